This is an optimization exercise on Yosys and OpenROAD, whose aim is small area, not a production implementation.
The RTL was checked by simulation tests, not by an equivalence proof against the original design.
The runs stand in the order in which they began. Some may have run side by side, so a run need not build on the results above it, and the first need not be the original design.
The series may have gaps, and a smaller design here may also do less where the tests do not look.
Power is estimated from default activity; no workload was simulated.

`flow/design.v`:
```
module lane_lfsr_step (
    input  wire [1:0]  mode,       
    input  wire [4:0]  len_a,
    input  wire [4:0]  len_b,
    input  wire [26:0] a_poly,
    input  wire [26:0] a_init,
    input  wire [26:0] b_poly,
    input  wire [26:0] b_init,
    input  wire [26:0] b_out,
    input  wire [23:0] code_len,
    input  wire [23:0] arst,
    input  wire [23:0] g_in,       
    input  wire [26:0] a_in,
    input  wire [26:0] b_in,
    output wire        chip,       
    output reg  [23:0] g_out,
    output reg  [26:0] a_out,
    output reg  [26:0] b_out_state
);
    wire out_a = a_in[0];
    wire out_b = (b_out != 27'd0) ? ^(b_in & b_out) : b_in[0];
    assign chip = (mode == 2'd0) ? (out_a ^ out_b) : out_a;
    wire fa = ^(a_in & a_poly);
    wire fb = ^(b_in & b_poly);
    wire [26:0] top_a = 27'd1 << (len_a - 5'd1);
    wire [26:0] top_b = 27'd1 << (len_b - 5'd1);
    wire [26:0] a_step = (a_in >> 1) | (fa ? top_a : 27'd0);
    wire [26:0] b_step = (b_in >> 1) | (fb ? top_b : 27'd0);
    wire [23:0] g_next = g_in + 24'd1;
    always @(*) begin
        if (g_next == code_len) begin
            g_out       = 24'd0;
            a_out       = a_init;
            b_out_state = b_init;
        end else if (arst != 24'd0 && g_next == arst) begin
            g_out       = g_next;
            a_out       = a_init;
            b_out_state = b_step;
        end else begin
            g_out       = g_next;
            a_out       = a_step;
            b_out_state = b_step;
        end
    end
endmodule
module corr_lane (
    input  wire        clk,
    input  wire        rst,         
    input  wire        cfg_we,
    input  wire [5:0]  cfg_addr,
    input  wire [31:0] cfg_wdata,
    input  wire [5:0]  rd_addr,
    output reg  [31:0] rd_data,
    input  wire        start,
    input  wire        s_valid,
    input  wire [7:0]  s_data,      
    output reg         done
);
    reg [31:0] carr_phase, carr_rate;
    reg [31:0] code_frac, code_rate_frac;
    reg [23:0] code_chip;
    reg [1:0]  code_rate_int;
    reg [31:0] code_epoch;
    reg [4:0]  sec_idx;
    reg [9:0]  sym_len, sym_pos;
    reg [5:0]  wipe_idx, wipe_valid;
    reg [63:0] wipe_buf;
    reg        wipe_en;
    reg [1:0]  cg_mode;
    reg        cg_invert;
    reg [4:0]  len_a, len_b;
    reg [23:0] code_len;
    reg [26:0] a_poly, a_init, a_state;
    reg [26:0] b_poly, b_init, b_state;
    reg [26:0] b_out;
    reg [23:0] cg_arst;
    reg [23:0] gen_chip;
    reg [16:0] window;               
    reg [31:0] sec_code;
    reg [5:0]  sec_len;
    reg        sec_en;
    reg [2:0]  sc_mode;
    reg [4:0]  sc_half;
    reg [11:0] tap_off [0:7];
    reg [7:0]  tap_en;
    reg [15:0] sweep_len;
    reg        wipe_under;
    reg [23:0] acc_i [0:7];
    reg [23:0] acc_q [0:7];
    reg        active;
    reg [15:0] cnt;
    wire accept = active && s_valid;
    wire last   = accept && (cnt + 16'd1 == sweep_len);
    function [11:0] clamp_off;
        input [15:0] h;
        begin
            if ($signed(h) > 16'sd2047)
                clamp_off = 12'h7ff;
            else if ($signed(h) < -16'sd2048)
                clamp_off = 12'h800;
            else
                clamp_off = h[11:0];
        end
    endfunction
    reg signed [3:0] cw, sw;
    always @(*) begin
        case (carr_phase[31:26])
            6'd0: begin cw = 4'sd7; sw = 4'sd0; end
            6'd1: begin cw = 4'sd7; sw = 4'sd1; end
            6'd2: begin cw = 4'sd7; sw = 4'sd1; end
            6'd3: begin cw = 4'sd7; sw = 4'sd2; end
            6'd4: begin cw = 4'sd6; sw = 4'sd3; end
            6'd5: begin cw = 4'sd6; sw = 4'sd3; end
            6'd6: begin cw = 4'sd6; sw = 4'sd4; end
            6'd7: begin cw = 4'sd5; sw = 4'sd4; end
            6'd8: begin cw = 4'sd5; sw = 4'sd5; end
            6'd9: begin cw = 4'sd4; sw = 4'sd5; end
            6'd10: begin cw = 4'sd4; sw = 4'sd6; end
            6'd11: begin cw = 4'sd3; sw = 4'sd6; end
            6'd12: begin cw = 4'sd3; sw = 4'sd6; end
            6'd13: begin cw = 4'sd2; sw = 4'sd7; end
            6'd14: begin cw = 4'sd1; sw = 4'sd7; end
            6'd15: begin cw = 4'sd1; sw = 4'sd7; end
            6'd16: begin cw = 4'sd0; sw = 4'sd7; end
            6'd17: begin cw = -4'sd1; sw = 4'sd7; end
            6'd18: begin cw = -4'sd1; sw = 4'sd7; end
            6'd19: begin cw = -4'sd2; sw = 4'sd7; end
            6'd20: begin cw = -4'sd3; sw = 4'sd6; end
            6'd21: begin cw = -4'sd3; sw = 4'sd6; end
            6'd22: begin cw = -4'sd4; sw = 4'sd6; end
            6'd23: begin cw = -4'sd4; sw = 4'sd5; end
            6'd24: begin cw = -4'sd5; sw = 4'sd5; end
            6'd25: begin cw = -4'sd5; sw = 4'sd4; end
            6'd26: begin cw = -4'sd6; sw = 4'sd4; end
            6'd27: begin cw = -4'sd6; sw = 4'sd3; end
            6'd28: begin cw = -4'sd6; sw = 4'sd3; end
            6'd29: begin cw = -4'sd7; sw = 4'sd2; end
            6'd30: begin cw = -4'sd7; sw = 4'sd1; end
            6'd31: begin cw = -4'sd7; sw = 4'sd1; end
            6'd32: begin cw = -4'sd7; sw = 4'sd0; end
            6'd33: begin cw = -4'sd7; sw = -4'sd1; end
            6'd34: begin cw = -4'sd7; sw = -4'sd1; end
            6'd35: begin cw = -4'sd7; sw = -4'sd2; end
            6'd36: begin cw = -4'sd6; sw = -4'sd3; end
            6'd37: begin cw = -4'sd6; sw = -4'sd3; end
            6'd38: begin cw = -4'sd6; sw = -4'sd4; end
            6'd39: begin cw = -4'sd5; sw = -4'sd4; end
            6'd40: begin cw = -4'sd5; sw = -4'sd5; end
            6'd41: begin cw = -4'sd4; sw = -4'sd5; end
            6'd42: begin cw = -4'sd4; sw = -4'sd6; end
            6'd43: begin cw = -4'sd3; sw = -4'sd6; end
            6'd44: begin cw = -4'sd3; sw = -4'sd6; end
            6'd45: begin cw = -4'sd2; sw = -4'sd7; end
            6'd46: begin cw = -4'sd1; sw = -4'sd7; end
            6'd47: begin cw = -4'sd1; sw = -4'sd7; end
            6'd48: begin cw = 4'sd0; sw = -4'sd7; end
            6'd49: begin cw = 4'sd1; sw = -4'sd7; end
            6'd50: begin cw = 4'sd1; sw = -4'sd7; end
            6'd51: begin cw = 4'sd2; sw = -4'sd7; end
            6'd52: begin cw = 4'sd3; sw = -4'sd6; end
            6'd53: begin cw = 4'sd3; sw = -4'sd6; end
            6'd54: begin cw = 4'sd4; sw = -4'sd6; end
            6'd55: begin cw = 4'sd4; sw = -4'sd5; end
            6'd56: begin cw = 4'sd5; sw = -4'sd5; end
            6'd57: begin cw = 4'sd5; sw = -4'sd4; end
            6'd58: begin cw = 4'sd6; sw = -4'sd4; end
            6'd59: begin cw = 4'sd6; sw = -4'sd3; end
            6'd60: begin cw = 4'sd6; sw = -4'sd3; end
            6'd61: begin cw = 4'sd7; sw = -4'sd2; end
            6'd62: begin cw = 4'sd7; sw = -4'sd1; end
            6'd63: begin cw = 4'sd7; sw = -4'sd1; end
            default: begin cw = 4'sd0; sw = 4'sd0; end
        endcase
    end
    wire signed [3:0] s_i = s_data[3:0];
    wire signed [3:0] s_q = s_data[7:4];
    wire signed [7:0] wi = s_i * cw + s_q * sw;
    wire signed [7:0] wq = s_q * cw - s_i * sw;
    wire sec_neg  = sec_en & sec_code[sec_idx];
    wire wipe_neg = wipe_en & (wipe_valid != 6'd0) & wipe_buf[wipe_idx];
    wire epoch_neg = sec_neg ^ wipe_neg;
    wire signed [23:0] add_i [0:7];
    wire signed [23:0] add_q [0:7];
    genvar t;
    generate
        for (t = 0; t < 8; t = t + 1) begin : g_tap
            wire signed [36:0] ph = $signed({5'd0, code_frac}) +
                                    $signed({{1{tap_off[t][11]}}, tap_off[t], 24'd0});
            wire signed [4:0]  dchip = ph[36:32];        
            wire [4:0]  widx  = dchip + 5'sd8;
            wire        chip  = window[widx];
            wire [31:0] phi   = ph[31:0];                
            wire [36:0] ph_h  = phi * sc_half;
            wire [36:0] ph_hc = ph_h + 37'h0_8000_0000;
            reg         sc_neg;
            always @(*) begin
                case (sc_mode)
                    3'd1:    sc_neg = ph_h[32];
                    3'd2:    sc_neg = ph_hc[32];
                    default: sc_neg = 1'b0;
                endcase
            end
            wire neg = chip ^ cg_invert ^ sc_neg ^ epoch_neg;
            assign add_i[t] = !tap_en[t] ? 24'sd0 : (neg ? -{{16{wi[7]}}, wi} : {{16{wi[7]}}, wi});
            assign add_q[t] = !tap_en[t] ? 24'sd0 : (neg ? -{{16{wq[7]}}, wq} : {{16{wq[7]}}, wq});
        end
    endgenerate
    wire [32:0] frac_sum = {1'b0, code_frac} + {1'b0, code_rate_frac};
    wire [1:0]  adv      = code_rate_int + {1'b0, frac_sum[32]};    
    wire [24:0] chip_sum = {1'b0, code_chip} + {23'd0, adv};
    wire        wrap     = chip_sum >= {1'b0, code_len};
    wire [23:0] chip_nxt = wrap ? (chip_sum[23:0] - code_len) : chip_sum[23:0];
    wire        gc0, gc1, gc2;
    wire [23:0] g1, g2, g3;
    wire [26:0] a1, a2, a3, b1, b2, b3;
    lane_lfsr_step u_step0 (
        .mode(cg_mode), .len_a(len_a), .len_b(len_b), .a_poly(a_poly), .a_init(a_init),
        .b_poly(b_poly), .b_init(b_init), .b_out(b_out), .code_len(code_len), .arst(cg_arst),
        .g_in(gen_chip), .a_in(a_state), .b_in(b_state),
        .chip(gc0), .g_out(g1), .a_out(a1), .b_out_state(b1));
    lane_lfsr_step u_step1 (
        .mode(cg_mode), .len_a(len_a), .len_b(len_b), .a_poly(a_poly), .a_init(a_init),
        .b_poly(b_poly), .b_init(b_init), .b_out(b_out), .code_len(code_len), .arst(cg_arst),
        .g_in(g1), .a_in(a1), .b_in(b1),
        .chip(gc1), .g_out(g2), .a_out(a2), .b_out_state(b2));
    lane_lfsr_step u_step2 (
        .mode(cg_mode), .len_a(len_a), .len_b(len_b), .a_poly(a_poly), .a_init(a_init),
        .b_poly(b_poly), .b_init(b_init), .b_out(b_out), .code_len(code_len), .arst(cg_arst),
        .g_in(g2), .a_in(a2), .b_in(b2),
        .chip(gc2), .g_out(g3), .a_out(a3), .b_out_state(b3));
    wire [19:0] win_ext = {gc2, gc1, gc0, window};
    wire [19:0] win_sh  = win_ext >> adv;
    wire [16:0] win_nxt = win_sh[16:0];
    wire [5:0] sec_inc  = {1'b0, sec_idx} + 6'd1;
    wire [4:0] sec_nxt  = (sec_inc == sec_len) ? 5'd0 : sec_inc[4:0];
    wire [9:0] sym_inc  = sym_pos + 10'd1;
    wire       sym_wrap = (sym_inc == sym_len);
    wire [9:0] sym_nxt  = sym_wrap ? 10'd0 : sym_inc;
    integer k;
    always @(posedge clk) begin
        if (rst) begin
            active <= 1'b0;
            done   <= 1'b0;
        end else begin
            done <= last;
            if (!active && start) begin
                active     <= 1'b1;
                cnt        <= 16'd0;
                wipe_under <= 1'b0;
                for (k = 0; k < 8; k = k + 1) begin
                    acc_i[k] <= 24'd0;
                    acc_q[k] <= 24'd0;
                end
            end else if (accept) begin
                cnt <= cnt + 16'd1;
                if (last)
                    active <= 1'b0;
                for (k = 0; k < 8; k = k + 1) begin
                    acc_i[k] <= acc_i[k] + add_i[k];
                    acc_q[k] <= acc_q[k] + add_q[k];
                end
                if (wipe_en && wipe_valid == 6'd0)
                    wipe_under <= 1'b1;
                carr_phase <= carr_phase + carr_rate;
                code_frac  <= frac_sum[31:0];
                code_chip  <= chip_nxt;
                window     <= win_nxt;
                case (adv)
                    2'd0: begin gen_chip <= gen_chip; a_state <= a_state; b_state <= b_state; end
                    2'd1: begin gen_chip <= g1; a_state <= a1; b_state <= b1; end
                    2'd2: begin gen_chip <= g2; a_state <= a2; b_state <= b2; end
                    default: begin gen_chip <= g3; a_state <= a3; b_state <= b3; end
                endcase
                if (wrap) begin
                    code_epoch <= code_epoch + 32'd1;
                    sec_idx    <= sec_nxt;
                    sym_pos    <= sym_nxt;
                    if (sym_wrap && wipe_en) begin
                        wipe_idx   <= wipe_idx + 6'd1;
                        wipe_valid <= (wipe_valid == 6'd0) ? 6'd0 : wipe_valid - 6'd1;
                    end
                end
            end
        end
        if (cfg_we && !active) begin
            case (cfg_addr)
                6'd0:  carr_phase     <= cfg_wdata;
                6'd1:  carr_rate      <= cfg_wdata;
                6'd2:  code_frac      <= cfg_wdata;
                6'd3:  code_chip      <= cfg_wdata[23:0];
                6'd4:  code_rate_frac <= cfg_wdata;
                6'd5:  code_rate_int  <= cfg_wdata[1:0];
                6'd6:  code_epoch     <= cfg_wdata;
                6'd7:  sec_idx        <= cfg_wdata[4:0];
                6'd8: begin
                    sym_len    <= cfg_wdata[9:0];
                    sym_pos    <= cfg_wdata[19:10];
                    wipe_idx   <= cfg_wdata[25:20];
                    wipe_valid <= cfg_wdata[31:26];
                end
                6'd9:  wipe_buf[31:0]  <= cfg_wdata;
                6'd10: wipe_buf[63:32] <= cfg_wdata;
                6'd11: wipe_en        <= cfg_wdata[0];
                6'd12: begin
                    cg_mode   <= cfg_wdata[1:0];
                    cg_invert <= cfg_wdata[2];
                    len_a     <= cfg_wdata[7:3];
                    len_b     <= cfg_wdata[12:8];
                end
                6'd13: code_len <= cfg_wdata[23:0];
                6'd14: a_poly   <= cfg_wdata[26:0];
                6'd15: a_init   <= cfg_wdata[26:0];
                6'd16: a_state  <= cfg_wdata[26:0];
                6'd17: b_poly   <= cfg_wdata[26:0];
                6'd18: b_init   <= cfg_wdata[26:0];
                6'd19: b_state  <= cfg_wdata[26:0];
                6'd20: b_out    <= cfg_wdata[26:0];
                6'd21: cg_arst  <= cfg_wdata[23:0];
                6'd22: gen_chip <= cfg_wdata[23:0];
                6'd23: window   <= cfg_wdata[16:0];
                6'd24: sec_code <= cfg_wdata;
                6'd25: begin
                    sec_len <= cfg_wdata[5:0];
                    sec_en  <= cfg_wdata[12];
                end
                6'd26: begin
                    sc_mode <= cfg_wdata[2:0];
                    sc_half <= cfg_wdata[7:3];
                end
                6'd27: begin tap_off[0] <= clamp_off(cfg_wdata[15:0]); tap_off[1] <= clamp_off(cfg_wdata[31:16]); end
                6'd28: begin tap_off[2] <= clamp_off(cfg_wdata[15:0]); tap_off[3] <= clamp_off(cfg_wdata[31:16]); end
                6'd29: begin tap_off[4] <= clamp_off(cfg_wdata[15:0]); tap_off[5] <= clamp_off(cfg_wdata[31:16]); end
                6'd30: begin tap_off[6] <= clamp_off(cfg_wdata[15:0]); tap_off[7] <= clamp_off(cfg_wdata[31:16]); end
                6'd31: tap_en    <= cfg_wdata[7:0];
                6'd32: sweep_len <= cfg_wdata[15:0];
                default: ;
            endcase
        end
    end
    always @(*) begin
        rd_data = 32'd0;
        case (rd_addr)
            6'd0:  rd_data = carr_phase;
            6'd1:  rd_data = carr_rate;
            6'd2:  rd_data = code_frac;
            6'd3:  rd_data = {8'd0, code_chip};
            6'd4:  rd_data = code_rate_frac;
            6'd5:  rd_data = {30'd0, code_rate_int};
            6'd6:  rd_data = code_epoch;
            6'd7:  rd_data = {27'd0, sec_idx};
            6'd8:  rd_data = {wipe_valid, wipe_idx, sym_pos, sym_len};
            6'd9:  rd_data = wipe_buf[31:0];
            6'd10: rd_data = wipe_buf[63:32];
            6'd11: rd_data = {31'd0, wipe_en};
            6'd12: rd_data = {19'd0, len_b, len_a, cg_invert, cg_mode};
            6'd13: rd_data = {8'd0, code_len};
            6'd14: rd_data = {5'd0, a_poly};
            6'd15: rd_data = {5'd0, a_init};
            6'd16: rd_data = {5'd0, a_state};
            6'd17: rd_data = {5'd0, b_poly};
            6'd18: rd_data = {5'd0, b_init};
            6'd19: rd_data = {5'd0, b_state};
            6'd20: rd_data = {5'd0, b_out};
            6'd21: rd_data = {8'd0, cg_arst};
            6'd22: rd_data = {8'd0, gen_chip};
            6'd23: rd_data = {15'd0, window};
            6'd24: rd_data = sec_code;
            6'd25: rd_data = {19'd0, sec_en, 6'd0, sec_len};
            6'd26: rd_data = {24'd0, sc_half, sc_mode};
            6'd27: rd_data = {{4{tap_off[1][11]}}, tap_off[1], {4{tap_off[0][11]}}, tap_off[0]};
            6'd28: rd_data = {{4{tap_off[3][11]}}, tap_off[3], {4{tap_off[2][11]}}, tap_off[2]};
            6'd29: rd_data = {{4{tap_off[5][11]}}, tap_off[5], {4{tap_off[4][11]}}, tap_off[4]};
            6'd30: rd_data = {{4{tap_off[7][11]}}, tap_off[7], {4{tap_off[6][11]}}, tap_off[6]};
            6'd31: rd_data = {24'd0, tap_en};
            6'd32: rd_data = {16'd0, sweep_len};
            6'd33: rd_data = {31'd0, wipe_under};
            6'd34: rd_data = {{8{acc_i[0][23]}}, acc_i[0]};
            6'd35: rd_data = {{8{acc_q[0][23]}}, acc_q[0]};
            6'd36: rd_data = {{8{acc_i[1][23]}}, acc_i[1]};
            6'd37: rd_data = {{8{acc_q[1][23]}}, acc_q[1]};
            6'd38: rd_data = {{8{acc_i[2][23]}}, acc_i[2]};
            6'd39: rd_data = {{8{acc_q[2][23]}}, acc_q[2]};
            6'd40: rd_data = {{8{acc_i[3][23]}}, acc_i[3]};
            6'd41: rd_data = {{8{acc_q[3][23]}}, acc_q[3]};
            6'd42: rd_data = {{8{acc_i[4][23]}}, acc_i[4]};
            6'd43: rd_data = {{8{acc_q[4][23]}}, acc_q[4]};
            6'd44: rd_data = {{8{acc_i[5][23]}}, acc_i[5]};
            6'd45: rd_data = {{8{acc_q[5][23]}}, acc_q[5]};
            6'd46: rd_data = {{8{acc_i[6][23]}}, acc_i[6]};
            6'd47: rd_data = {{8{acc_q[6][23]}}, acc_q[6]};
            6'd48: rd_data = {{8{acc_i[7][23]}}, acc_i[7]};
            6'd49: rd_data = {{8{acc_q[7][23]}}, acc_q[7]};
            default: rd_data = 32'd0;
        endcase
    end
endmodule
```
`flow/run.sh`:
```
#!/bin/bash
# synth_recipe.tcl (not shown) runs the flow's synth.tcl, then flattens the netlist and writes it again
# the make line also repeats each setting of config.mk as NAME=value (left out here)
make -C /OpenROAD-flow-scripts/flow DESIGN_CONFIG=/design/flow/config.mk WORK_HOME=/design/flow/orfs CLKGATE_MAP_FILE= SYNTH_SCRIPT=/design/flow/synth_recipe.tcl finish
```
`flow/config.mk`:
```
export PLATFORM = sky130hd
export DESIGN_NAME = corr_lane
export DESIGN_NICKNAME = corr_lane
export VERILOG_FILES = /design/flow/design.v
export SDC_FILE = /design/flow/constraint.sdc
export NUM_CORES = 4
export LEC_CHECK = 0
export ABC_CLOCK_PERIOD_IN_PS = 11000
export CAP_MARGIN = 20
export CORE_MARGIN = 2
export CORE_UTILIZATION = 30
export SETUP_SLACK_MARGIN = 0.3
export SLEW_MARGIN = 20
```
`flow/constraint.sdc`:
```
create_clock -name core_clock -period 12.0 [get_ports {clk}]
set_input_delay 2.4000 -clock core_clock [delete_from_list [all_inputs] [get_ports {clk}]]
set_output_delay 2.4000 -clock core_clock [all_outputs]
set_load 0.01 [all_outputs]
```
==> qor.yml, run 1 <==
drt:
  vias_per_cell: 6.21
  via_count: 99600
  first_iter_violations: 17600
  drc: 0
  firstDrtPassIters: 10
  routed_wl_mm: 594
  ant_nets: 0
  drt-wirelength-per-cell_um: 37.0
timing:
  skew_ns: 0.103
  fin_tns_setup_ns: 0
  tightest_slew_ns: 1.37
  period_share_pct: 95.5
  setup_viol: 0
  maxSlewHeadroom_pct: 8.76
  max_freq_ghz: 0.0872
  slew_viol_final: 0
  rsz0062_at_grt: "false"
  hold_viol: 0
  period_minus_slack_ns: 11.46
final_layout:
  nNetsFinal: 12400
  fillers: 34900
  syn_to_final_growth_pct: 14.8
  register_area_um2: 32200
  final_common_cell: "nor2_1"
  drive_gt1_share_pct: 11.0
  multi_input_area_um2: 65200
  layout_common_cells: "nor2_1 (928), edfxtp_1 (905), nand2_1 (890)"
setup_path:
  cp-start-kind: "flop"
  crit_path_max_incr_delay_ns: 0.84
  r2r_start: "gen_chip[7]"
  slowest_stage: "or4_1"
  cp-end-kind: "flop"
  cp.required_ns: 12.74
  critPathLaunch: "gen_chip[7]"
  critPathKind: "flop to flop"
  cp_data_arrival_time_ns: 12.20
  cp_max_fo: 30
clock_network:
  htreeDepth: 4
  clk_latency_ns: 0.92
  cts_tree: "done"
  clk_pin_slew_ns: 0.07
  cts-root-buf: "clkbuf_16"
  cts_buffers: 153
  ctsLongestPathBuffers: 4
  cts_sinks: 1157
global_routing:
  grt_usage_pct: 33.5
  antenna_found_initial: 120
  grt_pass1_vias: 89600
  grt_max_degree: 141
  grt_overflow: 0
  grt_pass1_wl_mm: 786
synthesis:
  syn-num-nets: 12200
  synth_comb_area_leader: "compound AO/OA/AOI/OAI gates"
  seq_area_frac_synth_pct: 31.7
  synth_compound_area_share_pct: 20.3
  postSynthCellCount: 11100
  synth-edff-count: 905
  synthFlopType: "edfxtp_1"
  yosys.area_share.simple_pct: 15.9
  ys_ff_latch: 1157
  ys_types: 105
  synth_xor_area_share_pct: 9.92
  synthMuxAreaShare_pct: 2.63
  synth_area_um2: 102000
  synth_warnings: 5
  ys_async_sr_fraction_pct: 0
  post_synth.cell_area_avg_um2: 9.13
  synth_fa_ha_area_share_pct: 14.5
worst_hold_path:
  min_from: "carr_phase[23]"
  hold_path.class: "flop to flop"
die:
  pin_count: 90
  start_util_pct: 30.2
  dieArea_um2: 343000
  fp-row-count: 213
  die_w_um: 586
  core-area_um2: 337000
  die_height_um: 586
flow_run:
  maxCapViolations: 0
run_status:
  outcome: "finished clean"
placed_design:
  dp_hpwl_mm: 456
  place_congestion: 1.10
  place.port_buffers: 89
==> what timing repair did <==
item | 4_1_cts | 5_1_grt
setup buffers | 1 | 10
pin swaps | 0 | 5
hold buffers | 0 | 0
setup endpoints to repair | 17 | 218
resized for setup | 2 | 101
==> stage by stage <==
step | std cells | worst slack [ns] | util [%] | hold slack, ns | cell area (um^2)
finish | 16000 | 0.538 | 34.6 | 0.500 | 117000
detailed placement | 15700 | 0.250 | 32.9 | 0.497 | 111000
global route | 16000 | 0.282 | 34.6 | 0.550 | 116000
floorplan | 11100 | 0.989 | - | 0.466 | 102000
CTS | 16000 | 0.367 | 34.4 | 0.506 | 116000
global placement | 15700 | 0.333 | 32.9 | 0.494 | 111000
==> metal layers <==
metal / part of all wire (%) / global-route usage, % / vias up
met2: 39 / 45.5 / 7839
met5: 0.11 / 0 / -
met3: 15 / 14.8 / 1901
met1: 37 / 41.6 / 49000
met4: 9.0 / 24.6 / 78
li1: - / - / 40800
==> registers in the layout (all words and copies together), names as in the netlist, 17 cells and up <==
name,flops
window,17
wipe_buf,64
cg_arst,24
b_out,27
b_poly,27
gen_chip,24
a_poly,27
tap_off,96
acc_q,192
b_init,27
a_state,27
carr_rate,32
code_rate_frac,32
b_state,27
sec_code,32
code_epoch,32
a_init,27
acc_i,192
code_len,24
code_frac,32
code_chip,24
carr_phase,32
==> cell families after synthesis <==
family,count (synthesis)
simple gates,3358
flops,1157
compound gates,3058
xor+xnor,1082
buf+inv,1302
fa+ha+maj,989
mux,182
==> worst paths after layout <==
| check | end | slack [ns] | cells after the start |
|---|---|---|---|
| setup / recovery | a_state[24] | 0.54 | 38 |
| setup reg to reg | a_state[24] | 0.54 | 38 |
| hold reg to reg | carr_phase[23] | 0.50 | 2 |
| hold / removal | carr_phase[23] | 0.50 | 2 |
==> cell type report <==
type / instances / area share [%]
well taps: 4515 / 4.85
inverters: 645 / 2.08
clock inverters: 93 / 0.787
flip-flops and latches: 1157 / 27.6
multi-input cells: 8669 / 56.0
clock buffers: 176 / 3.44
diodes: 70 / 0.150
repair buffers: 719 / 5.08
==> synth_stat cells (53+ instances only) <==
cell type	count	area [um^2]
nor2_1	992	3720
edfxtp_1	905	27200
nand2_1	895	3360
xnor2_1	780	6830
a21oi_1	752	3760
ha_1	673	8420
inv_1	638	2390
clkbuf_1	513	1930
o21ai_0	475	2380
and2_1	324	2030
fa_1	312	6250
o21bai_1	289	2170
a22oi_1	269	2020
xor2_1	257	2250
dfxtp_1	252	5040
nand3_1	178	891
nor3_1	165	826
a221oi_1	160	1400
nor2b_1	148	926
nand4_1	147	920
a22o_1	144	1260
or3_1	108	676
a21boi_0	107	803
a211oi_1	105	788
o211ai_1	103	773
a21o_1	98	736
nand2b_1	94	588
and3_1	87	544
mux2i_1	84	841
o21a_1	81	608
a31oi_1	76	475
buf_1	66	248
mux4_2	65	1460
nor4_1	65	407
o22ai_1	61	382
o211a_1	55	551
buf_2	53	265
==> worst max-delay path, delay by kind of cell (launching register included) <==
family | cells | cell delay (ns)
adders and majority gates | 2 | 0.61
buffers and inverters | 5 | 1.03
DFF | 1 | 0.71
AOI/OAI and AO/OA | 10 | 2.28
xor gates and xnor gates | 5 | 1.10
and+or+nand+nor | 16 | 5.52
Power of run 1 is not shown: default switching activity piles up to over one toggle a cycle in this logic, so the estimate is an artifact.
==> inputs of run 2 (changes only) <==
==> flow/design.v (replaced) <==
module lane_lfsr_step (
    input  wire        gold,       
    input  wire        bo_nz,      
    input  wire [26:0] a_poly,
    input  wire [26:0] b_poly,
    input  wire [26:0] b_out,
    input  wire [26:0] top_a,      
    input  wire [26:0] top_b,      
    input  wire [26:0] a_in,
    input  wire [26:0] b_in,
    input  wire        rel_a,      
    input  wire        rel_b,      
    input  wire [26:0] a_init,
    input  wire [26:0] b_init,
    output wire        chip,       
    output wire [26:0] a_nxt,
    output wire [26:0] b_nxt
);
    wire out_b = bo_nz ? ^(b_in & b_out) : b_in[0];
    assign chip = a_in[0] ^ (gold & out_b);
    wire fa = ^(a_in & a_poly);
    wire fb = ^(b_in & b_poly);
    assign a_nxt = ({1'b0, a_in[26:1]} & {27{~rel_a}}) | (top_a & {27{fa & ~rel_a}}) |
                   (a_init & {27{rel_a}});
    assign b_nxt = ({1'b0, b_in[26:1]} & {27{~rel_b}}) | (top_b & {27{fb & ~rel_b}}) |
                   (b_init & {27{rel_b}});
endmodule
module lane_rca #(parameter W = 8) (
    input  wire [W-1:0] a,
    input  wire [W-1:0] b,
    input  wire         ci,
    output wire [W-1:0] s,
    output wire         co
);
    wire [W:0] c;
    assign c[0] = ci;
    genvar i;
    generate
        for (i = 0; i < W; i = i + 1) begin : g_b
            assign s[i]   = a[i] ^ b[i] ^ c[i];
            assign c[i+1] = (a[i] & b[i]) | (a[i] & c[i]) | (b[i] & c[i]);
        end
    endgenerate
    assign co = c[W];
endmodule
module lane_inc #(parameter W = 8) (
    input  wire [W-1:0] a,
    input  wire         ci,
    output wire [W-1:0] s,
    output wire         co
);
    wire [W:0] c;
    assign c[0] = ci;
    genvar i;
    generate
        for (i = 0; i < W; i = i + 1) begin : g_b
            assign s[i]   = a[i] ^ c[i];
            assign c[i+1] = a[i] & c[i];
        end
    endgenerate
    assign co = c[W];
endmodule
module lane_acc (
    input  wire [23:0] acc,
    input  wire        clr,
    input  wire [7:0]  u,
    input  wire        ci,
    output wire [23:0] nxt
);
    wire [23:0] a = acc & {24{~clr}};
    wire        c8;
    lane_rca #(8)  u_lo (.a(a[7:0]), .b(u), .ci(ci), .s(nxt[7:0]), .co(c8));
    lane_inc #(16) u_hi (.a(a[23:8]), .ci(c8), .s(nxt[23:8]), .co());
endmodule
module lane_csel #(parameter W = 32, parameter LO = 16) (
    input  wire [W-1:0] a,
    input  wire [W-1:0] b,
    output wire [W-1:0] s,
    output wire         co
);
    wire          c_lo, co0, co1;
    wire [W-LO-1:0] s0, s1;
    lane_rca #(LO)     u_lo (.a(a[LO-1:0]), .b(b[LO-1:0]), .ci(1'b0), .s(s[LO-1:0]), .co(c_lo));
    lane_rca #(W - LO) u_h0 (.a(a[W-1:LO]), .b(b[W-1:LO]), .ci(1'b0), .s(s0), .co(co0));
    lane_rca #(W - LO) u_h1 (.a(a[W-1:LO]), .b(b[W-1:LO]), .ci(1'b1), .s(s1), .co(co1));
    assign s[W-1:LO] = c_lo ? s1 : s0;
    assign co = c_lo ? co1 : co0;
endmodule
module lane_top9 (
    input  wire [8:0] a,
    input  wire [8:0] b,
    output wire       s8
);
    wire [8:0] c;
    assign c[0] = 1'b0;
    genvar i;
    generate
        for (i = 0; i < 8; i = i + 1) begin : g_b
            assign c[i+1] = (a[i] & b[i]) | (a[i] & c[i]) | (b[i] & c[i]);
        end
    endgenerate
    assign s8 = a[8] ^ b[8] ^ c[8];
endmodule
module lane_sc_mul (input wire [31:0] f, input wire [4:0] h, input wire m2,
                    output wire [8:0] g, output wire [8:0] lo);
    wire p1 = f[0] & h[0];
    wire p2 = f[1] & h[0];
    wire p3 = f[2] & h[0];
    wire p4 = f[3] & h[0];
    wire p5 = f[4] & h[0];
    wire p6 = f[5] & h[0];
    wire p7 = f[6] & h[0];
    wire p8 = f[7] & h[0];
    wire p9 = f[8] & h[0];
    wire p10 = f[9] & h[0];
    wire p11 = f[10] & h[0];
    wire p12 = f[11] & h[0];
    wire p13 = f[12] & h[0];
    wire p14 = f[13] & h[0];
    wire p15 = f[14] & h[0];
    wire p16 = f[15] & h[0];
    wire p17 = f[16] & h[0];
    wire p18 = f[17] & h[0];
    wire p19 = f[18] & h[0];
    wire p20 = f[19] & h[0];
    wire p21 = f[20] & h[0];
    wire p22 = f[21] & h[0];
    wire p23 = f[22] & h[0];
    wire p24 = f[23] & h[0];
    wire p25 = f[24] & h[0];
    wire p26 = f[25] & h[0];
    wire p27 = f[26] & h[0];
    wire p28 = f[27] & h[0];
    wire p29 = f[28] & h[0];
    wire p30 = f[29] & h[0];
    wire p31 = f[30] & h[0];
    wire p32 = f[31] & h[0];
    wire p33 = f[0] & h[1];
    wire p34 = f[1] & h[1];
    wire p35 = f[2] & h[1];
    wire p36 = f[3] & h[1];
    wire p37 = f[4] & h[1];
    wire p38 = f[5] & h[1];
    wire p39 = f[6] & h[1];
    wire p40 = f[7] & h[1];
    wire p41 = f[8] & h[1];
    wire p42 = f[9] & h[1];
    wire p43 = f[10] & h[1];
    wire p44 = f[11] & h[1];
    wire p45 = f[12] & h[1];
    wire p46 = f[13] & h[1];
    wire p47 = f[14] & h[1];
    wire p48 = f[15] & h[1];
    wire p49 = f[16] & h[1];
    wire p50 = f[17] & h[1];
    wire p51 = f[18] & h[1];
    wire p52 = f[19] & h[1];
    wire p53 = f[20] & h[1];
    wire p54 = f[21] & h[1];
    wire p55 = f[22] & h[1];
    wire p56 = f[23] & h[1];
    wire p57 = f[24] & h[1];
    wire p58 = f[25] & h[1];
    wire p59 = f[26] & h[1];
    wire p60 = f[27] & h[1];
    wire p61 = f[28] & h[1];
    wire p62 = f[29] & h[1];
    wire p63 = f[30] & h[1];
    wire p64 = f[31] & h[1];
    wire p65 = f[0] & h[2];
    wire p66 = f[1] & h[2];
    wire p67 = f[2] & h[2];
    wire p68 = f[3] & h[2];
    wire p69 = f[4] & h[2];
    wire p70 = f[5] & h[2];
    wire p71 = f[6] & h[2];
    wire p72 = f[7] & h[2];
    wire p73 = f[8] & h[2];
    wire p74 = f[9] & h[2];
    wire p75 = f[10] & h[2];
    wire p76 = f[11] & h[2];
    wire p77 = f[12] & h[2];
    wire p78 = f[13] & h[2];
    wire p79 = f[14] & h[2];
    wire p80 = f[15] & h[2];
    wire p81 = f[16] & h[2];
    wire p82 = f[17] & h[2];
    wire p83 = f[18] & h[2];
    wire p84 = f[19] & h[2];
    wire p85 = f[20] & h[2];
    wire p86 = f[21] & h[2];
    wire p87 = f[22] & h[2];
    wire p88 = f[23] & h[2];
    wire p89 = f[24] & h[2];
    wire p90 = f[25] & h[2];
    wire p91 = f[26] & h[2];
    wire p92 = f[27] & h[2];
    wire p93 = f[28] & h[2];
    wire p94 = f[29] & h[2];
    wire p95 = f[30] & h[2];
    wire p96 = f[0] & h[3];
    wire p97 = f[1] & h[3];
    wire p98 = f[2] & h[3];
    wire p99 = f[3] & h[3];
    wire p100 = f[4] & h[3];
    wire p101 = f[5] & h[3];
    wire p102 = f[6] & h[3];
    wire p103 = f[7] & h[3];
    wire p104 = f[8] & h[3];
    wire p105 = f[9] & h[3];
    wire p106 = f[10] & h[3];
    wire p107 = f[11] & h[3];
    wire p108 = f[12] & h[3];
    wire p109 = f[13] & h[3];
    wire p110 = f[14] & h[3];
    wire p111 = f[15] & h[3];
    wire p112 = f[16] & h[3];
    wire p113 = f[17] & h[3];
    wire p114 = f[18] & h[3];
    wire p115 = f[19] & h[3];
    wire p116 = f[20] & h[3];
    wire p117 = f[21] & h[3];
    wire p118 = f[22] & h[3];
    wire p119 = f[23] & h[3];
    wire p120 = f[24] & h[3];
    wire p121 = f[25] & h[3];
    wire p122 = f[26] & h[3];
    wire p123 = f[27] & h[3];
    wire p124 = f[28] & h[3];
    wire p125 = f[29] & h[3];
    wire p126 = f[0] & h[4];
    wire p127 = f[1] & h[4];
    wire p128 = f[2] & h[4];
    wire p129 = f[3] & h[4];
    wire p130 = f[4] & h[4];
    wire p131 = f[5] & h[4];
    wire p132 = f[6] & h[4];
    wire p133 = f[7] & h[4];
    wire p134 = f[8] & h[4];
    wire p135 = f[9] & h[4];
    wire p136 = f[10] & h[4];
    wire p137 = f[11] & h[4];
    wire p138 = f[12] & h[4];
    wire p139 = f[13] & h[4];
    wire p140 = f[14] & h[4];
    wire p141 = f[15] & h[4];
    wire p142 = f[16] & h[4];
    wire p143 = f[17] & h[4];
    wire p144 = f[18] & h[4];
    wire p145 = f[19] & h[4];
    wire p146 = f[20] & h[4];
    wire p147 = f[21] & h[4];
    wire p148 = f[22] & h[4];
    wire p149 = f[23] & h[4];
    wire p150 = f[24] & h[4];
    wire p151 = f[25] & h[4];
    wire p152 = f[26] & h[4];
    wire p153 = f[27] & h[4];
    wire p154 = f[28] & h[4];
    wire p155 = p3 ^ p34 ^ p65;
    wire p156 = (p3 & p34) | (p3 & p65) | (p34 & p65);
    wire p157 = p4 ^ p35 ^ p66;
    wire p158 = (p4 & p35) | (p4 & p66) | (p35 & p66);
    wire p159 = p5 ^ p36 ^ p67;
    wire p160 = (p5 & p36) | (p5 & p67) | (p36 & p67);
    wire p161 = p97 ^ p126;
    wire p162 = p97 & p126;
    wire p163 = p6 ^ p37 ^ p68;
    wire p164 = (p6 & p37) | (p6 & p68) | (p37 & p68);
    wire p165 = p98 ^ p127;
    wire p166 = p98 & p127;
    wire p167 = p7 ^ p38 ^ p69;
    wire p168 = (p7 & p38) | (p7 & p69) | (p38 & p69);
    wire p169 = p99 ^ p128;
    wire p170 = p99 & p128;
    wire p171 = p8 ^ p39 ^ p70;
    wire p172 = (p8 & p39) | (p8 & p70) | (p39 & p70);
    wire p173 = p100 ^ p129;
    wire p174 = p100 & p129;
    wire p175 = p9 ^ p40 ^ p71;
    wire p176 = (p9 & p40) | (p9 & p71) | (p40 & p71);
    wire p177 = p101 ^ p130;
    wire p178 = p101 & p130;
    wire p179 = p10 ^ p41 ^ p72;
    wire p180 = (p10 & p41) | (p10 & p72) | (p41 & p72);
    wire p181 = p102 ^ p131;
    wire p182 = p102 & p131;
    wire p183 = p11 ^ p42 ^ p73;
    wire p184 = (p11 & p42) | (p11 & p73) | (p42 & p73);
    wire p185 = p103 ^ p132;
    wire p186 = p103 & p132;
    wire p187 = p12 ^ p43 ^ p74;
    wire p188 = (p12 & p43) | (p12 & p74) | (p43 & p74);
    wire p189 = p104 ^ p133;
    wire p190 = p104 & p133;
    wire p191 = p13 ^ p44 ^ p75;
    wire p192 = (p13 & p44) | (p13 & p75) | (p44 & p75);
    wire p193 = p105 ^ p134;
    wire p194 = p105 & p134;
    wire p195 = p14 ^ p45 ^ p76;
    wire p196 = (p14 & p45) | (p14 & p76) | (p45 & p76);
    wire p197 = p106 ^ p135;
    wire p198 = p106 & p135;
    wire p199 = p15 ^ p46 ^ p77;
    wire p200 = (p15 & p46) | (p15 & p77) | (p46 & p77);
    wire p201 = p107 ^ p136;
    wire p202 = p107 & p136;
    wire p203 = p16 ^ p47 ^ p78;
    wire p204 = (p16 & p47) | (p16 & p78) | (p47 & p78);
    wire p205 = p108 ^ p137;
    wire p206 = p108 & p137;
    wire p207 = p17 ^ p48 ^ p79;
    wire p208 = (p17 & p48) | (p17 & p79) | (p48 & p79);
    wire p209 = p109 ^ p138;
    wire p210 = p109 & p138;
    wire p211 = p18 ^ p49 ^ p80;
    wire p212 = (p18 & p49) | (p18 & p80) | (p49 & p80);
    wire p213 = p110 ^ p139;
    wire p214 = p110 & p139;
    wire p215 = p19 ^ p50 ^ p81;
    wire p216 = (p19 & p50) | (p19 & p81) | (p50 & p81);
    wire p217 = p111 ^ p140;
    wire p218 = p111 & p140;
    wire p219 = p20 ^ p51 ^ p82;
    wire p220 = (p20 & p51) | (p20 & p82) | (p51 & p82);
    wire p221 = p112 ^ p141;
    wire p222 = p112 & p141;
    wire p223 = p21 ^ p52 ^ p83;
    wire p224 = (p21 & p52) | (p21 & p83) | (p52 & p83);
    wire p225 = p113 ^ p142;
    wire p226 = p113 & p142;
    wire p227 = p22 ^ p53 ^ p84;
    wire p228 = (p22 & p53) | (p22 & p84) | (p53 & p84);
    wire p229 = p114 ^ p143;
    wire p230 = p114 & p143;
    wire p231 = p23 ^ p54 ^ p85;
    wire p232 = (p23 & p54) | (p23 & p85) | (p54 & p85);
    wire p233 = p115 ^ p144;
    wire p234 = p115 & p144;
    wire p235 = p24 ^ p55 ^ p86;
    wire p236 = (p24 & p55) | (p24 & p86) | (p55 & p86);
    wire p237 = p116 ^ p145;
    wire p238 = p116 & p145;
    wire p239 = p25 ^ p56 ^ p87;
    wire p240 = (p25 & p56) | (p25 & p87) | (p56 & p87);
    wire p241 = p117 ^ p146;
    wire p242 = p117 & p146;
    wire p243 = p26 ^ p57 ^ p88;
    wire p244 = (p26 & p57) | (p26 & p88) | (p57 & p88);
    wire p245 = p118 ^ p147;
    wire p246 = p118 & p147;
    wire p247 = p27 ^ p58 ^ p89;
    wire p248 = (p27 & p58) | (p27 & p89) | (p58 & p89);
    wire p249 = p119 ^ p148;
    wire p250 = p119 & p148;
    wire p251 = p28 ^ p59 ^ p90;
    wire p252 = (p28 & p59) | (p28 & p90) | (p59 & p90);
    wire p253 = p120 ^ p149;
    wire p254 = p120 & p149;
    wire p255 = p29 ^ p60 ^ p91;
    wire p256 = (p29 & p60) | (p29 & p91) | (p60 & p91);
    wire p257 = p121 ^ p150;
    wire p258 = p121 & p150;
    wire p259 = p30 ^ p61 ^ p92;
    wire p260 = (p30 & p61) | (p30 & p92) | (p61 & p92);
    wire p261 = p122 ^ p151;
    wire p262 = p122 & p151;
    wire p263 = p31 ^ p62 ^ p93;
    wire p264 = (p31 & p62) | (p31 & p93) | (p62 & p93);
    wire p265 = p123 ^ p152;
    wire p266 = p123 & p152;
    wire p267 = p32 ^ p63 ^ p94;
    wire p268 = (p32 & p63) | (p32 & p94) | (p63 & p94);
    wire p269 = p124 ^ p153 ^ m2;
    wire p270 = (p124 & p153) | (p124 & m2) | (p153 & m2);
    wire p271 = p64 ^ p95 ^ p125;
    wire p272 = (p64 & p95) | (p64 & p125) | (p95 & p125);
    wire p273 = p156 ^ p157 ^ p96;
    wire p274 = (p156 & p157) | (p156 & p96) | (p157 & p96);
    wire p275 = p158 ^ p159 ^ p161;
    wire p276 = (p158 & p159) | (p158 & p161) | (p159 & p161);
    wire p277 = p160 ^ p162 ^ p163;
    wire p278 = (p160 & p162) | (p160 & p163) | (p162 & p163);
    wire p279 = p164 ^ p166 ^ p167;
    wire p280 = (p164 & p166) | (p164 & p167) | (p166 & p167);
    wire p281 = p168 ^ p170 ^ p171;
    wire p282 = (p168 & p170) | (p168 & p171) | (p170 & p171);
    wire p283 = p172 ^ p174 ^ p175;
    wire p284 = (p172 & p174) | (p172 & p175) | (p174 & p175);
    wire p285 = p176 ^ p178 ^ p179;
    wire p286 = (p176 & p178) | (p176 & p179) | (p178 & p179);
    wire p287 = p180 ^ p182 ^ p183;
    wire p288 = (p180 & p182) | (p180 & p183) | (p182 & p183);
    wire p289 = p184 ^ p186 ^ p187;
    wire p290 = (p184 & p186) | (p184 & p187) | (p186 & p187);
    wire p291 = p188 ^ p190 ^ p191;
    wire p292 = (p188 & p190) | (p188 & p191) | (p190 & p191);
    wire p293 = p192 ^ p194 ^ p195;
    wire p294 = (p192 & p194) | (p192 & p195) | (p194 & p195);
    wire p295 = p196 ^ p198 ^ p199;
    wire p296 = (p196 & p198) | (p196 & p199) | (p198 & p199);
    wire p297 = p200 ^ p202 ^ p203;
    wire p298 = (p200 & p202) | (p200 & p203) | (p202 & p203);
    wire p299 = p204 ^ p206 ^ p207;
    wire p300 = (p204 & p206) | (p204 & p207) | (p206 & p207);
    wire p301 = p208 ^ p210 ^ p211;
    wire p302 = (p208 & p210) | (p208 & p211) | (p210 & p211);
    wire p303 = p212 ^ p214 ^ p215;
    wire p304 = (p212 & p214) | (p212 & p215) | (p214 & p215);
    wire p305 = p216 ^ p218 ^ p219;
    wire p306 = (p216 & p218) | (p216 & p219) | (p218 & p219);
    wire p307 = p220 ^ p222 ^ p223;
    wire p308 = (p220 & p222) | (p220 & p223) | (p222 & p223);
    wire p309 = p224 ^ p226 ^ p227;
    wire p310 = (p224 & p226) | (p224 & p227) | (p226 & p227);
    wire p311 = p228 ^ p230 ^ p231;
    wire p312 = (p228 & p230) | (p228 & p231) | (p230 & p231);
    wire p313 = p232 ^ p234 ^ p235;
    wire p314 = (p232 & p234) | (p232 & p235) | (p234 & p235);
    wire p315 = p236 ^ p238 ^ p239;
    wire p316 = (p236 & p238) | (p236 & p239) | (p238 & p239);
    wire p317 = p240 ^ p242 ^ p243;
    wire p318 = (p240 & p242) | (p240 & p243) | (p242 & p243);
    wire p319 = p244 ^ p246 ^ p247;
    wire p320 = (p244 & p246) | (p244 & p247) | (p246 & p247);
    wire p321 = p248 ^ p250 ^ p251;
    wire p322 = (p248 & p250) | (p248 & p251) | (p250 & p251);
    wire p323 = p252 ^ p254 ^ p255;
    wire p324 = (p252 & p254) | (p252 & p255) | (p254 & p255);
    wire p325 = p256 ^ p258 ^ p259;
    wire p326 = (p256 & p258) | (p256 & p259) | (p258 & p259);
    wire p327 = p260 ^ p262 ^ p263;
    wire p328 = (p260 & p262) | (p260 & p263) | (p262 & p263);
    wire p329 = p264 ^ p266 ^ p267;
    wire p330 = (p264 & p266) | (p264 & p267) | (p266 & p267);
    wire p331 = p268 ^ p270 ^ p271;
    wire p332 = (p268 & p270) | (p268 & p271) | (p270 & p271);
    wire p333 = p276 ^ p277 ^ p165;
    wire p334 = (p276 & p277) | (p276 & p165) | (p277 & p165);
    wire p335 = p278 ^ p279 ^ p169;
    wire p336 = (p278 & p279) | (p278 & p169) | (p279 & p169);
    wire p337 = p280 ^ p281 ^ p173;
    wire p338 = (p280 & p281) | (p280 & p173) | (p281 & p173);
    wire p339 = p282 ^ p283 ^ p177;
    wire p340 = (p282 & p283) | (p282 & p177) | (p283 & p177);
    wire p341 = p284 ^ p285 ^ p181;
    wire p342 = (p284 & p285) | (p284 & p181) | (p285 & p181);
    wire p343 = p286 ^ p287 ^ p185;
    wire p344 = (p286 & p287) | (p286 & p185) | (p287 & p185);
    wire p345 = p288 ^ p289 ^ p189;
    wire p346 = (p288 & p289) | (p288 & p189) | (p289 & p189);
    wire p347 = p290 ^ p291 ^ p193;
    wire p348 = (p290 & p291) | (p290 & p193) | (p291 & p193);
    wire p349 = p292 ^ p293 ^ p197;
    wire p350 = (p292 & p293) | (p292 & p197) | (p293 & p197);
    wire p351 = p294 ^ p295 ^ p201;
    wire p352 = (p294 & p295) | (p294 & p201) | (p295 & p201);
    wire p353 = p296 ^ p297 ^ p205;
    wire p354 = (p296 & p297) | (p296 & p205) | (p297 & p205);
    wire p355 = p298 ^ p299 ^ p209;
    wire p356 = (p298 & p299) | (p298 & p209) | (p299 & p209);
    wire p357 = p300 ^ p301 ^ p213;
    wire p358 = (p300 & p301) | (p300 & p213) | (p301 & p213);
    wire p359 = p302 ^ p303 ^ p217;
    wire p360 = (p302 & p303) | (p302 & p217) | (p303 & p217);
    wire p361 = p304 ^ p305 ^ p221;
    wire p362 = (p304 & p305) | (p304 & p221) | (p305 & p221);
    wire p363 = p306 ^ p307 ^ p225;
    wire p364 = (p306 & p307) | (p306 & p225) | (p307 & p225);
    wire p365 = p308 ^ p309 ^ p229;
    wire p366 = (p308 & p309) | (p308 & p229) | (p309 & p229);
    wire p367 = p310 ^ p311 ^ p233;
    wire p368 = (p310 & p311) | (p310 & p233) | (p311 & p233);
    wire p369 = p312 ^ p313 ^ p237;
    wire p370 = (p312 & p313) | (p312 & p237) | (p313 & p237);
    wire p371 = p314 ^ p315 ^ p241;
    wire p372 = (p314 & p315) | (p314 & p241) | (p315 & p241);
    wire p373 = p316 ^ p317 ^ p245;
    wire p374 = (p316 & p317) | (p316 & p245) | (p317 & p245);
    wire p375 = p318 ^ p319 ^ p249;
    wire p376 = (p318 & p319) | (p318 & p249) | (p319 & p249);
    wire p377 = p320 ^ p321 ^ p253;
    wire p378 = (p320 & p321) | (p320 & p253) | (p321 & p253);
    wire p379 = p322 ^ p323 ^ p257;
    wire p380 = (p322 & p323) | (p322 & p257) | (p323 & p257);
    wire p381 = p324 ^ p325 ^ p261;
    wire p382 = (p324 & p325) | (p324 & p261) | (p325 & p261);
    wire p383 = p326 ^ p327 ^ p265;
    wire p384 = (p326 & p327) | (p326 & p265) | (p327 & p265);
    wire p385 = p328 ^ p329 ^ p269;
    wire p386 = (p328 & p329) | (p328 & p269) | (p329 & p269);
    wire p387 = p330 ^ p331 ^ p154;
    wire p388 = (p330 & p331) | (p330 & p154) | (p331 & p154);
    wire p389 = p332 ^ p272;
    wire p390 = p332 & p272;
    wire p391 = p2 ^ p33;
    wire p392 = p2 & p33;
    wire p393 = p155 ^ p392;
    wire p394 = p155 & p392;
    wire p395 = p273 ^ p394;
    wire p396 = p273 & p394;
    wire p397 = p274 ^ p275 ^ p396;
    wire p398 = (p274 & p275) | (p274 & p396) | (p275 & p396);
    wire p399 = p333 ^ p398;
    wire p400 = p333 & p398;
    wire p401 = p334 ^ p335 ^ p400;
    wire p402 = (p334 & p335) | (p334 & p400) | (p335 & p400);
    wire p403 = p336 ^ p337 ^ p402;
    wire p404 = (p336 & p337) | (p336 & p402) | (p337 & p402);
    wire p405 = p338 ^ p339 ^ p404;
    wire p406 = (p338 & p339) | (p338 & p404) | (p339 & p404);
    wire p407 = p340 ^ p341 ^ p406;
    wire p408 = (p340 & p341) | (p340 & p406) | (p341 & p406);
    wire p409 = p342 ^ p343 ^ p408;
    wire p410 = (p342 & p343) | (p342 & p408) | (p343 & p408);
    wire p411 = p344 ^ p345 ^ p410;
    wire p412 = (p344 & p345) | (p344 & p410) | (p345 & p410);
    wire p413 = (p346 & p347) | (p346 & 1'b0) | (p347 & 1'b0);
    wire p414 = (p348 & p349) | (p348 & p413) | (p349 & p413);
    wire p415 = (p350 & p351) | (p350 & p414) | (p351 & p414);
    wire p416 = (p352 & p353) | (p352 & p415) | (p353 & p415);
    wire p417 = (p354 & p355) | (p354 & p416) | (p355 & p416);
    wire p418 = (p356 & p357) | (p356 & p417) | (p357 & p417);
    wire p419 = (p346 & p347) | (p346 & 1'b1) | (p347 & 1'b1);
    wire p420 = (p348 & p349) | (p348 & p419) | (p349 & p419);
    wire p421 = (p350 & p351) | (p350 & p420) | (p351 & p420);
    wire p422 = (p352 & p353) | (p352 & p421) | (p353 & p421);
    wire p423 = (p354 & p355) | (p354 & p422) | (p355 & p422);
    wire p424 = (p356 & p357) | (p356 & p423) | (p357 & p423);
    wire p425 = p412 ? p424 : p418;
    wire p426 = (p358 & p359) | (p358 & 1'b0) | (p359 & 1'b0);
    wire p427 = (p360 & p361) | (p360 & p426) | (p361 & p426);
    wire p428 = (p362 & p363) | (p362 & p427) | (p363 & p427);
    wire p429 = (p364 & p365) | (p364 & p428) | (p365 & p428);
    wire p430 = (p366 & p367) | (p366 & p429) | (p367 & p429);
    wire p431 = (p368 & p369) | (p368 & p430) | (p369 & p430);
    wire p432 = (p358 & p359) | (p358 & 1'b1) | (p359 & 1'b1);
    wire p433 = (p360 & p361) | (p360 & p432) | (p361 & p432);
    wire p434 = (p362 & p363) | (p362 & p433) | (p363 & p433);
    wire p435 = (p364 & p365) | (p364 & p434) | (p365 & p434);
    wire p436 = (p366 & p367) | (p366 & p435) | (p367 & p435);
    wire p437 = (p368 & p369) | (p368 & p436) | (p369 & p436);
    wire p438 = p425 ? p437 : p431;
    wire p439 = p370 ^ p371 ^ 1'b0;
    wire p440 = (p370 & p371) | (p370 & 1'b0) | (p371 & 1'b0);
    wire p441 = p372 ^ p373 ^ p440;
    wire p442 = (p372 & p373) | (p372 & p440) | (p373 & p440);
    wire p443 = p374 ^ p375 ^ p442;
    wire p444 = (p374 & p375) | (p374 & p442) | (p375 & p442);
    wire p445 = p376 ^ p377 ^ p444;
    wire p446 = (p376 & p377) | (p376 & p444) | (p377 & p444);
    wire p447 = p378 ^ p379 ^ p446;
    wire p448 = (p378 & p379) | (p378 & p446) | (p379 & p446);
    wire p449 = p380 ^ p381 ^ p448;
    wire p450 = (p380 & p381) | (p380 & p448) | (p381 & p448);
    wire p451 = p382 ^ p383 ^ p450;
    wire p452 = (p382 & p383) | (p382 & p450) | (p383 & p450);
    wire p453 = p384 ^ p385 ^ p452;
    wire p454 = (p384 & p385) | (p384 & p452) | (p385 & p452);
    wire p455 = p386 ^ p387 ^ p454;
    wire p456 = (p386 & p387) | (p386 & p454) | (p387 & p454);
    wire p457 = p370 ^ p371 ^ 1'b1;
    wire p458 = (p370 & p371) | (p370 & 1'b1) | (p371 & 1'b1);
    wire p459 = p372 ^ p373 ^ p458;
    wire p460 = (p372 & p373) | (p372 & p458) | (p373 & p458);
    wire p461 = p374 ^ p375 ^ p460;
    wire p462 = (p374 & p375) | (p374 & p460) | (p375 & p460);
    wire p463 = p376 ^ p377 ^ p462;
    wire p464 = (p376 & p377) | (p376 & p462) | (p377 & p462);
    wire p465 = p378 ^ p379 ^ p464;
    wire p466 = (p378 & p379) | (p378 & p464) | (p379 & p464);
    wire p467 = p380 ^ p381 ^ p466;
    wire p468 = (p380 & p381) | (p380 & p466) | (p381 & p466);
    wire p469 = p382 ^ p383 ^ p468;
    wire p470 = (p382 & p383) | (p382 & p468) | (p383 & p468);
    wire p471 = p384 ^ p385 ^ p470;
    wire p472 = (p384 & p385) | (p384 & p470) | (p385 & p470);
    wire p473 = p386 ^ p387 ^ p472;
    wire p474 = (p386 & p387) | (p386 & p472) | (p387 & p472);
    wire p475 = p438 ? p457 : p439;
    wire p476 = p438 ? p459 : p441;
    wire p477 = p438 ? p461 : p443;
    wire p478 = p438 ? p463 : p445;
    wire p479 = p438 ? p465 : p447;
    wire p480 = p438 ? p467 : p449;
    wire p481 = p438 ? p469 : p451;
    wire p482 = p438 ? p471 : p453;
    wire p483 = p438 ? p473 : p455;
    assign g = {p483, p482, p481, p480, p479, p478, p477, p476, p475};
    assign lo = {p405, p403, p401, p399, p397, p395, p393, p391, p1};
endmodule
module lane_car (input wire [3:0] i, input wire [3:0] q, input wire [2:0] c, input wire [2:0] s,
                 output wire [7:0] a, output wire [7:0] b);
    wire an1 = i[0] & c[0];
    wire an2 = i[1] & c[0];
    wire an3 = i[2] & c[0];
    wire an4 = i[3] & c[0];
    wire an5 = i[0] & c[1];
    wire an6 = i[1] & c[1];
    wire an7 = i[2] & c[1];
    wire an8 = i[3] & c[1];
    wire an9 = i[0] & c[2];
    wire an10 = i[1] & c[2];
    wire an11 = i[2] & c[2];
    wire an12 = i[3] & c[2];
    wire an13 = q[0] & s[0];
    wire an14 = q[1] & s[0];
    wire an15 = q[2] & s[0];
    wire an16 = q[3] & s[0];
    wire an17 = q[0] & s[1];
    wire an18 = q[1] & s[1];
    wire an19 = q[2] & s[1];
    wire an20 = q[3] & s[1];
    wire an21 = q[0] & s[2];
    wire an22 = q[1] & s[2];
    wire an23 = q[2] & s[2];
    wire an24 = q[3] & s[2];
    wire an25 = an2 ^ an5 ^ an14;
    wire an26 = (an2 & an5) | (an2 & an14) | (an5 & an14);
    wire an27 = an3 ^ an6 ^ an9;
    wire an28 = (an3 & an6) | (an3 & an9) | (an6 & an9);
    wire an29 = an15 ^ an18 ^ an21;
    wire an30 = (an15 & an18) | (an15 & an21) | (an18 & an21);
    wire an31 = ~(an4) ^ an7 ^ an10;
    wire an32 = (~(an4) & an7) | (~(an4) & an10) | (an7 & an10);
    wire an33 = ~(an16) ^ an19 ^ an22;
    wire an34 = (~(an16) & an19) | (~(an16) & an22) | (an19 & an22);
    wire an35 = ~(an8) ^ an11 ^ ~(an20);
    wire an36 = (~(an8) & an11) | (~(an8) & ~(an20)) | (an11 & ~(an20));
    wire an37 = an23 ^ 1'b1;
    wire an38 = an23 & 1'b1;
    wire an39 = ~(an12) ^ ~(an24);
    wire an40 = ~(an12) & ~(an24);
    wire an41 = an26 ^ an27 ^ an29;
    wire an42 = (an26 & an27) | (an26 & an29) | (an27 & an29);
    wire an43 = an28 ^ an30 ^ an31;
    wire an44 = (an28 & an30) | (an28 & an31) | (an30 & an31);
    wire an45 = an32 ^ an34 ^ an35;
    wire an46 = (an32 & an34) | (an32 & an35) | (an34 & an35);
    wire an47 = an36 ^ an38 ^ an39;
    wire an48 = (an36 & an38) | (an36 & an39) | (an38 & an39);
    wire an49 = an42 ^ an43 ^ an33;
    wire an50 = (an42 & an43) | (an42 & an33) | (an43 & an33);
    wire an51 = an44 ^ an45 ^ an37;
    wire an52 = (an44 & an45) | (an44 & an37) | (an45 & an37);
    wire an53 = an46 ^ an47;
    wire an54 = an46 & an47;
    wire an55 = an48 ^ an40;
    wire an56 = an48 & an40;
    wire an57 = an1 ^ an13;
    wire an58 = an1 & an13;
    wire an59 = an25 ^ an17 ^ an58;
    wire an60 = (an25 & an17) | (an25 & an58) | (an17 & an58);
    wire an61 = an41 ^ an60;
    wire an62 = an41 & an60;
    wire an63 = an49 ^ an62;
    wire an64 = an49 & an62;
    wire an65 = an50 ^ an51 ^ an64;
    wire an66 = (an50 & an51) | (an50 & an64) | (an51 & an64);
    wire an67 = an52 ^ an53 ^ an66;
    wire an68 = (an52 & an53) | (an52 & an66) | (an53 & an66);
    wire an69 = an54 ^ an55 ^ an68;
    wire an70 = (an54 & an55) | (an54 & an68) | (an55 & an68);
    wire an71 = an56 ^ 1'b1 ^ an70;
    wire an72 = (an56 & 1'b1) | (an56 & an70) | (1'b1 & an70);
    assign a = {an71, an69, an67, an65, an63, an61, an59, an57};
    wire bn1 = q[0] & c[0];
    wire bn2 = q[1] & c[0];
    wire bn3 = q[2] & c[0];
    wire bn4 = q[3] & c[0];
    wire bn5 = q[0] & c[1];
    wire bn6 = q[1] & c[1];
    wire bn7 = q[2] & c[1];
    wire bn8 = q[3] & c[1];
    wire bn9 = q[0] & c[2];
    wire bn10 = q[1] & c[2];
    wire bn11 = q[2] & c[2];
    wire bn12 = q[3] & c[2];
    wire bn13 = i[0] & s[0];
    wire bn14 = i[1] & s[0];
    wire bn15 = i[2] & s[0];
    wire bn16 = i[3] & s[0];
    wire bn17 = i[0] & s[1];
    wire bn18 = i[1] & s[1];
    wire bn19 = i[2] & s[1];
    wire bn20 = i[3] & s[1];
    wire bn21 = i[0] & s[2];
    wire bn22 = i[1] & s[2];
    wire bn23 = i[2] & s[2];
    wire bn24 = i[3] & s[2];
    wire bn25 = bn1 ^ ~(bn13) ^ 1'b1;
    wire bn26 = (bn1 & ~(bn13)) | (bn1 & 1'b1) | (~(bn13) & 1'b1);
    wire bn27 = bn2 ^ bn5 ^ ~(bn14);
    wire bn28 = (bn2 & bn5) | (bn2 & ~(bn14)) | (bn5 & ~(bn14));
    wire bn29 = ~(bn17) ^ 1'b1;
    wire bn30 = ~(bn17) & 1'b1;
    wire bn31 = bn3 ^ bn6 ^ bn9;
    wire bn32 = (bn3 & bn6) | (bn3 & bn9) | (bn6 & bn9);
    wire bn33 = ~(bn15) ^ ~(bn18) ^ ~(bn21);
    wire bn34 = (~(bn15) & ~(bn18)) | (~(bn15) & ~(bn21)) | (~(bn18) & ~(bn21));
    wire bn35 = ~(bn4) ^ bn7 ^ bn10;
    wire bn36 = (~(bn4) & bn7) | (~(bn4) & bn10) | (bn7 & bn10);
    wire bn37 = bn16 ^ ~(bn19) ^ ~(bn22);
    wire bn38 = (bn16 & ~(bn19)) | (bn16 & ~(bn22)) | (~(bn19) & ~(bn22));
    wire bn39 = ~(bn8) ^ bn11 ^ bn20;
    wire bn40 = (~(bn8) & bn11) | (~(bn8) & bn20) | (bn11 & bn20);
    wire bn41 = ~(bn23) ^ 1'b1;
    wire bn42 = ~(bn23) & 1'b1;
    wire bn43 = ~(bn12) ^ bn24;
    wire bn44 = ~(bn12) & bn24;
    wire bn45 = bn26 ^ bn27 ^ bn29;
    wire bn46 = (bn26 & bn27) | (bn26 & bn29) | (bn27 & bn29);
    wire bn47 = bn28 ^ bn30 ^ bn31;
    wire bn48 = (bn28 & bn30) | (bn28 & bn31) | (bn30 & bn31);
    wire bn49 = bn33 ^ 1'b1;
    wire bn50 = bn33 & 1'b1;
    wire bn51 = bn32 ^ bn34 ^ bn35;
    wire bn52 = (bn32 & bn34) | (bn32 & bn35) | (bn34 & bn35);
    wire bn53 = bn36 ^ bn38 ^ bn39;
    wire bn54 = (bn36 & bn38) | (bn36 & bn39) | (bn38 & bn39);
    wire bn55 = bn40 ^ bn42 ^ bn43;
    wire bn56 = (bn40 & bn42) | (bn40 & bn43) | (bn42 & bn43);
    wire bn57 = bn46 ^ bn47 ^ bn49;
    wire bn58 = (bn46 & bn47) | (bn46 & bn49) | (bn47 & bn49);
    wire bn59 = bn48 ^ bn50 ^ bn51;
    wire bn60 = (bn48 & bn50) | (bn48 & bn51) | (bn50 & bn51);
    wire bn61 = bn52 ^ bn53 ^ bn41;
    wire bn62 = (bn52 & bn53) | (bn52 & bn41) | (bn53 & bn41);
    wire bn63 = bn54 ^ bn55;
    wire bn64 = bn54 & bn55;
    wire bn65 = bn56 ^ bn44;
    wire bn66 = bn56 & bn44;
    wire bn67 = bn58 ^ bn59 ^ bn37;
    wire bn68 = (bn58 & bn59) | (bn58 & bn37) | (bn59 & bn37);
    wire bn69 = bn60 ^ bn61;
    wire bn70 = bn60 & bn61;
    wire bn71 = bn62 ^ bn63;
    wire bn72 = bn62 & bn63;
    wire bn73 = bn64 ^ bn65;
    wire bn74 = bn64 & bn65;
    wire bn75 = bn66 ^ 1'b1;
    wire bn76 = bn66 & 1'b1;
    wire bn77 = bn68 ^ bn69;
    wire bn78 = bn68 & bn69;
    wire bn79 = bn70 ^ bn71 ^ bn78;
    wire bn80 = (bn70 & bn71) | (bn70 & bn78) | (bn71 & bn78);
    wire bn81 = bn72 ^ bn73 ^ bn80;
    wire bn82 = (bn72 & bn73) | (bn72 & bn80) | (bn73 & bn80);
    wire bn83 = bn74 ^ bn75 ^ bn82;
    wire bn84 = (bn74 & bn75) | (bn74 & bn82) | (bn75 & bn82);
    assign b = {bn83, bn81, bn79, bn77, bn67, bn57, bn45, bn25};
endmodule
module corr_lane (
    input  wire        clk,
    input  wire        rst,         
    input  wire        cfg_we,
    input  wire [5:0]  cfg_addr,
    input  wire [31:0] cfg_wdata,
    input  wire [5:0]  rd_addr,
    output reg  [31:0] rd_data,
    input  wire        start,
    input  wire        s_valid,
    input  wire [7:0]  s_data,      
    output reg         done
);
    reg [31:0] carr_phase, carr_rate;
    reg [31:0] code_frac, code_rate_frac;
    reg [23:0] code_chip;
    reg [1:0]  code_rate_int;
    reg [31:0] code_epoch;
    reg [4:0]  sec_idx;
    reg [9:0]  sym_len, sym_pos;
    reg [5:0]  wipe_idx, wipe_valid;
    reg [63:0] wipe_buf;
    reg        wipe_en;
    reg [1:0]  cg_mode;
    reg        cg_invert;
    reg [4:0]  len_a, len_b;
    reg [23:0] code_len;
    reg [26:0] a_poly, a_init, a_state;
    reg [26:0] b_poly, b_init, b_state;
    reg [26:0] b_out;
    reg [23:0] cg_arst;
    reg [23:0] gen_chip;
    reg [16:0] window;               
    reg [31:0] sec_code;
    reg [5:0]  sec_len;
    reg        sec_en;
    reg [2:0]  sc_mode;
    reg [4:0]  sc_half;
    reg [11:0] tap_off [0:7];
    reg [7:0]  tap_en;
    reg [15:0] sweep_len;
    reg        wipe_under;
    reg [23:0] acc_i [0:7];          
    reg [23:0] acc_q [0:7];
    reg [15:0] cnt;                  
    reg [2:0]  dv;                   
    reg [7:0]  dd1, dd2, dd3;        
    reg        sv;                   
    reg [7:0]  wi_r, wq_r;           
    reg        last_r;               
    function [11:0] clamp_off;
        input [15:0] h;
        begin
            if ($signed(h) > 16'sd2047)
                clamp_off = 12'h7ff;
            else if ($signed(h) < -16'sd2048)
                clamp_off = 12'h800;
            else
                clamp_off = h[11:0];
        end
    endfunction
    reg [2:0] c0, s0;
    always @(*) begin
        case (carr_phase[29:26])
            4'd0:  begin c0 = 3'd7; s0 = 3'd0; end
            4'd1:  begin c0 = 3'd7; s0 = 3'd1; end
            4'd2:  begin c0 = 3'd7; s0 = 3'd1; end
            4'd3:  begin c0 = 3'd7; s0 = 3'd2; end
            4'd4:  begin c0 = 3'd6; s0 = 3'd3; end
            4'd5:  begin c0 = 3'd6; s0 = 3'd3; end
            4'd6:  begin c0 = 3'd6; s0 = 3'd4; end
            4'd7:  begin c0 = 3'd5; s0 = 3'd4; end
            4'd8:  begin c0 = 3'd5; s0 = 3'd5; end
            4'd9:  begin c0 = 3'd4; s0 = 3'd5; end
            4'd10: begin c0 = 3'd4; s0 = 3'd6; end
            4'd11: begin c0 = 3'd3; s0 = 3'd6; end
            4'd12: begin c0 = 3'd3; s0 = 3'd6; end
            4'd13: begin c0 = 3'd2; s0 = 3'd7; end
            4'd14: begin c0 = 3'd1; s0 = 3'd7; end
            default: begin c0 = 3'd1; s0 = 3'd7; end
        endcase
    end
    wire [7:0] ca, cb;
    wire       in_v = dv[2];         
    wire [7:0] in_d = dd3;
    lane_car u_car (.i(in_d[3:0]), .q(in_d[7:4]), .c(c0), .s(s0), .a(ca), .b(cb));
    wire [1:0] quad = carr_phase[31:30];
    wire [7:0] wi = quad[0] ? cb : ca;
    wire [7:0] wq = quad[0] ? ca : cb;
    wire       neg_wi = quad[1];
    wire       neg_wq = quad[1] ^ quad[0];
    wire sec_neg  = sec_en & sec_code[sec_idx];
    wire wipe_neg = wipe_en & (wipe_valid != 6'd0) & wipe_buf[wipe_idx];
    wire epoch_neg = sec_neg ^ wipe_neg;
    reg  [1:0]  sc_pair;
    reg  [7:0]  off_a, off_b;
    always @(*) begin
        case (sc_pair)
            2'd0:    begin off_b = tap_off[0][7:0]; off_a = tap_off[1][7:0]; end
            2'd1:    begin off_b = tap_off[2][7:0]; off_a = tap_off[3][7:0]; end
            2'd2:    begin off_b = tap_off[4][7:0]; off_a = tap_off[5][7:0]; end
            default: begin off_b = tap_off[6][7:0]; off_a = tap_off[7][7:0]; end
        endcase
    end
    wire [31:0] mul_f = in_v ? code_frac : {off_a, 16'd0, off_b};
    wire [8:0]  g_sc, g_lo;
    lane_sc_mul u_scm (.f(mul_f), .h(sc_half), .m2(sc_mode[1] & in_v), .g(g_sc), .lo(g_lo));
    always @(posedge clk) begin
        if (rst)
            sc_pair <= 2'd0;
        else
            sc_pair <= sc_pair + 2'd1;
    end
    wire        sc_on = sc_mode[0] | sc_mode[1];
    wire [23:0] nxt_i [0:7];
    wire [23:0] nxt_q [0:7];
    genvar t;
    generate
        for (t = 0; t < 8; t = t + 1) begin : g_tap
            wire [11:0] off  = tap_off[t];
            wire [8:0]  x9   = {1'b0, code_frac[31:24]} + {1'b0, off[7:0]};
            wire        ct   = x9[8];
            wire [4:0]  widx = {1'b0, ~off[11], off[10:8]} + {4'd0, ct};
            wire        chip = window[widx];
            reg  [8:0]  sc_k;            
            always @(posedge clk)
                if (!in_v && sc_pair == t / 2)
                    sc_k <= (t % 2) ? g_sc : g_lo;
            wire        sg8;
            lane_top9 u_sct (.a(g_sc), .b(sc_k), .s8(sg8));
            wire        sc   = sc_on & (sg8 ^ (ct & sc_half[0]));
            wire        neg  = chip ^ cg_invert ^ sc ^ epoch_neg;
            reg         ni_r, nq_r;      
            always @(posedge clk) begin
                ni_r <= neg ^ neg_wi;
                nq_r <= neg ^ neg_wq;
            end
            wire        act  = sv & tap_en[t];
            wire        ni   = act & ni_r;
            wire        nq   = act & nq_r;
            wire [7:0]  xi   = ({8{act}} & wi_r) ^ {8{ni}};
            wire [7:0]  xq   = ({8{act}} & wq_r) ^ {8{nq}};
            lane_acc u_ai (.acc(acc_i[t]), .clr(start), .u({xi[7] ^ sv, xi[6:0]}),
                           .ci(ni), .nxt(nxt_i[t]));
            lane_acc u_aq (.acc(acc_q[t]), .clr(start), .u({xq[7] ^ sv, xq[6:0]}),
                           .ci(nq), .nxt(nxt_q[t]));
        end
    endgenerate
    wire [31:0] carr_nxt, frac_nxt;
    wire        frac_cy;
    lane_csel #(32, 24) u_carr (.a(carr_phase), .b(carr_rate), .s(carr_nxt), .co());
    lane_csel #(32, 16) u_frac (.a(code_frac), .b(code_rate_frac), .s(frac_nxt), .co(frac_cy));
    wire [1:0]  adv = code_rate_int + {1'b0, frac_cy};    
    wire [21:0] ch_hi1;
    wire        ch_hi1_co;
    lane_inc #(22) u_chinc (.a(code_chip[23:2]), .ci(1'b1), .s(ch_hi1), .co(ch_hi1_co));
    wire ch_eq0 = code_chip[23:2] == code_len[23:2];
    wire ch_eq1 = !ch_hi1_co && ch_hi1 == code_len[23:2];
    wire [2:0] ch_l1 = {1'b0, code_chip[1:0]} + 3'd1;
    wire [2:0] ch_l2 = {1'b0, code_chip[1:0]} + 3'd2;
    wire [2:0] ch_l3 = {1'b0, code_chip[1:0]} + 3'd3;
    wire ch_e1 = ch_l1[1:0] == code_len[1:0] && (ch_l1[2] ? ch_eq1 : ch_eq0);
    wire ch_e2 = ch_l2[1:0] == code_len[1:0] && (ch_l2[2] ? ch_eq1 : ch_eq0);
    wire ch_e3 = ch_l3[1:0] == code_len[1:0] && (ch_l3[2] ? ch_eq1 : ch_eq0);
    wire [2:0] ch_la = {1'b0, code_chip[1:0]} + {1'b0, adv};
    reg        wrap;
    reg [23:0] chip_nxt;
    always @(*) begin
        wrap = 1'b0;
        chip_nxt = {ch_la[2] ? ch_hi1 : code_chip[23:2], ch_la[1:0]};
        case (adv)
            2'd1: if (ch_e1) begin wrap = 1'b1; chip_nxt = 24'd0; end
            2'd2: if (ch_e1) begin wrap = 1'b1; chip_nxt = 24'd1; end
                  else if (ch_e2) begin wrap = 1'b1; chip_nxt = 24'd0; end
            2'd3: if (ch_e1) begin wrap = 1'b1; chip_nxt = 24'd2; end
                  else if (ch_e2) begin wrap = 1'b1; chip_nxt = 24'd1; end
                  else if (ch_e3) begin wrap = 1'b1; chip_nxt = 24'd0; end
            default: ;
        endcase
    end
    wire [21:0] gc_hi1;
    wire        gc_hi1_co;
    lane_inc #(22) u_gcinc (.a(gen_chip[23:2]), .ci(1'b1), .s(gc_hi1), .co(gc_hi1_co));
    wire gl_eq0 = gen_chip[23:2] == code_len[23:2];
    wire gl_eq1 = !gc_hi1_co && gc_hi1 == code_len[23:2];
    wire gr_eq0 = gen_chip[23:2] == cg_arst[23:2];
    wire gr_eq1 = !gc_hi1_co && gc_hi1 == cg_arst[23:2];
    wire [2:0] g_l1 = {1'b0, gen_chip[1:0]} + 3'd1;
    wire [2:0] g_l2 = {1'b0, gen_chip[1:0]} + 3'd2;
    wire [2:0] g_l3 = {1'b0, gen_chip[1:0]} + 3'd3;
    wire ge1 = g_l1[1:0] == code_len[1:0] && (g_l1[2] ? gl_eq1 : gl_eq0);
    wire ge2 = g_l2[1:0] == code_len[1:0] && (g_l2[2] ? gl_eq1 : gl_eq0);
    wire ge3 = g_l3[1:0] == code_len[1:0] && (g_l3[2] ? gl_eq1 : gl_eq0);
    wire gr1 = g_l1[1:0] == cg_arst[1:0] && (g_l1[2] ? gr_eq1 : gr_eq0);
    wire gr2 = g_l2[1:0] == cg_arst[1:0] && (g_l2[2] ? gr_eq1 : gr_eq0);
    wire gr3 = g_l3[1:0] == cg_arst[1:0] && (g_l3[2] ? gr_eq1 : gr_eq0);
    wire arst_1 = cg_arst == 24'd1;
    wire arst_2 = cg_arst == 24'd2;
    wire w1 = ge1;
    wire w2 = !ge1 && ge2;
    wire w3 = !ge1 && !ge2 && ge3;
    wire r1 = ge1 || gr1;
    wire r2 = ge1 ? arst_1 : (ge2 || gr2);
    wire r3 = ge1 ? arst_2 : (ge2 ? arst_1 : (ge3 || gr3));
    wire [26:0] top_a = 27'd1 << (len_a - 5'd1);
    wire [26:0] top_b = 27'd1 << (len_b - 5'd1);
    wire        bo_nz = b_out != 27'd0;
    wire        gold  = cg_mode == 2'd0;
    wire        gc0, gc1, gc2;
    wire [26:0] a1, a2, a3, b1, b2, b3;
    lane_lfsr_step u_st0 (.gold(gold), .bo_nz(bo_nz), .a_poly(a_poly), .b_poly(b_poly),
        .b_out(b_out), .top_a(top_a), .top_b(top_b), .a_in(a_state), .b_in(b_state),
        .rel_a(r1), .rel_b(w1), .a_init(a_init), .b_init(b_init),
        .chip(gc0), .a_nxt(a1), .b_nxt(b1));
    lane_lfsr_step u_st1 (.gold(gold), .bo_nz(bo_nz), .a_poly(a_poly), .b_poly(b_poly),
        .b_out(b_out), .top_a(top_a), .top_b(top_b), .a_in(a1), .b_in(b1),
        .rel_a(r2), .rel_b(w2), .a_init(a_init), .b_init(b_init),
        .chip(gc1), .a_nxt(a2), .b_nxt(b2));
    lane_lfsr_step u_st2 (.gold(gold), .bo_nz(bo_nz), .a_poly(a_poly), .b_poly(b_poly),
        .b_out(b_out), .top_a(top_a), .top_b(top_b), .a_in(a2), .b_in(b2),
        .rel_a(r3), .rel_b(w3), .a_init(a_init), .b_init(b_init),
        .chip(gc2), .a_nxt(a3), .b_nxt(b3));
    wire [2:0] g_la = {1'b0, gen_chip[1:0]} + {1'b0, adv};
    reg [23:0] gen_nxt;
    always @(*) begin
        gen_nxt = {g_la[2] ? gc_hi1 : gen_chip[23:2], g_la[1:0]};
        case (adv)
            2'd1: if (ge1) gen_nxt = 24'd0;
            2'd2: if (ge1) gen_nxt = 24'd1; else if (ge2) gen_nxt = 24'd0;
            2'd3: if (ge1) gen_nxt = 24'd2; else if (ge2) gen_nxt = 24'd1;
                  else if (ge3) gen_nxt = 24'd0;
            default: ;
        endcase
    end
    wire [19:0] win_ext = {gc2, gc1, gc0, window};
    wire [19:0] win_sh  = win_ext >> adv;
    wire [16:0] win_nxt = win_sh[16:0];
    wire [5:0] sec_inc  = {1'b0, sec_idx} + 6'd1;
    wire [4:0] sec_nxt  = (sec_inc == sec_len) ? 5'd0 : sec_inc[4:0];
    wire [9:0] sym_inc  = sym_pos + 10'd1;
    wire       sym_wrap = (sym_inc == sym_len);
    wire [9:0] sym_nxt  = sym_wrap ? 10'd0 : sym_inc;
    wire [31:0] epoch_inc;
    lane_inc #(32) u_epinc (.a(code_epoch), .ci(1'b1), .s(epoch_inc), .co());
    wire [15:0] cnt_inc;
    lane_inc #(16) u_cntinc (.a(cnt), .ci(1'b1), .s(cnt_inc), .co());
    wire last = cnt_inc == sweep_len;
    integer k;
    always @(posedge clk) begin
        dv     <= {dv[1:0], s_valid} & {3{~rst}};
        dd1    <= s_data;
        dd2    <= dd1;
        dd3    <= dd2;
        sv     <= in_v & ~rst;
        wi_r   <= wi;
        wq_r   <= wq;
        last_r <= in_v & last & ~rst;
        done   <= last_r & ~rst;
        for (k = 0; k < 8; k = k + 1) begin
            acc_i[k] <= nxt_i[k];
            acc_q[k] <= nxt_q[k];
        end
        if (start) begin
            cnt        <= 16'd0;
            wipe_under <= 1'b0;
        end else if (in_v) begin
            cnt <= cnt_inc;
            if (wipe_en && wipe_valid == 6'd0)
                wipe_under <= 1'b1;
        end
        if (in_v) begin
            carr_phase <= carr_nxt;
            code_frac  <= frac_nxt;
            code_chip  <= chip_nxt;
            window     <= win_nxt;
            gen_chip   <= gen_nxt;
            case (adv)
                2'd0: begin a_state <= a_state; b_state <= b_state; end
                2'd1: begin a_state <= a1; b_state <= b1; end
                2'd2: begin a_state <= a2; b_state <= b2; end
                default: begin a_state <= a3; b_state <= b3; end
            endcase
            if (wrap) begin
                code_epoch <= epoch_inc;
                sec_idx    <= sec_nxt;
                sym_pos    <= sym_nxt;
                if (sym_wrap && wipe_en) begin
                    wipe_idx   <= wipe_idx + 6'd1;
                    wipe_valid <= (wipe_valid == 6'd0) ? 6'd0 : wipe_valid - 6'd1;
                end
            end
        end
        if (cfg_we) begin
            case (cfg_addr)
                6'd0:  carr_phase     <= cfg_wdata;
                6'd1:  carr_rate      <= cfg_wdata;
                6'd2:  code_frac      <= cfg_wdata;
                6'd3:  code_chip      <= cfg_wdata[23:0];
                6'd4:  code_rate_frac <= cfg_wdata;
                6'd5:  code_rate_int  <= cfg_wdata[1:0];
                6'd6:  code_epoch     <= cfg_wdata;
                6'd7:  sec_idx        <= cfg_wdata[4:0];
                6'd8: begin
                    sym_len    <= cfg_wdata[9:0];
                    sym_pos    <= cfg_wdata[19:10];
                    wipe_idx   <= cfg_wdata[25:20];
                    wipe_valid <= cfg_wdata[31:26];
                end
                6'd9:  wipe_buf[31:0]  <= cfg_wdata;
                6'd10: wipe_buf[63:32] <= cfg_wdata;
                6'd11: wipe_en        <= cfg_wdata[0];
                6'd12: begin
                    cg_mode   <= cfg_wdata[1:0];
                    cg_invert <= cfg_wdata[2];
                    len_a     <= cfg_wdata[7:3];
                    len_b     <= cfg_wdata[12:8];
                end
                6'd13: code_len <= cfg_wdata[23:0];
                6'd14: a_poly   <= cfg_wdata[26:0];
                6'd15: a_init   <= cfg_wdata[26:0];
                6'd16: a_state  <= cfg_wdata[26:0];
                6'd17: b_poly   <= cfg_wdata[26:0];
                6'd18: b_init   <= cfg_wdata[26:0];
                6'd19: b_state  <= cfg_wdata[26:0];
                6'd20: b_out    <= cfg_wdata[26:0];
                6'd21: cg_arst  <= cfg_wdata[23:0];
                6'd22: gen_chip <= cfg_wdata[23:0];
                6'd23: window   <= cfg_wdata[16:0];
                6'd24: sec_code <= cfg_wdata;
                6'd25: begin
                    sec_len <= cfg_wdata[5:0];
                    sec_en  <= cfg_wdata[12];
                end
                6'd26: begin
                    sc_mode <= cfg_wdata[2:0];
                    sc_half <= cfg_wdata[7:3];
                end
                6'd27: begin tap_off[0] <= clamp_off(cfg_wdata[15:0]); tap_off[1] <= clamp_off(cfg_wdata[31:16]); end
                6'd28: begin tap_off[2] <= clamp_off(cfg_wdata[15:0]); tap_off[3] <= clamp_off(cfg_wdata[31:16]); end
                6'd29: begin tap_off[4] <= clamp_off(cfg_wdata[15:0]); tap_off[5] <= clamp_off(cfg_wdata[31:16]); end
                6'd30: begin tap_off[6] <= clamp_off(cfg_wdata[15:0]); tap_off[7] <= clamp_off(cfg_wdata[31:16]); end
                6'd31: tap_en    <= cfg_wdata[7:0];
                6'd32: sweep_len <= cfg_wdata[15:0];
                default: ;
            endcase
        end
    end
    reg [23:0] acc_sel;
    always @(*) begin
        case (rd_addr)
            6'd34: acc_sel = acc_i[0];
            6'd35: acc_sel = acc_q[0];
            6'd36: acc_sel = acc_i[1];
            6'd37: acc_sel = acc_q[1];
            6'd38: acc_sel = acc_i[2];
            6'd39: acc_sel = acc_q[2];
            6'd40: acc_sel = acc_i[3];
            6'd41: acc_sel = acc_q[3];
            6'd42: acc_sel = acc_i[4];
            6'd43: acc_sel = acc_q[4];
            6'd44: acc_sel = acc_i[5];
            6'd45: acc_sel = acc_q[5];
            6'd46: acc_sel = acc_i[6];
            6'd47: acc_sel = acc_q[6];
            6'd48: acc_sel = acc_i[7];
            6'd49: acc_sel = acc_q[7];
            default: acc_sel = 24'd0;
        endcase
    end
    wire [23:0] acc_rd = acc_sel - {1'b0, cnt, 7'd0};
    always @(*) begin
        rd_data = 32'd0;
        case (rd_addr)
            6'd0:  rd_data = carr_phase;
            6'd1:  rd_data = carr_rate;
            6'd2:  rd_data = code_frac;
            6'd3:  rd_data = {8'd0, code_chip};
            6'd4:  rd_data = code_rate_frac;
            6'd5:  rd_data = {30'd0, code_rate_int};
            6'd6:  rd_data = code_epoch;
            6'd7:  rd_data = {27'd0, sec_idx};
            6'd8:  rd_data = {wipe_valid, wipe_idx, sym_pos, sym_len};
            6'd9:  rd_data = wipe_buf[31:0];
            6'd10: rd_data = wipe_buf[63:32];
            6'd11: rd_data = {31'd0, wipe_en};
            6'd12: rd_data = {19'd0, len_b, len_a, cg_invert, cg_mode};
            6'd13: rd_data = {8'd0, code_len};
            6'd14: rd_data = {5'd0, a_poly};
            6'd15: rd_data = {5'd0, a_init};
            6'd16: rd_data = {5'd0, a_state};
            6'd17: rd_data = {5'd0, b_poly};
            6'd18: rd_data = {5'd0, b_init};
            6'd19: rd_data = {5'd0, b_state};
            6'd20: rd_data = {5'd0, b_out};
            6'd21: rd_data = {8'd0, cg_arst};
            6'd22: rd_data = {8'd0, gen_chip};
            6'd23: rd_data = {15'd0, window};
            6'd24: rd_data = sec_code;
            6'd25: rd_data = {19'd0, sec_en, 6'd0, sec_len};
            6'd26: rd_data = {24'd0, sc_half, sc_mode};
            6'd27: rd_data = {{4{tap_off[1][11]}}, tap_off[1], {4{tap_off[0][11]}}, tap_off[0]};
            6'd28: rd_data = {{4{tap_off[3][11]}}, tap_off[3], {4{tap_off[2][11]}}, tap_off[2]};
            6'd29: rd_data = {{4{tap_off[5][11]}}, tap_off[5], {4{tap_off[4][11]}}, tap_off[4]};
            6'd30: rd_data = {{4{tap_off[7][11]}}, tap_off[7], {4{tap_off[6][11]}}, tap_off[6]};
            6'd31: rd_data = {24'd0, tap_en};
            6'd32: rd_data = {16'd0, sweep_len};
            6'd33: rd_data = {31'd0, wipe_under};
            6'd34, 6'd35, 6'd36, 6'd37, 6'd38, 6'd39, 6'd40, 6'd41,
            6'd42, 6'd43, 6'd44, 6'd45, 6'd46, 6'd47, 6'd48, 6'd49:
                   rd_data = {{8{acc_rd[23]}}, acc_rd};
            default: rd_data = 32'd0;
        endcase
    end
endmodule
--- a/flow/config.mk
+++ b/flow/config.mk
@@ -9,5 +9,6 @@
 export CAP_MARGIN = 20
 export CORE_MARGIN = 2
-export CORE_UTILIZATION = 30
+export CORE_UTILIZATION = 55
+export PLACE_DENSITY = 0.65
 export SETUP_SLACK_MARGIN = 0.3
 export SLEW_MARGIN = 20
==> qor.yml, run 2 <==
setup_path:
  cp_top_family: "adder cells"
  critPathKind: "flop to flop"
  cp_data_arrival_time_ns: 12.15
  cp_max_fo: 2
  cp-end-kind: "flop"
  rr_worst_depth: 41
  cp-start-kind: "flop"
  critical_path_depth: 41
  cp_common_cell: "fa_2"
  rrSetupSlack_ns: 0.52
  slowest_stage: "fa_2"
  critPathBufInv: 1
  cp.required_ns: 12.66
  critPathLaunch: "carr_rate[0]"
  r2r-end: "carr_phase[31]"
  crit_path_max_incr_delay_ns: 0.42
  r2r_start: "carr_rate[0]"
global_routing:
  grt_usage_pct: 49.0
  grt_overflow: 0
  grt_max_degree: 119
  grt_pass1_vias: 67100
  antenna_found_initial: 50
  grt_pass1_wl_mm: 518
clock_network:
  cts_tree: "done"
  clk_latency_ns: 0.84
  cts-root-buf: "clkbuf_16"
  cts_hold_buf: 0
  ctsLongestPathBuffers: 3
  cts_sinks: 1289
  clk_pin_slew_ns: 0.06
  htreeDepth: 4
  cts_buffers: 146
die:
  pin_count: 90
  die_w_um: 387
  dieArea_um2: 150000
  die_height_um: 387
  core-area_um2: 146000
  fp-row-count: 140
  start_util_pct: 55.4
drt:
  first_iter_violations: 12600
  drc: 0
  via_count: 71000
  vias_per_cell: 7.04
  dr_wl_met2_mm: 151
  ant_nets: 0
  dr_wl_met3_mm: 56.0
  drt-wirelength-per-cell_um: 37.1
  drt-met1-wl_mm: 129
  firstDrtPassIters: 9
  routed_wl_mm: 375
  top_layer: "met5"
synthesis:
  synth_fa_ha_area_share_pct: 15.0
  synth_warnings: 7
  yosysTopAreaCellShare_pct: 21.4
  synth_common_cells: "nand2_1 (767), dfxtp_1 (713), edfxtp_1 (576)"
  synth_compound_area_share_pct: 14.6
  ys_types: 89
  synth_xor_area_share_pct: 7.31
  syn-num-nets: 8746
  postSynthCellCount: 7898
  synthFlopType: "dfxtp_1"
  synth_comb_area_leader: "adder cells"
  synthMuxAreaShare_pct: 5.84
  ys_ff_latch: 1289
  seq_area_frac_synth_pct: 39.1
  synth-edff-count: 576
  post_synth.cell_area_avg_um2: 10.2
  synth_area_um2: 80800
  synth_most_common_cell: "nand2_1"
  synth_area_leaders: "edfxtp_1 (21%), dfxtp_1 (18%), ha_1 (7.9%)"
  yosys.area_share.simple_pct: 14.1
  ys_async_sr_fraction_pct: 0
  yosysTopAreaCell: "edfxtp_1"
timing:
  tightest_slew_ns: 1.28
  skew_ns: 0.0406
  maxSlewHeadroom_pct: 14.6
  slew_viol_final: 0
  period_minus_slack_ns: 11.48
  max_freq_ghz: 0.0871
  worst_slack_ns: 0.516
  hold_viol: 0
  setup_viol: 0
  period_share_pct: 95.7
  rsz0062_at_grt: "false"
final_layout:
  multi_input_area_um2: 46600
  top_regs: "acc_i (192), acc_q (192), tap_off (96)"
  drive_gt1_share_pct: 11.8
  fillers: 12000
  syn_to_final_growth_pct: 12.7
  layout_common_cells: "nand2_1 (765), dfxtp_1 (711), edfxtp_1 (576)"
  final_area_um2: 91100
  nNetsFinal: 8862
  final_common_cell: "nand2_1"
  register_area_um2: 31600
  instances_no_fill: 10100
worst_hold_path:
  hold_end: "dd2[2]"
  hold_path.class: "flop to flop"
  min_path_cells: 0
  min_from: "dd1[2]"
placed_design:
  place_ws_ns: -0.413
  place.port_buffers: 89
  dp.cells: 9760
  place_area_um2: 85400
  dp_hpwl_mm: 273
  place_congestion: 1.12
power_and_ir_drop:
  comb_power_share_pct: 55.5
  switchingPower_mw: 12.0
  p_seq_share_pct: 25.8
  p_int_mw: 13.5
  swShare_pct: 47.0
  irDropWorstVdd_mv: 0.704
  clock_power_share_pct: 18.7
  leakagePower_nw: 36.5
  power_density_nw_per_um2: 281
flow_run:
  maxCapViolations: 0
run_status:
  outcome: "finished clean"
## run 2: changes by cell type after synthesis, moves of 144 or more
cell,delta
a21oi_1,-490
and2_1,-245
dfxtp_1,+461
edfxtp_1,-329
ha_1,-160
inv_1,-290
mux2i_1,+144
nor2_1,-593
nor2b_1,+177
o21ai_0,-213
o21bai_1,-228
xnor2_1,-460
## run 2: power groups by stage
| stage | Sequential (mW) | Combinational (mW) | Clock, mW |
|---|---|---|---|
| 2_1_floorplan | 5.69 | 8.80 | 0 |
| 3_3_place_gp | 6.54 | 13.3 | 0 |
| 3_5_place_dp | 6.54 | 13.5 | 0 |
| 5_1_grt | 6.54 | 14.7 | 4.95 |
| 6_report | 6.58 | 14.2 | 4.79 |
| 4_1_cts | 6.46 | 13.6 | 4.77 |
## run 2: what timing repair did
item,in CTS,in global routing
resized for setup,40,49
gates cloned,3,1
setup endpoints to repair,188,201
endpoints found under the hold margin,0,0
setup buffers,3,5
pin swaps,16,23
## run 2: routing by layer
layer,vias to the layer above,global-route usage [%]
li1,28700,-
met1,34400,58.6
met2,5922,68.5
met3,1921,20.7
met4,32,39.6
met5,-,1.18
## run 2: how the worst max path moves through the flow
stage | slack, ns | to
4_1_cts | 0.30 | carr_phase[31]
6_report | 0.52 | carr_phase[31]
5_1_grt | 0.27 | rd_data[27]
2_1_floorplan | 0.67 | carr_phase[31]
3_3_place_gp | -0.54 | carr_phase[31]
3_5_place_dp | -0.41 | carr_phase[31]
## run 2: layout make-up
class	instances	area share [%]
antenna	44	0.121
clock buffer	200	4.48
inverter	349	1.44
tap	1917	2.63
clock inverter	67	1.06
multi-input combinational	5751	51.1
timing repair buffer	477	4.45
sequential	1289	34.7
## run 2: cell families after synthesis
kind of cell | after synthesis
XOR/XNOR | 622
buffers and inverters | 858
AO/OA/AOI/OAI | 1657
multiplexers | 370
AND/OR/NAND/NOR | 2295
adder cells (fa/ha/maj) | 807
flip-flops | 1289
## run 2: per-stage QoR
step	hold slack [ns]	setup TNS [ns]	total power, mW	util [%]
after global placement	0.311	-3.13	19.9	58.6
after floorplan	0.310	0	14.5	-
after CTS	0.327	0	24.8	62.1
after detailed placement	0.312	-11.38	20.0	58.6
final	0.326	0	25.6	62.5
after global routing	0.331	0	26.2	62.4
==> inputs of run 3 (changes only) <==
--- a/flow/config.mk
+++ b/flow/config.mk
@@ -10,4 +10,6 @@
 export CORE_MARGIN = 2
 export CORE_UTILIZATION = 55
+export CTS_CLUSTER_DIAMETER = 100
+export CTS_CLUSTER_SIZE = 20
 export PLACE_DENSITY = 0.65
 export SETUP_SLACK_MARGIN = 0.3
==> qor.yml, run 3 <==
timing:
  slew_viol_final: 0
  maxSlewHeadroom_pct: 11.1
  skew_ns: 0.0398
  fin_tns_setup_ns: 0
  period_share_pct: 95.9
  max_freq_ghz: 0.0869
  period_minus_slack_ns: 11.51
  setup_viol: 0
  rsz0062_at_grt: "false"
  hold_viol: 0
  tightest_slew_ns: 1.33
  worst_slack_ns: 0.491
setup_path:
  slowest_stage: "fa_2"
  cp_max_fo: 2
  cp_data_arrival_time_ns: 12.13
  critPathLaunch: "carr_rate[0]"
  critPathBufInv: 1
  r2r_start: "carr_rate[0]"
  cp-start-kind: "flop"
  cp-end-kind: "flop"
  cp_top_family: "adder cells"
  rrSetupSlack_ns: 0.49
  cp_common_cell: "fa_2"
  crit_path_max_incr_delay_ns: 0.42
  cp.required_ns: 12.62
  critPathKind: "flop to flop"
synthesis:
  synth_area_um2: 80800
  ys_ff_latch: 1289
  yosysTopAreaCellShare_pct: 21.4
  synth_most_common_cell: "nand2_1"
  syn-num-nets: 8746
  ys_async_sr_fraction_pct: 0
  synth_area_leaders: "edfxtp_1 (21%), dfxtp_1 (18%), ha_1 (7.9%)"
  synth-edff-count: 576
  synth_warnings: 7
  synth_common_cells: "nand2_1 (767), dfxtp_1 (713), edfxtp_1 (576)"
  ys_types: 89
  post_synth.cell_area_avg_um2: 10.2
  yosysTopAreaCell: "edfxtp_1"
  postSynthCellCount: 7898
  seq_area_frac_synth_pct: 39.1
  synthFlopType: "dfxtp_1"
power_and_ir_drop:
  leakagePower_nw: 35.2
  irDropWorstVdd_mv: 0.738
  power_density_nw_per_um2: 268
  total_power_mw: 23.7
global_routing:
  grt_usage_pct: 48.4
  grt_overflow: 0
  grt_pass1_wl_mm: 513
  antenna_found_initial: 51
  grt_pass1_vias: 66000
  grt_max_degree: 119
die:
  die_w_um: 387
  die_height_um: 387
  dieArea_um2: 150000
  pin_count: 90
  core-area_um2: 146000
  fp-row-count: 140
  start_util_pct: 55.4
drt:
  routed_wl_mm: 372
  drc: 0
  firstDrtPassIters: 10
  ant_nets: 0
  first_iter_violations: 12300
  via_count: 70400
  vias_per_cell: 7.08
  drt-wirelength-per-cell_um: 37.4
clock_network:
  cts_tree: "done"
  cts-root-buf: "clkbuf_16"
  clk_pin_slew_ns: 0.10
  ctsLongestPathBuffers: 3
  htreeDepth: 3
  cts_sinks: 1289
  clk_latency_ns: 0.77
  cts_buffers: 77
placed_design:
  place.port_buffers: 89
  place_congestion: 1.12
  dp_hpwl_mm: 273
  dp.cells: 9760
  place_ws_ns: -0.413
final_layout:
  layout_common_cells: "nand2_1 (763), dfxtp_1 (711), edfxtp_1 (576)"
  nNetsFinal: 8793
  final_common_cell: "nand2_1"
  drive_gt1_share_pct: 10.4
  syn_to_final_growth_pct: 9.30
  top_regs: "acc_i (192), acc_q (192), tap_off (96)"
  instances_no_fill: 9950
worst_hold_path:
  min_from: "dd2[0]"
  hold_path.class: "flop to flop"
run_status:
  outcome: "finished clean"
flow_run:
  maxCapViolations: 0
-- run 3: cell counts after synthesis --
Identical to the previous run, type by type.
-- run 3: final cells by class --
class,count,area (um^2)
Tap cell,1917,2400
Sequential cell,1289,31600
Clock inverter,12,159
Timing Repair Buffer,477,4060
Multi-Input combinational cell,5751,46600
Fill cell,12200,57400
Antenna cell,37,92.6
Clock buffer,118,2140
Inverter,349,1310
-- run 3: timing repair --
item,4_1_cts,5_1_grt
cloned,2,4
setup buffers,5,5
setup endpoints to repair,188,201
pin swaps,15,21
resized for setup,37,56
hold buffers,0,0
-- run 3: logic make-up after synthesis --
group           Yosys count  share of synthesized area (%)
simple gates           2295                           14.1
buf+inv                 858                           4.10
fa+ha+maj               807                           15.0
compound gates         1657                           14.6
xor+xnor                622                           7.31
mux                     370                           5.84
flops                  1289                           39.1
-- run 3: worst paths after layout --
path              depth (start not counted)        endpoint
hold reg to reg                           0          dd3[0]
hold / removal                            0          dd3[0]
setup / recovery                         41  carr_phase[31]
setup reg to reg                         41  carr_phase[31]
-- run 3: routing by layer --
metal | vias up | track usage [%] | wire length, um
met3 | 1846 | 18.6 | 54200
li1 | 28500 | - | -
met5 | - | 0.829 | 369
met1 | 34200 | 58.9 | 129000
met2 | 5824 | 68.3 | 150000
met4 | 38 | 38.6 | 38800
-- run 3: through the flow --
stage / util (%) / hold slack [ns] / cell area (um^2)
floorplan: - / 0.310 / 80800
global placement: 58.6 / 0.311 / 85300
detailed placement: 58.6 / 0.312 / 85400
CTS: 60.3 / 0.330 / 87800
global route: 60.5 / 0.335 / 88200
finish: 60.6 / 0.326 / 88300
-- run 3: report_power, final --
part,internal [mW],total [mW],switching [mW]
Combinational,5.62,14.2,8.56
Clock,1.28,2.93,1.65
Sequential,5.19,6.57,1.38
==> inputs of run 4 (changes only) <==
--- a/flow/design.v
+++ b/flow/design.v
@@ -104,489 +104,266 @@
 module lane_sc_mul (input wire [31:0] f, input wire [4:0] h, input wire m2,
                     output wire [8:0] g, output wire [8:0] lo);
-    wire p1 = f[0] & h[0];
-    wire p2 = f[1] & h[0];
-    wire p3 = f[2] & h[0];
-    wire p4 = f[3] & h[0];
-    wire p5 = f[4] & h[0];
-    wire p6 = f[5] & h[0];
-    wire p7 = f[6] & h[0];
-    wire p8 = f[7] & h[0];
-    wire p9 = f[8] & h[0];
-    wire p10 = f[9] & h[0];
-    wire p11 = f[10] & h[0];
-    wire p12 = f[11] & h[0];
-    wire p13 = f[12] & h[0];
-    wire p14 = f[13] & h[0];
-    wire p15 = f[14] & h[0];
-    wire p16 = f[15] & h[0];
-    wire p17 = f[16] & h[0];
-    wire p18 = f[17] & h[0];
-    wire p19 = f[18] & h[0];
-    wire p20 = f[19] & h[0];
-    wire p21 = f[20] & h[0];
-    wire p22 = f[21] & h[0];
-    wire p23 = f[22] & h[0];
-    wire p24 = f[23] & h[0];
-    wire p25 = f[24] & h[0];
-    wire p26 = f[25] & h[0];
-    wire p27 = f[26] & h[0];
-    wire p28 = f[27] & h[0];
-    wire p29 = f[28] & h[0];
-    wire p30 = f[29] & h[0];
-    wire p31 = f[30] & h[0];
-    wire p32 = f[31] & h[0];
-    wire p33 = f[0] & h[1];
-    wire p34 = f[1] & h[1];
-    wire p35 = f[2] & h[1];
-    wire p36 = f[3] & h[1];
-    wire p37 = f[4] & h[1];
-    wire p38 = f[5] & h[1];
-    wire p39 = f[6] & h[1];
-    wire p40 = f[7] & h[1];
-    wire p41 = f[8] & h[1];
-    wire p42 = f[9] & h[1];
-    wire p43 = f[10] & h[1];
-    wire p44 = f[11] & h[1];
-    wire p45 = f[12] & h[1];
-    wire p46 = f[13] & h[1];
-    wire p47 = f[14] & h[1];
-    wire p48 = f[15] & h[1];
-    wire p49 = f[16] & h[1];
-    wire p50 = f[17] & h[1];
-    wire p51 = f[18] & h[1];
-    wire p52 = f[19] & h[1];
-    wire p53 = f[20] & h[1];
-    wire p54 = f[21] & h[1];
-    wire p55 = f[22] & h[1];
-    wire p56 = f[23] & h[1];
-    wire p57 = f[24] & h[1];
-    wire p58 = f[25] & h[1];
-    wire p59 = f[26] & h[1];
-    wire p60 = f[27] & h[1];
-    wire p61 = f[28] & h[1];
-    wire p62 = f[29] & h[1];
-    wire p63 = f[30] & h[1];
-    wire p64 = f[31] & h[1];
-    wire p65 = f[0] & h[2];
-    wire p66 = f[1] & h[2];
-    wire p67 = f[2] & h[2];
-    wire p68 = f[3] & h[2];
-    wire p69 = f[4] & h[2];
-    wire p70 = f[5] & h[2];
-    wire p71 = f[6] & h[2];
-    wire p72 = f[7] & h[2];
-    wire p73 = f[8] & h[2];
-    wire p74 = f[9] & h[2];
-    wire p75 = f[10] & h[2];
-    wire p76 = f[11] & h[2];
-    wire p77 = f[12] & h[2];
-    wire p78 = f[13] & h[2];
-    wire p79 = f[14] & h[2];
-    wire p80 = f[15] & h[2];
-    wire p81 = f[16] & h[2];
-    wire p82 = f[17] & h[2];
-    wire p83 = f[18] & h[2];
-    wire p84 = f[19] & h[2];
-    wire p85 = f[20] & h[2];
-    wire p86 = f[21] & h[2];
-    wire p87 = f[22] & h[2];
-    wire p88 = f[23] & h[2];
-    wire p89 = f[24] & h[2];
-    wire p90 = f[25] & h[2];
-    wire p91 = f[26] & h[2];
-    wire p92 = f[27] & h[2];
-    wire p93 = f[28] & h[2];
-    wire p94 = f[29] & h[2];
-    wire p95 = f[30] & h[2];
-    wire p96 = f[0] & h[3];
-    wire p97 = f[1] & h[3];
-    wire p98 = f[2] & h[3];
-    wire p99 = f[3] & h[3];
-    wire p100 = f[4] & h[3];
-    wire p101 = f[5] & h[3];
-    wire p102 = f[6] & h[3];
-    wire p103 = f[7] & h[3];
-    wire p104 = f[8] & h[3];
-    wire p105 = f[9] & h[3];
-    wire p106 = f[10] & h[3];
-    wire p107 = f[11] & h[3];
-    wire p108 = f[12] & h[3];
-    wire p109 = f[13] & h[3];
-    wire p110 = f[14] & h[3];
-    wire p111 = f[15] & h[3];
-    wire p112 = f[16] & h[3];
-    wire p113 = f[17] & h[3];
-    wire p114 = f[18] & h[3];
-    wire p115 = f[19] & h[3];
-    wire p116 = f[20] & h[3];
-    wire p117 = f[21] & h[3];
-    wire p118 = f[22] & h[3];
-    wire p119 = f[23] & h[3];
-    wire p120 = f[24] & h[3];
-    wire p121 = f[25] & h[3];
-    wire p122 = f[26] & h[3];
-    wire p123 = f[27] & h[3];
-    wire p124 = f[28] & h[3];
-    wire p125 = f[29] & h[3];
-    wire p126 = f[0] & h[4];
-    wire p127 = f[1] & h[4];
-    wire p128 = f[2] & h[4];
-    wire p129 = f[3] & h[4];
-    wire p130 = f[4] & h[4];
-    wire p131 = f[5] & h[4];
-    wire p132 = f[6] & h[4];
-    wire p133 = f[7] & h[4];
-    wire p134 = f[8] & h[4];
-    wire p135 = f[9] & h[4];
-    wire p136 = f[10] & h[4];
-    wire p137 = f[11] & h[4];
-    wire p138 = f[12] & h[4];
-    wire p139 = f[13] & h[4];
-    wire p140 = f[14] & h[4];
-    wire p141 = f[15] & h[4];
-    wire p142 = f[16] & h[4];
-    wire p143 = f[17] & h[4];
-    wire p144 = f[18] & h[4];
-    wire p145 = f[19] & h[4];
-    wire p146 = f[20] & h[4];
-    wire p147 = f[21] & h[4];
-    wire p148 = f[22] & h[4];
-    wire p149 = f[23] & h[4];
-    wire p150 = f[24] & h[4];
-    wire p151 = f[25] & h[4];
-    wire p152 = f[26] & h[4];
-    wire p153 = f[27] & h[4];
-    wire p154 = f[28] & h[4];
-    wire p155 = p3 ^ p34 ^ p65;
-    wire p156 = (p3 & p34) | (p3 & p65) | (p34 & p65);
-    wire p157 = p4 ^ p35 ^ p66;
-    wire p158 = (p4 & p35) | (p4 & p66) | (p35 & p66);
-    wire p159 = p5 ^ p36 ^ p67;
-    wire p160 = (p5 & p36) | (p5 & p67) | (p36 & p67);
-    wire p161 = p97 ^ p126;
-    wire p162 = p97 & p126;
-    wire p163 = p6 ^ p37 ^ p68;
-    wire p164 = (p6 & p37) | (p6 & p68) | (p37 & p68);
-    wire p165 = p98 ^ p127;
-    wire p166 = p98 & p127;
-    wire p167 = p7 ^ p38 ^ p69;
-    wire p168 = (p7 & p38) | (p7 & p69) | (p38 & p69);
-    wire p169 = p99 ^ p128;
-    wire p170 = p99 & p128;
-    wire p171 = p8 ^ p39 ^ p70;
-    wire p172 = (p8 & p39) | (p8 & p70) | (p39 & p70);
-    wire p173 = p100 ^ p129;
-    wire p174 = p100 & p129;
-    wire p175 = p9 ^ p40 ^ p71;
-    wire p176 = (p9 & p40) | (p9 & p71) | (p40 & p71);
-    wire p177 = p101 ^ p130;
-    wire p178 = p101 & p130;
-    wire p179 = p10 ^ p41 ^ p72;
-    wire p180 = (p10 & p41) | (p10 & p72) | (p41 & p72);
-    wire p181 = p102 ^ p131;
-    wire p182 = p102 & p131;
-    wire p183 = p11 ^ p42 ^ p73;
-    wire p184 = (p11 & p42) | (p11 & p73) | (p42 & p73);
-    wire p185 = p103 ^ p132;
-    wire p186 = p103 & p132;
-    wire p187 = p12 ^ p43 ^ p74;
-    wire p188 = (p12 & p43) | (p12 & p74) | (p43 & p74);
-    wire p189 = p104 ^ p133;
-    wire p190 = p104 & p133;
-    wire p191 = p13 ^ p44 ^ p75;
-    wire p192 = (p13 & p44) | (p13 & p75) | (p44 & p75);
-    wire p193 = p105 ^ p134;
-    wire p194 = p105 & p134;
-    wire p195 = p14 ^ p45 ^ p76;
-    wire p196 = (p14 & p45) | (p14 & p76) | (p45 & p76);
-    wire p197 = p106 ^ p135;
-    wire p198 = p106 & p135;
-    wire p199 = p15 ^ p46 ^ p77;
-    wire p200 = (p15 & p46) | (p15 & p77) | (p46 & p77);
-    wire p201 = p107 ^ p136;
-    wire p202 = p107 & p136;
-    wire p203 = p16 ^ p47 ^ p78;
-    wire p204 = (p16 & p47) | (p16 & p78) | (p47 & p78);
-    wire p205 = p108 ^ p137;
-    wire p206 = p108 & p137;
-    wire p207 = p17 ^ p48 ^ p79;
-    wire p208 = (p17 & p48) | (p17 & p79) | (p48 & p79);
-    wire p209 = p109 ^ p138;
-    wire p210 = p109 & p138;
-    wire p211 = p18 ^ p49 ^ p80;
-    wire p212 = (p18 & p49) | (p18 & p80) | (p49 & p80);
-    wire p213 = p110 ^ p139;
-    wire p214 = p110 & p139;
-    wire p215 = p19 ^ p50 ^ p81;
-    wire p216 = (p19 & p50) | (p19 & p81) | (p50 & p81);
-    wire p217 = p111 ^ p140;
-    wire p218 = p111 & p140;
-    wire p219 = p20 ^ p51 ^ p82;
-    wire p220 = (p20 & p51) | (p20 & p82) | (p51 & p82);
-    wire p221 = p112 ^ p141;
-    wire p222 = p112 & p141;
-    wire p223 = p21 ^ p52 ^ p83;
-    wire p224 = (p21 & p52) | (p21 & p83) | (p52 & p83);
-    wire p225 = p113 ^ p142;
-    wire p226 = p113 & p142;
-    wire p227 = p22 ^ p53 ^ p84;
-    wire p228 = (p22 & p53) | (p22 & p84) | (p53 & p84);
-    wire p229 = p114 ^ p143;
-    wire p230 = p114 & p143;
-    wire p231 = p23 ^ p54 ^ p85;
-    wire p232 = (p23 & p54) | (p23 & p85) | (p54 & p85);
-    wire p233 = p115 ^ p144;
-    wire p234 = p115 & p144;
-    wire p235 = p24 ^ p55 ^ p86;
-    wire p236 = (p24 & p55) | (p24 & p86) | (p55 & p86);
-    wire p237 = p116 ^ p145;
-    wire p238 = p116 & p145;
-    wire p239 = p25 ^ p56 ^ p87;
-    wire p240 = (p25 & p56) | (p25 & p87) | (p56 & p87);
-    wire p241 = p117 ^ p146;
-    wire p242 = p117 & p146;
-    wire p243 = p26 ^ p57 ^ p88;
-    wire p244 = (p26 & p57) | (p26 & p88) | (p57 & p88);
-    wire p245 = p118 ^ p147;
-    wire p246 = p118 & p147;
-    wire p247 = p27 ^ p58 ^ p89;
-    wire p248 = (p27 & p58) | (p27 & p89) | (p58 & p89);
-    wire p249 = p119 ^ p148;
-    wire p250 = p119 & p148;
-    wire p251 = p28 ^ p59 ^ p90;
-    wire p252 = (p28 & p59) | (p28 & p90) | (p59 & p90);
-    wire p253 = p120 ^ p149;
-    wire p254 = p120 & p149;
-    wire p255 = p29 ^ p60 ^ p91;
-    wire p256 = (p29 & p60) | (p29 & p91) | (p60 & p91);
-    wire p257 = p121 ^ p150;
-    wire p258 = p121 & p150;
-    wire p259 = p30 ^ p61 ^ p92;
-    wire p260 = (p30 & p61) | (p30 & p92) | (p61 & p92);
-    wire p261 = p122 ^ p151;
-    wire p262 = p122 & p151;
-    wire p263 = p31 ^ p62 ^ p93;
-    wire p264 = (p31 & p62) | (p31 & p93) | (p62 & p93);
-    wire p265 = p123 ^ p152;
-    wire p266 = p123 & p152;
-    wire p267 = p32 ^ p63 ^ p94;
-    wire p268 = (p32 & p63) | (p32 & p94) | (p63 & p94);
-    wire p269 = p124 ^ p153 ^ m2;
-    wire p270 = (p124 & p153) | (p124 & m2) | (p153 & m2);
-    wire p271 = p64 ^ p95 ^ p125;
-    wire p272 = (p64 & p95) | (p64 & p125) | (p95 & p125);
-    wire p273 = p156 ^ p157 ^ p96;
-    wire p274 = (p156 & p157) | (p156 & p96) | (p157 & p96);
-    wire p275 = p158 ^ p159 ^ p161;
-    wire p276 = (p158 & p159) | (p158 & p161) | (p159 & p161);
-    wire p277 = p160 ^ p162 ^ p163;
-    wire p278 = (p160 & p162) | (p160 & p163) | (p162 & p163);
-    wire p279 = p164 ^ p166 ^ p167;
-    wire p280 = (p164 & p166) | (p164 & p167) | (p166 & p167);
-    wire p281 = p168 ^ p170 ^ p171;
-    wire p282 = (p168 & p170) | (p168 & p171) | (p170 & p171);
-    wire p283 = p172 ^ p174 ^ p175;
-    wire p284 = (p172 & p174) | (p172 & p175) | (p174 & p175);
-    wire p285 = p176 ^ p178 ^ p179;
-    wire p286 = (p176 & p178) | (p176 & p179) | (p178 & p179);
-    wire p287 = p180 ^ p182 ^ p183;
-    wire p288 = (p180 & p182) | (p180 & p183) | (p182 & p183);
-    wire p289 = p184 ^ p186 ^ p187;
-    wire p290 = (p184 & p186) | (p184 & p187) | (p186 & p187);
-    wire p291 = p188 ^ p190 ^ p191;
-    wire p292 = (p188 & p190) | (p188 & p191) | (p190 & p191);
-    wire p293 = p192 ^ p194 ^ p195;
-    wire p294 = (p192 & p194) | (p192 & p195) | (p194 & p195);
-    wire p295 = p196 ^ p198 ^ p199;
-    wire p296 = (p196 & p198) | (p196 & p199) | (p198 & p199);
-    wire p297 = p200 ^ p202 ^ p203;
-    wire p298 = (p200 & p202) | (p200 & p203) | (p202 & p203);
-    wire p299 = p204 ^ p206 ^ p207;
-    wire p300 = (p204 & p206) | (p204 & p207) | (p206 & p207);
-    wire p301 = p208 ^ p210 ^ p211;
-    wire p302 = (p208 & p210) | (p208 & p211) | (p210 & p211);
-    wire p303 = p212 ^ p214 ^ p215;
-    wire p304 = (p212 & p214) | (p212 & p215) | (p214 & p215);
-    wire p305 = p216 ^ p218 ^ p219;
-    wire p306 = (p216 & p218) | (p216 & p219) | (p218 & p219);
-    wire p307 = p220 ^ p222 ^ p223;
-    wire p308 = (p220 & p222) | (p220 & p223) | (p222 & p223);
-    wire p309 = p224 ^ p226 ^ p227;
-    wire p310 = (p224 & p226) | (p224 & p227) | (p226 & p227);
-    wire p311 = p228 ^ p230 ^ p231;
-    wire p312 = (p228 & p230) | (p228 & p231) | (p230 & p231);
-    wire p313 = p232 ^ p234 ^ p235;
-    wire p314 = (p232 & p234) | (p232 & p235) | (p234 & p235);
-    wire p315 = p236 ^ p238 ^ p239;
-    wire p316 = (p236 & p238) | (p236 & p239) | (p238 & p239);
-    wire p317 = p240 ^ p242 ^ p243;
-    wire p318 = (p240 & p242) | (p240 & p243) | (p242 & p243);
-    wire p319 = p244 ^ p246 ^ p247;
-    wire p320 = (p244 & p246) | (p244 & p247) | (p246 & p247);
-    wire p321 = p248 ^ p250 ^ p251;
-    wire p322 = (p248 & p250) | (p248 & p251) | (p250 & p251);
-    wire p323 = p252 ^ p254 ^ p255;
-    wire p324 = (p252 & p254) | (p252 & p255) | (p254 & p255);
-    wire p325 = p256 ^ p258 ^ p259;
-    wire p326 = (p256 & p258) | (p256 & p259) | (p258 & p259);
-    wire p327 = p260 ^ p262 ^ p263;
-    wire p328 = (p260 & p262) | (p260 & p263) | (p262 & p263);
-    wire p329 = p264 ^ p266 ^ p267;
-    wire p330 = (p264 & p266) | (p264 & p267) | (p266 & p267);
-    wire p331 = p268 ^ p270 ^ p271;
-    wire p332 = (p268 & p270) | (p268 & p271) | (p270 & p271);
-    wire p333 = p276 ^ p277 ^ p165;
-    wire p334 = (p276 & p277) | (p276 & p165) | (p277 & p165);
-    wire p335 = p278 ^ p279 ^ p169;
-    wire p336 = (p278 & p279) | (p278 & p169) | (p279 & p169);
-    wire p337 = p280 ^ p281 ^ p173;
-    wire p338 = (p280 & p281) | (p280 & p173) | (p281 & p173);
-    wire p339 = p282 ^ p283 ^ p177;
-    wire p340 = (p282 & p283) | (p282 & p177) | (p283 & p177);
-    wire p341 = p284 ^ p285 ^ p181;
-    wire p342 = (p284 & p285) | (p284 & p181) | (p285 & p181);
-    wire p343 = p286 ^ p287 ^ p185;
-    wire p344 = (p286 & p287) | (p286 & p185) | (p287 & p185);
-    wire p345 = p288 ^ p289 ^ p189;
-    wire p346 = (p288 & p289) | (p288 & p189) | (p289 & p189);
-    wire p347 = p290 ^ p291 ^ p193;
-    wire p348 = (p290 & p291) | (p290 & p193) | (p291 & p193);
-    wire p349 = p292 ^ p293 ^ p197;
-    wire p350 = (p292 & p293) | (p292 & p197) | (p293 & p197);
-    wire p351 = p294 ^ p295 ^ p201;
-    wire p352 = (p294 & p295) | (p294 & p201) | (p295 & p201);
-    wire p353 = p296 ^ p297 ^ p205;
-    wire p354 = (p296 & p297) | (p296 & p205) | (p297 & p205);
-    wire p355 = p298 ^ p299 ^ p209;
-    wire p356 = (p298 & p299) | (p298 & p209) | (p299 & p209);
-    wire p357 = p300 ^ p301 ^ p213;
-    wire p358 = (p300 & p301) | (p300 & p213) | (p301 & p213);
-    wire p359 = p302 ^ p303 ^ p217;
-    wire p360 = (p302 & p303) | (p302 & p217) | (p303 & p217);
-    wire p361 = p304 ^ p305 ^ p221;
-    wire p362 = (p304 & p305) | (p304 & p221) | (p305 & p221);
-    wire p363 = p306 ^ p307 ^ p225;
-    wire p364 = (p306 & p307) | (p306 & p225) | (p307 & p225);
-    wire p365 = p308 ^ p309 ^ p229;
-    wire p366 = (p308 & p309) | (p308 & p229) | (p309 & p229);
-    wire p367 = p310 ^ p311 ^ p233;
-    wire p368 = (p310 & p311) | (p310 & p233) | (p311 & p233);
-    wire p369 = p312 ^ p313 ^ p237;
-    wire p370 = (p312 & p313) | (p312 & p237) | (p313 & p237);
-    wire p371 = p314 ^ p315 ^ p241;
-    wire p372 = (p314 & p315) | (p314 & p241) | (p315 & p241);
-    wire p373 = p316 ^ p317 ^ p245;
-    wire p374 = (p316 & p317) | (p316 & p245) | (p317 & p245);
-    wire p375 = p318 ^ p319 ^ p249;
-    wire p376 = (p318 & p319) | (p318 & p249) | (p319 & p249);
-    wire p377 = p320 ^ p321 ^ p253;
-    wire p378 = (p320 & p321) | (p320 & p253) | (p321 & p253);
-    wire p379 = p322 ^ p323 ^ p257;
-    wire p380 = (p322 & p323) | (p322 & p257) | (p323 & p257);
-    wire p381 = p324 ^ p325 ^ p261;
-    wire p382 = (p324 & p325) | (p324 & p261) | (p325 & p261);
-    wire p383 = p326 ^ p327 ^ p265;
-    wire p384 = (p326 & p327) | (p326 & p265) | (p327 & p265);
-    wire p385 = p328 ^ p329 ^ p269;
-    wire p386 = (p328 & p329) | (p328 & p269) | (p329 & p269);
-    wire p387 = p330 ^ p331 ^ p154;
-    wire p388 = (p330 & p331) | (p330 & p154) | (p331 & p154);
-    wire p389 = p332 ^ p272;
-    wire p390 = p332 & p272;
-    wire p391 = p2 ^ p33;
-    wire p392 = p2 & p33;
-    wire p393 = p155 ^ p392;
-    wire p394 = p155 & p392;
-    wire p395 = p273 ^ p394;
-    wire p396 = p273 & p394;
-    wire p397 = p274 ^ p275 ^ p396;
-    wire p398 = (p274 & p275) | (p274 & p396) | (p275 & p396);
-    wire p399 = p333 ^ p398;
-    wire p400 = p333 & p398;
-    wire p401 = p334 ^ p335 ^ p400;
-    wire p402 = (p334 & p335) | (p334 & p400) | (p335 & p400);
-    wire p403 = p336 ^ p337 ^ p402;
-    wire p404 = (p336 & p337) | (p336 & p402) | (p337 & p402);
-    wire p405 = p338 ^ p339 ^ p404;
-    wire p406 = (p338 & p339) | (p338 & p404) | (p339 & p404);
-    wire p407 = p340 ^ p341 ^ p406;
-    wire p408 = (p340 & p341) | (p340 & p406) | (p341 & p406);
-    wire p409 = p342 ^ p343 ^ p408;
-    wire p410 = (p342 & p343) | (p342 & p408) | (p343 & p408);
-    wire p411 = p344 ^ p345 ^ p410;
-    wire p412 = (p344 & p345) | (p344 & p410) | (p345 & p410);
-    wire p413 = (p346 & p347) | (p346 & 1'b0) | (p347 & 1'b0);
-    wire p414 = (p348 & p349) | (p348 & p413) | (p349 & p413);
-    wire p415 = (p350 & p351) | (p350 & p414) | (p351 & p414);
-    wire p416 = (p352 & p353) | (p352 & p415) | (p353 & p415);
-    wire p417 = (p354 & p355) | (p354 & p416) | (p355 & p416);
-    wire p418 = (p356 & p357) | (p356 & p417) | (p357 & p417);
-    wire p419 = (p346 & p347) | (p346 & 1'b1) | (p347 & 1'b1);
-    wire p420 = (p348 & p349) | (p348 & p419) | (p349 & p419);
-    wire p421 = (p350 & p351) | (p350 & p420) | (p351 & p420);
-    wire p422 = (p352 & p353) | (p352 & p421) | (p353 & p421);
-    wire p423 = (p354 & p355) | (p354 & p422) | (p355 & p422);
-    wire p424 = (p356 & p357) | (p356 & p423) | (p357 & p423);
-    wire p425 = p412 ? p424 : p418;
-    wire p426 = (p358 & p359) | (p358 & 1'b0) | (p359 & 1'b0);
-    wire p427 = (p360 & p361) | (p360 & p426) | (p361 & p426);
-    wire p428 = (p362 & p363) | (p362 & p427) | (p363 & p427);
-    wire p429 = (p364 & p365) | (p364 & p428) | (p365 & p428);
-    wire p430 = (p366 & p367) | (p366 & p429) | (p367 & p429);
-    wire p431 = (p368 & p369) | (p368 & p430) | (p369 & p430);
-    wire p432 = (p358 & p359) | (p358 & 1'b1) | (p359 & 1'b1);
-    wire p433 = (p360 & p361) | (p360 & p432) | (p361 & p432);
-    wire p434 = (p362 & p363) | (p362 & p433) | (p363 & p433);
-    wire p435 = (p364 & p365) | (p364 & p434) | (p365 & p434);
-    wire p436 = (p366 & p367) | (p366 & p435) | (p367 & p435);
-    wire p437 = (p368 & p369) | (p368 & p436) | (p369 & p436);
-    wire p438 = p425 ? p437 : p431;
-    wire p439 = p370 ^ p371 ^ 1'b0;
-    wire p440 = (p370 & p371) | (p370 & 1'b0) | (p371 & 1'b0);
-    wire p441 = p372 ^ p373 ^ p440;
-    wire p442 = (p372 & p373) | (p372 & p440) | (p373 & p440);
-    wire p443 = p374 ^ p375 ^ p442;
-    wire p444 = (p374 & p375) | (p374 & p442) | (p375 & p442);
-    wire p445 = p376 ^ p377 ^ p444;
-    wire p446 = (p376 & p377) | (p376 & p444) | (p377 & p444);
-    wire p447 = p378 ^ p379 ^ p446;
-    wire p448 = (p378 & p379) | (p378 & p446) | (p379 & p446);
-    wire p449 = p380 ^ p381 ^ p448;
-    wire p450 = (p380 & p381) | (p380 & p448) | (p381 & p448);
-    wire p451 = p382 ^ p383 ^ p450;
-    wire p452 = (p382 & p383) | (p382 & p450) | (p383 & p450);
-    wire p453 = p384 ^ p385 ^ p452;
-    wire p454 = (p384 & p385) | (p384 & p452) | (p385 & p452);
-    wire p455 = p386 ^ p387 ^ p454;
-    wire p456 = (p386 & p387) | (p386 & p454) | (p387 & p454);
-    wire p457 = p370 ^ p371 ^ 1'b1;
-    wire p458 = (p370 & p371) | (p370 & 1'b1) | (p371 & 1'b1);
-    wire p459 = p372 ^ p373 ^ p458;
-    wire p460 = (p372 & p373) | (p372 & p458) | (p373 & p458);
-    wire p461 = p374 ^ p375 ^ p460;
-    wire p462 = (p374 & p375) | (p374 & p460) | (p375 & p460);
-    wire p463 = p376 ^ p377 ^ p462;
-    wire p464 = (p376 & p377) | (p376 & p462) | (p377 & p462);
-    wire p465 = p378 ^ p379 ^ p464;
-    wire p466 = (p378 & p379) | (p378 & p464) | (p379 & p464);
-    wire p467 = p380 ^ p381 ^ p466;
-    wire p468 = (p380 & p381) | (p380 & p466) | (p381 & p466);
-    wire p469 = p382 ^ p383 ^ p468;
-    wire p470 = (p382 & p383) | (p382 & p468) | (p383 & p468);
-    wire p471 = p384 ^ p385 ^ p470;
-    wire p472 = (p384 & p385) | (p384 & p470) | (p385 & p470);
-    wire p473 = p386 ^ p387 ^ p472;
-    wire p474 = (p386 & p387) | (p386 & p472) | (p387 & p472);
-    wire p475 = p438 ? p457 : p439;
-    wire p476 = p438 ? p459 : p441;
-    wire p477 = p438 ? p461 : p443;
-    wire p478 = p438 ? p463 : p445;
-    wire p479 = p438 ? p465 : p447;
-    wire p480 = p438 ? p467 : p449;
-    wire p481 = p438 ? p469 : p451;
-    wire p482 = p438 ? p471 : p453;
-    wire p483 = p438 ? p473 : p455;
-    assign g = {p483, p482, p481, p480, p479, p478, p477, p476, p475};
-    assign lo = {p405, p403, p401, p399, p397, p395, p393, p391, p1};
+    wire bo0 = h[0];
+    wire bt0 = h[1] & ~h[0];
+    wire bo1 = h[2] ^ h[1];
+    wire bt1 = (h[3] & ~h[2] & ~h[1]) | (~h[3] & h[2] & h[1]);
+    wire bo2 = h[4] ^ h[3];
+    wire bt2 = h[4] & h[3];
+    wire p1 = ((bo0 & f[0])) ^ h[1];
+    wire p2 = ((bo0 & f[1]) | (bt0 & f[0])) ^ h[1];
+    wire p3 = ((bo0 & f[2]) | (bt0 & f[1])) ^ h[1];
+    wire p4 = ((bo0 & f[3]) | (bt0 & f[2])) ^ h[1];
+    wire p5 = ((bo0 & f[4]) | (bt0 & f[3])) ^ h[1];
+    wire p6 = ((bo0 & f[5]) | (bt0 & f[4])) ^ h[1];
+    wire p7 = ((bo0 & f[6]) | (bt0 & f[5])) ^ h[1];
+    wire p8 = ((bo0 & f[7]) | (bt0 & f[6])) ^ h[1];
+    wire p9 = ((bo0 & f[8]) | (bt0 & f[7])) ^ h[1];
+    wire p10 = ((bo0 & f[9]) | (bt0 & f[8])) ^ h[1];
+    wire p11 = ((bo0 & f[10]) | (bt0 & f[9])) ^ h[1];
+    wire p12 = ((bo0 & f[11]) | (bt0 & f[10])) ^ h[1];
+    wire p13 = ((bo0 & f[12]) | (bt0 & f[11])) ^ h[1];
+    wire p14 = ((bo0 & f[13]) | (bt0 & f[12])) ^ h[1];
+    wire p15 = ((bo0 & f[14]) | (bt0 & f[13])) ^ h[1];
+    wire p16 = ((bo0 & f[15]) | (bt0 & f[14])) ^ h[1];
+    wire p17 = ((bo0 & f[16]) | (bt0 & f[15])) ^ h[1];
+    wire p18 = ((bo0 & f[17]) | (bt0 & f[16])) ^ h[1];
+    wire p19 = ((bo0 & f[18]) | (bt0 & f[17])) ^ h[1];
+    wire p20 = ((bo0 & f[19]) | (bt0 & f[18])) ^ h[1];
+    wire p21 = ((bo0 & f[20]) | (bt0 & f[19])) ^ h[1];
+    wire p22 = ((bo0 & f[21]) | (bt0 & f[20])) ^ h[1];
+    wire p23 = ((bo0 & f[22]) | (bt0 & f[21])) ^ h[1];
+    wire p24 = ((bo0 & f[23]) | (bt0 & f[22])) ^ h[1];
+    wire p25 = ((bo0 & f[24]) | (bt0 & f[23])) ^ h[1];
+    wire p26 = ((bo0 & f[25]) | (bt0 & f[24])) ^ h[1];
+    wire p27 = ((bo0 & f[26]) | (bt0 & f[25])) ^ h[1];
+    wire p28 = ((bo0 & f[27]) | (bt0 & f[26])) ^ h[1];
+    wire p29 = ((bo0 & f[28]) | (bt0 & f[27])) ^ h[1];
+    wire p30 = ((bo0 & f[29]) | (bt0 & f[28])) ^ h[1];
+    wire p31 = ((bo0 & f[30]) | (bt0 & f[29])) ^ h[1];
+    wire p32 = ((bo0 & f[31]) | (bt0 & f[30])) ^ h[1];
+    wire p33 = ((bt0 & f[31])) ^ h[1];
+    wire p34 = ((bo1 & f[0])) ^ h[3];
+    wire p35 = ((bo1 & f[1]) | (bt1 & f[0])) ^ h[3];
+    wire p36 = ((bo1 & f[2]) | (bt1 & f[1])) ^ h[3];
+    wire p37 = ((bo1 & f[3]) | (bt1 & f[2])) ^ h[3];
+    wire p38 = ((bo1 & f[4]) | (bt1 & f[3])) ^ h[3];
+    wire p39 = ((bo1 & f[5]) | (bt1 & f[4])) ^ h[3];
+    wire p40 = ((bo1 & f[6]) | (bt1 & f[5])) ^ h[3];
+    wire p41 = ((bo1 & f[7]) | (bt1 & f[6])) ^ h[3];
+    wire p42 = ((bo1 & f[8]) | (bt1 & f[7])) ^ h[3];
+    wire p43 = ((bo1 & f[9]) | (bt1 & f[8])) ^ h[3];
+    wire p44 = ((bo1 & f[10]) | (bt1 & f[9])) ^ h[3];
+    wire p45 = ((bo1 & f[11]) | (bt1 & f[10])) ^ h[3];
+    wire p46 = ((bo1 & f[12]) | (bt1 & f[11])) ^ h[3];
+    wire p47 = ((bo1 & f[13]) | (bt1 & f[12])) ^ h[3];
+    wire p48 = ((bo1 & f[14]) | (bt1 & f[13])) ^ h[3];
+    wire p49 = ((bo1 & f[15]) | (bt1 & f[14])) ^ h[3];
+    wire p50 = ((bo1 & f[16]) | (bt1 & f[15])) ^ h[3];
+    wire p51 = ((bo1 & f[17]) | (bt1 & f[16])) ^ h[3];
+    wire p52 = ((bo1 & f[18]) | (bt1 & f[17])) ^ h[3];
+    wire p53 = ((bo1 & f[19]) | (bt1 & f[18])) ^ h[3];
+    wire p54 = ((bo1 & f[20]) | (bt1 & f[19])) ^ h[3];
+    wire p55 = ((bo1 & f[21]) | (bt1 & f[20])) ^ h[3];
+    wire p56 = ((bo1 & f[22]) | (bt1 & f[21])) ^ h[3];
+    wire p57 = ((bo1 & f[23]) | (bt1 & f[22])) ^ h[3];
+    wire p58 = ((bo1 & f[24]) | (bt1 & f[23])) ^ h[3];
+    wire p59 = ((bo1 & f[25]) | (bt1 & f[24])) ^ h[3];
+    wire p60 = ((bo1 & f[26]) | (bt1 & f[25])) ^ h[3];
+    wire p61 = ((bo1 & f[27]) | (bt1 & f[26])) ^ h[3];
+    wire p62 = ((bo1 & f[28]) | (bt1 & f[27])) ^ h[3];
+    wire p63 = ((bo1 & f[29]) | (bt1 & f[28])) ^ h[3];
+    wire p64 = ((bo1 & f[30]) | (bt1 & f[29])) ^ h[3];
+    wire p65 = (bo2 & f[0]);
+    wire p66 = (bo2 & f[1]) | (bt2 & f[0]);
+    wire p67 = (bo2 & f[2]) | (bt2 & f[1]);
+    wire p68 = (bo2 & f[3]) | (bt2 & f[2]);
+    wire p69 = (bo2 & f[4]) | (bt2 & f[3]);
+    wire p70 = (bo2 & f[5]) | (bt2 & f[4]);
+    wire p71 = (bo2 & f[6]) | (bt2 & f[5]);
+    wire p72 = (bo2 & f[7]) | (bt2 & f[6]);
+    wire p73 = (bo2 & f[8]) | (bt2 & f[7]);
+    wire p74 = (bo2 & f[9]) | (bt2 & f[8]);
+    wire p75 = (bo2 & f[10]) | (bt2 & f[9]);
+    wire p76 = (bo2 & f[11]) | (bt2 & f[10]);
+    wire p77 = (bo2 & f[12]) | (bt2 & f[11]);
+    wire p78 = (bo2 & f[13]) | (bt2 & f[12]);
+    wire p79 = (bo2 & f[14]) | (bt2 & f[13]);
+    wire p80 = (bo2 & f[15]) | (bt2 & f[14]);
+    wire p81 = (bo2 & f[16]) | (bt2 & f[15]);
+    wire p82 = (bo2 & f[17]) | (bt2 & f[16]);
+    wire p83 = (bo2 & f[18]) | (bt2 & f[17]);
+    wire p84 = (bo2 & f[19]) | (bt2 & f[18]);
+    wire p85 = (bo2 & f[20]) | (bt2 & f[19]);
+    wire p86 = (bo2 & f[21]) | (bt2 & f[20]);
+    wire p87 = (bo2 & f[22]) | (bt2 & f[21]);
+    wire p88 = (bo2 & f[23]) | (bt2 & f[22]);
+    wire p89 = (bo2 & f[24]) | (bt2 & f[23]);
+    wire p90 = (bo2 & f[25]) | (bt2 & f[24]);
+    wire p91 = (bo2 & f[26]) | (bt2 & f[25]);
+    wire p92 = (bo2 & f[27]) | (bt2 & f[26]);
+    wire p93 = (bo2 & f[28]) | (bt2 & f[27]);
+    wire p94 = p3 ^ p34 ^ h[3];
+    wire p95 = (p3 & p34) | (p3 & h[3]) | (p34 & h[3]);
+    wire p96 = p4 ^ p35;
+    wire p97 = p4 & p35;
+    wire p98 = p5 ^ p36 ^ p65;
+    wire p99 = (p5 & p36) | (p5 & p65) | (p36 & p65);
+    wire p100 = p6 ^ p37 ^ p66;
+    wire p101 = (p6 & p37) | (p6 & p66) | (p37 & p66);
+    wire p102 = p7 ^ p38 ^ p67;
+    wire p103 = (p7 & p38) | (p7 & p67) | (p38 & p67);
+    wire p104 = p8 ^ p39 ^ p68;
+    wire p105 = (p8 & p39) | (p8 & p68) | (p39 & p68);
+    wire p106 = p9 ^ p40 ^ p69;
+    wire p107 = (p9 & p40) | (p9 & p69) | (p40 & p69);
+    wire p108 = p10 ^ p41 ^ p70;
+    wire p109 = (p10 & p41) | (p10 & p70) | (p41 & p70);
+    wire p110 = p11 ^ p42 ^ p71;
+    wire p111 = (p11 & p42) | (p11 & p71) | (p42 & p71);
+    wire p112 = p12 ^ p43 ^ p72;
+    wire p113 = (p12 & p43) | (p12 & p72) | (p43 & p72);
+    wire p114 = p13 ^ p44 ^ p73;
+    wire p115 = (p13 & p44) | (p13 & p73) | (p44 & p73);
+    wire p116 = p14 ^ p45 ^ p74;
+    wire p117 = (p14 & p45) | (p14 & p74) | (p45 & p74);
+    wire p118 = p15 ^ p46 ^ p75;
+    wire p119 = (p15 & p46) | (p15 & p75) | (p46 & p75);
+    wire p120 = p16 ^ p47 ^ p76;
+    wire p121 = (p16 & p47) | (p16 & p76) | (p47 & p76);
+    wire p122 = p17 ^ p48 ^ p77;
+    wire p123 = (p17 & p48) | (p17 & p77) | (p48 & p77);
+    wire p124 = p18 ^ p49 ^ p78;
+    wire p125 = (p18 & p49) | (p18 & p78) | (p49 & p78);
+    wire p126 = p19 ^ p50 ^ p79;
+    wire p127 = (p19 & p50) | (p19 & p79) | (p50 & p79);
+    wire p128 = p20 ^ p51 ^ p80;
+    wire p129 = (p20 & p51) | (p20 & p80) | (p51 & p80);
+    wire p130 = p21 ^ p52 ^ p81;
+    wire p131 = (p21 & p52) | (p21 & p81) | (p52 & p81);
+    wire p132 = p22 ^ p53 ^ p82;
+    wire p133 = (p22 & p53) | (p22 & p82) | (p53 & p82);
+    wire p134 = p23 ^ p54 ^ p83;
+    wire p135 = (p23 & p54) | (p23 & p83) | (p54 & p83);
+    wire p136 = p24 ^ p55 ^ p84;
+    wire p137 = (p24 & p55) | (p24 & p84) | (p55 & p84);
+    wire p138 = p25 ^ p56 ^ p85;
+    wire p139 = (p25 & p56) | (p25 & p85) | (p56 & p85);
+    wire p140 = p26 ^ p57 ^ p86;
+    wire p141 = (p26 & p57) | (p26 & p86) | (p57 & p86);
+    wire p142 = p27 ^ p58 ^ p87;
+    wire p143 = (p27 & p58) | (p27 & p87) | (p58 & p87);
+    wire p144 = p28 ^ p59 ^ p88;
+    wire p145 = (p28 & p59) | (p28 & p88) | (p59 & p88);
+    wire p146 = p29 ^ p60 ^ p89;
+    wire p147 = (p29 & p60) | (p29 & p89) | (p60 & p89);
+    wire p148 = p30 ^ p61 ^ p90;
+    wire p149 = (p30 & p61) | (p30 & p90) | (p61 & p90);
+    wire p150 = p31 ^ p62 ^ p91;
+    wire p151 = (p31 & p62) | (p31 & p91) | (p62 & p91);
+    wire p152 = p32 ^ p63 ^ p92;
+    wire p153 = (p32 & p63) | (p32 & p92) | (p63 & p92);
+    wire p154 = p33 ^ p64 ^ p93;
+    wire p155 = (p33 & p64) | (p33 & p93) | (p64 & p93);
+    wire p156 = p151 ^ p152 ^ m2;
+    wire p157 = (p151 & p152) | (p151 & m2) | (p152 & m2);
+    wire p158 = p153 ^ p154;
+    wire p159 = p153 & p154;
+    wire p160 = p1 ^ h[1];
+    wire p161 = p1 & h[1];
+    wire p162 = p2 ^ p161;
+    wire p163 = p2 & p161;
+    wire p164 = p94 ^ p163;
+    wire p165 = p94 & p163;
+    wire p166 = p95 ^ p96 ^ p165;
+    wire p167 = (p95 & p96) | (p95 & p165) | (p96 & p165);
+    wire p168 = p97 ^ p98 ^ p167;
+    wire p169 = (p97 & p98) | (p97 & p167) | (p98 & p167);
+    wire p170 = p99 ^ p100 ^ p169;
+    wire p171 = (p99 & p100) | (p99 & p169) | (p100 & p169);
+    wire p172 = p101 ^ p102 ^ p171;
+    wire p173 = (p101 & p102) | (p101 & p171) | (p102 & p171);
+    wire p174 = p103 ^ p104 ^ p173;
+    wire p175 = (p103 & p104) | (p103 & p173) | (p104 & p173);
+    wire p176 = p105 ^ p106 ^ p175;
+    wire p177 = (p105 & p106) | (p105 & p175) | (p106 & p175);
+    wire p178 = p107 ^ p108 ^ p177;
+    wire p179 = (p107 & p108) | (p107 & p177) | (p108 & p177);
+    wire p180 = p109 ^ p110 ^ p179;
+    wire p181 = (p109 & p110) | (p109 & p179) | (p110 & p179);
+    wire p182 = p111 ^ p112 ^ p181;
+    wire p183 = (p111 & p112) | (p111 & p181) | (p112 & p181);
+    wire p184 = (p113 & p114) | (p113 & 1'b0) | (p114 & 1'b0);
+    wire p185 = (p115 & p116) | (p115 & p184) | (p116 & p184);
+    wire p186 = (p117 & p118) | (p117 & p185) | (p118 & p185);
+    wire p187 = (p119 & p120) | (p119 & p186) | (p120 & p186);
+    wire p188 = (p121 & p122) | (p121 & p187) | (p122 & p187);
+    wire p189 = (p123 & p124) | (p123 & p188) | (p124 & p188);
+    wire p190 = (p113 & p114) | (p113 & 1'b1) | (p114 & 1'b1);
+    wire p191 = (p115 & p116) | (p115 & p190) | (p116 & p190);
+    wire p192 = (p117 & p118) | (p117 & p191) | (p118 & p191);
+    wire p193 = (p119 & p120) | (p119 & p192) | (p120 & p192);
+    wire p194 = (p121 & p122) | (p121 & p193) | (p122 & p193);
+    wire p195 = (p123 & p124) | (p123 & p194) | (p124 & p194);
+    wire p196 = p183 ? p195 : p189;
+    wire p197 = (p125 & p126) | (p125 & 1'b0) | (p126 & 1'b0);
+    wire p198 = (p127 & p128) | (p127 & p197) | (p128 & p197);
+    wire p199 = (p129 & p130) | (p129 & p198) | (p130 & p198);
+    wire p200 = (p131 & p132) | (p131 & p199) | (p132 & p199);
+    wire p201 = (p133 & p134) | (p133 & p200) | (p134 & p200);
+    wire p202 = (p135 & p136) | (p135 & p201) | (p136 & p201);
+    wire p203 = (p125 & p126) | (p125 & 1'b1) | (p126 & 1'b1);
+    wire p204 = (p127 & p128) | (p127 & p203) | (p128 & p203);
+    wire p205 = (p129 & p130) | (p129 & p204) | (p130 & p204);
+    wire p206 = (p131 & p132) | (p131 & p205) | (p132 & p205);
+    wire p207 = (p133 & p134) | (p133 & p206) | (p134 & p206);
+    wire p208 = (p135 & p136) | (p135 & p207) | (p136 & p207);
+    wire p209 = p196 ? p208 : p202;
+    wire p210 = p137 ^ p138 ^ 1'b0;
+    wire p211 = (p137 & p138) | (p137 & 1'b0) | (p138 & 1'b0);
+    wire p212 = p139 ^ p140 ^ p211;
+    wire p213 = (p139 & p140) | (p139 & p211) | (p140 & p211);
+    wire p214 = p141 ^ p142 ^ p213;
+    wire p215 = (p141 & p142) | (p141 & p213) | (p142 & p213);
+    wire p216 = p143 ^ p144 ^ p215;
+    wire p217 = (p143 & p144) | (p143 & p215) | (p144 & p215);
+    wire p218 = p145 ^ p146 ^ p217;
+    wire p219 = (p145 & p146) | (p145 & p217) | (p146 & p217);
+    wire p220 = p147 ^ p148 ^ p219;
+    wire p221 = (p147 & p148) | (p147 & p219) | (p148 & p219);
+    wire p222 = p149 ^ p150 ^ p221;
+    wire p223 = (p149 & p150) | (p149 & p221) | (p150 & p221);
+    wire p224 = p156 ^ p223;
+    wire p225 = p156 & p223;
+    wire p226 = p157 ^ p158 ^ p225;
+    wire p227 = (p157 & p158) | (p157 & p225) | (p158 & p225);
+    wire p228 = p137 ^ p138 ^ 1'b1;
+    wire p229 = (p137 & p138) | (p137 & 1'b1) | (p138 & 1'b1);
+    wire p230 = p139 ^ p140 ^ p229;
+    wire p231 = (p139 & p140) | (p139 & p229) | (p140 & p229);
+    wire p232 = p141 ^ p142 ^ p231;
+    wire p233 = (p141 & p142) | (p141 & p231) | (p142 & p231);
+    wire p234 = p143 ^ p144 ^ p233;
+    wire p235 = (p143 & p144) | (p143 & p233) | (p144 & p233);
+    wire p236 = p145 ^ p146 ^ p235;
+    wire p237 = (p145 & p146) | (p145 & p235) | (p146 & p235);
+    wire p238 = p147 ^ p148 ^ p237;
+    wire p239 = (p147 & p148) | (p147 & p237) | (p148 & p237);
+    wire p240 = p149 ^ p150 ^ p239;
+    wire p241 = (p149 & p150) | (p149 & p239) | (p150 & p239);
+    wire p242 = p156 ^ p241;
+    wire p243 = p156 & p241;
+    wire p244 = p157 ^ p158 ^ p243;
+    wire p245 = (p157 & p158) | (p157 & p243) | (p158 & p243);
+    wire p246 = p209 ? p228 : p210;
+    wire p247 = p209 ? p230 : p212;
+    wire p248 = p209 ? p232 : p214;
+    wire p249 = p209 ? p234 : p216;
+    wire p250 = p209 ? p236 : p218;
+    wire p251 = p209 ? p238 : p220;
+    wire p252 = p209 ? p240 : p222;
+    wire p253 = p209 ? p242 : p224;
+    wire p254 = p209 ? p244 : p226;
+    assign g = {p254, p253, p252, p251, p250, p249, p248, p247, p246};
+    assign lo = {p176, p174, p172, p170, p168, p166, p164, p162, p160};
 endmodule
 module lane_car (input wire [3:0] i, input wire [3:0] q, input wire [2:0] c, input wire [2:0] s,
==> qor.yml, run 4 <==
clock_network:
  ctsLongestPathBuffers: 3
  cts_tree: "done"
  cts_hold_buf: 0
  cts_sinks: 1289
  clk_latency_ns: 0.78
  clk_pin_slew_ns: 0.08
  cts-root-buf: "clkbuf_16"
  htreeDepth: 3
  cts_buffers: 79
setup_path:
  critPathKind: "input pin to primary output"
  cp_data_arrival_time_ns: 9.09
  cp_max_fo: 12
  cp.required_ns: 9.60
  critical_path_depth: 32
  rr_worst_depth: 42
  cp-start-kind: "input pin"
  rrSetupSlack_ns: 0.52
  cp-end-kind: "primary output"
  slowest_stage: "clkdlybuf4s50_1"
  crit_path_max_incr_delay_ns: 0.58
  cp_top_family: "compound AO/OA/AOI/OAI gates"
  cp_common_cell: "a21oi_1"
  critPathBufInv: 5
final_layout:
  layout_common_cells: "nand2_1 (767), dfxtp_1 (712), edfxtp_1 (576)"
  multi_input_area_um2: 46600
  nNetsFinal: 8888
  fillers: 12300
  top_regs: "acc_i (192), acc_q (192), tap_off (96)"
  register_area_um2: 31600
  drive_gt1_share_pct: 10.4
  final_area_um2: 88400
  final_common_cell: "nand2_1"
  syn_to_final_growth_pct: 9.14
synthesis:
  yosysTopAreaCell: "edfxtp_1"
  ys_types: 95
  synth-edff-count: 576
  post_synth.cell_area_avg_um2: 9.94
  synth_most_common_cell: "nand2_1"
  ys_ff_latch: 1289
  syn-num-nets: 8912
  synthFlopType: "dfxtp_1"
  synth_area_um2: 81000
  seq_area_frac_synth_pct: 39.0
  postSynthCellCount: 8146
  synth_area_leaders: "edfxtp_1 (21%), dfxtp_1 (18%), ha_1 (7.5%)"
  synth_warnings: 7
  yosysTopAreaCellShare_pct: 21.4
  ys_async_sr_fraction_pct: 0
  synth_common_cells: "nand2_1 (769), dfxtp_1 (713), edfxtp_1 (576)"
run_status:
  outcome: "finished clean"
drt:
  drc: 0
  routed_wl_mm: 390
  drt-wirelength-per-cell_um: 38.5
  ant_nets: 0
  first_iter_violations: 12800
  firstDrtPassIters: 9
  vias_per_cell: 7.19
  via_count: 72800
flow_run:
  maxCapViolations: 0
global_routing:
  grt_pass1_wl_mm: 535
  grt_overflow: 0
  grt_max_degree: 131
  grt_pass1_vias: 68100
  grt_usage_pct: 50.6
  antenna_found_initial: 55
timing:
  max_freq_ghz: 0.0871
  fin_hold_ws_ns: 0.330
  skew_ns: 0.0516
  setup_viol: 0
  period_share_pct: 95.7
  period_minus_slack_ns: 11.49
  tightest_slew_ns: 1.37
  maxSlewHeadroom_pct: 8.09
  worst_slack_ns: 0.512
  hold_viol: 0
  rsz0062_at_grt: "true"
  slew_viol_final: 0
power_and_ir_drop:
  power_density_nw_per_um2: 251
  irDropWorstVdd_mv: 0.543
  leakagePower_nw: 34.5
placed_design:
  place.port_buffers: 89
  place_congestion: 1.14
  place_area_um2: 85100
  place_ws_ns: -0.194
  dp_hpwl_mm: 284
die:
  fp-row-count: 140
  core-area_um2: 146000
  start_util_pct: 55.5
  die_height_um: 388
  pin_count: 90
  dieArea_um2: 150000
  die_w_um: 388
worst_hold_path:
  hold_path.class: "flop to flop"
  min_path_cells: 0
run 4: changes by cell type in the layout (fill, tap and decap cells not counted), sizes merged, moves of 30 or more:
| cell | before | now |
|---|---|---|
| o21bai | 61 | 27 |
| and3 | 89 | 12 |
| inv | 355 | 325 |
| a22oi | 279 | 321 |
| and2 | 79 | 40 |
| fa | 278 | 222 |
| nor2 | 401 | 494 |
| a21oi | 262 | 435 |
| o21ai | 285 | 394 |
run 4: cell type report:
cell class	instances	area share [%]
Clock inverter	19	0.398
Tap cell	1917	2.71
Inverter	317	1.35
Timing Repair Buffer	474	4.62
Multi-Input combinational cell	5961	52.7
Antenna cell	35	0.0991
Sequential cell	1289	35.7
Clock buffer	117	2.42
run 4: per-stage QoR:
stage                     cells  total power [mW]  TNS (ns)  utilization, %
after floorplan            8146              13.6         0               -
after global placement     9919              18.4    -0.147            58.3
after detailed placement   9921              18.5     -3.37            58.4
after CTS                 10100              21.5         0            60.2
after global routing      10100              22.8         0            60.5
final                     10100              22.2         0            60.6
run 4: path summary, 6_finish.rpt:
path | start | to
min | dd1[6] | dd2[6]
min reg2reg | dd1[6] | dd2[6]
max reg2reg | carr_rate[0] | u_car.c[1]
max | rd_addr[1] | rd_data[28]
run 4: where the power goes:
part | internal [mW] | total (mW) | switching, mW
clock | 1.33 | 3.07 | 1.74
sequential | 5.15 | 6.58 | 1.42
combinational | 4.89 | 12.6 | 7.67
total | 11.4 | 22.2 | 10.8
run 4: kinds of logic (layout without fill, tap and decap cells):
logic type | after synthesis | count (layout) | synth area share (%)
adder cells (fa/ha/maj) | 741 | 741 | 13.4
multiplexers | 350 | 350 | 5.51
AO/OA/AOI/OAI | 1959 | 1959 | 16.6
flip-flops | 1289 | 1289 | 39.0
other | 0 | 35 | 0
buffers and inverters | 896 | 927 | 4.27
XOR/XNOR | 624 | 624 | 7.51
AND/OR/NAND/NOR | 2287 | 2287 | 13.7
run 4: timing repair:
action                                  CTS  global route
setup buffers                             7            16
gates cloned                              2             2
gates resized for setup                  22            51
endpoints found under the setup margin  187           205
pin swaps                                10            24
run 4: metal layers:
metal	vias to the layer above	track usage [%]	share of wire, %
met3	1841	19.5	15
met1	35100	60.7	34
met5	-	0	0.059
met4	34	42.9	10
met2	6408	71.2	41
li1	29400	-	-

-- what the ideal ports hide --
The flow's constraints put no driver on any port. The routed layouts listed below were extracted and timed again, unchanged, in two steps. Step 1 (the two cells are an assumption about what drives the block):
set clk [get_ports {clk}]
set_driving_cell -lib_cell sky130_fd_sc_hd__clkbuf_16 $clk
set_driving_cell -lib_cell sky130_fd_sc_hd__buf_2 [delete_from_list [all_inputs] $clk]
Step 2 moves the port delays by t, midway between the first and last clock arrival at a register: inputs arrive t later, outputs are due t later. That takes back most of the time a late clock gives input paths. Three values: no drivers, after step 1, after step 2; two values: the first two.
run | t, ns | setup slack, ns | hold WS [ns]
run 1 | 0.981 | 0.538 / 0.538 / 0.538 | 0.500 / 0.500 / 0.500
run 2 | 0.905 | 0.516 / 0.516 / 0.516 | 0.326 / 0.326 / 0.326
run 3 | 0.841 | 0.491 / 0.491 / 0.491 | 0.326 / 0.326 / 0.326
run 4 | 0.839 | 0.512 / 0.491 / 0.491 | 0.330 / 0.330 / 0.330
After both steps every run listed still meets setup and hold. For run 4, which loses most, drivers alone change the setup slack by -0.021 ns; drivers and shift together by -0.021 ns.
